Source: an optimization exercise on an open RTL-to-GDS flow (aim: small area). Production flows keep margins and buffers that such runs may drop. Where RTL was checked, it was by simulation tests only, not by an equivalence proof against the original. The runs stand in the order in which they began. Some may have run side by side, so a run need not build on the results above it, and the first need not be the original design. Some runs may be left out. An edit can pass the tests and still lose a function that they never use. The RTL of runs 1 to 6 was laid out without a check of its function. Power is estimated from default activity; no workload was simulated.

$ cat design/flow/design.v
module lane_rx (
    input  wire         clk,
    input  wire         rst,             
    input  wire         cdr_lock,        
    input  wire         rx_valid,
    input  wire [65:0]  rx_data,
    input  wire         descr_en,
    input  wire [15:0]  hunt_limit,      
    input  wire         match_en,
    input  wire         hdr_care,
    input  wire [1:0]   match_hdr,
    input  wire [63:0]  match_val,
    input  wire [63:0]  match_mask,
    input  wire [1:0]   prbs_sel,        
    input  wire [1:0]   start_mode,      
    input  wire [19:0]  cmp_count,       
    input  wire [63:0]  pmask,
    input  wire         burst,
    input  wire         cmp_event,
    output reg  [1:0]   lane_state,      
    output reg          block_lock,
    output reg          ev_lock,
    output reg          ev_lol,
    output reg          ev_hunt_slow,
    output reg          ev_match,
    output reg          ev_mismatch,
    output reg          ev_cmp_done,
    output reg          blk_valid,
    output reg  [1:0]   blk_hdr,
    output reg  [63:0]  blk_payload,
    output reg  [2:0]   cmp_result,
    output reg  [19:0]  blocks,
    output reg  [19:0]  block_errs,
    output reg  [23:0]  bit_errs,
    output reg  [19:0]  header_errs,
    output reg  [19:0]  first_err,
    output reg  [15:0]  lock_losses
);
    localparam [1:0] ST_ACQUIRE = 2'd1, ST_HUNT = 2'd2, ST_LOCKED = 2'd3;
    localparam [2:0] R_NOT_STARTED = 3'd0, R_PASS = 3'd1, R_FAIL = 3'd2,
                     R_LOST = 3'd3, R_INCOMPLETE = 3'd4;
    reg  [65:0] prev_word;       
    reg  [6:0]  offset;          
    reg         skip;            
    reg  [5:0]  valid_cnt;       
    reg  [25:0] hunt_cnt;        
    reg  [63:0] hdr_window;      
    reg  [57:0] descr_hist;      
    wire [131:0] window = {rx_data, prev_word};
    wire [65:0]  cand   = window >> offset;
    wire [1:0]   hdr    = cand[1:0];
    wire [63:0]  raw_pay = cand[65:2];
    wire         hdr_ok = hdr[0] ^ hdr[1];
    wire in_sync  = (lane_state == ST_HUNT) || (lane_state == ST_LOCKED);
    wire examine  = cdr_lock && in_sync && rx_valid && !skip;
    wire [121:0] descr_ext = {raw_pay, descr_hist};
    reg  [63:0]  descr_pay;
    integer p;
    always @(*) begin
        for (p = 0; p < 64; p = p + 1)
            descr_pay[p] = descr_ext[p + 58] ^ descr_ext[p + 19] ^ descr_ext[p];
    end
    wire [63:0] pay = descr_en ? descr_pay : raw_pay;
    wire [63:0] window_next  = {hdr_window[62:0], ~hdr_ok};
    wire [6:0]  window_bad   = $countones(window_next);
    wire        lose_lock    = examine && (lane_state == ST_LOCKED) && (window_bad >= 7'd16);
    wire        gain_lock    = examine && (lane_state == ST_HUNT) && hdr_ok && (valid_cnt == 6'd63);
    wire        tested       = gain_lock || (examine && (lane_state == ST_LOCKED) && !lose_lock);
    wire        cdr_drop     = !cdr_lock && in_sync;
    wire        leave_locked = (lane_state == ST_LOCKED) && (lose_lock || cdr_drop);
    wire [25:0] hunt_cnt_inc = hunt_cnt + 26'd1;
    wire        hunt_slow    = examine && (lane_state == ST_HUNT) && !gain_lock &&
                               (hunt_limit != 16'd0) && (hunt_cnt_inc == {hunt_limit, 10'd0});
    wire match = match_en && tested &&
                 (((pay ^ match_val) & match_mask) == 64'd0) &&
                 (!hdr_care || (hdr == match_hdr));
    always @(posedge clk) begin
        if (rst) begin
            lane_state <= ST_ACQUIRE;
            block_lock <= 1'b0;
            prev_word  <= 66'd0;
            offset     <= 7'd0;
            skip       <= 1'b1;
            valid_cnt  <= 6'd0;
            hunt_cnt   <= 26'd0;
            hdr_window <= 64'd0;
            descr_hist <= 58'd0;
            ev_lock      <= 1'b0;
            ev_lol       <= 1'b0;
            ev_hunt_slow <= 1'b0;
        end else begin
            ev_lock      <= gain_lock;
            ev_lol       <= lose_lock || cdr_drop;
            ev_hunt_slow <= hunt_slow;
            if (!cdr_lock) begin
                lane_state <= ST_ACQUIRE;
                block_lock <= 1'b0;
                offset     <= 7'd0;
                skip       <= 1'b1;
                valid_cnt  <= 6'd0;
                hunt_cnt   <= 26'd0;
                descr_hist <= 58'd0;
            end else if (lane_state == ST_ACQUIRE) begin
                lane_state <= ST_HUNT;
                offset     <= 7'd0;
                skip       <= 1'b1;
                valid_cnt  <= 6'd0;
                hunt_cnt   <= 26'd0;
            end else if (rx_valid) begin
                prev_word <= rx_data;
                if (skip) begin
                    skip <= 1'b0;
                end else begin
                    descr_hist <= raw_pay[63:6];
                    if (lane_state == ST_HUNT) begin
                        if (hunt_slow)
                            hunt_cnt <= 26'd0;
                        else
                            hunt_cnt <= hunt_cnt_inc;
                        if (hdr_ok) begin
                            if (gain_lock) begin
                                lane_state <= ST_LOCKED;
                                block_lock <= 1'b1;
                                hdr_window <= 64'd0;
                            end else begin
                                valid_cnt <= valid_cnt + 6'd1;
                            end
                        end else begin
                            valid_cnt <= 6'd0;
                            if (offset == 7'd65) begin
                                offset <= 7'd0;
                                skip   <= 1'b1;
                            end else begin
                                offset <= offset + 7'd1;
                            end
                        end
                    end else begin
                        if (lose_lock) begin
                            lane_state <= ST_HUNT;
                            block_lock <= 1'b0;
                            valid_cnt  <= 6'd0;
                            hunt_cnt   <= 26'd0;
                        end else begin
                            hdr_window <= window_next;
                        end
                    end
                end
            end
        end
    end
    always @(posedge clk) begin
        if (rst) begin
            blk_valid   <= 1'b0;
            blk_hdr     <= 2'd0;
            blk_payload <= 64'd0;
            ev_match    <= 1'b0;
        end else begin
            blk_valid <= tested;
            ev_match  <= match;
            if (tested) begin
                blk_hdr     <= hdr;
                blk_payload <= pay;
            end
        end
    end
    reg  [30:0] prbs_state;      
    reg  [94:0] prbs_ext;
    integer q;
    always @(*) begin
        prbs_ext = 95'd0;
        prbs_ext[30:0] = prbs_state;
        for (q = 31; q < 95; q = q + 1) begin
            case (prbs_sel)
                2'd0:    prbs_ext[q] = prbs_ext[q - 7]  ^ prbs_ext[q - 6];
                2'd1:    prbs_ext[q] = prbs_ext[q - 15] ^ prbs_ext[q - 14];
                default: prbs_ext[q] = prbs_ext[q - 31] ^ prbs_ext[q - 28];
            endcase
        end
    end
    wire [63:0] expected = prbs_ext[94:31];
    wire [63:0] err_bits  = (pay ^ expected) & pmask;
    wire [6:0]  err_count = $countones(err_bits);
    reg burst_q;
    reg running;         
    reg finished;        
    reg anchored;
    reg event_seen;
    reg        n_running, n_finished, n_anchored, n_event_seen;
    reg [19:0] n_blocks, n_block_errs, n_header_errs, n_first_err;
    reg [23:0] n_bit_errs;
    reg [15:0] n_lock_losses;
    reg [2:0]  n_result;
    reg        n_done, n_mismatch;
    reg        start_cond, hdr_err, blk_err;
    reg [30:0] n_prbs;
    always @(*) begin
        n_running     = running;
        n_finished    = finished;
        n_anchored    = anchored;
        n_event_seen  = event_seen;
        n_blocks      = blocks;
        n_block_errs  = block_errs;
        n_bit_errs    = bit_errs;
        n_header_errs = header_errs;
        n_first_err   = first_err;
        n_lock_losses = lock_losses;
        n_result      = cmp_result;
        n_prbs        = prbs_state;
        n_done        = 1'b0;
        n_mismatch    = 1'b0;
        hdr_err       = 1'b0;
        blk_err       = 1'b0;
        start_cond    = 1'b0;
        if (burst && !burst_q) begin
            n_running     = 1'b0;
            n_finished    = 1'b0;
            n_anchored    = 1'b0;
            n_event_seen  = 1'b0;
            n_blocks      = 20'd0;
            n_block_errs  = 20'd0;
            n_bit_errs    = 24'd0;
            n_header_errs = 20'd0;
            n_first_err   = 20'hFFFFF;
            n_lock_losses = 16'd0;
        end
        if (burst) begin
            case (start_mode)
                2'd0:    start_cond = block_lock;
                2'd1:    start_cond = block_lock && n_anchored;
                2'd2:    start_cond = block_lock && n_event_seen;
                default: start_cond = 1'b0;
            endcase
            if (leave_locked && n_lock_losses != 16'hFFFF)
                n_lock_losses = n_lock_losses + 16'd1;
            if (!n_finished) begin
                if (n_running) begin
                    if (leave_locked) begin
                        n_result   = R_LOST;
                        n_done     = 1'b1;
                        n_running  = 1'b0;
                        n_finished = 1'b1;
                    end else if (tested) begin
                        hdr_err = (hdr != 2'b01);
                        blk_err = hdr_err || (err_count != 7'd0);
                        if (blk_err && n_block_errs == 20'd0) begin
                            n_mismatch  = 1'b1;
                            n_first_err = n_blocks;
                        end
                        if (blk_err && n_block_errs != 20'hFFFFF)
                            n_block_errs = n_block_errs + 20'd1;
                        if (hdr_err && n_header_errs != 20'hFFFFF)
                            n_header_errs = n_header_errs + 20'd1;
                        if ({1'b0, n_bit_errs} + {18'd0, err_count} > 25'hFFFFFF)
                            n_bit_errs = 24'hFFFFFF;
                        else
                            n_bit_errs = n_bit_errs + {17'd0, err_count};
                        if (n_blocks != 20'hFFFFF)
                            n_blocks = n_blocks + 20'd1;
                        n_prbs = expected[63:33];
                    end
                end else if (start_cond && tested) begin
                    n_running = 1'b1;
                    n_blocks  = 20'd1;
                    n_prbs    = pay[63:33];
                end
                if (n_running && cmp_count != 20'd0 && n_blocks == cmp_count) begin
                    n_result   = (n_block_errs != 20'd0) ? R_FAIL : R_PASS;
                    n_done     = 1'b1;
                    n_running  = 1'b0;
                    n_finished = 1'b1;
                end
            end
            if (!n_running && !n_finished && match)
                n_anchored = 1'b1;
            if (cmp_event)
                n_event_seen = 1'b1;
        end else if (burst_q && !finished) begin
            if (running)
                n_result = (cmp_count != 20'd0) ? R_INCOMPLETE :
                           (block_errs != 20'd0) ? R_FAIL : R_PASS;
            else
                n_result = R_NOT_STARTED;
            n_done     = 1'b1;
            n_running  = 1'b0;
            n_finished = 1'b1;
        end
    end
    always @(posedge clk) begin
        if (rst) begin
            burst_q     <= 1'b0;
            running     <= 1'b0;
            finished    <= 1'b0;
            anchored    <= 1'b0;
            event_seen  <= 1'b0;
            prbs_state  <= 31'd0;
            blocks      <= 20'd0;
            block_errs  <= 20'd0;
            bit_errs    <= 24'd0;
            header_errs <= 20'd0;
            first_err   <= 20'hFFFFF;
            lock_losses <= 16'd0;
            cmp_result  <= R_NOT_STARTED;
            ev_cmp_done <= 1'b0;
            ev_mismatch <= 1'b0;
        end else begin
            burst_q     <= burst;
            running     <= n_running;
            finished    <= n_finished;
            anchored    <= n_anchored;
            event_seen  <= n_event_seen;
            prbs_state  <= n_prbs;
            blocks      <= n_blocks;
            block_errs  <= n_block_errs;
            bit_errs    <= n_bit_errs;
            header_errs <= n_header_errs;
            first_err   <= n_first_err;
            lock_losses <= n_lock_losses;
            cmp_result  <= n_result;
            ev_cmp_done <= n_done;
            ev_mismatch <= n_mismatch;
        end
    end
endmodule
$ cat design/flow/run.sh
#!/bin/bash
# synth_recipe.tcl (not shown) runs the flow's synth.tcl, then flattens the netlist and writes it again
# the make line also repeats each setting of config.mk as NAME=value (left out here)
make -C /OpenROAD-flow-scripts/flow DESIGN_CONFIG=/design/flow/config.mk WORK_HOME=/design/flow/orfs CLKGATE_MAP_FILE= SYNTH_SCRIPT=/design/flow/synth_recipe.tcl finish
$ cat design/flow/config.mk
export PLATFORM = sky130hd
export DESIGN_NAME = lane_rx
export DESIGN_NICKNAME = lane_rx
export VERILOG_FILES = /design/flow/design.v
export SDC_FILE = /design/flow/constraint.sdc
export NUM_CORES = 4
export LEC_CHECK = 0
export CAP_MARGIN = 20
export CORE_MARGIN = 2
export CORE_UTILIZATION = 40
export SLEW_MARGIN = 20
$ cat design/flow/constraint.sdc
create_clock -name core_clock -period 18.0 [get_ports {clk}]
set_input_delay 3.6000 -clock core_clock [delete_from_list [all_inputs] [get_ports {clk}]]
set_output_delay 3.6000 -clock core_clock [all_outputs]
set_load 0.01 [all_outputs]
==> reports/qor.yml, run 1 <==
power:
  combPwrFrac_pct: 43.4
  p_seq_share_pct: 25.7
  power.net_switching_w: 0.00155
  internal-power_w: 0.00249
  finalPower_w: 0.00404
  power_frac_clock_pct: 30.9
  total_leakage_power_nw: 18.0
  p_per_area_nw_per_um2: 84.7
  peakVddDrop_v: 0.000286
  p_sw_share_pct: 38.4
sta:
  setup_viol: 0
  hold_violations: 0
  setup_tns_ns: 0
  report.final.slew_viol_count: 0
  slew_headroom_pct: 18.3
  post-route-period-util_pct: 92.1
  period_needed_ns: 16.58
  rsz0062_at_grt: "no"
  holdWs_ns: 0.451
  fin_worst_skew_ns: 0.0422
  fmax_mhz: 60.3
  worst_pin_slew_ns: 1.22
synthesis:
  synth_xor_area_share_pct: 12.0
  synth.top_cell.area_share_pct: 23.6
  synth_mux_area_share_pct: 16.1
  synth_cells: 4896
  ys_top_cells_by_area: "dfxtp_1, mux4_2, nand2_1, xor2_1, fa_1"
  yosysWarnings: 1
  ys_top_cells_by_count: "nand2_1, nor2_1, dfxtp_1, a21oi_1, xor2_1"
  syn_nets: 5365
  yosysTopAreaCell: "dfxtp_1"
  syn_area_um2: 39200
  synth_comb_area_leader: "simple AND/OR/NAND/NOR gates"
  synth_top_flop_cell: "dfxtp_1"
  ys_types: 98
  yosysMostFrequentCell: "nand2_1"
  synth_compound_area_share_pct: 15.4
  synth-seq-cells: 462
  avgSynthCellArea_um2: 8.01
  synth_simple_gate_area_share_pct: 20.5
  synth.yosys.seq_area_share_pct: 23.6
  synth_edf_count: 0
  async_flop_share_pct: 0
  synth_fa_ha_area_share_pct: 7.19
route:
  post_drt_wl_per_cell_um: 25.6
  first_iter_violations: 4047
  vias: 38500
  drt_pass1_iterations: 7
  via_per_inst: 5.85
  drc: 0
  drtAntennaViolNets: 0
  drt-total-wl_um: 168000
clock_tree:
  cts_hold_buf: 0
  cts.repair.resized: 0
  root_buffer: "clkbuf_16"
  cts-buffers-inserted: 56
  cts_tree: "built"
  clk_pin_slew_worst_paths_ns: 0.06
  clk_latency_ns: 0.70
  post_cts.repair.setup_buffers: 0
  htreeDepth: 2
  cts.sinks: 462
  cts.path.max_buffers: 3
worst_setup_path:
  setup.worst_path.start_class: "input port"
  path_max_fanout: 14
  crit_top_cell: "fa_1"
  crit_path_max_incr_delay_ns: 0.69
  end_kind: "flop"
  r2r_slack_ns: 4.11
  worst_ep_arrival_time_ns: 17.09
  slowest_stage: "or4b_2"
  crit_start: "prbs_sel[0]"
  reg2reg_from: "prbs_state[27]"
  required_ns: 18.52
  crit_type: "in -> reg"
die:
  die_area_um2: 101000
  fp-row-count: 114
  die_h_um: 317
  core_um2: 97000
  fp.dieW_um: 317
  io_pins: 508
  initial_utilization_pct: 40.4
final_layout:
  layout.nets: 5719
  layout-drive-gt1-share_pct: 10.5
  area_growth_pct: 21.6
  fin_area_um2: 47700
grt:
  grt_first_pass_wirelength_um: 245000
  grt_usage_pct: 32.5
  first_global_vias: 36300
  grt_overflow: 0
  antenna_found_initial: 7
  grt_start_max_net_pins: 117
job:
  cap_violations: 0
worst_hold_path:
  hold_class: "reg -> reg"
  min_from: "blk_payload[1]"
placed_design:
  gp_congestion: 1.06
  port-buffer-count: 507
  dp_hpwl_um: 131000
  dpl_cell_area_um2: 45700
run_status:
  status: "complete, no violations"
-- sequential cells by signal (all words and copies together) (netlist names), 6 cells and up --
signal       cells
descr_hist      58
prev_word       66
hunt_cnt        26
offset           7
prbs_state      31
blocks          20
first_err       20
lock_losses     16
hdr_window      63
header_errs     20
block_errs      20
blk_payload     64
bit_errs        24
valid_cnt        6
-- worst max-delay path, delay by kind of cell --
| kind | cells | cell delay (ns) |
|---|---|---|
| AOI/OAI and AO/OA | 8 | 1.71 |
| adders and majority gates | 10 | 4.69 |
| muxes | 4 | 1.64 |
| buffers and inverters | 7 | 0.94 |
| and+or+nand+nor | 10 | 3.03 |
| xor gates and xnor gates | 5 | 1.42 |
-- metal layers --
layer  up-vias  part of all wire, %  global-route usage [%]
met4         4                  5.3                    15.3
met2      1882                   43                    48.5
met5         -                0.016                       0
li1      17800                    -                       -
met1     18500                   42                    43.8
met3       309                   10                    8.56
-- stage by stage --
step           cells  setup slack, ns  util (%)
6_report        6576             1.42      49.2
5_1_grt         6574            0.626      49.2
4_1_cts         6571             1.51      49.1
3_5_place_dp    6467            0.822      47.1
3_3_place_gp    6466            0.679      47.1
2_1_floorplan   4896             2.55         -
-- layout by cell type (no fill, tap or decap), types with 145 or more instances in the layout --
cell,n
clkdlybuf4s50_1,504
mux4_2,170
xnor2_1,223
nor2_1,519
dfxtp_1,455
inv_1,190
xor2_1,294
a21oi_1,414
o21ai_0,177
mux2i_1,154
nand2_1,743
nand3_1,145
-- power groups by stage --
stage | Combinational [W] | Sequential, W | Clock [W]
after floorplan | 0.00122 | 0.00106 | 0
after global placement | 0.00170 | 0.00106 | 0
after detailed placement | 0.00172 | 0.00106 | 0
after CTS | 0.00174 | 0.00104 | 0.00128
after global routing | 0.00197 | 0.00104 | 0.00131
final | 0.00175 | 0.00104 | 0.00125
-- path summary, 6_finish.rpt --
path,end,cells past startpoint
max,cmp_result[1],44
min reg2reg,blk_payload[1],2
max reg2reg,cmp_result[1],42
min,blk_payload[1],2
-- kinds of logic after synthesis --
family,Yosys count
muxes,404
AOI/OAI and AO/OA,980
DFF,462
buffers and inverters,542
adders and majority gates,160
xor gates and xnor gates,526
and+or+nand+nor,1822
-- area by class of cell --
| class | instances | area [um^2] |
|---|---|---|
| inverters | 197 | 743 |
| clock inverters | 27 | 384 |
| repair buffers | 641 | 6100 |
| multi-input cells | 3892 | 28000 |
| clock buffers | 77 | 1610 |
| flip-flops and latches | 462 | 9260 |
| diodes | 4 | 10.0 |
| fillers | 9615 | 49300 |
| well taps | 1276 | 1600 |
==> inputs of run 2 (changes only) <==
==> design/flow/design.v (replaced) <==
module lane_rx (
    input  wire         clk,
    input  wire         rst,             
    input  wire         cdr_lock,        
    input  wire         rx_valid,
    input  wire [65:0]  rx_data,
    input  wire         descr_en,
    input  wire [15:0]  hunt_limit,      
    input  wire         match_en,
    input  wire         hdr_care,
    input  wire [1:0]   match_hdr,
    input  wire [63:0]  match_val,
    input  wire [63:0]  match_mask,
    input  wire [1:0]   prbs_sel,        
    input  wire [1:0]   start_mode,      
    input  wire [19:0]  cmp_count,       
    input  wire [63:0]  pmask,
    input  wire         burst,
    input  wire         cmp_event,
    output reg  [1:0]   lane_state,      
    output wire         block_lock,
    output reg          ev_lock,
    output reg          ev_lol,
    output reg          ev_hunt_slow,
    output reg          ev_match,
    output reg          ev_mismatch,
    output reg          ev_cmp_done,
    output reg          blk_valid,
    output reg  [1:0]   blk_hdr,
    output reg  [63:0]  blk_payload,
    output reg  [2:0]   cmp_result,
    output reg  [19:0]  blocks,
    output reg  [19:0]  block_errs,
    output reg  [23:0]  bit_errs,
    output reg  [19:0]  header_errs,
    output reg  [19:0]  first_err,
    output reg  [15:0]  lock_losses
);
    localparam [2:0] R_NOT_STARTED = 3'd0, R_PASS = 3'd1, R_FAIL = 3'd2,
                     R_LOST = 3'd3, R_INCOMPLETE = 3'd4;
    wire in_sync = lane_state[1];
    wire locked  = lane_state[1] & lane_state[0];
    wire hunting = lane_state[1] & ~lane_state[0];
    assign block_lock = locked;
    reg  [65:0] prev_word;       
    reg  [6:0]  offset;          
    reg         skip;
    reg  [5:0]  valid_cnt;       
    reg  [9:0]  hunt_lo;         
    reg  [15:0] hunt_hi;         
    reg  [63:0] hdr_window;      
    reg  [3:0]  bad_cnt;         
    reg  [57:0] descr_hist;      
    wire sync_on = cdr_lock & in_sync;
    wire examine = sync_on & rx_valid & ~skip;
    wire [131:0] win = {rx_data, prev_word};
    wire [128:0] sh64;
    wire [80:0]  sh16;
    wire [68:0]  sh4;
    wire [65:0]  cand;
    genvar gi;
    generate
        for (gi = 0; gi < 129; gi = gi + 1) begin : g_s64
            if (gi < 67) begin : g_m
                assign sh64[gi] = offset[6] ? win[gi + 64] : win[gi];
            end else begin : g_p
                assign sh64[gi] = win[gi];
            end
        end
        for (gi = 0; gi < 81; gi = gi + 1) begin : g_s16
            assign sh16[gi] = offset[5] ? (offset[4] ? sh64[gi + 48] : sh64[gi + 32])
                                        : (offset[4] ? sh64[gi + 16] : sh64[gi]);
        end
        for (gi = 0; gi < 69; gi = gi + 1) begin : g_s4
            assign sh4[gi] = offset[3] ? (offset[2] ? sh16[gi + 12] : sh16[gi + 8])
                                       : (offset[2] ? sh16[gi + 4] : sh16[gi]);
        end
        for (gi = 0; gi < 66; gi = gi + 1) begin : g_s1
            assign cand[gi] = offset[1] ? (offset[0] ? sh4[gi + 3] : sh4[gi + 2])
                                        : (offset[0] ? sh4[gi + 1] : sh4[gi]);
        end
    endgenerate
    wire [1:0]  hdr     = cand[1:0];
    wire [63:0] raw_pay = cand[65:2];
    wire        hdr_ok  = hdr[0] ^ hdr[1];
    wire [121:0] dext = {raw_pay, descr_hist};
    wire [63:0]  pay;
    generate
        for (gi = 0; gi < 64; gi = gi + 1) begin : g_descr
            assign pay[gi] = raw_pay[gi] ^ (descr_en & (dext[gi + 19] ^ dext[gi]));
        end
    endgenerate
    wire gain_lock = examine & hunting & hdr_ok & (&valid_cnt);
    wire lose_lock = examine & locked & ~hdr_ok & ~hdr_window[63] & (&bad_cnt);
    wire tested    = gain_lock | (examine & locked & ~lose_lock);
    wire leave_locked = locked & (lose_lock | ~cdr_lock);
    wire hunt_hit  = (&hunt_lo) & (hunt_hi == hunt_limit) & (|hunt_limit);
    wire hunt_step = examine & hunting;
    wire hunt_slow = hunt_step & hunt_hit & ~(hdr_ok & (&valid_cnt));
    wire match = match_en & tested &
                 ~(|((pay ^ match_val) & match_mask)) &
                 (~hdr_care | (hdr == match_hdr));
    always @(posedge clk) begin
        if (rst) begin
            lane_state   <= 2'b01;
            ev_lock      <= 1'b0;
            ev_lol       <= 1'b0;
            ev_hunt_slow <= 1'b0;
        end else begin
            ev_lock      <= gain_lock;
            ev_lol       <= lose_lock | (~cdr_lock & in_sync);
            ev_hunt_slow <= hunt_slow;
            lane_state[1] <= cdr_lock;
            lane_state[0] <= ~cdr_lock | (in_sync & (lane_state[0] ? ~lose_lock : gain_lock));
        end
    end
    always @(posedge clk) begin
        if (rx_valid) begin
            prev_word  <= rx_data;
            descr_hist <= raw_pay[63:6];
            hdr_window <= {hdr_window[62:0], ~hdr_ok};
        end
    end
    always @(posedge clk) begin
        if (!sync_on) begin
            offset    <= 7'd0;
            skip      <= 1'b1;
            valid_cnt <= 6'd0;
        end else if (rx_valid) begin
            if (skip) begin
                skip <= 1'b0;
            end else if (hunting) begin
                valid_cnt <= hdr_ok ? valid_cnt + 6'd1 : 6'd0;
                if (!hdr_ok) begin
                    if (offset[6] & offset[0]) begin
                        offset <= 7'd0;
                        skip   <= 1'b1;
                    end else begin
                        offset <= offset + 7'd1;
                    end
                end
            end
        end
    end
    always @(posedge clk) begin
        if (!(cdr_lock & hunting) || (hunt_step & hunt_hit)) begin
            hunt_lo <= 10'd0;
            hunt_hi <= 16'd1;
        end else if (hunt_step) begin
            hunt_lo <= hunt_lo + 10'd1;
            if (&hunt_lo)
                hunt_hi <= hunt_hi + 16'd1;
        end
    end
    always @(posedge clk) begin
        if (!locked)
            bad_cnt <= 4'd0;
        else if (rx_valid)
            bad_cnt <= bad_cnt + {3'd0, ~hdr_ok} - {3'd0, hdr_window[63]};
    end
    always @(posedge clk) begin
        blk_hdr     <= hdr;
        blk_payload <= pay;
        if (rst) begin
            blk_valid <= 1'b0;
            ev_match  <= 1'b0;
        end else begin
            blk_valid <= tested;
            ev_match  <= match;
        end
    end
    reg  [30:0] prbs_state;      
    reg  [94:0] prbs_ext;
    integer q;
    always @(*) begin
        prbs_ext = 95'd0;
        prbs_ext[30:0] = prbs_state;
        for (q = 31; q < 95; q = q + 1) begin
            case (prbs_sel)
                2'd0:    prbs_ext[q] = prbs_ext[q - 7]  ^ prbs_ext[q - 6];
                2'd1:    prbs_ext[q] = prbs_ext[q - 15] ^ prbs_ext[q - 14];
                default: prbs_ext[q] = prbs_ext[q - 31] ^ prbs_ext[q - 28];
            endcase
        end
    end
    wire [63:0] expected = prbs_ext[94:31];
    reg burst_q;
    reg running;         
    reg finished;        
    reg anchored;
    reg event_seen;
    wire bstart  = burst & ~burst_q;
    wire fin_c   = finished & ~bstart;
    wire anch_c  = anchored & ~bstart;
    wire evs_c   = event_seen & ~bstart;
    wire clr_cnt = rst | bstart;
    wire start_ok = (start_mode == 2'd0) | ((start_mode == 2'd1) & anch_c) |
                    ((start_mode == 2'd2) & evs_c);
    wire do_cmp   = burst & running & tested;
    wire do_lost  = burst & running & leave_locked;
    wire do_start = burst & ~running & ~fin_c & locked & start_ok & tested;
    wire [63:0] err_bits = (pay ^ expected) & pmask & {64{do_cmp}};
    wire hdr_err  = do_cmp & (hdr != 2'b01);
    wire blk_err  = hdr_err | (|err_bits);
    wire no_errs  = ~(|block_errs);
    wire first_e  = blk_err & no_errs;
    wire fs1 = err_bits[0] ^ err_bits[1] ^ err_bits[2];
    wire fc2 = (err_bits[0] & err_bits[1]) | (err_bits[0] & err_bits[2]) | (err_bits[1] & err_bits[2]);
    wire fs3 = err_bits[3] ^ err_bits[4] ^ err_bits[5];
    wire fc4 = (err_bits[3] & err_bits[4]) | (err_bits[3] & err_bits[5]) | (err_bits[4] & err_bits[5]);
    wire fs5 = err_bits[6] ^ err_bits[7] ^ err_bits[8];
    wire fc6 = (err_bits[6] & err_bits[7]) | (err_bits[6] & err_bits[8]) | (err_bits[7] & err_bits[8]);
    wire fs7 = err_bits[9] ^ err_bits[10] ^ err_bits[11];
    wire fc8 = (err_bits[9] & err_bits[10]) | (err_bits[9] & err_bits[11]) | (err_bits[10] & err_bits[11]);
    wire fs9 = err_bits[12] ^ err_bits[13] ^ err_bits[14];
    wire fc10 = (err_bits[12] & err_bits[13]) | (err_bits[12] & err_bits[14]) | (err_bits[13] & err_bits[14]);
    wire fs11 = err_bits[15] ^ err_bits[16] ^ err_bits[17];
    wire fc12 = (err_bits[15] & err_bits[16]) | (err_bits[15] & err_bits[17]) | (err_bits[16] & err_bits[17]);
    wire fs13 = err_bits[18] ^ err_bits[19] ^ err_bits[20];
    wire fc14 = (err_bits[18] & err_bits[19]) | (err_bits[18] & err_bits[20]) | (err_bits[19] & err_bits[20]);
    wire fs15 = err_bits[21] ^ err_bits[22] ^ err_bits[23];
    wire fc16 = (err_bits[21] & err_bits[22]) | (err_bits[21] & err_bits[23]) | (err_bits[22] & err_bits[23]);
    wire fs17 = err_bits[24] ^ err_bits[25] ^ err_bits[26];
    wire fc18 = (err_bits[24] & err_bits[25]) | (err_bits[24] & err_bits[26]) | (err_bits[25] & err_bits[26]);
    wire fs19 = err_bits[27] ^ err_bits[28] ^ err_bits[29];
    wire fc20 = (err_bits[27] & err_bits[28]) | (err_bits[27] & err_bits[29]) | (err_bits[28] & err_bits[29]);
    wire fs21 = err_bits[30] ^ err_bits[31] ^ err_bits[32];
    wire fc22 = (err_bits[30] & err_bits[31]) | (err_bits[30] & err_bits[32]) | (err_bits[31] & err_bits[32]);
    wire fs23 = err_bits[33] ^ err_bits[34] ^ err_bits[35];
    wire fc24 = (err_bits[33] & err_bits[34]) | (err_bits[33] & err_bits[35]) | (err_bits[34] & err_bits[35]);
    wire fs25 = err_bits[36] ^ err_bits[37] ^ err_bits[38];
    wire fc26 = (err_bits[36] & err_bits[37]) | (err_bits[36] & err_bits[38]) | (err_bits[37] & err_bits[38]);
    wire fs27 = err_bits[39] ^ err_bits[40] ^ err_bits[41];
    wire fc28 = (err_bits[39] & err_bits[40]) | (err_bits[39] & err_bits[41]) | (err_bits[40] & err_bits[41]);
    wire fs29 = err_bits[42] ^ err_bits[43] ^ err_bits[44];
    wire fc30 = (err_bits[42] & err_bits[43]) | (err_bits[42] & err_bits[44]) | (err_bits[43] & err_bits[44]);
    wire fs31 = err_bits[45] ^ err_bits[46] ^ err_bits[47];
    wire fc32 = (err_bits[45] & err_bits[46]) | (err_bits[45] & err_bits[47]) | (err_bits[46] & err_bits[47]);
    wire fs33 = err_bits[48] ^ err_bits[49] ^ err_bits[50];
    wire fc34 = (err_bits[48] & err_bits[49]) | (err_bits[48] & err_bits[50]) | (err_bits[49] & err_bits[50]);
    wire fs35 = err_bits[51] ^ err_bits[52] ^ err_bits[53];
    wire fc36 = (err_bits[51] & err_bits[52]) | (err_bits[51] & err_bits[53]) | (err_bits[52] & err_bits[53]);
    wire fs37 = err_bits[54] ^ err_bits[55] ^ err_bits[56];
    wire fc38 = (err_bits[54] & err_bits[55]) | (err_bits[54] & err_bits[56]) | (err_bits[55] & err_bits[56]);
    wire fs39 = err_bits[57] ^ err_bits[58] ^ err_bits[59];
    wire fc40 = (err_bits[57] & err_bits[58]) | (err_bits[57] & err_bits[59]) | (err_bits[58] & err_bits[59]);
    wire fs41 = err_bits[60] ^ err_bits[61] ^ err_bits[62];
    wire fc42 = (err_bits[60] & err_bits[61]) | (err_bits[60] & err_bits[62]) | (err_bits[61] & err_bits[62]);
    wire fs43 = err_bits[63] ^ bit_errs[0] ^ fs1;
    wire fc44 = (err_bits[63] & bit_errs[0]) | (err_bits[63] & fs1) | (bit_errs[0] & fs1);
    wire fs45 = fs11 ^ fs13 ^ fs15;
    wire fc46 = (fs11 & fs13) | (fs11 & fs15) | (fs13 & fs15);
    wire fs47 = fs17 ^ fs19 ^ fs21;
    wire fc48 = (fs17 & fs19) | (fs17 & fs21) | (fs19 & fs21);
    wire fs49 = fs23 ^ fs25 ^ fs27;
    wire fc50 = (fs23 & fs25) | (fs23 & fs27) | (fs25 & fs27);
    wire fs51 = fs29 ^ fs3 ^ fs31;
    wire fc52 = (fs29 & fs3) | (fs29 & fs31) | (fs3 & fs31);
    wire fs53 = fs33 ^ fs35 ^ fs37;
    wire fc54 = (fs33 & fs35) | (fs33 & fs37) | (fs35 & fs37);
    wire fs55 = fs39 ^ fs41 ^ fs5;
    wire fc56 = (fs39 & fs41) | (fs39 & fs5) | (fs41 & fs5);
    wire fs57 = fs7 ^ fs9 ^ fs43;
    wire fc58 = (fs7 & fs9) | (fs7 & fs43) | (fs9 & fs43);
    wire fs59 = fs45 ^ fs47 ^ fs49;
    wire fc60 = (fs45 & fs47) | (fs45 & fs49) | (fs47 & fs49);
    wire fs61 = fs51 ^ fs53 ^ fs55;
    wire fc62 = (fs51 & fs53) | (fs51 & fs55) | (fs53 & fs55);
    wire fs63 = fs57 ^ fs59 ^ fs61;
    wire fc64 = (fs57 & fs59) | (fs57 & fs61) | (fs59 & fs61);
    wire fs65 = bit_errs[1] ^ fc2 ^ fc4;
    wire fc66 = (bit_errs[1] & fc2) | (bit_errs[1] & fc4) | (fc2 & fc4);
    wire fs67 = fc6 ^ fc8 ^ fc10;
    wire fc68 = (fc6 & fc8) | (fc6 & fc10) | (fc8 & fc10);
    wire fs69 = fc12 ^ fc14 ^ fc16;
    wire fc70 = (fc12 & fc14) | (fc12 & fc16) | (fc14 & fc16);
    wire fs71 = fc18 ^ fc20 ^ fc22;
    wire fc72 = (fc18 & fc20) | (fc18 & fc22) | (fc20 & fc22);
    wire fs73 = fc24 ^ fc26 ^ fc28;
    wire fc74 = (fc24 & fc26) | (fc24 & fc28) | (fc26 & fc28);
    wire fs75 = fc30 ^ fc32 ^ fc34;
    wire fc76 = (fc30 & fc32) | (fc30 & fc34) | (fc32 & fc34);
    wire fs77 = fc36 ^ fc38 ^ fc40;
    wire fc78 = (fc36 & fc38) | (fc36 & fc40) | (fc38 & fc40);
    wire fs79 = fc42 ^ fc44 ^ fc46;
    wire fc80 = (fc42 & fc44) | (fc42 & fc46) | (fc44 & fc46);
    wire fs81 = fc48 ^ fc50 ^ fc52;
    wire fc82 = (fc48 & fc50) | (fc48 & fc52) | (fc50 & fc52);
    wire fs83 = fc54 ^ fc56 ^ fs65;
    wire fc84 = (fc54 & fc56) | (fc54 & fs65) | (fc56 & fs65);
    wire fs85 = fs67 ^ fs69 ^ fs71;
    wire fc86 = (fs67 & fs69) | (fs67 & fs71) | (fs69 & fs71);
    wire fs87 = fs73 ^ fs75 ^ fs77;
    wire fc88 = (fs73 & fs75) | (fs73 & fs77) | (fs75 & fs77);
    wire fs89 = fc58 ^ fc60 ^ fc62;
    wire fc90 = (fc58 & fc60) | (fc58 & fc62) | (fc60 & fc62);
    wire fs91 = fs79 ^ fs81 ^ fs83;
    wire fc92 = (fs79 & fs81) | (fs79 & fs83) | (fs81 & fs83);
    wire fs93 = fs85 ^ fs87 ^ fc64;
    wire fc94 = (fs85 & fs87) | (fs85 & fc64) | (fs87 & fc64);
    wire fs95 = fs89 ^ fs91 ^ fs93;
    wire fc96 = (fs89 & fs91) | (fs89 & fs93) | (fs91 & fs93);
    wire fs97 = bit_errs[2] ^ fc66 ^ fc68;
    wire fc98 = (bit_errs[2] & fc66) | (bit_errs[2] & fc68) | (fc66 & fc68);
    wire fs99 = fc70 ^ fc72 ^ fc74;
    wire fc100 = (fc70 & fc72) | (fc70 & fc74) | (fc72 & fc74);
    wire fs101 = fc76 ^ fc78 ^ fc80;
    wire fc102 = (fc76 & fc78) | (fc76 & fc80) | (fc78 & fc80);
    wire fs103 = fc82 ^ fc84 ^ fc86;
    wire fc104 = (fc82 & fc84) | (fc82 & fc86) | (fc84 & fc86);
    wire fs105 = fc88 ^ fs97 ^ fs99;
    wire fc106 = (fc88 & fs97) | (fc88 & fs99) | (fs97 & fs99);
    wire fs107 = fc90 ^ fc92 ^ fs101;
    wire fc108 = (fc90 & fc92) | (fc90 & fs101) | (fc92 & fs101);
    wire fs109 = fs103 ^ fs105 ^ fc94;
    wire fc110 = (fs103 & fs105) | (fs103 & fc94) | (fs105 & fc94);
    wire fs111 = fs107 ^ fc96 ^ fs109;
    wire fc112 = (fs107 & fc96) | (fs107 & fs109) | (fc96 & fs109);
    wire fs113 = bit_errs[3] ^ fc98 ^ fc100;
    wire fc114 = (bit_errs[3] & fc98) | (bit_errs[3] & fc100) | (fc98 & fc100);
    wire fs115 = fc102 ^ fc104 ^ fc106;
    wire fc116 = (fc102 & fc104) | (fc102 & fc106) | (fc104 & fc106);
    wire fs117 = fs113 ^ fc108 ^ fs115;
    wire fc118 = (fs113 & fc108) | (fs113 & fs115) | (fc108 & fs115);
    wire fs119 = fc110 ^ fs117 ^ fc112;
    wire fc120 = (fc110 & fs117) | (fc110 & fc112) | (fs117 & fc112);
    wire fs121 = bit_errs[4] ^ fc114 ^ fc116;
    wire fc122 = (bit_errs[4] & fc114) | (bit_errs[4] & fc116) | (fc114 & fc116);
    wire fs123 = fc118 ^ fs121 ^ fc120;
    wire fc124 = (fc118 & fs121) | (fc118 & fc120) | (fs121 & fc120);
    wire fs125 = bit_errs[5] ^ fc122 ^ fc124;
    wire fc126 = (bit_errs[5] & fc122) | (bit_errs[5] & fc124) | (fc122 & fc124);
    wire hs127 = bit_errs[6] ^ fc126;
    wire hc128 = bit_errs[6] & fc126;
    wire [7:0] csum = {hc128, hs127, fs125, fs123, fs119, fs111, fs95, fs63};
    wire [16:0] be_hi_inc;
    wire [17:0] be_hi_c;
    assign be_hi_c[0] = 1'b1;
    generate
        for (gi = 0; gi < 17; gi = gi + 1) begin : g_behi
            assign be_hi_inc[gi]  = bit_errs[gi + 7] ^ be_hi_c[gi];
            assign be_hi_c[gi + 1] = bit_errs[gi + 7] & be_hi_c[gi];
        end
    endgenerate
    wire be_ovf = csum[7] & be_hi_c[17];
    wire [23:0] be_sum = be_ovf ? 24'hFFFFFF : {csum[7] ? be_hi_inc : bit_errs[23:7], csum[6:0]};
    wire [19:0] blocks_inc = blocks + 20'd1;
    wire [19:0] berr_inc   = block_errs + 20'd1;
    wire [19:0] herr_inc   = header_errs + 20'd1;
    wire [15:0] ll_inc     = lock_losses + 16'd1;
    wire blocks_sat = &blocks;
    wire berr_sat   = &block_errs;
    wire herr_sat   = &header_errs;
    wire ll_sat     = &lock_losses;
    wire [19:0] n_blocks = do_start ? 20'd1 : (do_cmp & ~blocks_sat) ? blocks_inc : blocks;
    wire end_count = burst & ~fin_c & ~do_lost & (running | do_start) &
                     (|cmp_count) & (n_blocks == cmp_count);
    wire end_burst = ~burst & burst_q & ~finished;
    wire any_errs  = (~no_errs & ~bstart) | blk_err;
    wire n_running  = burst & (running | do_start) & ~do_lost & ~end_count;
    wire n_finished = burst ? (fin_c | do_lost | end_count) : (finished | burst_q);
    always @(posedge clk) begin
        anchored   <= burst ? (anch_c | (~n_running & ~n_finished & match)) : anchored;
        event_seen <= burst ? (evs_c | cmp_event) : event_seen;
        finished   <= n_finished;
        if (tested)
            prbs_state <= running ? expected[63:33] : pay[63:33];
        if (rst) begin
            burst_q     <= 1'b0;
            running     <= 1'b0;
            cmp_result  <= R_NOT_STARTED;
            ev_cmp_done <= 1'b0;
            ev_mismatch <= 1'b0;
        end else begin
            burst_q     <= burst;
            running     <= n_running;
            ev_cmp_done <= do_lost | end_count | end_burst;
            ev_mismatch <= first_e;
            if (do_lost)
                cmp_result <= R_LOST;
            else if (end_count)
                cmp_result <= any_errs ? R_FAIL : R_PASS;
            else if (end_burst)
                cmp_result <= ~running ? R_NOT_STARTED :
                              (|cmp_count) ? R_INCOMPLETE :
                              ~no_errs ? R_FAIL : R_PASS;
        end
    end
    always @(posedge clk) begin
        if (clr_cnt) begin
            blocks      <= {19'd0, do_start & ~rst};
            block_errs  <= 20'd0;
            header_errs <= 20'd0;
            bit_errs    <= 24'd0;
            first_err   <= 20'hFFFFF;
        end else begin
            blocks <= n_blocks;
            if (blk_err & ~berr_sat)
                block_errs <= berr_inc;
            if (hdr_err & ~herr_sat)
                header_errs <= herr_inc;
            bit_errs <= be_sum;
            if (first_e)
                first_err <= blocks;
        end
        if (rst)
            lock_losses <= 16'd0;
        else if (bstart)
            lock_losses <= {15'd0, leave_locked};
        else if (burst & leave_locked & ~ll_sat)
            lock_losses <= ll_inc;
    end
endmodule
--- a/design/flow/config.mk
+++ b/design/flow/config.mk
@@ -7,2 +7,3 @@
 export LEC_CHECK = 0
+export ABC_AREA = 1
 export CAP_MARGIN = 20
==> run 2 against run 1 <==
Effect of this change: register-to-register slack gained 1.1 ns; clock power fell by 6%; combinational power shrank 62%; critical path depth up 14; critical path type unchanged; sequential power is 14% higher; non-clock buffer count down 91; total power shrank 25%; setup slack better by 1.7 ns; die area shrank 17%; final cell count down 7.6%; wire length is 22% lower.
==> reports/qor.yml, run 2 <==
final_layout:
  final_cell_mix: "nand2_1, clkdlybuf4s50_1, inv_1, o21ai_0, nand3_1"
  layout_commonest_cell: "nand2_1"
  nFillCells: 8093  # -16%
  regMostFlops: "prev_word"
  largest_reg_flops: 66  # unchanged
  reg_top3: "prev_word: 66 flops, blk_payload: 64 flops, hdr_window: 64 flops"
  layout-drive-gt1-share_pct: 8.58  # -1.9 points
  layout.nets: 5378  # -6.0%
  final_cells: 6075  # -7.6%
  area_growth_pct: 24.2
synthesis:
  yosysMostFrequentCell: "nand2_1"
  yosysWarnings: 1  # unchanged
  synth_top_flop_cell: "dfxtp_1"
  synth_edf_count: 221  # +221
  synth.top_cell.area_share_pct: 20.4  # -3.2 points
  yosysTopAreaCell: "edfxtp_1"
  synth_cells: 4531  # -7.5%
  ys_types: 66  # -33%
  avgSynthCellArea_um2: 7.18  # -10%
  async_flop_share_pct: 0  # unchanged
  synth-seq-cells: 466  # +0.87%
  ys_top_cells_by_area: "edfxtp_1, dfxtp_1, nand2_1, o21ai_0, nand3_1"
  ys_top_cells_by_count: "nand2_1, inv_1, o21ai_0, nand3_1, nor2_1"
  synth.yosys.seq_area_share_pct: 35.5  # +12 points
  syn_nets: 4947  # -7.8%
  syn_area_um2: 32600  # -17%
die:
  core_um2: 80500  # -17%
  die_area_um2: 83700  # -17%
  initial_utilization_pct: 40.4  # about the same
  fp-row-count: 104  # -8.8%
  die_h_um: 289  # -8.8%
  fp.dieW_um: 289  # -8.8%
  io_pins: 508  # unchanged
sta:
  setup_tns_ns: 0  # unchanged
  rsz0062_at_grt: "no"
  setup_viol: 0  # unchanged
  slew_headroom_pct: 18.5  # +0.22 points
  fin_worst_skew_ns: 0.0382  # -0.00400 ns
  period_needed_ns: 14.87  # -1.71 ns
  report.final.slew_viol_count: 0  # unchanged
  post-route-period-util_pct: 82.6  # -9.5 points
  hold_violations: 0  # unchanged
  worst_pin_slew_ns: 1.22  # -0.00478 ns
  finalWorstSetupSlack_ns: 3.13  # +1.71 ns
  fmax_mhz: 67.3  # +12%
clock_tree:
  cts.path.max_buffers: 3  # unchanged
  cts.repair.resized: 0  # unchanged
  htreeDepth: 2  # unchanged
  root_buffer: "clkbuf_16"
  clk_pin_slew_worst_paths_ns: 0.06  # about the same
  cts-buffers-inserted: 56  # unchanged
  post_cts.repair.setup_buffers: 0  # unchanged
  cts.sinks: 466  # +0.87%
  clk_latency_ns: 0.65  # -0.05 ns
  cts_hold_buf: 0  # unchanged
  cts_tree: "built"
worst_setup_path:
  crit_path_max_incr_delay_ns: 0.91  # +0.22 ns
  cpLargestDelayFamily: "adder cells"
  slowest_stage: "nor2_4"
  setup.worst_path.start_class: "input port"
  end_kind: "flop"
  crit_top_cell: "fa_1"
  crit_type: "in -> reg"
  worst_ep_arrival_time_ns: 15.35  # -1.74 ns
  crit_buf_inv: 13  # +6
  required_ns: 18.49  # -0.03 ns
  path_max_fanout: 26  # +12
route:
  first_iter_violations: 2994  # -26%
  drtAntennaViolNets: 0  # unchanged
  post_drt_wl_per_cell_um: 21.5  # -16%
  drc: 0  # unchanged
  drt_pass1_iterations: 8  # +1
  drt-total-wl_um: 130000  # -22%
  via_per_inst: 5.33  # -9.0%
  vias: 32400  # -16%
run_status:
  status: "complete, no violations"
placed_design:
  pre_cts_ws_ns: 2.57  # +1.75 ns
  port-buffer-count: 507  # unchanged
  dp.cells: 5964  # -7.8%
  gp_congestion: 0.995  # -5.9%
  dp_hpwl_um: 105000  # -20%
worst_hold_path:
  hold_class: "reg -> reg"
grt:
  grt_overflow: 0  # unchanged
  antenna_found_initial: 6  # -1
  grt_first_pass_wirelength_um: 189000  # -23%
  grt_usage_pct: 30.2  # -2.3 points
  first_global_vias: 29500  # -19%
  grt_start_max_net_pins: 80  # -32%
power:
  peakVddDrop_v: 0.0000895  # -69%
  p_per_area_nw_per_um2: 75.0  # -11%
  total_leakage_power_nw: 17.1  # -5.1%
job:
  cap_violations: 0  # unchanged
run 2: cell types whose count changed in the layout (fill, tap and decap cells not counted), sizes merged, moves of 77 or more:
cell | previous run | this run
nand3 | 146 | 429
xor2 | 295 | 111
xnor2 | 225 | 41
o21ai | 186 | 477
mux2 | 77 | 0
dfxtp | 462 | 245
edfxtp | 0 | 221
inv | 196 | 552
mux2i | 157 | 45
nand2 | 745 | 1230
a21oi | 418 | 229
nor2 | 525 | 275
buf | 137 | 44
mux4 | 170 | 0
run 2: cell families (layout without fill, tap and decap cells):
kind of cell / Yosys count / count (layout) / share of synthesized area (%)
AO/OA/AOI/OAI: 821 / 821 / 13.9
XOR/XNOR: 152 / 152 / 4.09
adder cells (fa/ha/maj): 107 / 107 / 5.59
buffers and inverters: 729 / 1208 / 8.73
flip-flops: 466 / 466 / 35.5
multiplexers: 45 / 45 / 1.38
other: 0 / 5 / 0
AND/OR/NAND/NOR: 2211 / 2211 / 30.9
run 2: power by group:
part	leakage (nW)	internal [W]	total, W	switching, W
clock network	0.920	0.000682	0.00118	0.000496
registers	4.14	0.00117	0.00119	0.0000200
logic	12.0	0.000237	0.000666	0.000429
total	17.1	0.00209	0.00303	0.000945
run 2: worst paths after layout:
| kind | startpoint | endpoint | slack [ns] | cells after the start |
|---|---|---|---|---|
| hold reg to reg | hdr_window[44] | hdr_window[45] | 0.39 | 0 |
| hold / removal | hdr_window[44] | hdr_window[45] | 0.39 | 0 |
| setup reg to reg | offset[4] | bit_errs[20] | 5.26 | 43 |
| setup / recovery | prbs_sel[1] | bit_errs[20] | 3.13 | 58 |
run 2: metrics by stage:
stage / util [%] / total power [W] / instance area, um^2 / hold slack [ns]
floorplan: - / 0.00153 / 32600 / 0.400
global placement: 47.8 / 0.00187 / 38500 / 0.402
detailed placement: 47.8 / 0.00187 / 38500 / 0.405
CTS: 50.2 / 0.00305 / 40400 / 0.388
global route: 50.2 / 0.00315 / 40400 / 0.406
finish: 50.2 / 0.00303 / 40400 / 0.387
run 2: metal layers:
| layer | track usage, % | vias up | share of wire, % |
|---|---|---|---|
| met4 | 13.6 | 4 | 4.9 |
| met5 | 0 | - | 0.021 |
| met2 | 48.8 | 1264 | 46 |
| met1 | 40.3 | 15000 | 43 |
| li1 | - | 15800 | - |
| met3 | 4.08 | 245 | 6.5 |
run 2: final cells by class:
cell class	instances	area (um^2)	area share (%)
multi-input combinational	3336	18200	45.0
sequential	466	11600	28.6
timing repair buffer	550	5400	13.3
inverter	552	2070	5.12
clock buffer	72	1510	3.72
tap	1060	1330	3.28
clock inverter	34	390	0.965
antenna	5	12.5	0.0309
==> inputs of run 3 (changes only) <==
--- a/design/flow/config.mk
+++ b/design/flow/config.mk
@@ -8,5 +8,6 @@
 export ABC_AREA = 1
-export CAP_MARGIN = 20
+export CAP_MARGIN = 5
 export CORE_MARGIN = 2
 export CORE_UTILIZATION = 40
-export SLEW_MARGIN = 20
+export GPL_TIMING_DRIVEN = 0
+export SLEW_MARGIN = 5
==> run 3 against run 2 <==
Effect of this change: largest cell class unchanged; die area did not move; setup slack got worse by 1.8 ns; final cell count rose by 2.1%; clock power barely moved; still clean; design area rose by 1.3%; largest power group is now clock; synthesized area did not move; first-iteration DRC count rose by 8.7%; worst hold slack improved by 0.024 ns; global-route usage rose by 3.9 points; total power rose by 1.2%; combinational power rose by 2%; synthesized cell count did not move.
==> reports/qor.yml, run 3 <==
run_status:
  status: "complete, no violations"
route:
  post_drt_wl_per_cell_um: 23.8  # +11%
  vias: 33500  # +3.4%
  via_per_inst: 5.39  # +1.2%
  drc: 0  # unchanged
  drt_pass1_iterations: 6  # -2
  drt-total-wl_um: 148000  # +13%
  drtAntennaViolNets: 0  # unchanged
  first_iter_violations: 3254  # +8.7%
die:
  fp-row-count: 104  # unchanged
  fp.dieW_um: 289  # unchanged
  core_um2: 80500  # unchanged
  initial_utilization_pct: 40.4  # unchanged
  die_area_um2: 83700  # unchanged
  io_pins: 508  # unchanged
  die_h_um: 289  # unchanged
power:
  internal-power_w: 0.00212  # +1.2%
  power_frac_clock_pct: 39.1  # +0.3 points
  total_leakage_power_nw: 17.3  # +0.89%
  combPwrFrac_pct: 22.1  # +0.2 points
  p_per_area_nw_per_um2: 75.0  # about the same
  p_seq_share_pct: 38.8  # -0.5 points
  p_sw_share_pct: 31.1  # -0.037 points
  power.net_switching_w: 0.000955  # +1.1%
  peakVddDrop_v: 0.0000865  # -3.4%
final_layout:
  nFillCells: 8080  # -0.16%
  reg_top3: "prev_word: 66 flops, blk_payload: 64 flops, hdr_window: 64 flops"
  area_growth_pct: 25.8
  layout-drive-gt1-share_pct: 7.88  # -0.71 points
  final_cells: 6205  # +2.1%
  layout_commonest_cell: "nand2_1"
  regMostFlops: "prev_word"
  layout.nets: 5512  # +2.5%
  largest_reg_flops: 66  # unchanged
  final_cell_mix: "nand2_1, clkdlybuf4s50_1, inv_1, o21ai_0, nand3_1"
synthesis:
  syn_nets: 4947  # unchanged
  yosysWarnings: 1  # unchanged
  avgSynthCellArea_um2: 7.18  # unchanged
  async_flop_share_pct: 0  # unchanged
  synth.yosys.seq_area_share_pct: 35.5  # unchanged
  synth_cells: 4531  # unchanged
  synth_top_flop_cell: "dfxtp_1"
  syn_area_um2: 32600  # unchanged
  synth-seq-cells: 466  # unchanged
  yosysTopAreaCell: "edfxtp_1"
  ys_types: 66  # unchanged
  synth.top_cell.area_share_pct: 20.4  # unchanged
  synth_edf_count: 221  # unchanged
  ys_top_cells_by_area: "edfxtp_1, dfxtp_1, nand2_1, o21ai_0, nand3_1"
  yosysMostFrequentCell: "nand2_1"
  ys_top_cells_by_count: "nand2_1, inv_1, o21ai_0, nand3_1, nor2_1"
grt:
  grt_overflow: 0  # unchanged
  met3_usage_pct: 4.60  # +0.52 points
  grtUsageMet1_pct: 44.1  # +3.7 points
  grt-busiest-layer: "met2"
  first_global_vias: 31000  # +5.0%
  antenna_found_initial: 5  # -1
  grt_first_pass_wirelength_um: 209000  # +11%
  grt_usage_pct: 34.1  # +3.9 points
  use_met2_pct: 56.5  # +7.8 points
  grt_start_max_net_pins: 101  # +26%
placed_design:
  gp_congestion: 1.02  # +2.5%
  dp_hpwl_um: 124000  # +18%
  dp.cells: 6100  # +2.3%
  port-buffer-count: 507  # unchanged
sta:
  report.final.slew_viol_count: 0  # unchanged
  rsz0062_at_grt: "no"
  fmax_mhz: 60.2  # -11%
  period_needed_ns: 16.62  # +1.75 ns
  worst_pin_slew_ns: 1.25  # +0.0288 ns
  post-route-period-util_pct: 92.3  # +9.7 points
  fin_worst_skew_ns: 0.0710  # +0.0329 ns
  hold_violations: 0  # unchanged
  slew_headroom_pct: 16.6  # -2.0 points
  holdWs_ns: 0.412  # +0.0243 ns
  setup_viol: 0  # unchanged
worst_hold_path:
  min_from: "hdr_window[40]"
  whs_path_depth: 0  # unchanged
  hold_class: "reg -> reg"
  holdPathEnd: "hdr_window[41]"
worst_setup_path:
  reg2reg_from: "offset[4]"
  path_max_fanout: 10  # -62%
  end_kind: "flop"
  crit_type: "in -> reg"
  ff2ff_path_depth: 49  # +14%
  r2r-end: "bit_errs[22]"
  crit_top_cell: "fa_1"
  worst_ep_arrival_time_ns: 17.11  # +1.76 ns
  crit_buf_inv: 16  # +3
  crit_path_max_incr_delay_ns: 0.93  # +0.02 ns
  setup.worst_path.start_class: "input port"
  slowest_stage: "o21ai_0"
  required_ns: 18.49  # about the same
  cpLargestDelayFamily: "adder cells"
  r2r_slack_ns: 2.95  # -2.31 ns
clock_tree:
  cts-buffers-inserted: 54  # -3.6%
  root_buffer: "clkbuf_16"
  post_cts.repair.setup_buffers: 0  # unchanged
  cts.repair.resized: 0  # unchanged
  cts_tree: "built"
  cts.path.max_buffers: 3  # unchanged
  cts.sinks: 466  # unchanged
  clk_latency_ns: 0.67  # +0.02 ns
  htreeDepth: 2  # unchanged
  cts_hold_buf: 0  # unchanged
  clk_pin_slew_worst_paths_ns: 0.06  # about the same
job:
  cap_violations: 0  # unchanged
## run 3: worst max path at each step
stage,slack (ns),cells after the start,end,start
floorplan,4.82,48,bit_errs[14],rx_data[62]
global placement,-5.49,35,bit_errs[22],rx_valid
detailed placement,0.93,45,bit_errs[22],rx_data[40]
CTS,1.60,45,bit_errs[22],rx_data[40]
global route,0.78,45,bit_errs[23],rx_data[40]
finish,1.38,45,bit_errs[22],rx_data[40]
## run 3: routing by layer
metal	routed length [um]	part of all wire, %
met1	61800	42
met2	68300	46
met3	9690	6.6
met4	7720	5.2
met5	13	0.0088
## run 3: power by group through the flow
stage | combinational, W | clock (W) | sequential [W]
finish | 0.000677 | 0.00120 | 0.00119
global route | 0.000717 | 0.00126 | 0.00120
CTS | 0.000665 | 0.00122 | 0.00119
detailed placement | 0.000662 | 0 | 0.00121
global placement | 0.000662 | 0 | 0.00122
floorplan | 0.000314 | 0 | 0.00122
## run 3: cells by family (layout without fill, tap and decap cells)
kind of cell / Yosys count / in the layout / synth area share (%)
AND/OR/NAND/NOR: 2211 / 2211 / 30.9
other: 0 / 3 / 0
XOR/XNOR: 152 / 152 / 4.09
flip-flops: 466 / 466 / 35.5
AO/OA/AOI/OAI: 821 / 821 / 13.9
adder cells (fa/ha/maj): 107 / 107 / 5.59
buffers and inverters: 729 / 1340 / 8.73
multiplexers: 45 / 45 / 1.38
## run 3: final cells by class
type | instances | area [um^2] | share of cell area, %
antenna | 3 | 7.51 | 0.0183
buffer | 177 | 769 | 1.88
clock buffer | 80 | 1570 | 3.82
clock inverter | 22 | 379 | 0.926
inverter | 552 | 2070 | 5.06
multi-input combinational | 3336 | 18200 | 44.4
sequential | 466 | 11500 | 28.2
tap | 1060 | 1330 | 3.24
timing repair buffer | 509 | 5130 | 12.5
## run 3: stage by stage
stage / utilization, % / area [um^2] / setup WS, ns / TNS [ns] / total power, W
global route: 50.9 / 41000 / 0.783 / 0 / 0.00318
detailed placement: 48.4 / 39000 / 0.935 / 0 / 0.00188
CTS: 50.8 / 41000 / 1.60 / 0 / 0.00308
finish: 50.9 / 41000 / 1.38 / 0 / 0.00307
floorplan: - / 32600 / 4.82 / 0 / 0.00153
global placement: 48.4 / 39000 / -5.49 / -235.74 / 0.00188
## run 3: worst reg2reg max path: cells and delay by family, from the launching register on
kind	cells	cell delay [ns]
adder cells (fa/ha/maj)	12	4.89
AO/OA/AOI/OAI	6	1.35
flip-flops	1	0.31
buffers and inverters	22	6.81
AND/OR/NAND/NOR	9	1.52
==> inputs of run 4 (changes only) <==
==> design/flow/flow/run.sh (new file) <==
#!/bin/bash
# Standard layout with two changes: port buffers use the smallest buffer
# (sky130_fd_sc_hd__buf_1) and CTS inserts no dummy loads.
set -euo pipefail
export BUFFER_PORTS_ARGS="-buffer_cell sky130_fd_sc_hd__buf_1"
export CTS_ARGS="-sink_clustering_enable -repair_clock_nets -dont_use_dummy_load"
bash standard.sh > standard_flow.log 2>&1
==> design/flow/standard.sh (new file) <==
#!/bin/bash
# synth_recipe.tcl (not shown) runs the flow's synth.tcl, then flattens the netlist and writes it again
# the make line also repeats each setting of config.mk as NAME=value (left out here)
make -C /OpenROAD-flow-scripts/flow DESIGN_CONFIG=/design/flow/config.mk WORK_HOME=/design/flow/orfs CLKGATE_MAP_FILE= SYNTH_SCRIPT=/design/flow/synth_recipe.tcl "${@:-finish}"
--- a/design/flow/config.mk
+++ b/design/flow/config.mk
@@ -8,6 +8,5 @@
 export ABC_AREA = 1
-export CAP_MARGIN = 5
+export CAP_MARGIN = 20
 export CORE_MARGIN = 2
 export CORE_UTILIZATION = 40
-export GPL_TIMING_DRIVEN = 0
-export SLEW_MARGIN = 5
+export SLEW_MARGIN = 20
removed: design/flow/run.sh
==> run 4 against run 3 <==
Effect of this change: synthesized area did not move; combinational power fell by 11%; final cell count fell by 2.9%; design area fell by 10%; sequential power barely moved; first-iteration DRC count rose by 3.4%; critical endpoint is now bit_errs[9]; largest cell class unchanged.
==> reports/qor.yml, run 4 <==
run_status:
  status: "complete, no violations"
worst_setup_path:
  end_kind: "flop"
  worst_ep_arrival_time_ns: 14.91  # -2.20 ns
  crit_path_max_incr_delay_ns: 0.64  # -0.29 ns
  required_ns: 18.46  # -0.03 ns
  r2r_slack_ns: 5.47  # +2.52 ns
  ff2ff_path_depth: 40  # -18%
  reg2reg_from: "offset[4]"
  crit_top_cell: "fa_1"
  slowest_stage: "clkinv_1"
  r2r-end: "bit_errs[9]"
  path_max_fanout: 28  # +18
  setup.worst_path.start_class: "input port"
  crit_start: "prbs_sel[1]"
  crit_type: "in -> reg"
synthesis:
  synth_cells: 4531  # unchanged
  synth_top_flop_cell: "dfxtp_1"
  synth_fa_ha_area_share_pct: 5.59  # unchanged
  synth_xor_area_share_pct: 4.09  # unchanged
  avgSynthCellArea_um2: 7.18  # unchanged
  synth_edf_count: 221  # unchanged
  syn_area_um2: 32600  # unchanged
  synth_comb_area_leader: "simple AND/OR/NAND/NOR gates"
  yosysWarnings: 1  # unchanged
  yosysTopAreaCell: "edfxtp_1"
  ys_top_cells_by_count: "nand2_1, inv_1, o21ai_0, nand3_1, nor2_1"
  ys_top_cells_by_area: "edfxtp_1, dfxtp_1, nand2_1, o21ai_0, nand3_1"
  async_flop_share_pct: 0  # unchanged
  synth_mux_area_share_pct: 1.38  # unchanged
  syn_nets: 4947  # unchanged
  synth_simple_gate_area_share_pct: 30.9  # unchanged
  yosysMostFrequentCell: "nand2_1"
  ys_types: 66  # unchanged
  synth-seq-cells: 466  # unchanged
  synth_compound_area_share_pct: 13.9  # unchanged
  synth.yosys.seq_area_share_pct: 35.5  # unchanged
  synth.top_cell.area_share_pct: 20.4  # unchanged
placed_design:
  pre_cts_ws_ns: 3.05  # +2.12 ns
  port-buffer-count: 507  # unchanged
  dp_hpwl_um: 106000  # -15%
  dp.cells: 5965  # -2.2%
  gp_congestion: 1.04  # +2.4%
final_layout:
  layout.nets: 5377  # -2.4%
  largest_reg_flops: 66  # unchanged
  reg_top3: "prev_word: 66 flops, blk_payload: 64 flops, hdr_window: 64 flops"
  regMostFlops: "prev_word"
  final_cell_mix: "nand2_1, buf_1, inv_1, o21ai_0, nand3_1"
  layout-drive-gt1-share_pct: 8.01  # +0.13 points
  final_cells: 6023  # -2.9%
  final_util_pct: 45.6  # -5.2 points
  layout_commonest_cell: "nand2_1"
  area_growth_pct: 12.9
die:
  fp-row-count: 104  # unchanged
  core_um2: 80500  # unchanged
  io_pins: 508  # unchanged
  initial_utilization_pct: 40.4  # unchanged
  die_h_um: 289  # unchanged
  die_area_um2: 83700  # unchanged
  fp.dieW_um: 289  # unchanged
worst_hold_path:
  whs_path_depth: 0  # unchanged
  min_from: "hdr_window[47]"
  holdPathEnd: "hdr_window[48]"
  hold_class: "reg -> reg"
grt:
  grt_first_pass_wirelength_um: 189000  # -9.8%
  grt_overflow: 0  # unchanged
  grt_usage_pct: 30.3  # -3.8 points
  grt_start_max_net_pins: 92  # -8.9%
  antenna_found_initial: 8  # +3
  first_global_vias: 29700  # -4.2%
sta:
  worst_pin_slew_ns: 1.09  # -0.161 ns
  hold_violations: 0  # unchanged
  setup_tns_ns: 0  # unchanged
  fmax_mhz: 69.2  # +15%
  report.final.slew_viol_count: 0  # unchanged
  slew_headroom_pct: 27.4  # +11 points
  period_needed_ns: 14.45  # -2.16 ns
  setup_viol: 0  # unchanged
  finalWorstSetupSlack_ns: 3.55  # +2.16 ns
  post-route-period-util_pct: 80.3  # -12 points
  rsz0062_at_grt: "no"
  fin_worst_skew_ns: 0.0930  # +0.0220 ns
  holdWs_ns: 0.398  # -0.0133 ns
clock_tree:
  clk_pin_slew_worst_paths_ns: 0.06  # about the same
  root_buffer: "clkbuf_16"
  htreeDepth: 2  # unchanged
  cts.repair.resized: 0  # unchanged
  post_cts.repair.setup_buffers: 0  # unchanged
  cts-buffers-inserted: 54  # unchanged
  cts_hold_buf: 0  # unchanged
  cts.sinks: 466  # unchanged
  cts.path.max_buffers: 3  # unchanged
  clk_latency_ns: 0.66  # about the same
  cts_tree: "built"
power:
  power.net_switching_w: 0.000897  # -6.1%
  power_frac_clock_pct: 34.8  # -4.3 points
  p_sw_share_pct: 32.6  # +1.5 points
  internal-power_w: 0.00186  # -12%
  total_leakage_power_nw: 15.5  # -10%
  peakVddDrop_v: 0.0000681  # -21%
  p_seq_share_pct: 43.3  # +4.5 points
  combPwrFrac_pct: 21.9  # -0.2 points
  p_per_area_nw_per_um2: 75.0  # about the same
route:
  post_drt_wl_per_cell_um: 21.8  # -8.2%
  drt_pass1_iterations: 6  # unchanged
  drc: 0  # unchanged
  via_per_inst: 5.42  # +0.42%
  drtAntennaViolNets: 0  # unchanged
  vias: 32600  # -2.5%
  drt-total-wl_um: 131000  # -11%
  first_iter_violations: 3364  # +3.4%
job:
  cap_violations: 0  # unchanged
==> run 4: cell counts after synthesis <==
Identical to the previous run, type by type.
==> run 4: critical path: cells and delay by family <==
kind | cells | cell delay, ns
buffers and inverters | 14 | 2.26
AOI/OAI and AO/OA | 4 | 0.42
adders and majority gates | 11 | 4.39
and+or+nand+nor | 27 | 3.61
xor gates and xnor gates | 3 | 0.55
==> run 4: cells by family (layout without fill, tap and decap cells) <==
kind of cell / count (synthesis) / count (layout)
simple gates: 2211 / 2211
fa+ha+maj: 107 / 107
flops: 466 / 466
mux: 45 / 45
xor+xnor: 152 / 152
other cells: 0 / 4
buf+inv: 729 / 1157
compound gates: 821 / 821
==> run 4: layout make-up <==
class                   count  area (um^2)
flip-flops and latches    466        11600
multi-input cells        3336        18200
repair buffers            551         2240
fillers                  8430        43800
well taps                1060         1330
inverters                 552         2070
clock buffers              54         1350
diodes                      4         10.0
==> run 4: layer usage <==
metal / wire (um) / vias to the layer above / track usage (%)
met1: 55600 / 15200 / 40.3
met4: 7320 / 4 / 15.2
met3: 9170 / 276 / 4.10
met5: 27 / - / 0
met2: 59300 / 1351 / 48.3
li1: - / 15800 / -
==> run 4: metrics by stage <==
| stage | power (W) | instance area [um^2] |
|---|---|---|
| 2_1_floorplan | 0.00153 | 32600 |
| 3_3_place_gp | 0.00180 | 35400 |
| 3_5_place_dp | 0.00180 | 35400 |
| 4_1_cts | 0.00276 | 36700 |
| 5_1_grt | 0.00285 | 36700 |
| 6_report | 0.00275 | 36700 |
==> run 4: worst max-delay path by stage <==
stage | endpoint | slack, ns | cells past startpoint
finish | bit_errs[9] | 3.55 | 59
global route | bit_errs[7] | 2.67 | 58
CTS | bit_errs[9] | 3.68 | 59
detailed placement | bit_errs[9] | 3.05 | 59
global placement | bit_errs[7] | 3.13 | 59
floorplan | bit_errs[14] | 4.82 | 48
==> run 4: power groups by stage <==
stage                     clock [W]  combinational, W  sequential [W]
after floorplan                   0          0.000314         0.00122
after global placement            0          0.000590         0.00121
after detailed placement          0          0.000587         0.00121
after CTS                  0.000978          0.000590         0.00119
after global routing        0.00101          0.000645         0.00120
final                      0.000959          0.000603         0.00119
==> inputs of run 5 (changes only) <==
==> design/flow/flow/run.sh (replaced) <==
#!/bin/bash
# Standard layout with two changes: port buffers use the smallest buffer
# (sky130_fd_sc_hd__buf_1); CTS inserts no dummy loads and uses clkbuf_8.
set -euo pipefail
export BUFFER_PORTS_ARGS="-buffer_cell sky130_fd_sc_hd__buf_1"
export CTS_ARGS="-sink_clustering_enable -repair_clock_nets -dont_use_dummy_load -buf_list {sky130_fd_sc_hd__clkbuf_8} -sink_clustering_size 12 -sink_clustering_max_diameter 60"
bash standard.sh > standard_flow.log 2>&1
--- a/design/flow/config.mk
+++ b/design/flow/config.mk
@@ -10,3 +10,3 @@
 export CORE_MARGIN = 2
-export CORE_UTILIZATION = 40
+export CORE_UTILIZATION = 65
 export SLEW_MARGIN = 20
==> run 5 against run 4 <==
Effect of this change: die area down 38%; synthesized area unchanged; critical path type unchanged; combinational power down 2%; final cell count down 6.7%; highest routed layer unchanged; critical path depth down 17.
==> reports/qor.yml, run 5 <==
run_status:
  status: "complete, no violations"
grt:
  grt_overflow: 0  # unchanged
  antenna_found_initial: 5  # -3
  grt_usage_pct: 44.9  # +15 points
  grt_start_max_net_pins: 116  # +26%
  first_global_vias: 31200  # +4.9%
  grt_first_pass_wirelength_um: 180000  # -4.5%
synthesis:
  synth.top_cell.area_share_pct: 20.4  # unchanged
  ys_top_cells_by_area: "edfxtp_1, dfxtp_1, nand2_1, o21ai_0, nand3_1"
  avgSynthCellArea_um2: 7.18  # unchanged
  synth_edf_count: 221  # unchanged
  yosysTopAreaCell: "edfxtp_1"
  async_flop_share_pct: 0  # unchanged
  synth.yosys.seq_area_share_pct: 35.5  # unchanged
  syn_nets: 4947  # unchanged
  ys_top_cells_by_count: "nand2_1, inv_1, o21ai_0, nand3_1, nor2_1"
  ys_types: 66  # unchanged
  synth_top_flop_cell: "dfxtp_1"
  syn_area_um2: 32600  # unchanged
  yosysMostFrequentCell: "nand2_1"
  synth_cells: 4531  # unchanged
  yosysWarnings: 1  # unchanged
  synth-seq-cells: 466  # unchanged
sta:
  post-route-period-util_pct: 80.0  # -0.34 points
  fin_worst_skew_ns: 0.0939  # +0.000843 ns
  report.final.slew_viol_count: 0  # unchanged
  slew_headroom_pct: 21.4  # -5.9 points
  hold_violations: 0  # unchanged
  setup_viol: 0  # unchanged
  worst_pin_slew_ns: 1.17  # +0.0889 ns
  period_needed_ns: 14.39  # -0.0618 ns
  rsz0062_at_grt: "no"
  holdWs_ns: 0.399  # +0.000778 ns
  setup_tns_ns: 0  # unchanged
  fmax_mhz: 69.5  # +0.43%
worst_hold_path:
  holdPathEnd: "hdr_window[32]"
  min_from: "hdr_window[31]"
  whs_path_depth: 0  # unchanged
  hold_class: "reg -> reg"
clock_tree:
  cts_hold_buf: 0  # unchanged
  htreeDepth: 2  # unchanged
  cts-buffers-inserted: 49  # -9.3%
  root_buffer: "clkbuf_8"
  cts.sinks: 466  # unchanged
  cts.repair.resized: 0  # unchanged
  cts_tree: "built"
  post_cts.repair.setup_buffers: 0  # unchanged
  clk_latency_ns: 0.71  # +0.05 ns
  cts.path.max_buffers: 3  # unchanged
  clk_pin_slew_worst_paths_ns: 0.08  # +0.02 ns
power:
  finalPower_w: 0.00239  # -13%
  peakVddDrop_v: 0.0000672  # -1.3%
  total_leakage_power_nw: 15.2  # -2.3%
  p_per_area_nw_per_um2: 67.4  # -10%
route:
  drt_pass1_iterations: 7  # +1
  route.met2.wl_um: 52600  # -11%
  drt-total-wl_um: 120000  # -8.7%
  vias: 33800  # +3.7%
  drtAntennaViolNets: 0  # unchanged
  drc: 0  # unchanged
  highest_layer: "met5"
  via_per_inst: 6.02  # +11%
  first_iter_violations: 4520  # +34%
  met1_length_um: 44400  # -20%
  dr_wl_met3_um: 14500  # +58%
  post_drt_wl_per_cell_um: 21.3  # -2.2%
die:
  fp-row-count: 82  # -21%
  die_h_um: 228  # -21%
  fp.dieW_um: 228  # -21%
  initial_utilization_pct: 65.4  # +25 points
  core_um2: 49800  # -38%
  io_pins: 508  # unchanged
  die_area_um2: 51900  # -38%
worst_setup_path:
  crit_top_cell: "fa_1"
  crit_start: "rx_data[45]"
  slowest_stage: "nand2_2"
  crit_type: "in -> reg"
  crit_path_max_incr_delay_ns: 0.71  # +0.07 ns
  ff2ff_path_depth: 39  # -2.5%
  setup.worst_path.start_class: "input port"
  r2r_slack_ns: 5.29  # -0.18 ns
  required_ns: 18.51  # +0.05 ns
  reg2reg_from: "offset[4]"
  worst_ep_arrival_time_ns: 14.90  # about the same
  path_max_fanout: 57  # +100%
  r2r-end: "bit_errs[11]"
  end_kind: "flop"
final_layout:
  fin_area_um2: 35500  # -3.3%
  final_util_pct: 71.4  # +26 points
  layout_commonest_cell: "nand2_1"
  layout.nets: 5363  # -0.26%
  area_growth_pct: 9.09
  largest_reg_flops: 66  # unchanged
  regMostFlops: "prev_word"
  reg_top3: "prev_word: 66 flops, blk_payload: 64 flops, hdr_window: 64 flops"
  layout-drive-gt1-share_pct: 7.72  # -0.28 points
  final_cell_mix: "nand2_1, buf_1, inv_1, o21ai_0, nand3_1"
placed_design:
  port-buffer-count: 507  # unchanged
  dp_hpwl_um: 95100  # -10%
  dpl_cell_area_um2: 34800  # -1.6%
  gp_congestion: 1.07  # +2.5%
job:
  cap_violations: 0  # unchanged
-- run 5: cell counts after synthesis --
No cell type changed its count.
-- run 5: through the flow --
stage / instances / worst slack [ns]
after global placement: 5568 / 3.44
after floorplan: 4531 / 4.82
after detailed placement: 5568 / 3.12
final: 5622 / 3.61
after CTS: 5617 / 3.72
after global routing: 5621 / 2.82
-- run 5: how the worst max path moves through the flow --
| stage | to | slack [ns] | cells after the start |
|---|---|---|---|
| after floorplan | bit_errs[14] | 4.82 | 48 |
| after global placement | bit_errs[13] | 3.44 | 44 |
| after detailed placement | bit_errs[11] | 3.12 | 44 |
| after CTS | bit_errs[14] | 3.72 | 42 |
| after global routing | bit_errs[14] | 2.82 | 42 |
| final | bit_errs[11] | 3.61 | 42 |
-- run 5: critical path: cells and delay by family --
family          cells  cell delay (ns)
compound gates      6             1.69
fa+ha+maj          12             4.87
buf+inv            12             2.49
mux                 1             0.20
simple gates       11             1.99
-- run 5: where the power goes --
group	internal [W]	switching [W]	total [W]
Sequential	0.00117	0.0000249	0.00119
Clock	0.000241	0.000369	0.000610
Combinational	0.000162	0.000427	0.000589
-- run 5: layout make-up --
cell class | instances | area, um^2
antenna | 5 | 12.5
clock buffer | 49 | 674
fill | 4141 | 14200
inverter | 552 | 2070
multi-input combinational | 3336 | 18200
sequential | 466 | 11600
tap | 672 | 841
timing repair buffer | 542 | 2170
-- run 5: cells by family (layout without fill, tap and decap cells) --
logic type | count (synthesis) | count (layout) | synth area share [%]
muxes | 45 | 45 | 1.38
AOI/OAI and AO/OA | 821 | 821 | 13.9
xor gates and xnor gates | 152 | 152 | 4.09
buffers and inverters | 729 | 1143 | 8.73
adders and majority gates | 107 | 107 | 5.59
other | 0 | 5 | 0
DFF | 466 | 466 | 35.5
and+or+nand+nor | 2211 | 2211 | 30.9
-- run 5: layer usage --
metal	up-vias	track usage, %
li1	15800	-
met1	15300	56.9
met2	2285	69.8
met3	444	11.1
met4	2	27.0
met5	-	0
==> inputs of run 6 (changes only) <==
==> design/flow/flow/run.sh (replaced) <==
#!/bin/bash
# Standard layout with two changes: port buffers use the smallest buffer
# (sky130_fd_sc_hd__buf_1); CTS inserts no dummy loads and uses clkbuf_8.
set -euo pipefail
export BUFFER_PORTS_ARGS="-buffer_cell sky130_fd_sc_hd__buf_1"
export CTS_ARGS="-sink_clustering_enable -repair_clock_nets -dont_use_dummy_load -buf_list {sky130_fd_sc_hd__clkbuf_8} -sink_clustering_size 16 -sink_clustering_max_diameter 50"
bash standard.sh > standard_flow.log 2>&1
==> run 6 against run 5 <==
Effect of this change: still clean on timing, DRC and antenna; critical path depth stayed put; sequential power is essentially flat; utilization hardly changed; wire length hardly changed; setup slack better by 0.070 ns; synthesized area unchanged; sequential share of layout area is essentially flat; clock power about the same; first-iteration DRC count grew 0.46%; register-to-register slack improved by 0.14 ns; worst hold slack worse by 0.0017 ns; final cell count is essentially flat; critical path type unchanged; largest power group unchanged; highest routed layer unchanged.
==> reports/qor.yml, run 6 <==
worst_hold_path:
  min_from: "hdr_window[61]"
  holdPathEnd: "hdr_window[62]"
  hold_class: "reg -> reg"
  whs_path_depth: 0  # unchanged
final_layout:
  final_util_pct: 71.4  # about the same
  fin_area_um2: 35500  # about the same
  layout.nets: 5364  # +0.019%
  area_growth_pct: 9.14  # about the same
  regMostFlops: "prev_word"
  largest_reg_flops: 66  # unchanged
  nFillCells: 4114  # -0.65%
  reg_top3: "prev_word: 66 flops, blk_payload: 64 flops, hdr_window: 64 flops"
  layout-drive-gt1-share_pct: 7.74  # +0.019 points
  layout_commonest_cell: "nand2_1"
  final_cell_mix: "nand2_1, buf_1, inv_1, o21ai_0, nand3_1"
clock_tree:
  cts.repair.resized: 0  # unchanged
  cts_hold_buf: 0  # unchanged
  htreeDepth: 2  # unchanged
  post_cts.repair.setup_buffers: 0  # unchanged
  cts.path.max_buffers: 3  # unchanged
  clk_pin_slew_worst_paths_ns: 0.09  # about the same
  clk_latency_ns: 0.72  # about the same
  cts-buffers-inserted: 50  # +2.0%
  cts.sinks: 466  # unchanged
  root_buffer: "clkbuf_8"
  cts_tree: "built"
worst_setup_path:
  reg2reg_from: "offset[4]"
  crit_type: "in -> reg"
  r2r_slack_ns: 5.43  # +0.14 ns
  slowest_stage: "nand2_2"
  ff2ff_path_depth: 39  # unchanged
  crit_top_cell: "fa_1"
  worst_ep_arrival_time_ns: 14.83  # -0.07 ns
  r2r-end: "bit_errs[20]"
  end_kind: "flop"
  setup.worst_path.start_class: "input port"
  required_ns: 18.51  # about the same
  crit_path_max_incr_delay_ns: 0.70  # about the same
  crit_start: "rx_data[45]"
  path_max_fanout: 57  # unchanged
synthesis:
  yosysMostFrequentCell: "nand2_1"
  ys_top_cells_by_count: "nand2_1, inv_1, o21ai_0, nand3_1, nor2_1"
  synth_cells: 4531  # unchanged
  synth_top_flop_cell: "dfxtp_1"
  synth-seq-cells: 466  # unchanged
  synth_edf_count: 221  # unchanged
  syn_area_um2: 32600  # unchanged
  async_flop_share_pct: 0  # unchanged
  ys_top_cells_by_area: "edfxtp_1, dfxtp_1, nand2_1, o21ai_0, nand3_1"
  ys_types: 66  # unchanged
  synth.yosys.seq_area_share_pct: 35.5  # unchanged
  yosysTopAreaCell: "edfxtp_1"
  syn_nets: 4947  # unchanged
  yosysWarnings: 1  # unchanged
  synth.top_cell.area_share_pct: 20.4  # unchanged
  avgSynthCellArea_um2: 7.18  # unchanged
die:
  fp-row-count: 82  # unchanged
  die_area_um2: 51900  # unchanged
  fp.dieW_um: 228  # unchanged
  initial_utilization_pct: 65.4  # unchanged
  io_pins: 508  # unchanged
  die_h_um: 228  # unchanged
  core_um2: 49800  # unchanged
placed_design:
  gp_congestion: 1.07  # unchanged
  dp_hpwl_um: 95100  # unchanged
  dpl_cell_area_um2: 34800  # unchanged
  port-buffer-count: 507  # unchanged
  pre_cts_ws_ns: 3.12  # unchanged
sta:
  slew_headroom_pct: 24.3  # +2.8 points
  worst_pin_slew_ns: 1.13  # -0.0423 ns
  setup_viol: 0  # unchanged
  rsz0062_at_grt: "no"
  period_needed_ns: 14.32  # -0.0700 ns
  holdWs_ns: 0.397  # -0.00170 ns
  finalWorstSetupSlack_ns: 3.68  # +0.0700 ns
  hold_violations: 0  # unchanged
  post-route-period-util_pct: 79.6  # -0.39 points
  fmax_mhz: 69.8  # +0.49%
  setup_tns_ns: 0  # unchanged
  report.final.slew_viol_count: 0  # unchanged
  fin_worst_skew_ns: 0.0905  # -0.00334 ns
run_status:
  status: "complete, no violations"
route:
  post_drt_wl_per_cell_um: 21.3  # about the same
  via_per_inst: 6.04  # +0.36%
  drt-total-wl_um: 120000  # about the same
  drt_pass1_iterations: 9  # +2
  first_iter_violations: 4541  # +0.46%
  vias: 34000  # +0.40%
  drtAntennaViolNets: 0  # unchanged
  drc: 0  # unchanged
grt:
  grt_overflow: 0  # unchanged
  grt_start_max_net_pins: 116  # unchanged
  grt_usage_pct: 44.8  # -0.12 points
  antenna_found_initial: 5  # unchanged
  first_global_vias: 31000  # -0.55%
  grt_first_pass_wirelength_um: 180000  # -0.27%
power:
  p_per_area_nw_per_um2: 67.4  # about the same
  total_leakage_power_nw: 15.2  # about the same
  peakVddDrop_v: 0.0000752  # +12%
job:
  cap_violations: 0  # unchanged
==> run 6: cell types whose count changed in the layout (fill, tap and decap cells not counted) <==
cell      delta
clkbuf_8     +1
diode_2      +1
==> run 6: logic make-up (layout without fill, tap and decap cells) <==
logic type | after synthesis | after routing | share of synthesized area, %
other | 0 | 6 | 0
adders and majority gates | 107 | 107 | 5.59
buffers and inverters | 729 | 1144 | 8.73
DFF | 466 | 466 | 35.5
muxes | 45 | 45 | 1.38
xor gates and xnor gates | 152 | 152 | 4.09
and+or+nand+nor | 2211 | 2211 | 30.9
AOI/OAI and AO/OA | 821 | 821 | 13.9
==> run 6: worst max path at each step <==
| stage | slack (ns) | end | depth (start not counted) |
|---|---|---|---|
| 2_1_floorplan | 4.82 | bit_errs[14] | 48 |
| 3_3_place_gp | 3.44 | bit_errs[13] | 44 |
| 3_5_place_dp | 3.12 | bit_errs[11] | 44 |
| 4_1_cts | 3.82 | bit_errs[20] | 44 |
| 5_1_grt | 2.96 | bit_errs[20] | 42 |
| 6_report | 3.68 | bit_errs[20] | 42 |
==> run 6: layout make-up <==
class	count	area [um^2]	area share, %
antenna	6	15.0	0.0423
clock buffer	50	688	1.94
inverter	552	2070	5.84
multi-input combinational	3336	18200	51.2
sequential	466	11600	32.5
tap	672	841	2.37
timing repair buffer	542	2170	6.11
==> run 6: routing by layer <==
layer  global-route usage [%]  wire, um  vias to the layer above
li1                         -         -                    15800
met1                     57.7     45200                    15400
met2                     69.3     52200                     2300
met3                     9.84     13700                      493
met4                     27.2      8870                        2
met5                        0        13                        -
==> run 6: worst max-delay path: cells and delay by family <==
family / cells / cell delay (ns)
adder cells (fa/ha/maj): 12 / 4.88
multiplexers: 1 / 0.19
AND/OR/NAND/NOR: 11 / 1.96
buffers and inverters: 12 / 2.48
AO/OA/AOI/OAI: 6 / 1.65
==> run 6: through the flow <==
step           instances  power [W]
5_1_grt             5622    0.00247
3_5_place_dp        5568    0.00178
6_report            5624    0.00239
3_3_place_gp        5568    0.00177
4_1_cts             5618    0.00237
2_1_floorplan       4531    0.00153
==> run 6: power by group <==
group / internal (W) / leakage [nW] / switching [W]
logic: 0.000162 / 10.7 / 0.000427
clock network: 0.000245 / 0.360 / 0.000365
registers: 0.00117 / 4.14 / 0.0000249
total: 0.00158 / 15.2 / 0.000817
==> inputs of run 7 (changes only) <==
--- a/design/flow/design.v
+++ b/design/flow/design.v
@@ -56,26 +56,32 @@
     wire [131:0] win = {rx_data, prev_word};
-    wire [128:0] sh64;
-    wire [80:0]  sh16;
-    wire [68:0]  sh4;
-    wire [65:0]  cand;
+    wire sa0 = ~offset[6] & ~offset[5] & ~offset[4];
+    wire sa1 = ~offset[5] & offset[4];
+    wire sa2 = offset[5] & ~offset[4];
+    wire sa3 = offset[5] & offset[4];
+    wire sa4 = offset[6];
+    wire sb0 = ~offset[3] & ~offset[2], sb1 = ~offset[3] & offset[2];
+    wire sb2 = offset[3] & ~offset[2],  sb3 = offset[3] & offset[2];
+    wire sc0 = ~offset[1] & ~offset[0], sc1 = ~offset[1] & offset[0];
+    wire sc2 = offset[1] & ~offset[0],  sc3 = offset[1] & offset[0];
+    wire [80:0] sh_a;
+    wire [68:0] sh_b;
+    wire [65:0] cand;
     genvar gi;
     generate
-        for (gi = 0; gi < 129; gi = gi + 1) begin : g_s64
-            if (gi < 67) begin : g_m
-                assign sh64[gi] = offset[6] ? win[gi + 64] : win[gi];
-            end else begin : g_p
-                assign sh64[gi] = win[gi];
+        for (gi = 0; gi < 81; gi = gi + 1) begin : g_sa
+            if (gi < 68) begin : g_m5
+                assign sh_a[gi] = (sa0 & win[gi]) | (sa1 & win[gi + 16]) | (sa2 & win[gi + 32]) |
+                                  (sa3 & win[gi + 48]) | (sa4 & win[gi + 64]);
+            end else begin : g_m4
+                assign sh_a[gi] = (sa0 & win[gi]) | (sa1 & win[gi + 16]) | (sa2 & win[gi + 32]) |
+                                  (sa3 & win[gi + 48]);
             end
         end
-        for (gi = 0; gi < 81; gi = gi + 1) begin : g_s16
-            assign sh16[gi] = offset[5] ? (offset[4] ? sh64[gi + 48] : sh64[gi + 32])
-                                        : (offset[4] ? sh64[gi + 16] : sh64[gi]);
-        end
-        for (gi = 0; gi < 69; gi = gi + 1) begin : g_s4
-            assign sh4[gi] = offset[3] ? (offset[2] ? sh16[gi + 12] : sh16[gi + 8])
-                                       : (offset[2] ? sh16[gi + 4] : sh16[gi]);
-        end
-        for (gi = 0; gi < 66; gi = gi + 1) begin : g_s1
-            assign cand[gi] = offset[1] ? (offset[0] ? sh4[gi + 3] : sh4[gi + 2])
-                                        : (offset[0] ? sh4[gi + 1] : sh4[gi]);
+        for (gi = 0; gi < 69; gi = gi + 1) begin : g_sb
+            assign sh_b[gi] = (sb0 & sh_a[gi]) | (sb1 & sh_a[gi + 4]) | (sb2 & sh_a[gi + 8]) |
+                              (sb3 & sh_a[gi + 12]);
+        end
+        for (gi = 0; gi < 66; gi = gi + 1) begin : g_sc
+            assign cand[gi] = (sc0 & sh_b[gi]) | (sc1 & sh_b[gi + 1]) | (sc2 & sh_b[gi + 2]) |
+                              (sc3 & sh_b[gi + 3]);
         end
@@ -173,2 +179,5 @@
     reg  [94:0] prbs_ext;
+    wire p7  = ~prbs_sel[1] & ~prbs_sel[0];
+    wire p15 = ~prbs_sel[1] & prbs_sel[0];
+    wire p31 = prbs_sel[1];
     integer q;
@@ -177,9 +186,6 @@
         prbs_ext[30:0] = prbs_state;
-        for (q = 31; q < 95; q = q + 1) begin
-            case (prbs_sel)
-                2'd0:    prbs_ext[q] = prbs_ext[q - 7]  ^ prbs_ext[q - 6];
-                2'd1:    prbs_ext[q] = prbs_ext[q - 15] ^ prbs_ext[q - 14];
-                default: prbs_ext[q] = prbs_ext[q - 31] ^ prbs_ext[q - 28];
-            endcase
-        end
+        for (q = 31; q < 95; q = q + 1)
+            prbs_ext[q] = (p7  & (prbs_ext[q - 7]  ^ prbs_ext[q - 6])) |
+                          (p15 & (prbs_ext[q - 15] ^ prbs_ext[q - 14])) |
+                          (p31 & (prbs_ext[q - 31] ^ prbs_ext[q - 28]));
     end
==> design/flow/flow/run.sh (replaced) <==
#!/bin/bash
# Own layout flow: the standard ORFS flow (standard.sh) with three changes.
#  1. Synthesis is synth_recipe.tcl unchanged except that ABC maps the
#     combinational logic with flow/abc_area_nf.script (area-oriented &nf)
#     instead of ORFS's abc_area.script. Flip-flops are mapped before ABC, so
#     the registers, their names and cell types are the standard synthesis's.
#  2. Port buffers use the smallest buffer, sky130_fd_sc_hd__buf_1.
#  3. CTS inserts no dummy loads and uses clkbuf_8 with smaller sink clusters.
# Every tool's output goes to a log in this folder (make.log; ORFS's own
# per-step logs stay under orfs/logs).
set -euo pipefail
W=$PWD
sed "s#^source \$::env(SCRIPTS_DIR)/synth_preamble.tcl\$#&\nset abc_args [lreplace \$abc_args 1 1 $W/flow/abc_area_nf.script]#" \
    "$FLOW_HOME/scripts/synth.tcl" > "$W/own_synth_body.tcl"
grep -q "abc_area_nf.script" "$W/own_synth_body.tcl"
sed "s#^source \$::env(SCRIPTS_DIR)/synth.tcl\$#source $W/own_synth_body.tcl#" \
    "$W/synth_recipe.tcl" > "$W/own_synth.tcl"
grep -q "own_synth_body.tcl" "$W/own_synth.tcl"
sed "s#SYNTH_SCRIPT=[^ ]*#SYNTH_SCRIPT=$W/own_synth.tcl#" "$W/standard.sh" > "$W/own_standard.sh"
grep -q "SYNTH_SCRIPT=$W/own_synth.tcl" "$W/own_standard.sh"
export BUFFER_PORTS_ARGS="-buffer_cell sky130_fd_sc_hd__buf_1"
export CTS_ARGS="-sink_clustering_enable -repair_clock_nets -dont_use_dummy_load"
bash "$W/own_standard.sh" > "$W/make.log" 2>&1
==> design/flow/flow/abc_area_nf.script (new file) <==
&get -n
&st
&dc2
&dch -f
&nf -a -F 5 -A 5
&put
topo
--- a/design/flow/config.mk
+++ b/design/flow/config.mk
@@ -7,3 +7,2 @@
 export LEC_CHECK = 0
-export ABC_AREA = 1
 export CAP_MARGIN = 20
==> run 7 against run 6 <==
Effect of this change: critical endpoint is now bit_errs[12]; non-clock buffer count rose by 48; setup slack lost 2.7 ns; largest cell class unchanged; wire length shrank 9.9%; still clean; design area is 9.6% lower; combinational power rose by 4.6%; sequential share of layout area is 3.4 points higher.
==> reports/qor.yml, run 7 <==
sta:
  rsz0062_at_grt: "no"
  post-route-period-util_pct: 94.7  # +15 points
  period_needed_ns: 17.04  # +2.72 ns
  setup_viol: 0  # unchanged
  worst_pin_slew_ns: 1.25  # +0.122 ns
  slew_headroom_pct: 15.8  # -8.5 points
  holdWs_ns: 0.413  # +0.0158 ns
  fin_worst_skew_ns: 0.0523  # -0.0382 ns
  report.final.slew_viol_count: 0  # unchanged
  hold_violations: 0  # unchanged
  setup_tns_ns: 0  # unchanged
  fmax_mhz: 58.7  # -16%
synthesis:
  syn_area_um2: 27600  # -15%
  synth.top_cell.area_share_pct: 24.0  # +3.6 points
  synth_xor_area_share_pct: 12.1  # +8.0 points
  synth_simple_gate_area_share_pct: 14.1  # -17 points
  yosysWarnings: 1  # unchanged
  yosysTopAreaCell: "edfxtp_1"
  synth_edf_count: 221  # unchanged
  synth.yosys.seq_area_share_pct: 41.7  # +6.3 points
  synth_top_flop_cell: "dfxtp_1"
  ys_top_cells_by_area: "edfxtp_1, dfxtp_1, xor2_1, a222oi_1, xnor2_1"
  synth_comb_area_leader: "compound AO/OA/AOI/OAI gates"
  avgSynthCellArea_um2: 9.82  # +37%
  ys_types: 57  # -14%
  yosysMostFrequentCell: "nand2_1"
  synth_compound_area_share_pct: 22.3  # +8.4 points
  synth-seq-cells: 466  # unchanged
  ys_top_cells_by_count: "nand2_1, dfxtp_1, edfxtp_1, xor2_1, clkinv_1"
  synth_cells: 2815  # -38%
  synth_mux_area_share_pct: 0.697  # -0.69 points
  synth_fa_ha_area_share_pct: 6.72  # +1.1 points
  async_flop_share_pct: 0  # unchanged
  syn_nets: 3234  # -35%
final_layout:
  layout_commonest_cell: "buf_1"
  area_growth_pct: 16.2
  nFillCells: 2813  # -32%
  largest_reg_flops: 66  # unchanged
  multi_input_area_um2: 15500  # -15%
  final_cell_mix: "buf_1, nand2_1, dfxtp_1, edfxtp_1, xor2_1"
  final_util_pct: 76.6  # +5.2 points
  fin_area_um2: 32100  # -9.6%
  regMostFlops: "prev_word"
  reg_top3: "prev_word: 66 flops, blk_payload: 64 flops, hdr_window: 64 flops"
  seq_area_um2: 11500  # about the same
  layout-drive-gt1-share_pct: 4.49  # -3.3 points
  layout.nets: 3873  # -28%
die:
  die_h_um: 210  # -7.7%
  fp-row-count: 75  # -8.5%
  die_area_um2: 44200  # -15%
  initial_utilization_pct: 65.9  # +0.48 points
  io_pins: 508  # unchanged
  fp.dieW_um: 210  # -7.7%
  core_um2: 41900  # -16%
worst_setup_path:
  setup.worst_path.start_class: "input port"
  slowest_stage: "a222oi_1"
  end_kind: "flop"
  crit_top_cell: "fa_1"
  path_max_fanout: 30  # -47%
  required_ns: 18.46  # -0.05 ns
  crit_type: "in -> reg"
  crit_path_max_incr_delay_ns: 0.74  # +0.04 ns
  worst_ep_arrival_time_ns: 17.50  # +2.67 ns
clock_tree:
  cts.sinks: 466  # unchanged
  post_cts.repair.setup_buffers: 0  # unchanged
  htreeDepth: 2  # unchanged
  clk_latency_ns: 0.61  # -0.11 ns
  root_buffer: "clkbuf_16"
  cts.repair.resized: 0  # unchanged
  cts_hold_buf: 0  # unchanged
  cts-buffers-inserted: 48  # -4.0%
  clk_pin_slew_worst_paths_ns: 0.06  # -0.03 ns
  cts_tree: "built"
  cts.path.max_buffers: 3  # unchanged
grt:
  grt_first_pass_wirelength_um: 159000  # -12%
  grt_overflow: 0  # unchanged
  first_global_vias: 26500  # -14%
  grt_start_max_net_pins: 92  # -21%
  antenna_found_initial: 12  # +7
  grt_usage_pct: 47.5  # +2.7 points
route:
  post_drt_wl_per_cell_um: 27.0  # +27%
  vias: 28400  # -16%
  drt_pass1_iterations: 22  # +13
  drtAntennaViolNets: 0  # unchanged
  via_per_inst: 7.11  # +18%
  drt-total-wl_um: 108000  # -9.9%
  drc: 0  # unchanged
  first_iter_violations: 5744  # +26%
placed_design:
  dpl_cell_area_um2: 30900  # -11%
  gp_congestion: 1.14  # +6.4%
  dp_hpwl_um: 79400  # -16%
  port-buffer-count: 507  # unchanged
job:
  cap_violations: 0  # unchanged
run_status:
  status: "complete, no violations"
power:
  p_per_area_nw_per_um2: 83.4  # +24%
  total_leakage_power_nw: 11.6  # -23%
  peakVddDrop_v: 0.0000847  # +13%
worst_hold_path:
  hold_class: "reg -> reg"
run 7: cell types whose count changed after synthesis, sizes merged, moves of 73 or more:
cell    before  now
buf         74    1
nor2       275  145
o21ai      477   89
a222oi       0  154
xor2       111  217
inv        547    0
a22oi        2  116
and3         2   81
nand3      429   71
clkbuf     103    0
nand2     1230  339
xnor2       41  164
clkinv       5  173
run 7: logic make-up after synthesis:
family                   Yosys count
buffers and inverters            174
AO/OA/AOI/OAI                    832
multiplexers                      18
AND/OR/NAND/NOR                  834
flip-flops                       466
XOR/XNOR                         381
adder cells (fa/ha/maj)          110
run 7: per-layer routing:
metal	up-vias	global-route usage, %	share of wire [%]
li1	12100	-	-
met3	584	13.8	13
met5	-	0	0.034
met4	6	34.8	8.9
met1	13400	57.3	34
met2	2349	72.6	43
run 7: cell type report:
| type | count | share of cell area, % |
|---|---|---|
| Timing Repair Buffer | 590 | 7.89 |
| Sequential cell | 466 | 35.9 |
| Tap cell | 539 | 2.10 |
| Antenna cell | 5 | 0.0389 |
| Inverter | 173 | 2.02 |
| Clock buffer | 48 | 3.74 |
| Multi-Input combinational cell | 2175 | 48.3 |
run 7: metrics by stage:
step	cells	total power, W	setup WS, ns
floorplan	2815	0.00153	0.189
global placement	3943	0.00179	1.35
detailed placement	3943	0.00180	0.741
CTS	3991	0.00264	1.24
global route	3994	0.00273	0.175
finish	3996	0.00268	0.959
run 7: critical path: cells and delay by family:
| family | cells | cell delay [ns] |
|---|---|---|
| AND/OR/NAND/NOR | 3 | 1.06 |
| AO/OA/AOI/OAI | 13 | 5.16 |
| buffers and inverters | 11 | 1.53 |
| adder cells (fa/ha/maj) | 11 | 4.43 |
| XOR/XNOR | 11 | 1.65 |
run 7: power by group:
group	internal (W)	total [W]	switching [W]
logic	0.000200	0.000616	0.000416
registers	0.00118	0.00121	0.0000290
clock network	0.000466	0.000859	0.000393
run 7: path summary, 6_finish.rpt:
check,from,end,slack (ns),cells after the start
min reg2reg,hdr_window[30],hdr_window[31],0.41,0
max reg2reg,prbs_state[24],bit_errs[12],3.60,47
min,hdr_window[30],hdr_window[31],0.41,0
max,prbs_sel[1],bit_errs[12],0.96,49
==> inputs of run 8 (changes only) <==
--- a/design/flow/flow/run.sh
+++ b/design/flow/flow/run.sh
@@ -7,3 +7,3 @@
 #  2. Port buffers use the smallest buffer, sky130_fd_sc_hd__buf_1.
-#  3. CTS inserts no dummy loads and uses clkbuf_8 with smaller sink clusters.
+#  3. CTS inserts no dummy loads and builds the tree from clkbuf_8.
 # Every tool's output goes to a log in this folder (make.log; ORFS's own
@@ -21,3 +21,3 @@
 export BUFFER_PORTS_ARGS="-buffer_cell sky130_fd_sc_hd__buf_1"
-export CTS_ARGS="-sink_clustering_enable -repair_clock_nets -dont_use_dummy_load"
+export CTS_ARGS="-sink_clustering_enable -repair_clock_nets -dont_use_dummy_load -buf_list {sky130_fd_sc_hd__clkbuf_8}"
 bash "$W/own_standard.sh" > "$W/make.log" 2>&1
--- a/design/flow/config.mk
+++ b/design/flow/config.mk
@@ -9,3 +9,3 @@
 export CORE_MARGIN = 2
-export CORE_UTILIZATION = 65
+export CORE_UTILIZATION = 50
 export SLEW_MARGIN = 20
==> run 8 against run 7 <==
Effect of this change: non-clock buffer count rose by 12; worst hold slack got worse by 0.0049 ns; utilization fell by 18 points; sequential share of layout area fell by 0.24 points; fmax rose by 2.7%; via count fell by 3.2%; count of clock-buffer cells in the layout rose by 33; flip-flop and latch count did not move; critical path type unchanged; critical endpoint is now bit_errs[19].
==> reports/qor.yml, run 8 <==
clock_tree:
  clk_pin_slew_worst_paths_ns: 0.06  # about the same
  cts.sinks: 466  # unchanged
  cts.repair.resized: 0  # unchanged
  cts.path.max_buffers: 3  # unchanged
  clk_latency_ns: 0.69  # +0.08 ns
  cts_tree: "built"
  post_cts.repair.setup_buffers: 0  # unchanged
  root_buffer: "clkbuf_8"
  cts-buffers-inserted: 81  # +69%
  htreeDepth: 3  # +1
  cts_hold_buf: 0  # unchanged
final_layout:
  reg_top3: "prev_word: 66 flops, blk_payload: 64 flops, hdr_window: 64 flops"
  final_cells: 4212  # +5.4%
  fin_area_um2: 32400  # +0.68%
  layout-drive-gt1-share_pct: 5.69  # +1.2 points
  layout.nets: 3918  # +1.2%
  layout_commonest_cell: "buf_1"
  largest_reg_flops: 66  # unchanged
  final_cell_mix: "buf_1, nand2_1, dfxtp_1, edfxtp_1, xor2_1"
  area_growth_pct: 17.0
  regMostFlops: "prev_word"
worst_hold_path:
  min_from: "hdr_window[51]"
  hold_class: "reg -> reg"
placed_design:
  port-buffer-count: 507  # unchanged
  dp.cells: 4120  # +4.5%
  dpl_cell_area_um2: 31200  # +0.95%
  gp_congestion: 1.03  # -9.9%
  dp_hpwl_um: 86400  # +8.8%
sta:
  rsz0062_at_grt: "no"
  setup_viol: 0  # unchanged
  hold_violations: 0  # unchanged
  fin_worst_skew_ns: 0.0987  # +0.0464 ns
  fmax_mhz: 60.3  # +2.7%
  slew_headroom_pct: 20.4  # +4.6 points
  setup_tns_ns: 0  # unchanged
  report.final.slew_viol_count: 0  # unchanged
  worst_pin_slew_ns: 1.19  # -0.0679 ns
  period_needed_ns: 16.59  # -0.454 ns
  post-route-period-util_pct: 92.2  # -2.5 points
power:
  peakVddDrop_v: 0.0000706  # -17%
  finalPower_w: 0.00261  # -2.7%
  p_per_area_nw_per_um2: 80.6  # -3.3%
  total_leakage_power_nw: 11.7  # +0.43%
die:
  die_h_um: 239  # +14%
  io_pins: 508  # unchanged
  die_area_um2: 57200  # +29%
  fp.dieW_um: 239  # +14%
  fp-row-count: 86  # +15%
  initial_utilization_pct: 50.4  # -16 points
  core_um2: 54900  # +31%
grt:
  grt_overflow: 0  # unchanged
  grt_usage_pct: 38.1  # -9.3 points
  first_global_vias: 25700  # -2.9%
  grt_start_max_net_pins: 93  # +1.1%
  antenna_found_initial: 13  # +1
  grt_first_pass_wirelength_um: 163000  # +2.6%
route:
  drtAntennaViolNets: 0  # unchanged
  drt-total-wl_um: 112000  # +4.0%
  vias: 27500  # -3.2%
  post_drt_wl_per_cell_um: 26.7  # -1.3%
  drt_pass1_iterations: 17  # -23%
  via_per_inst: 6.53  # -8.2%
  first_iter_violations: 4068  # -29%
  drc: 0  # unchanged
synthesis:
  syn_area_um2: 27600  # unchanged
  synth.yosys.seq_area_share_pct: 41.7  # unchanged
  ys_types: 57  # unchanged
  async_flop_share_pct: 0  # unchanged
  synth_cells: 2815  # unchanged
  yosysMostFrequentCell: "nand2_1"
  synth-seq-cells: 466  # unchanged
  ys_top_cells_by_count: "nand2_1, dfxtp_1, edfxtp_1, xor2_1, clkinv_1"
  syn_nets: 3234  # unchanged
  ys_top_cells_by_area: "edfxtp_1, dfxtp_1, xor2_1, a222oi_1, xnor2_1"
  synth_edf_count: 221  # unchanged
  avgSynthCellArea_um2: 9.82  # unchanged
  synth_top_flop_cell: "dfxtp_1"
  yosysWarnings: 1  # unchanged
  yosysTopAreaCell: "edfxtp_1"
  synth.top_cell.area_share_pct: 24.0  # unchanged
worst_setup_path:
  end_kind: "flop"
  cpLargestDelayFamily: "compound AO/OA/AOI/OAI gates"
  crit_type: "in -> reg"
  crit_path_max_incr_delay_ns: 0.74  # about the same
  path_max_fanout: 17  # -43%
  worst_ep_arrival_time_ns: 17.09  # -0.41 ns
  setup.worst_path.start_class: "input port"
  crit_buf_inv: 10  # -1
  reg2reg_from: "prbs_state[17]"
  crit_top_cell: "fa_1"
  required_ns: 18.50  # +0.04 ns
  crit_start: "prbs_sel[1]"
  slowest_stage: "a222oi_1"
job:
  cap_violations: 0  # unchanged
run_status:
  status: "complete, no violations"
run 8: changes by cell type in the layout (fill, tap and decap cells not counted), sizes merged:
cell | before | now
diode | 5 | 11
buf | 587 | 599
clkbuf | 51 | 84
run 8: cells by family after synthesis:
family | synth area share (%)
xor gates and xnor gates | 12.1
adders and majority gates | 6.72
AOI/OAI and AO/OA | 22.3
muxes | 0.697
and+or+nand+nor | 14.1
DFF | 41.7
buffers and inverters | 2.38
run 8: path summary, 6_finish.rpt:
kind,end,slack (ns),depth (start not counted)
worst min-delay path,hdr_window[52],0.41,0
worst min register to register,hdr_window[52],0.41,0
worst max register to register,bit_errs[19],4.08,46
worst max-delay path,bit_errs[19],1.41,48
run 8: final cells by class:
type | count | area, um^2
antenna | 11 | 27.5
inverter | 173 | 649
fill | 4857 | 22500
sequential | 466 | 11500
tap | 704 | 881
clock buffer | 81 | 1110
multi-input combinational | 2175 | 15500
timing repair buffer | 602 | 2620
run 8: stage by stage:
stage | util (%) | setup slack (ns) | hold slack (ns)
finish | 59.0 | 1.41 | 0.408
global route | 58.9 | 0.713 | 0.408
CTS | 58.9 | 1.72 | 0.410
detailed placement | 56.9 | 1.08 | 0.405
global placement | 56.9 | 1.47 | 0.401
floorplan | - | 0.189 | 0.400
run 8: layer usage:
metal / vias up / part of all wire, % / GRT usage [%]
met5: - / 0.012 / 0
met4: 2 / 6.8 / 24.2
met3: 365 / 9.6 / 7.58
met2: 1754 / 45 / 59.2
met1: 13200 / 39 / 48.8
li1: 12100 / - / -
run 8: where the power goes:
part / switching, W / internal [W]
Clock: 0.000396 / 0.000395
Combinational: 0.000411 / 0.000203
Sequential: 0.0000275 / 0.00118
Total: 0.000834 / 0.00177
run 8: worst reg2reg max path: cells and delay by family, from the launching register on:
family / cells / cell delay (ns)
AND/OR/NAND/NOR: 4 / 1.20
AO/OA/AOI/OAI: 12 / 5.44
adder cells (fa/ha/maj): 11 / 4.01
buffers and inverters: 8 / 0.87
flip-flops: 1 / 0.62
XOR/XNOR: 11 / 1.68
==> inputs of run 9 (changes only) <==
--- a/design/flow/flow/run.sh
+++ b/design/flow/flow/run.sh
@@ -21,3 +21,3 @@
 export BUFFER_PORTS_ARGS="-buffer_cell sky130_fd_sc_hd__buf_1"
-export CTS_ARGS="-sink_clustering_enable -repair_clock_nets -dont_use_dummy_load -buf_list {sky130_fd_sc_hd__clkbuf_8}"
+export CTS_ARGS="-sink_clustering_enable -repair_clock_nets -dont_use_dummy_load -buf_list {sky130_fd_sc_hd__clkbuf_8} -sink_clustering_size 16 -sink_clustering_max_diameter 50"
 bash "$W/own_standard.sh" > "$W/make.log" 2>&1
--- a/design/flow/config.mk
+++ b/design/flow/config.mk
@@ -10,2 +10,3 @@
 export CORE_UTILIZATION = 50
+export GPL_TIMING_DRIVEN = 0
 export SLEW_MARGIN = 20
==> run 9 against run 8 <==
Effect of this change: still clean on timing, DRC and antenna; worst hold slack worse by 0.011 ns; die area unchanged; register-to-register slack worse by 0.55 ns; synthesized cell count unchanged; largest power group unchanged.
==> reports/qor.yml, run 9 <==
run_status:
  status: "complete, no violations"
sta:
  worst_pin_slew_ns: 1.20  # +0.00959 ns
  slew_headroom_pct: 19.7  # -0.64 points
  fin_worst_skew_ns: 0.0937  # -0.00506 ns
  hold_violations: 0  # unchanged
  rsz0062_at_grt: "no"
  post-route-period-util_pct: 96.8  # +4.7 points
  setup_tns_ns: 0  # unchanged
  report.final.slew_viol_count: 0  # unchanged
  period_needed_ns: 17.43  # +0.845 ns
  fmax_mhz: 57.4  # -4.8%
  setup_viol: 0  # unchanged
clock_tree:
  cts_hold_buf: 0  # unchanged
  cts.sinks: 466  # unchanged
  cts_tree: "built"
  htreeDepth: 2  # -1
  cts.path.max_buffers: 3  # unchanged
  cts-buffers-inserted: 51  # -37%
  root_buffer: "clkbuf_8"
  clk_latency_ns: 0.68  # about the same
  clk_pin_slew_worst_paths_ns: 0.09  # +0.03 ns
synthesis:
  synth-seq-cells: 466  # unchanged
  synth_compound_area_share_pct: 22.3  # unchanged
  synth_cells: 2815  # unchanged
  synth_edf_count: 221  # unchanged
  synth_simple_gate_area_share_pct: 14.1  # unchanged
  synth_comb_area_leader: "compound AO/OA/AOI/OAI gates"
  synth_xor_area_share_pct: 12.1  # unchanged
  synth.yosys.seq_area_share_pct: 41.7  # unchanged
  avgSynthCellArea_um2: 9.82  # unchanged
  syn_nets: 3234  # unchanged
  ys_types: 57  # unchanged
  synth_top_flop_cell: "dfxtp_1"
  yosysWarnings: 1  # unchanged
  async_flop_share_pct: 0  # unchanged
  ys_top_cells_by_count: "nand2_1, dfxtp_1, edfxtp_1, xor2_1, clkinv_1"
  yosysTopAreaCell: "edfxtp_1"
  ys_top_cells_by_area: "edfxtp_1, dfxtp_1, xor2_1, a222oi_1, xnor2_1"
  synth.top_cell.area_share_pct: 24.0  # unchanged
  yosysMostFrequentCell: "nand2_1"
  synth_fa_ha_area_share_pct: 6.72  # unchanged
  synth_mux_area_share_pct: 0.697  # unchanged
  syn_area_um2: 27600  # unchanged
worst_hold_path:
  hold_class: "reg -> reg"
worst_setup_path:
  crit_top_cell: "fa_1"
  end_kind: "flop"
  path_max_fanout: 31  # +14
  crit_path_max_incr_delay_ns: 0.59  # -0.15 ns
  slowest_stage: "a222oi_1"
  worst_ep_arrival_time_ns: 17.96  # +0.87 ns
  setup.worst_path.start_class: "input port"
  crit_type: "in -> reg"
  required_ns: 18.53  # +0.03 ns
final_layout:
  seq_area_um2: 11500  # about the same
  layout-drive-gt1-share_pct: 5.20  # -0.49 points
  multi_input_area_um2: 15800  # +1.6%
  layout_commonest_cell: "buf_1"
  nFillCells: 4926  # +1.4%
  final_util_pct: 58.9  # -0.064 points
  final_cell_mix: "buf_1, nand2_1, dfxtp_1, edfxtp_1, xor2_1"
  reg_top3: "prev_word: 66 flops, blk_payload: 64 flops, hdr_window: 64 flops"
  area_growth_pct: 16.9
  largest_reg_flops: 66  # unchanged
  layout.nets: 3864  # -1.4%
  regMostFlops: "prev_word"
job:
  cap_violations: 0  # unchanged
power:
  combPwrFrac_pct: 25.0  # +1.5 points
  internal-power_w: 0.00162  # -8.6%
  power_frac_clock_pct: 25.1  # -5.2 points
  p_per_area_nw_per_um2: 74.5  # -7.7%
  peakVddDrop_v: 0.0000788  # +12%
  p_sw_share_pct: 32.6  # +0.61 points
  total_leakage_power_nw: 11.5  # -1.3%
  power.net_switching_w: 0.000784  # -6.0%
  p_seq_share_pct: 49.9  # +3.7 points
grt:
  antenna_found_initial: 6  # -7
  grt_usage_pct: 35.4  # -2.7 points
  grt_overflow: 0  # unchanged
  first_global_vias: 24800  # -3.9%
  grt_first_pass_wirelength_um: 153000  # -6.1%
  grt_start_max_net_pins: 79  # -15%
route:
  drt-total-wl_um: 105000  # -6.7%
  drc: 0  # unchanged
  drt_pass1_iterations: 13  # -4
  via_per_inst: 6.43  # -1.4%
  vias: 26700  # -2.8%
  drtAntennaViolNets: 0  # unchanged
  post_drt_wl_per_cell_um: 25.3  # -5.3%
  first_iter_violations: 3797  # -6.7%
die:
  initial_utilization_pct: 50.4  # unchanged
  die_area_um2: 57200  # unchanged
  io_pins: 508  # unchanged
  fp-row-count: 86  # unchanged
  fp.dieW_um: 239  # unchanged
  die_h_um: 239  # unchanged
  core_um2: 54900  # unchanged
placed_design:
  gp_congestion: 1.03  # +0.40%
  port-buffer-count: 507  # unchanged
  dp_hpwl_um: 80800  # -6.4%
[run 9: cell counts after synthesis]
Identical to the previous run, type by type.
[run 9: power by group through the flow]
stage	registers, W	clock network (W)	logic (W)
finish	0.00120	0.000604	0.000601
global route	0.00121	0.000658	0.000629
CTS	0.00120	0.000623	0.000577
detailed placement	0.00122	0	0.000567
global placement	0.00123	0	0.000554
floorplan	0.00123	0	0.000300
[run 9: cell families after synthesis]
kind of cell,count (synthesis)
AND/OR/NAND/NOR,834
AO/OA/AOI/OAI,832
flip-flops,466
XOR/XNOR,381
buffers and inverters,174
adder cells (fa/ha/maj),110
multiplexers,18
[run 9: per-layer routing]
| metal | track usage [%] | part of all wire [%] | vias up | wire length [um] |
|---|---|---|---|---|
| met2 | 57.4 | 46 | 1525 | 48600 |
| met4 | 17.4 | 5.3 | 2 | 5550 |
| met1 | 45.4 | 39 | 12900 | 40600 |
| met5 | 0 | 0.012 | - | 13 |
| met3 | 7.03 | 9.6 | 273 | 10100 |
| li1 | - | - | 12000 | - |
[run 9: final timing paths]
check / from / end / slack, ns / depth (start not counted)
max: prbs_sel[1] / bit_errs[18] / 0.57 / 46
min reg2reg: hdr_window[20] / hdr_window[21] / 0.40 / 0
max reg2reg: prbs_state[17] / bit_errs[18] / 3.53 / 48
min: hdr_window[20] / hdr_window[21] / 0.40 / 0
[run 9: repair_timing]
action,4_1_cts,5_1_grt
setup endpoints to repair,24,24
setup buffers,8,8
endpoints found under the hold margin,0,0
gates resized for setup,12,9
pin swaps,4,3
[run 9: cell type report]
cell class,count,area share (%)
sequential,466,35.7
clock buffer,51,2.17
timing repair buffer,577,8.54
buffer,1,0.0232
tap,704,2.73
inverter,173,2.01
multi-input combinational,2175,48.8
antenna,5,0.0387
[run 9: critical path: cells and delay by family]
family / cells / cell delay [ns]
AO/OA/AOI/OAI: 11 / 5.20
AND/OR/NAND/NOR: 4 / 1.24
adder cells (fa/ha/maj): 11 / 4.33
buffers and inverters: 10 / 1.65
XOR/XNOR: 10 / 1.92
[run 9: through the flow]
stage | total power, W | setup slack, ns | cell area, um^2 | std cells | hold WS (ns)
2_1_floorplan | 0.00153 | 0.189 | 27700 | 2815 | 0.400
3_3_place_gp | 0.00178 | -8.39 | 30400 | 4026 | 0.404
3_5_place_dp | 0.00179 | -2.28 | 31400 | 4080 | 0.405
4_1_cts | 0.00240 | 0.103 | 32200 | 4139 | 0.406
5_1_grt | 0.00249 | 0.0696 | 32300 | 4151 | 0.414
6_report | 0.00241 | 0.568 | 32300 | 4152 | 0.398
==> inputs of run 10 (changes only) <==
--- a/design/flow/flow/run.sh
+++ b/design/flow/flow/run.sh
@@ -7,3 +7,3 @@
 #  2. Port buffers use the smallest buffer, sky130_fd_sc_hd__buf_1.
-#  3. CTS inserts no dummy loads and builds the tree from clkbuf_8.
+#  3. CTS inserts no dummy loads and builds the tree from clkbuf_4/clkbuf_8.
 # Every tool's output goes to a log in this folder (make.log; ORFS's own
@@ -21,3 +21,3 @@
 export BUFFER_PORTS_ARGS="-buffer_cell sky130_fd_sc_hd__buf_1"
-export CTS_ARGS="-sink_clustering_enable -repair_clock_nets -dont_use_dummy_load -buf_list {sky130_fd_sc_hd__clkbuf_8} -sink_clustering_size 16 -sink_clustering_max_diameter 50"
+export CTS_ARGS="-sink_clustering_enable -repair_clock_nets -dont_use_dummy_load -buf_list {sky130_fd_sc_hd__clkbuf_4 sky130_fd_sc_hd__clkbuf_8} -sink_clustering_size 10 -sink_clustering_max_diameter 40"
 bash "$W/own_standard.sh" > "$W/make.log" 2>&1
==> run 10 against run 9 <==
Effect of this change: register-to-register slack improved by 0.07 ns; clock skew up 0.0021 ns; design area increased by 1.3%; sequential share of layout area shrank 0.44 points; utilization increased by 0.74 points; total power is 7.6% higher; critical endpoint unchanged; largest cell class unchanged; highest routed layer unchanged.
==> reports/qor.yml, run 10 <==
clock_tree:
  cts_tree: "built"
  cts-buffers-inserted: 80  # +57%
  cts_hold_buf: 0  # unchanged
  htreeDepth: 3  # +1
  clk_pin_slew_worst_paths_ns: 0.06  # -0.03 ns
  cts.sinks: 466  # unchanged
  cts.path.max_buffers: 3  # unchanged
  clk_latency_ns: 0.69  # about the same
  root_buffer: "clkbuf_8"
final_layout:
  largest_reg_flops: 66  # unchanged
  layout-drive-gt1-share_pct: 6.02  # +0.82 points
  layout.nets: 3894  # +0.78%
  multi_input_area_um2: 15800  # unchanged
  final_util_pct: 59.6  # +0.74 points
  reg_top3: "prev_word: 66 flops, blk_payload: 64 flops, hdr_window: 64 flops"
  seq_area_um2: 11500  # unchanged
  nFillCells: 4874  # -1.1%
  regMostFlops: "prev_word"
  layout_commonest_cell: "buf_1"
  area_growth_pct: 18.4
  final_cell_mix: "buf_1, nand2_1, dfxtp_1, edfxtp_1, xor2_1"
  final_cells: 4181  # +0.70%
placed_design:
  dp_hpwl_um: 80800  # unchanged
  dp.cells: 4080  # unchanged
  pre_cts_ws_ns: -2.28  # unchanged
  gp_congestion: 1.03  # unchanged
  port-buffer-count: 507  # unchanged
route:
  via_per_inst: 6.43  # about the same
  vias: 26900  # +0.65%
  drt_pass1_iterations: 15  # +2
  first_iter_violations: 3847  # +1.3%
  drt-total-wl_um: 105000  # +0.32%
  drc: 0  # unchanged
  drtAntennaViolNets: 0  # unchanged
  post_drt_wl_per_cell_um: 25.2  # -0.37%
worst_hold_path:
  min_from: "hdr_window[58]"
  holdPathEnd: "hdr_window[59]"
  whs_path_depth: 0  # unchanged
  hold_class: "reg -> reg"
grt:
  grt_overflow: 0  # unchanged
  grt-busiest-layer: "met2"
  grt_start_max_net_pins: 79  # unchanged
  first_global_vias: 25000  # +0.98%
  antenna_found_initial: 5  # -1
  grt_first_pass_wirelength_um: 154000  # +0.79%
  grt_usage_pct: 35.8  # +0.35 points
  use_met2_pct: 57.4  # +0.062 points
  grtUsageMet1_pct: 45.8  # +0.37 points
  met3_usage_pct: 7.32  # +0.29 points
synthesis:
  synth-seq-cells: 466  # unchanged
  synth.top_cell.area_share_pct: 24.0  # unchanged
  ys_top_cells_by_area: "edfxtp_1, dfxtp_1, xor2_1, a222oi_1, xnor2_1"
  synth_cells: 2815  # unchanged
  yosysWarnings: 1  # unchanged
  syn_nets: 3234  # unchanged
  yosysTopAreaCell: "edfxtp_1"
  synth.yosys.seq_area_share_pct: 41.7  # unchanged
  async_flop_share_pct: 0  # unchanged
  avgSynthCellArea_um2: 9.82  # unchanged
  syn_area_um2: 27600  # unchanged
  ys_types: 57  # unchanged
  ys_top_cells_by_count: "nand2_1, dfxtp_1, edfxtp_1, xor2_1, clkinv_1"
  synth_top_flop_cell: "dfxtp_1"
  yosysMostFrequentCell: "nand2_1"
  synth_edf_count: 221  # unchanged
die:
  fp.dieW_um: 239  # unchanged
  initial_utilization_pct: 50.4  # unchanged
  die_h_um: 239  # unchanged
  io_pins: 508  # unchanged
  die_area_um2: 57200  # unchanged
  fp-row-count: 86  # unchanged
  core_um2: 54900  # unchanged
worst_setup_path:
  required_ns: 18.55  # +0.02 ns
  crit_type: "in -> reg"
  path_max_fanout: 31  # unchanged
  slowest_stage: "a221oi_2"
  r2r-end: "bit_errs[18]"
  worst_ep_arrival_time_ns: 17.98  # +0.02 ns
  r2r_slack_ns: 3.60  # +0.07 ns
  crit_top_cell: "fa_1"
  crit_buf_inv: 10  # unchanged
  setup.worst_path.start_class: "input port"
  end_kind: "flop"
  cpLargestDelayFamily: "compound AO/OA/AOI/OAI gates"
  crit_path_max_incr_delay_ns: 0.61  # +0.02 ns
  reg2reg_from: "prbs_state[17]"
  ff2ff_path_depth: 45  # -6.3%
power:
  finalPower_w: 0.00259  # +7.6%
  peakVddDrop_v: 0.0000879  # +12%
  total_leakage_power_nw: 11.7  # +1.9%
  p_per_area_nw_per_um2: 79.1  # +6.2%
sta:
  fin_worst_skew_ns: 0.0958  # +0.00211 ns
  setup_viol: 0  # unchanged
  period_needed_ns: 17.43  # -0.00518 ns
  fmax_mhz: 57.4  # about the same
  finalWorstSetupSlack_ns: 0.573  # +0.00518 ns
  rsz0062_at_grt: "no"
  hold_violations: 0  # unchanged
  worst_pin_slew_ns: 1.23  # +0.0376 ns
  slew_headroom_pct: 17.5  # -2.2 points
  post-route-period-util_pct: 96.8  # about the same
  report.final.slew_viol_count: 0  # unchanged
  holdWs_ns: 0.397  # -0.000648 ns
job:
  cap_violations: 0  # unchanged
run_status:
  status: "complete, no violations"
[run 10: kinds of logic after synthesis]
family,synth area share (%)
buf+inv,2.38
compound gates,22.3
xor+xnor,12.1
mux,0.697
simple gates,14.1
fa+ha+maj,6.72
flops,41.7
[run 10: how the worst max path moves through the flow]
stage | from | to | slack [ns] | cells past startpoint
after floorplan | offset[6] | bit_errs[7] | 0.19 | 30
after global placement | rx_valid | bit_errs[7] | -8.39 | 25
after detailed placement | prbs_sel[1] | bit_errs[11] | -2.28 | 48
after CTS | prbs_sel[1] | bit_errs[18] | 0.12 | 46
after global routing | prbs_sel[1] | bit_errs[7] | 0.06 | 47
final | prbs_sel[1] | bit_errs[18] | 0.57 | 46
[run 10: through the flow]
| stage | cell area (um^2) | setup TNS [ns] |
|---|---|---|
| after floorplan | 27700 | 0 |
| after global placement | 30400 | -641.24 |
| after detailed placement | 31400 | -49.81 |
| after CTS | 32600 | 0 |
| after global routing | 32700 | 0 |
| final | 32700 | 0 |
[run 10: routing by layer]
metal  share of wire (%)  wire length (um)
met1                  39             41100
met2                  47             49000
met3                 9.3              9740
met4                 5.2              5440
met5               0.012                13
[run 10: what timing repair did]
action,in CTS,in global routing
setup buffers,8,9
gates resized for setup,12,10
gates cloned,0,0
pin swaps,4,3
setup endpoints to repair,24,24
[run 10: where the power goes]
part / switching (W) / leakage (nW) / internal (W)
Sequential: 0.0000276 / 4.14 / 0.00118
Clock: 0.000394 / 0.575 / 0.000389
Combinational: 0.000404 / 7.03 / 0.000198
[run 10: cell type report]
| type | instances | share of cell area [%] |
|---|---|---|
| multi-input combinational | 2175 | 48.2 |
| clock buffer | 80 | 3.36 |
| timing repair buffer | 578 | 8.46 |
| buffer | 1 | 0.0229 |
| sequential | 466 | 35.3 |
| tap | 704 | 2.69 |
| antenna | 4 | 0.0306 |
| inverter | 173 | 1.98 |
==> inputs of run 11 (changes only) <==
--- a/design/flow/flow/run.sh
+++ b/design/flow/flow/run.sh
@@ -7,3 +7,3 @@
 #  2. Port buffers use the smallest buffer, sky130_fd_sc_hd__buf_1.
-#  3. CTS inserts no dummy loads and builds the tree from clkbuf_4/clkbuf_8.
+#  3. CTS inserts no dummy loads and builds the tree from clkbuf_8.
 # Every tool's output goes to a log in this folder (make.log; ORFS's own
@@ -21,3 +21,3 @@
 export BUFFER_PORTS_ARGS="-buffer_cell sky130_fd_sc_hd__buf_1"
-export CTS_ARGS="-sink_clustering_enable -repair_clock_nets -dont_use_dummy_load -buf_list {sky130_fd_sc_hd__clkbuf_4 sky130_fd_sc_hd__clkbuf_8} -sink_clustering_size 10 -sink_clustering_max_diameter 40"
+export CTS_ARGS="-sink_clustering_enable -repair_clock_nets -dont_use_dummy_load -buf_list {sky130_fd_sc_hd__clkbuf_8} -sink_clustering_size 16 -sink_clustering_max_diameter 50"
 bash "$W/own_standard.sh" > "$W/make.log" 2>&1
--- a/design/flow/config.mk
+++ b/design/flow/config.mk
@@ -9,4 +9,3 @@
 export CORE_MARGIN = 2
-export CORE_UTILIZATION = 50
-export GPL_TIMING_DRIVEN = 0
+export CORE_UTILIZATION = 45
 export SLEW_MARGIN = 20
==> run 11 against run 10 <==
Effect of this change: utilization down 6.6 points; count of clock-buffer cells in the layout down 26; sequential share of layout area up 0.65 points; register-to-register slack worse by 0.09 ns.
==> reports/qor.yml, run 11 <==
synthesis:
  synth_comb_area_leader: "compound AO/OA/AOI/OAI gates"
  async_flop_share_pct: 0  # unchanged
  ys_top_cells_by_area: "edfxtp_1, dfxtp_1, xor2_1, a222oi_1, xnor2_1"
  syn_nets: 3234  # unchanged
  synth_compound_area_share_pct: 22.3  # unchanged
  yosysWarnings: 1  # unchanged
  synth.yosys.seq_area_share_pct: 41.7  # unchanged
  yosysMostFrequentCell: "nand2_1"
  synth_top_flop_cell: "dfxtp_1"
  ys_top_cells_by_count: "nand2_1, dfxtp_1, edfxtp_1, xor2_1, clkinv_1"
  synth_simple_gate_area_share_pct: 14.1  # unchanged
  synth_xor_area_share_pct: 12.1  # unchanged
  synth.top_cell.area_share_pct: 24.0  # unchanged
  syn_area_um2: 27600  # unchanged
  synth_mux_area_share_pct: 0.697  # unchanged
  synth_cells: 2815  # unchanged
  synth-seq-cells: 466  # unchanged
  synth_fa_ha_area_share_pct: 6.72  # unchanged
  synth_edf_count: 221  # unchanged
  yosysTopAreaCell: "edfxtp_1"
  avgSynthCellArea_um2: 9.82  # unchanged
  ys_types: 57  # unchanged
sta:
  finalWorstSetupSlack_ns: 0.945  # +0.372 ns
  fmax_mhz: 58.6  # +2.2%
  setup_viol: 0  # unchanged
  period_needed_ns: 17.06  # -0.372 ns
  hold_violations: 0  # unchanged
  slew_headroom_pct: 18.3  # +0.77 points
  holdWs_ns: 0.382  # -0.0145 ns
  rsz0062_at_grt: "no"
  fin_worst_skew_ns: 0.0968  # +0.00103 ns
  worst_pin_slew_ns: 1.22  # -0.0161 ns
  post-route-period-util_pct: 94.8  # -2.1 points
  report.final.slew_viol_count: 0  # unchanged
grt:
  grt_start_max_net_pins: 72  # -8.9%
  grt_overflow: 0  # unchanged
  antenna_found_initial: 7  # +2
  grt_usage_pct: 33.8  # -2.0 points
  grt_first_pass_wirelength_um: 161000  # +4.5%
  first_global_vias: 24900  # -0.45%
worst_setup_path:
  path_max_fanout: 23  # -26%
  end_kind: "flop"
  worst_ep_arrival_time_ns: 17.59  # -0.39 ns
  crit_top_cell: "fa_1"
  required_ns: 18.53  # -0.02 ns
  setup.worst_path.start_class: "input port"
  crit_type: "in -> reg"
  crit_path_max_incr_delay_ns: 0.62  # about the same
  slowest_stage: "o21ai_0"
clock_tree:
  clk_latency_ns: 0.70  # about the same
  clk_pin_slew_worst_paths_ns: 0.10  # +0.04 ns
  cts.sinks: 466  # unchanged
  htreeDepth: 2  # -1
  cts_tree: "built"
  cts-buffers-inserted: 54  # -33%
  root_buffer: "clkbuf_8"
  cts.path.max_buffers: 3  # unchanged
placed_design:
  dp_hpwl_um: 86600  # +7.1%
  pre_cts_ws_ns: -0.0358  # +2.24 ns
  dpl_cell_area_um2: 31300  # about the same
  port-buffer-count: 507  # unchanged
  gp_congestion: 0.946  # -8.2%
final_layout:
  final_cell_mix: "buf_1, nand2_1, dfxtp_1, edfxtp_1, xor2_1"
  fin_area_um2: 32100  # -1.8%
  layout_commonest_cell: "buf_1"
  regMostFlops: "prev_word"
  layout-drive-gt1-share_pct: 5.20  # -0.81 points
  largest_reg_flops: 66  # unchanged
  area_growth_pct: 16.2
  final_util_pct: 53.0  # -6.6 points
  layout.nets: 3899  # +0.13%
  reg_top3: "prev_word: 66 flops, blk_payload: 64 flops, hdr_window: 64 flops"
power:
  p_per_area_nw_per_um2: 76.1  # -3.8%
  total_leakage_power_nw: 11.5  # -1.9%
  peakVddDrop_v: 0.0000768  # -13%
route:
  drt-total-wl_um: 111000  # +5.9%
  drc: 0  # unchanged
  first_iter_violations: 3871  # +0.62%
  drtAntennaViolNets: 0  # unchanged
  post_drt_wl_per_cell_um: 26.1  # +3.8%
  drt_pass1_iterations: 17  # +2
  vias: 26800  # -0.35%
  via_per_inst: 6.28  # -2.3%
die:
  fp-row-count: 90  # +4.7%
  fp.dieW_um: 252  # +5.3%
  io_pins: 508  # unchanged
  core_um2: 60600  # +10%
  die_area_um2: 63400  # +11%
  die_h_um: 252  # +5.3%
  initial_utilization_pct: 45.6  # -4.7 points
job:
  cap_violations: 0  # unchanged
worst_hold_path:
  hold_class: "reg -> reg"
run_status:
  status: "complete, no violations"
==> run 11: changes by cell type in the layout (fill, tap and decap cells not counted), sizes merged <==
| cell | previous run | this run |
|---|---|---|
| diode | 4 | 5 |
| clkbuf | 81 | 57 |
| buf | 577 | 607 |
| clkdlybuf4s18 | 1 | 0 |
==> run 11: critical path, delay by kind of cell <==
kind	cells	cell delay, ns
compound gates	12	5.88
simple gates	4	1.03
fa+ha+maj	11	4.22
xor+xnor	11	1.97
buf+inv	8	0.85
==> run 11: timing repair <==
action	in CTS	in global routing
resized for setup	0	1
setup buffers	0	3
setup endpoints to repair	0	17
hold buffers	0	0
==> run 11: where the power goes <==
part | leakage [nW] | switching [W] | internal, W
logic | 6.99 | 0.000408 | 0.000209
registers | 4.14 | 0.0000274 | 0.00117
clock network | 0.388 | 0.000362 | 0.000264
==> run 11: area by class of cell <==
type / count / area, um^2
multi-input combinational: 2175 / 15500
clock buffer: 54 / 743
sequential: 466 / 11500
timing repair buffer: 610 / 2680
inverter: 173 / 649
antenna: 5 / 12.5
tap: 782 / 978
fill: 5729 / 28500
==> run 11: stage by stage <==
step,std cells,TNS (ns),power [W]
after global routing,4262,0,0.00253
after floorplan,2815,0,0.00153
after CTS,4257,0,0.00244
final,4265,0,0.00244
after global placement,4203,0,0.00182
after detailed placement,4203,-0.463,0.00182
==> run 11: worst paths after layout <==
| check | startpoint | end | slack [ns] | cells past startpoint |
|---|---|---|---|---|
| worst max-delay path | prbs_sel[1] | bit_errs[12] | 0.94 | 46 |
| worst min-delay path | hdr_window[61] | hdr_window[62] | 0.38 | 0 |
| worst max register to register | prbs_state[17] | bit_errs[12] | 3.51 | 45 |
| worst min register to register | hdr_window[61] | hdr_window[62] | 0.38 | 0 |
==> run 11: cells by family (layout without fill, tap and decap cells) <==
kind of cell | count (synthesis) | count (layout)
and+or+nand+nor | 834 | 834
AOI/OAI and AO/OA | 832 | 832
DFF | 466 | 466
xor gates and xnor gates | 381 | 381
buffers and inverters | 174 | 837
adders and majority gates | 110 | 110
muxes | 18 | 18
other | 0 | 5
==> run 11: per-layer routing <==
metal  part of all wire, %  track usage (%)  up-vias
li1                      -                -    12100
met1                    40             44.4    13000
met2                    46             54.2     1452
met4                   5.1             16.2        2
met5                0.0099                0        -
met3                   8.4             5.79      243
==> inputs of run 12 (changes only) <==
--- a/design/flow/flow/run.sh
+++ b/design/flow/flow/run.sh
@@ -8,2 +8,3 @@
 #  3. CTS inserts no dummy loads and builds the tree from clkbuf_8.
+#  4. Timing-driven global placement does not keep its resizer changes.
 # Every tool's output goes to a log in this folder (make.log; ORFS's own
@@ -22,2 +23,3 @@
 export CTS_ARGS="-sink_clustering_enable -repair_clock_nets -dont_use_dummy_load -buf_list {sky130_fd_sc_hd__clkbuf_8} -sink_clustering_size 16 -sink_clustering_max_diameter 50"
+export GPL_KEEP_OVERFLOW=0
 bash "$W/own_standard.sh" > "$W/make.log" 2>&1
==> run 12 against run 11 <==
Effect of this change: setup slack got worse by 0.22 ns; count of clock-buffer cells in the layout fell by 2; synthesized cell count did not move; sequential share of layout area fell by 0.22 points; largest power group unchanged; critical path type unchanged; combinational power fell by 1%; register-to-register slack improved by 0.22 ns; wire length rose by 0.96%; sequential power barely moved; design area rose by 0.65%; clock skew rose by 0.016 ns.
==> reports/qor.yml, run 12 <==
power:
  p_per_area_nw_per_um2: 74.9  # -1.6%
  total_leakage_power_nw: 11.5  # -0.21%
  peakVddDrop_v: 0.0000709  # -7.7%
  finalPower_w: 0.00242  # -0.97%
synthesis:
  syn_nets: 3234  # unchanged
  ys_top_cells_by_count: "nand2_1, dfxtp_1, edfxtp_1, xor2_1, clkinv_1"
  synth.top_cell.area_share_pct: 24.0  # unchanged
  synth_edf_count: 221  # unchanged
  synth.yosys.seq_area_share_pct: 41.7  # unchanged
  ys_top_cells_by_area: "edfxtp_1, dfxtp_1, xor2_1, a222oi_1, xnor2_1"
  synth_top_flop_cell: "dfxtp_1"
  avgSynthCellArea_um2: 9.82  # unchanged
  synth_cells: 2815  # unchanged
  ys_types: 57  # unchanged
  yosysWarnings: 1  # unchanged
  async_flop_share_pct: 0  # unchanged
  synth-seq-cells: 466  # unchanged
  yosysTopAreaCell: "edfxtp_1"
  yosysMostFrequentCell: "nand2_1"
  syn_area_um2: 27600  # unchanged
final_layout:
  layout-drive-gt1-share_pct: 4.75  # -0.45 points
  area_growth_pct: 17.0
  reg_top3: "prev_word: 66 flops, blk_payload: 64 flops, hdr_window: 64 flops"
  multi_input_area_um2: 15700  # +1.2%
  fin_area_um2: 32300  # +0.65%
  regMostFlops: "prev_word"
  seq_area_um2: 11500  # about the same
  layout_commonest_cell: "buf_1"
  final_cell_mix: "buf_1, nand2_1, dfxtp_1, edfxtp_1, xor2_1"
  layout.nets: 3851  # -1.2%
  final_cells: 4216  # -1.1%
  largest_reg_flops: 66  # unchanged
  final_util_pct: 53.4  # +0.34 points
  nFillCells: 5684  # -0.79%
worst_setup_path:
  slowest_stage: "a222oi_1"
  crit_type: "in -> reg"
  worst_ep_arrival_time_ns: 17.77  # +0.18 ns
  required_ns: 18.49  # -0.04 ns
  crit_top_cell: "fa_1"
  path_max_fanout: 37  # +61%
  crit_path_max_incr_delay_ns: 0.68  # +0.06 ns
  end_kind: "flop"
  setup.worst_path.start_class: "input port"
route:
  vias: 26700  # -0.23%
  drc: 0  # unchanged
  drtAntennaViolNets: 0  # unchanged
  via_per_inst: 6.34  # +0.93%
  post_drt_wl_per_cell_um: 26.7  # +2.1%
  drt_pass1_iterations: 17  # unchanged
  drt-total-wl_um: 113000  # +0.96%
  first_iter_violations: 3467  # -10%
grt:
  antenna_found_initial: 6  # -1
  first_global_vias: 24800  # -0.16%
  grt_start_max_net_pins: 77  # +6.9%
  grt_usage_pct: 34.3  # +0.54 points
  grt_first_pass_wirelength_um: 163000  # +1.2%
  grt_overflow: 0  # unchanged
sta:
  hold_violations: 0  # unchanged
  period_needed_ns: 17.28  # +0.223 ns
  slew_headroom_pct: 18.3  # about the same
  setup_viol: 0  # unchanged
  fmax_mhz: 57.9  # -1.3%
  fin_worst_skew_ns: 0.113  # +0.0158 ns
  holdWs_ns: 0.403  # +0.0200 ns
  worst_pin_slew_ns: 1.22  # +0.00442 ns
  report.final.slew_viol_count: 0  # unchanged
  post-route-period-util_pct: 96.0  # +1.2 points
  rsz0062_at_grt: "no"
clock_tree:
  clk_pin_slew_worst_paths_ns: 0.08  # -0.02 ns
  root_buffer: "clkbuf_8"
  htreeDepth: 2  # unchanged
  cts-buffers-inserted: 52  # -3.7%
  clk_latency_ns: 0.70  # about the same
  cts.path.max_buffers: 3  # unchanged
  cts_tree: "built"
  cts.sinks: 466  # unchanged
job:
  cap_violations: 0  # unchanged
die:
  initial_utilization_pct: 45.6  # unchanged
  fp.dieW_um: 252  # unchanged
  fp-row-count: 90  # unchanged
  io_pins: 508  # unchanged
  core_um2: 60600  # unchanged
  die_h_um: 252  # unchanged
  die_area_um2: 63400  # unchanged
placed_design:
  dpl_cell_area_um2: 31400  # +0.27%
  dp_hpwl_um: 88900  # +2.7%
  gp_congestion: 0.970  # +2.6%
  dp.cells: 4150  # -1.3%
  port-buffer-count: 507  # unchanged
worst_hold_path:
  hold_class: "reg -> reg"
run_status:
  status: "complete, no violations"
==> run 12: worst max-delay path: cells and delay by family <==
family,cells,cell delay (ns)
fa+ha+maj,11,4.24
mux,1,0.22
xor+xnor,11,1.73
compound gates,11,5.16
simple gates,5,1.23
buf+inv,11,1.55
==> run 12: final timing paths <==
check                 start             end  slack [ns]  cells after the start
max reg2reg  prbs_state[17]     bit_errs[7]        3.73                     48
min reg2reg  hdr_window[46]  hdr_window[47]        0.40                      0
max             prbs_sel[1]     bit_errs[7]        0.72                     50
min          hdr_window[46]  hdr_window[47]        0.40                      0
==> run 12: cell families after synthesis <==
| group | share of synthesized area, % |
|---|---|
| and+or+nand+nor | 14.1 |
| AOI/OAI and AO/OA | 22.3 |
| DFF | 41.7 |
| xor gates and xnor gates | 12.1 |
| buffers and inverters | 2.38 |
| adders and majority gates | 6.72 |
| muxes | 0.697 |
==> run 12: per-stage QoR <==
step	TNS (ns)	setup WS, ns
finish	0	0.721
global route	0	0.0268
CTS	0	0.0573
detailed placement	-70.87	-2.65
global placement	-716.20	-8.97
floorplan	0	0.189
==> run 12: cell type report <==
class | count | share of cell area [%]
antenna | 4 | 0.0310
inverter | 173 | 2.01
multi-input combinational | 2175 | 48.6
sequential | 466 | 35.7
timing repair buffer | 564 | 8.43
tap | 782 | 3.03
clock buffer | 52 | 2.21
==> run 12: per-layer routing <==
metal / vias up / GRT usage, % / wire, um / share of wire (%)
met5: - / 0 / 0 / 0
met4: 0 / 16.7 / 6190 / 5.5
met3: 257 / 5.02 / 9200 / 8.2
met2: 1454 / 54.9 / 51200 / 45
met1: 13000 / 45.8 / 46000 / 41
li1: 12000 / - / - / -
==> run 12: report_power, final <==
part / total (W) / leakage, nW / switching, W / internal, W
logic: 0.000611 / 6.98 / 0.000414 / 0.000197
registers: 0.00120 / 4.14 / 0.0000281 / 0.00117
clock network: 0.000607 / 0.374 / 0.000353 / 0.000254
==> run 12: timing repair <==
action                                  4_1_cts  5_1_grt
pin swaps                                     3        1
hold buffers                                  0        0
cloned                                        0        0
resized for setup                            14       10
endpoints found under the setup margin       24       24
setup buffers                                 6        4
==> inputs of run 13 (changes only) <==
--- a/design/flow/design.v
+++ b/design/flow/design.v
@@ -45,3 +45,5 @@
     reg  [65:0] prev_word;       
-    reg  [6:0]  offset;          
+    reg  [4:0]  off_a;
+    reg  [3:0]  off_b;
+    reg  [3:0]  off_c;
     reg         skip;
@@ -56,11 +58,5 @@
     wire [131:0] win = {rx_data, prev_word};
-    wire sa0 = ~offset[6] & ~offset[5] & ~offset[4];
-    wire sa1 = ~offset[5] & offset[4];
-    wire sa2 = offset[5] & ~offset[4];
-    wire sa3 = offset[5] & offset[4];
-    wire sa4 = offset[6];
-    wire sb0 = ~offset[3] & ~offset[2], sb1 = ~offset[3] & offset[2];
-    wire sb2 = offset[3] & ~offset[2],  sb3 = offset[3] & offset[2];
-    wire sc0 = ~offset[1] & ~offset[0], sc1 = ~offset[1] & offset[0];
-    wire sc2 = offset[1] & ~offset[0],  sc3 = offset[1] & offset[0];
+    wire sa0 = off_a[0], sa1 = off_a[1], sa2 = off_a[2], sa3 = off_a[3], sa4 = off_a[4];
+    wire sb0 = off_b[0], sb1 = off_b[1], sb2 = off_b[2], sb3 = off_b[3];
+    wire sc0 = off_c[0], sc1 = off_c[1], sc2 = off_c[2], sc3 = off_c[3];
     wire [80:0] sh_a;
@@ -131,3 +127,5 @@
         if (!sync_on) begin
-            offset    <= 7'd0;
+            off_a     <= 5'b00001;
+            off_b     <= 4'b0001;
+            off_c     <= 4'b0001;
             skip      <= 1'b1;
@@ -140,7 +138,13 @@
                 if (!hdr_ok) begin
-                    if (offset[6] & offset[0]) begin
-                        offset <= 7'd0;
-                        skip   <= 1'b1;
+                    if (off_a[4] & off_c[1]) begin        
+                        off_a <= 5'b00001;
+                        off_b <= 4'b0001;
+                        off_c <= 4'b0001;
+                        skip  <= 1'b1;
                     end else begin
-                        offset <= offset + 7'd1;
+                        off_c <= {off_c[2:0], off_c[3]};
+                        if (off_c[3])
+                            off_b <= {off_b[2:0], off_b[3]};
+                        if (off_c[3] & off_b[3])
+                            off_a <= {off_a[3:0], 1'b0};
                     end
@@ -212,126 +216,126 @@
     wire first_e  = blk_err & no_errs;
-    wire fs1 = err_bits[0] ^ err_bits[1] ^ err_bits[2];
-    wire fc2 = (err_bits[0] & err_bits[1]) | (err_bits[0] & err_bits[2]) | (err_bits[1] & err_bits[2]);
-    wire fs3 = err_bits[3] ^ err_bits[4] ^ err_bits[5];
-    wire fc4 = (err_bits[3] & err_bits[4]) | (err_bits[3] & err_bits[5]) | (err_bits[4] & err_bits[5]);
-    wire fs5 = err_bits[6] ^ err_bits[7] ^ err_bits[8];
-    wire fc6 = (err_bits[6] & err_bits[7]) | (err_bits[6] & err_bits[8]) | (err_bits[7] & err_bits[8]);
-    wire fs7 = err_bits[9] ^ err_bits[10] ^ err_bits[11];
-    wire fc8 = (err_bits[9] & err_bits[10]) | (err_bits[9] & err_bits[11]) | (err_bits[10] & err_bits[11]);
-    wire fs9 = err_bits[12] ^ err_bits[13] ^ err_bits[14];
-    wire fc10 = (err_bits[12] & err_bits[13]) | (err_bits[12] & err_bits[14]) | (err_bits[13] & err_bits[14]);
-    wire fs11 = err_bits[15] ^ err_bits[16] ^ err_bits[17];
-    wire fc12 = (err_bits[15] & err_bits[16]) | (err_bits[15] & err_bits[17]) | (err_bits[16] & err_bits[17]);
-    wire fs13 = err_bits[18] ^ err_bits[19] ^ err_bits[20];
-    wire fc14 = (err_bits[18] & err_bits[19]) | (err_bits[18] & err_bits[20]) | (err_bits[19] & err_bits[20]);
-    wire fs15 = err_bits[21] ^ err_bits[22] ^ err_bits[23];
-    wire fc16 = (err_bits[21] & err_bits[22]) | (err_bits[21] & err_bits[23]) | (err_bits[22] & err_bits[23]);
-    wire fs17 = err_bits[24] ^ err_bits[25] ^ err_bits[26];
-    wire fc18 = (err_bits[24] & err_bits[25]) | (err_bits[24] & err_bits[26]) | (err_bits[25] & err_bits[26]);
-    wire fs19 = err_bits[27] ^ err_bits[28] ^ err_bits[29];
-    wire fc20 = (err_bits[27] & err_bits[28]) | (err_bits[27] & err_bits[29]) | (err_bits[28] & err_bits[29]);
-    wire fs21 = err_bits[30] ^ err_bits[31] ^ err_bits[32];
-    wire fc22 = (err_bits[30] & err_bits[31]) | (err_bits[30] & err_bits[32]) | (err_bits[31] & err_bits[32]);
-    wire fs23 = err_bits[33] ^ err_bits[34] ^ err_bits[35];
-    wire fc24 = (err_bits[33] & err_bits[34]) | (err_bits[33] & err_bits[35]) | (err_bits[34] & err_bits[35]);
-    wire fs25 = err_bits[36] ^ err_bits[37] ^ err_bits[38];
-    wire fc26 = (err_bits[36] & err_bits[37]) | (err_bits[36] & err_bits[38]) | (err_bits[37] & err_bits[38]);
-    wire fs27 = err_bits[39] ^ err_bits[40] ^ err_bits[41];
-    wire fc28 = (err_bits[39] & err_bits[40]) | (err_bits[39] & err_bits[41]) | (err_bits[40] & err_bits[41]);
-    wire fs29 = err_bits[42] ^ err_bits[43] ^ err_bits[44];
-    wire fc30 = (err_bits[42] & err_bits[43]) | (err_bits[42] & err_bits[44]) | (err_bits[43] & err_bits[44]);
-    wire fs31 = err_bits[45] ^ err_bits[46] ^ err_bits[47];
-    wire fc32 = (err_bits[45] & err_bits[46]) | (err_bits[45] & err_bits[47]) | (err_bits[46] & err_bits[47]);
-    wire fs33 = err_bits[48] ^ err_bits[49] ^ err_bits[50];
-    wire fc34 = (err_bits[48] & err_bits[49]) | (err_bits[48] & err_bits[50]) | (err_bits[49] & err_bits[50]);
-    wire fs35 = err_bits[51] ^ err_bits[52] ^ err_bits[53];
-    wire fc36 = (err_bits[51] & err_bits[52]) | (err_bits[51] & err_bits[53]) | (err_bits[52] & err_bits[53]);
-    wire fs37 = err_bits[54] ^ err_bits[55] ^ err_bits[56];
-    wire fc38 = (err_bits[54] & err_bits[55]) | (err_bits[54] & err_bits[56]) | (err_bits[55] & err_bits[56]);
-    wire fs39 = err_bits[57] ^ err_bits[58] ^ err_bits[59];
-    wire fc40 = (err_bits[57] & err_bits[58]) | (err_bits[57] & err_bits[59]) | (err_bits[58] & err_bits[59]);
-    wire fs41 = err_bits[60] ^ err_bits[61] ^ err_bits[62];
-    wire fc42 = (err_bits[60] & err_bits[61]) | (err_bits[60] & err_bits[62]) | (err_bits[61] & err_bits[62]);
-    wire fs43 = err_bits[63] ^ bit_errs[0] ^ fs1;
-    wire fc44 = (err_bits[63] & bit_errs[0]) | (err_bits[63] & fs1) | (bit_errs[0] & fs1);
-    wire fs45 = fs11 ^ fs13 ^ fs15;
-    wire fc46 = (fs11 & fs13) | (fs11 & fs15) | (fs13 & fs15);
-    wire fs47 = fs17 ^ fs19 ^ fs21;
-    wire fc48 = (fs17 & fs19) | (fs17 & fs21) | (fs19 & fs21);
-    wire fs49 = fs23 ^ fs25 ^ fs27;
-    wire fc50 = (fs23 & fs25) | (fs23 & fs27) | (fs25 & fs27);
-    wire fs51 = fs29 ^ fs3 ^ fs31;
-    wire fc52 = (fs29 & fs3) | (fs29 & fs31) | (fs3 & fs31);
-    wire fs53 = fs33 ^ fs35 ^ fs37;
-    wire fc54 = (fs33 & fs35) | (fs33 & fs37) | (fs35 & fs37);
-    wire fs55 = fs39 ^ fs41 ^ fs5;
-    wire fc56 = (fs39 & fs41) | (fs39 & fs5) | (fs41 & fs5);
-    wire fs57 = fs7 ^ fs9 ^ fs43;
-    wire fc58 = (fs7 & fs9) | (fs7 & fs43) | (fs9 & fs43);
-    wire fs59 = fs45 ^ fs47 ^ fs49;
-    wire fc60 = (fs45 & fs47) | (fs45 & fs49) | (fs47 & fs49);
-    wire fs61 = fs51 ^ fs53 ^ fs55;
-    wire fc62 = (fs51 & fs53) | (fs51 & fs55) | (fs53 & fs55);
-    wire fs63 = fs57 ^ fs59 ^ fs61;
-    wire fc64 = (fs57 & fs59) | (fs57 & fs61) | (fs59 & fs61);
+    wire fs1 = err_bits[0] ^ bit_errs[0] ^ err_bits[1];
+    wire fc2 = (err_bits[0] & bit_errs[0]) | (err_bits[0] & err_bits[1]) | (bit_errs[0] & err_bits[1]);
+    wire fs3 = err_bits[2] ^ err_bits[3] ^ err_bits[4];
+    wire fc4 = (err_bits[2] & err_bits[3]) | (err_bits[2] & err_bits[4]) | (err_bits[3] & err_bits[4]);
+    wire fs5 = err_bits[5] ^ fs1 ^ err_bits[6];
+    wire fc6 = (err_bits[5] & fs1) | (err_bits[5] & err_bits[6]) | (fs1 & err_bits[6]);
+    wire fs7 = err_bits[7] ^ err_bits[8] ^ fs3;
+    wire fc8 = (err_bits[7] & err_bits[8]) | (err_bits[7] & fs3) | (err_bits[8] & fs3);
+    wire fs9 = err_bits[9] ^ err_bits[10] ^ fs5;
+    wire fc10 = (err_bits[9] & err_bits[10]) | (err_bits[9] & fs5) | (err_bits[10] & fs5);
+    wire fs11 = err_bits[11] ^ err_bits[12] ^ fs7;
+    wire fc12 = (err_bits[11] & err_bits[12]) | (err_bits[11] & fs7) | (err_bits[12] & fs7);
+    wire fs13 = err_bits[13] ^ err_bits[14] ^ fs9;
+    wire fc14 = (err_bits[13] & err_bits[14]) | (err_bits[13] & fs9) | (err_bits[14] & fs9);
+    wire fs15 = err_bits[15] ^ err_bits[16] ^ fs11;
+    wire fc16 = (err_bits[15] & err_bits[16]) | (err_bits[15] & fs11) | (err_bits[16] & fs11);
+    wire fs17 = err_bits[17] ^ err_bits[18] ^ fs13;
+    wire fc18 = (err_bits[17] & err_bits[18]) | (err_bits[17] & fs13) | (err_bits[18] & fs13);
+    wire fs19 = err_bits[19] ^ err_bits[20] ^ fs15;
+    wire fc20 = (err_bits[19] & err_bits[20]) | (err_bits[19] & fs15) | (err_bits[20] & fs15);
+    wire fs21 = err_bits[21] ^ err_bits[22] ^ fs17;
+    wire fc22 = (err_bits[21] & err_bits[22]) | (err_bits[21] & fs17) | (err_bits[22] & fs17);
+    wire fs23 = err_bits[23] ^ err_bits[24] ^ fs19;
+    wire fc24 = (err_bits[23] & err_bits[24]) | (err_bits[23] & fs19) | (err_bits[24] & fs19);
+    wire fs25 = err_bits[25] ^ err_bits[26] ^ fs21;
+    wire fc26 = (err_bits[25] & err_bits[26]) | (err_bits[25] & fs21) | (err_bits[26] & fs21);
+    wire fs27 = err_bits[27] ^ err_bits[28] ^ fs23;
+    wire fc28 = (err_bits[27] & err_bits[28]) | (err_bits[27] & fs23) | (err_bits[28] & fs23);
+    wire fs29 = err_bits[29] ^ err_bits[30] ^ fs25;
+    wire fc30 = (err_bits[29] & err_bits[30]) | (err_bits[29] & fs25) | (err_bits[30] & fs25);
+    wire fs31 = err_bits[31] ^ err_bits[32] ^ fs27;
+    wire fc32 = (err_bits[31] & err_bits[32]) | (err_bits[31] & fs27) | (err_bits[32] & fs27);
+    wire fs33 = err_bits[33] ^ err_bits[34] ^ fs29;
+    wire fc34 = (err_bits[33] & err_bits[34]) | (err_bits[33] & fs29) | (err_bits[34] & fs29);
+    wire fs35 = err_bits[35] ^ err_bits[36] ^ fs31;
+    wire fc36 = (err_bits[35] & err_bits[36]) | (err_bits[35] & fs31) | (err_bits[36] & fs31);
+    wire fs37 = err_bits[37] ^ err_bits[38] ^ fs33;
+    wire fc38 = (err_bits[37] & err_bits[38]) | (err_bits[37] & fs33) | (err_bits[38] & fs33);
+    wire fs39 = err_bits[39] ^ err_bits[40] ^ fs35;
+    wire fc40 = (err_bits[39] & err_bits[40]) | (err_bits[39] & fs35) | (err_bits[40] & fs35);
+    wire fs41 = err_bits[41] ^ err_bits[42] ^ fs37;
+    wire fc42 = (err_bits[41] & err_bits[42]) | (err_bits[41] & fs37) | (err_bits[42] & fs37);
+    wire fs43 = err_bits[43] ^ err_bits[44] ^ fs39;
+    wire fc44 = (err_bits[43] & err_bits[44]) | (err_bits[43] & fs39) | (err_bits[44] & fs39);
+    wire fs45 = err_bits[45] ^ err_bits[46] ^ fs41;
+    wire fc46 = (err_bits[45] & err_bits[46]) | (err_bits[45] & fs41) | (err_bits[46] & fs41);
+    wire fs47 = err_bits[47] ^ err_bits[48] ^ fs43;
+    wire fc48 = (err_bits[47] & err_bits[48]) | (err_bits[47] & fs43) | (err_bits[48] & fs43);
+    wire fs49 = err_bits[49] ^ err_bits[50] ^ fs45;
+    wire fc50 = (err_bits[49] & err_bits[50]) | (err_bits[49] & fs45) | (err_bits[50] & fs45);
+    wire fs51 = err_bits[51] ^ err_bits[52] ^ fs47;
+    wire fc52 = (err_bits[51] & err_bits[52]) | (err_bits[51] & fs47) | (err_bits[52] & fs47);
+    wire fs53 = err_bits[53] ^ err_bits[54] ^ fs49;
+    wire fc54 = (err_bits[53] & err_bits[54]) | (err_bits[53] & fs49) | (err_bits[54] & fs49);
+    wire fs55 = err_bits[55] ^ err_bits[56] ^ fs51;
+    wire fc56 = (err_bits[55] & err_bits[56]) | (err_bits[55] & fs51) | (err_bits[56] & fs51);
+    wire fs57 = err_bits[57] ^ err_bits[58] ^ fs53;
+    wire fc58 = (err_bits[57] & err_bits[58]) | (err_bits[57] & fs53) | (err_bits[58] & fs53);
+    wire fs59 = err_bits[59] ^ err_bits[60] ^ fs55;
+    wire fc60 = (err_bits[59] & err_bits[60]) | (err_bits[59] & fs55) | (err_bits[60] & fs55);
+    wire fs61 = err_bits[61] ^ err_bits[62] ^ fs57;
+    wire fc62 = (err_bits[61] & err_bits[62]) | (err_bits[61] & fs57) | (err_bits[62] & fs57);
+    wire fs63 = err_bits[63] ^ fs59 ^ fs61;
+    wire fc64 = (err_bits[63] & fs59) | (err_bits[63] & fs61) | (fs59 & fs61);
     wire fs65 = bit_errs[1] ^ fc2 ^ fc4;
     wire fc66 = (bit_errs[1] & fc2) | (bit_errs[1] & fc4) | (fc2 & fc4);
-    wire fs67 = fc6 ^ fc8 ^ fc10;
-    wire fc68 = (fc6 & fc8) | (fc6 & fc10) | (fc8 & fc10);
-    wire fs69 = fc12 ^ fc14 ^ fc16;
-    wire fc70 = (fc12 & fc14) | (fc12 & fc16) | (fc14 & fc16);
-    wire fs71 = fc18 ^ fc20 ^ fc22;
-    wire fc72 = (fc18 & fc20) | (fc18 & fc22) | (fc20 & fc22);
-    wire fs73 = fc24 ^ fc26 ^ fc28;
-    wire fc74 = (fc24 & fc26) | (fc24 & fc28) | (fc26 & fc28);
-    wire fs75 = fc30 ^ fc32 ^ fc34;
-    wire fc76 = (fc30 & fc32) | (fc30 & fc34) | (fc32 & fc34);
-    wire fs77 = fc36 ^ fc38 ^ fc40;
-    wire fc78 = (fc36 & fc38) | (fc36 & fc40) | (fc38 & fc40);
-    wire fs79 = fc42 ^ fc44 ^ fc46;
-    wire fc80 = (fc42 & fc44) | (fc42 & fc46) | (fc44 & fc46);
-    wire fs81 = fc48 ^ fc50 ^ fc52;
-    wire fc82 = (fc48 & fc50) | (fc48 & fc52) | (fc50 & fc52);
-    wire fs83 = fc54 ^ fc56 ^ fs65;
-    wire fc84 = (fc54 & fc56) | (fc54 & fs65) | (fc56 & fs65);
-    wire fs85 = fs67 ^ fs69 ^ fs71;
-    wire fc86 = (fs67 & fs69) | (fs67 & fs71) | (fs69 & fs71);
-    wire fs87 = fs73 ^ fs75 ^ fs77;
-    wire fc88 = (fs73 & fs75) | (fs73 & fs77) | (fs75 & fs77);
-    wire fs89 = fc58 ^ fc60 ^ fc62;
-    wire fc90 = (fc58 & fc60) | (fc58 & fc62) | (fc60 & fc62);
-    wire fs91 = fs79 ^ fs81 ^ fs83;
-    wire fc92 = (fs79 & fs81) | (fs79 & fs83) | (fs81 & fs83);
-    wire fs93 = fs85 ^ fs87 ^ fc64;
-    wire fc94 = (fs85 & fs87) | (fs85 & fc64) | (fs87 & fc64);
-    wire fs95 = fs89 ^ fs91 ^ fs93;
-    wire fc96 = (fs89 & fs91) | (fs89 & fs93) | (fs91 & fs93);
+    wire fs67 = fc6 ^ fc8 ^ fs65;
+    wire fc68 = (fc6 & fc8) | (fc6 & fs65) | (fc8 & fs65);
+    wire fs69 = fc10 ^ fc12 ^ fs67;
+    wire fc70 = (fc10 & fc12) | (fc10 & fs67) | (fc12 & fs67);
+    wire fs71 = fc14 ^ fc16 ^ fs69;
+    wire fc72 = (fc14 & fc16) | (fc14 & fs69) | (fc16 & fs69);
+    wire fs73 = fc18 ^ fc20 ^ fs71;
+    wire fc74 = (fc18 & fc20) | (fc18 & fs71) | (fc20 & fs71);
+    wire fs75 = fc22 ^ fc24 ^ fs73;
+    wire fc76 = (fc22 & fc24) | (fc22 & fs73) | (fc24 & fs73);
+    wire fs77 = fc26 ^ fc28 ^ fs75;
+    wire fc78 = (fc26 & fc28) | (fc26 & fs75) | (fc28 & fs75);
+    wire fs79 = fc30 ^ fc32 ^ fs77;
+    wire fc80 = (fc30 & fc32) | (fc30 & fs77) | (fc32 & fs77);
+    wire fs81 = fc34 ^ fc36 ^ fs79;
+    wire fc82 = (fc34 & fc36) | (fc34 & fs79) | (fc36 & fs79);
+    wire fs83 = fc38 ^ fc40 ^ fs81;
+    wire fc84 = (fc38 & fc40) | (fc38 & fs81) | (fc40 & fs81);
+    wire fs85 = fc42 ^ fc44 ^ fs83;
+    wire fc86 = (fc42 & fc44) | (fc42 & fs83) | (fc44 & fs83);
+    wire fs87 = fc46 ^ fc48 ^ fs85;
+    wire fc88 = (fc46 & fc48) | (fc46 & fs85) | (fc48 & fs85);
+    wire fs89 = fc50 ^ fc52 ^ fs87;
+    wire fc90 = (fc50 & fc52) | (fc50 & fs87) | (fc52 & fs87);
+    wire fs91 = fc54 ^ fc56 ^ fs89;
+    wire fc92 = (fc54 & fc56) | (fc54 & fs89) | (fc56 & fs89);
+    wire fs93 = fc58 ^ fc60 ^ fs91;
+    wire fc94 = (fc58 & fc60) | (fc58 & fs91) | (fc60 & fs91);
+    wire fs95 = fc62 ^ fs93 ^ fc64;
+    wire fc96 = (fc62 & fs93) | (fc62 & fc64) | (fs93 & fc64);
     wire fs97 = bit_errs[2] ^ fc66 ^ fc68;
     wire fc98 = (bit_errs[2] & fc66) | (bit_errs[2] & fc68) | (fc66 & fc68);
-    wire fs99 = fc70 ^ fc72 ^ fc74;
-    wire fc100 = (fc70 & fc72) | (fc70 & fc74) | (fc72 & fc74);
-    wire fs101 = fc76 ^ fc78 ^ fc80;
-    wire fc102 = (fc76 & fc78) | (fc76 & fc80) | (fc78 & fc80);
-    wire fs103 = fc82 ^ fc84 ^ fc86;
-    wire fc104 = (fc82 & fc84) | (fc82 & fc86) | (fc84 & fc86);
-    wire fs105 = fc88 ^ fs97 ^ fs99;
-    wire fc106 = (fc88 & fs97) | (fc88 & fs99) | (fs97 & fs99);
-    wire fs107 = fc90 ^ fc92 ^ fs101;
-    wire fc108 = (fc90 & fc92) | (fc90 & fs101) | (fc92 & fs101);
-    wire fs109 = fs103 ^ fs105 ^ fc94;
-    wire fc110 = (fs103 & fs105) | (fs103 & fc94) | (fs105 & fc94);
-    wire fs111 = fs107 ^ fc96 ^ fs109;
-    wire fc112 = (fs107 & fc96) | (fs107 & fs109) | (fc96 & fs109);
+    wire fs99 = fc70 ^ fs97 ^ fc72;
+    wire fc100 = (fc70 & fs97) | (fc70 & fc72) | (fs97 & fc72);
+    wire fs101 = fc74 ^ fs99 ^ fc76;
+    wire fc102 = (fc74 & fs99) | (fc74 & fc76) | (fs99 & fc76);
+    wire fs103 = fc78 ^ fs101 ^ fc80;
+    wire fc104 = (fc78 & fs101) | (fc78 & fc80) | (fs101 & fc80);
+    wire fs105 = fc82 ^ fs103 ^ fc84;
+    wire fc106 = (fc82 & fs103) | (fc82 & fc84) | (fs103 & fc84);
+    wire fs107 = fc86 ^ fs105 ^ fc88;
+    wire fc108 = (fc86 & fs105) | (fc86 & fc88) | (fs105 & fc88);
+    wire fs109 = fc90 ^ fs107 ^ fc92;
+    wire fc110 = (fc90 & fs107) | (fc90 & fc92) | (fs107 & fc92);
+    wire fs111 = fc94 ^ fs109 ^ fc96;
+    wire fc112 = (fc94 & fs109) | (fc94 & fc96) | (fs109 & fc96);
     wire fs113 = bit_errs[3] ^ fc98 ^ fc100;
     wire fc114 = (bit_errs[3] & fc98) | (bit_errs[3] & fc100) | (fc98 & fc100);
-    wire fs115 = fc102 ^ fc104 ^ fc106;
-    wire fc116 = (fc102 & fc104) | (fc102 & fc106) | (fc104 & fc106);
-    wire fs117 = fs113 ^ fc108 ^ fs115;
-    wire fc118 = (fs113 & fc108) | (fs113 & fs115) | (fc108 & fs115);
-    wire fs119 = fc110 ^ fs117 ^ fc112;
-    wire fc120 = (fc110 & fs117) | (fc110 & fc112) | (fs117 & fc112);
+    wire fs115 = fs113 ^ fc102 ^ fc104;
+    wire fc116 = (fs113 & fc102) | (fs113 & fc104) | (fc102 & fc104);
+    wire fs117 = fs115 ^ fc106 ^ fc108;
+    wire fc118 = (fs115 & fc106) | (fs115 & fc108) | (fc106 & fc108);
+    wire fs119 = fs117 ^ fc110 ^ fc112;
+    wire fc120 = (fs117 & fc110) | (fs117 & fc112) | (fc110 & fc112);
     wire fs121 = bit_errs[4] ^ fc114 ^ fc116;
     wire fc122 = (bit_errs[4] & fc114) | (bit_errs[4] & fc116) | (fc114 & fc116);
-    wire fs123 = fc118 ^ fs121 ^ fc120;
-    wire fc124 = (fc118 & fs121) | (fc118 & fc120) | (fs121 & fc120);
+    wire fs123 = fs121 ^ fc118 ^ fc120;
+    wire fc124 = (fs121 & fc118) | (fs121 & fc120) | (fc118 & fc120);
     wire fs125 = bit_errs[5] ^ fc122 ^ fc124;
@@ -361,4 +365,4 @@
     wire [19:0] n_blocks = do_start ? 20'd1 : (do_cmp & ~blocks_sat) ? blocks_inc : blocks;
-    wire end_count = burst & ~fin_c & ~do_lost & (running | do_start) &
-                     (|cmp_count) & (n_blocks == cmp_count);
+    wire end_count = burst & ~fin_c & (|cmp_count) &
+                     ((do_start & (cmp_count == 20'd1)) | (do_cmp & (blocks_inc == cmp_count)));
     wire end_burst = ~burst & burst_q & ~finished;
--- a/design/flow/flow/run.sh
+++ b/design/flow/flow/run.sh
@@ -1,3 +1,3 @@
 #!/bin/bash
-# Own layout flow: the standard ORFS flow (standard.sh) with three changes.
+# Own layout flow: the standard ORFS flow (standard.sh) with these changes.
 #  1. Synthesis is synth_recipe.tcl unchanged except that ABC maps the
@@ -7,4 +7,4 @@
 #  2. Port buffers use the smallest buffer, sky130_fd_sc_hd__buf_1.
-#  3. CTS inserts no dummy loads and builds the tree from clkbuf_8.
-#  4. Timing-driven global placement does not keep its resizer changes.
+#  3. CTS inserts no dummy loads and builds the tree from clkbuf_8, with
+#     sink clusters of at most 16 sinks and 50 um.
 # Every tool's output goes to a log in this folder (make.log; ORFS's own
@@ -23,3 +23,2 @@
 export CTS_ARGS="-sink_clustering_enable -repair_clock_nets -dont_use_dummy_load -buf_list {sky130_fd_sc_hd__clkbuf_8} -sink_clustering_size 16 -sink_clustering_max_diameter 50"
-export GPL_KEEP_OVERFLOW=0
 bash "$W/own_standard.sh" > "$W/make.log" 2>&1
==> run 13 against run 12 <==
Effect of this change: worst hold slack worse by 0.013 ns; design area is 0.70% lower; sequential share of layout area is 0.70 points higher; fmax hardly changed; count of clock-buffer cells in the layout is 6 higher; synthesized cell count is 0.28% higher; first-iteration DRC count is 28% higher.
==> reports/qor.yml, run 13 <==
route:
  drt_pass1_iterations: 13  # -4
  drc: 0  # unchanged
  via_per_inst: 6.27  # -1.2%
  post_drt_wl_per_cell_um: 25.2  # -5.6%
  first_iter_violations: 4454  # +28%
  vias: 26800  # +0.18%
  drt-total-wl_um: 108000  # -4.3%
  drtAntennaViolNets: 0  # unchanged
worst_setup_path:
  required_ns: 18.57  # +0.08 ns
  crit_type: "in -> reg"
  setup.worst_path.start_class: "input port"
  reg2reg_from: "off_a[0]"
  crit_top_cell: "fa_1"
  crit_start: "rx_data[9]"
  worst_ep_arrival_time_ns: 17.85  # +0.08 ns
  slowest_stage: "fa_1"
  crit_path_max_incr_delay_ns: 0.55  # -0.13 ns
  end_kind: "flop"
  path_max_fanout: 18  # -51%
final_layout:
  final_util_pct: 53.1  # -0.28 points
  layout-drive-gt1-share_pct: 5.56  # +0.81 points
  nFillCells: 5690  # +0.11%
  fin_area_um2: 32100  # -0.70%
  layout_commonest_cell: "nand2_1"
  reg_top3: "prev_word: 66 flops, blk_payload: 64 flops, hdr_window: 64 flops"
  final_cell_mix: "nand2_1, buf_1, dfxtp_1, edfxtp_1, a222oi_1"
  seq_area_um2: 11700  # +1.2%
  area_growth_pct: 16.5
  largest_reg_flops: 66  # unchanged
  multi_input_area_um2: 15500  # -1.3%
  layout.nets: 3896  # +1.2%
  regMostFlops: "prev_word"
sta:
  hold_violations: 0  # unchanged
  holdWs_ns: 0.389  # -0.0133 ns
  setup_viol: 0  # unchanged
  report.final.slew_viol_count: 0  # unchanged
  slew_headroom_pct: 27.1  # +8.8 points
  post-route-period-util_pct: 96.0  # about the same
  period_needed_ns: 17.28  # +0.00303 ns
  fin_worst_skew_ns: 0.105  # -0.00765 ns
  fmax_mhz: 57.9  # about the same
  worst_pin_slew_ns: 1.09  # -0.128 ns
  rsz0062_at_grt: "no"
synthesis:
  ys_types: 60  # +5.3%
  yosysMostFrequentCell: "nand2_1"
  synth_edf_count: 222  # +0.45%
  synth.top_cell.area_share_pct: 24.2  # +0.19 points
  avgSynthCellArea_um2: 9.76  # -0.62%
  synth-seq-cells: 472  # +1.3%
  async_flop_share_pct: 0  # unchanged
  synth_cells: 2823  # +0.28%
  syn_nets: 3228  # -0.19%
  yosysWarnings: 1  # unchanged
  ys_top_cells_by_count: "nand2_1, dfxtp_1, edfxtp_1, a222oi_1, xor2_1"
  yosysTopAreaCell: "edfxtp_1"
  ys_top_cells_by_area: "edfxtp_1, dfxtp_1, a222oi_1, nand2_1, xor2_1"
  synth.yosys.seq_area_share_pct: 42.4  # +0.61 points
  synth_top_flop_cell: "dfxtp_1"
  syn_area_um2: 27600  # -0.33%
grt:
  grt_usage_pct: 32.9  # -1.4 points
  grt_first_pass_wirelength_um: 159000  # -2.6%
  antenna_found_initial: 6  # unchanged
  grt_start_max_net_pins: 88  # +14%
  first_global_vias: 25200  # +1.3%
  grt_overflow: 0  # unchanged
clock_tree:
  cts_hold_buf: 0  # unchanged
  root_buffer: "clkbuf_8"
  cts.path.max_buffers: 3  # unchanged
  clk_pin_slew_worst_paths_ns: 0.09  # about the same
  cts-buffers-inserted: 58  # +12%
  cts_tree: "built"
  clk_latency_ns: 0.73  # +0.03 ns
  cts.sinks: 472  # +1.3%
  htreeDepth: 2  # unchanged
power:
  total_leakage_power_nw: 11.7  # +1.4%
  p_per_area_nw_per_um2: 76.7  # +2.5%
  finalPower_w: 0.00246  # +1.7%
  peakVddDrop_v: 0.0000604  # -15%
placed_design:
  dp_hpwl_um: 83500  # -6.1%
  port-buffer-count: 507  # unchanged
  dpl_cell_area_um2: 31300  # -0.49%
  gp_congestion: 0.957  # -1.3%
die:
  initial_utilization_pct: 45.6  # -0.068 points
  fp.dieW_um: 251  # -0.16%
  die_area_um2: 63200  # -0.33%
  core_um2: 60500  # -0.19%
  fp-row-count: 90  # unchanged
  io_pins: 508  # unchanged
  die_h_um: 251  # -0.16%
run_status:
  status: "complete, no violations"
job:
  cap_violations: 0  # unchanged
worst_hold_path:
  min_from: "hdr_window[30]"
  hold_class: "reg -> reg"
-- run 13: changes by cell type after synthesis, moves of 11 or more --
| cell | change |
|---|---|
| a211o_1 | -16 |
| a21boi_0 | -34 |
| a21oi_1 | -26 |
| a221oi_1 | -32 |
| a222oi_1 | +62 |
| clkinv_1 | -54 |
| ha_1 | -14 |
| mux2i_1 | +28 |
| nand2_1 | +182 |
| nand3_1 | -11 |
| nor2_1 | -15 |
| o211ai_1 | -20 |
| o22ai_1 | -22 |
-- run 13: cell type report --
type / count / area share, %
well taps: 782 / 3.05
flip-flops and latches: 472 / 36.4
inverters: 119 / 1.40
diodes: 2 / 0.0156
multi-input cells: 2231 / 48.3
repair buffers: 609 / 8.34
clock buffers: 58 / 2.49
-- run 13: logic make-up (layout without fill, tap and decap cells) --
logic type               count (synthesis)  in the layout  synth area share, %
AO/OA/AOI/OAI                          735            735                 20.4
XOR/XNOR                               369            369                 11.7
adder cells (fa/ha/maj)                 96             96                 6.10
buffers and inverters                  120            786                 1.65
flip-flops                             472            472                 42.4
multiplexers                            36             36                 1.31
other                                    0              2                    0
AND/OR/NAND/NOR                        995            995                 16.5
-- run 13: timing repair --
item,CTS,global route
gates resized for setup,0,1
setup buffers,0,2
endpoints found under the setup margin,0,18
-- run 13: critical path, delay by kind of cell --
kind                     cells  cell delay [ns]
AND/OR/NAND/NOR              6             1.14
buffers and inverters       17             1.48
AO/OA/AOI/OAI                8             1.90
adder cells (fa/ha/maj)     23             9.74
-- run 13: final timing paths --
| kind | depth (start not counted) | end | slack, ns |
|---|---|---|---|
| worst max-delay path | 54 | bit_errs[20] | 0.72 |
| worst min-delay path | 0 | hdr_window[31] | 0.39 |
| worst max register to register | 53 | bit_errs[20] | 2.80 |
| worst min register to register | 0 | hdr_window[31] | 0.39 |
-- run 13: report_power, final --
| part | switching (W) | total, W | internal [W] |
|---|---|---|---|
| Combinational | 0.000381 | 0.000587 | 0.000206 |
| Clock | 0.000374 | 0.000657 | 0.000283 |
| Sequential | 0.0000307 | 0.00122 | 0.00119 |
| Total | 0.000786 | 0.00246 | 0.00168 |
-- run 13: through the flow --
stage	TNS [ns]	setup WS, ns	std cells
final	0	0.718	4273
after detailed placement	-0.0273	-0.0112	4210
after CTS	0	0.608	4268
after global placement	0	0.206	4210
after global routing	0	0.0476	4271
after floorplan	-13.96	-0.640	2823
-- run 13: per-layer routing --
layer | vias to the layer above | part of all wire (%) | track usage [%]
met3 | 211 | 9.7 | 6.69
met4 | 8 | 3.9 | 12.2
met5 | - | 0.058 | 0
met2 | 1484 | 45 | 51.8
li1 | 12100 | - | -
met1 | 12900 | 42 | 44.9
==> inputs of run 14 (changes only) <==
--- a/design/flow/flow/run.sh
+++ b/design/flow/flow/run.sh
@@ -7,4 +7,4 @@
 #  2. Port buffers use the smallest buffer, sky130_fd_sc_hd__buf_1.
-#  3. CTS inserts no dummy loads and builds the tree from clkbuf_8, with
-#     sink clusters of at most 16 sinks and 50 um.
+#  3. CTS inserts no dummy loads and builds the tree from clkbuf_16, with
+#     sink clusters of at most 24 sinks and 60 um.
 # Every tool's output goes to a log in this folder (make.log; ORFS's own
@@ -22,3 +22,3 @@
 export BUFFER_PORTS_ARGS="-buffer_cell sky130_fd_sc_hd__buf_1"
-export CTS_ARGS="-sink_clustering_enable -repair_clock_nets -dont_use_dummy_load -buf_list {sky130_fd_sc_hd__clkbuf_8} -sink_clustering_size 16 -sink_clustering_max_diameter 50"
+export CTS_ARGS="-sink_clustering_enable -repair_clock_nets -dont_use_dummy_load -buf_list {sky130_fd_sc_hd__clkbuf_16} -sink_clustering_size 24 -sink_clustering_max_diameter 60"
 bash "$W/own_standard.sh" > "$W/make.log" 2>&1
==> run 14 against run 13 <==
Effect of this change: clock power is 21% higher; sequential share of layout area fell by 0.29 points; first-iteration DRC count grew 2.7%; flip-flop and latch count unchanged; highest routed layer unchanged; critical path depth is the same; synthesized cell count stayed put; synthesized area stayed put.
==> reports/qor.yml, run 14 <==
run_status:
  status: "complete, no violations"
power:
  power_frac_clock_pct: 30.6  # +3.9 points
  peakVddDrop_v: 0.0000700  # +16%
  p_sw_share_pct: 30.6  # -1.2 points
  total_leakage_power_nw: 11.8  # +0.86%
  internal-power_w: 0.00181  # +7.6%
  power.net_switching_w: 0.000798  # +1.5%
  combPwrFrac_pct: 22.6  # -1.2 points
  p_per_area_nw_per_um2: 80.4  # +4.8%
  p_seq_share_pct: 46.9  # -2.6 points
sta:
  post-route-period-util_pct: 96.2  # +0.20 points
  slew_headroom_pct: 26.8  # -0.30 points
  worst_pin_slew_ns: 1.10  # +0.00446 ns
  report.final.slew_viol_count: 0  # unchanged
  rsz0062_at_grt: "no"
  setup_viol: 0  # unchanged
  holdWs_ns: 0.401  # +0.0116 ns
  period_needed_ns: 17.32  # +0.0357 ns
  fin_worst_skew_ns: 0.0725  # -0.0325 ns
  hold_violations: 0  # unchanged
  fmax_mhz: 57.7  # -0.21%
  setup_tns_ns: 0  # unchanged
synthesis:
  synth.yosys.seq_area_share_pct: 42.4  # unchanged
  synth.top_cell.area_share_pct: 24.2  # unchanged
  ys_top_cells_by_area: "edfxtp_1, dfxtp_1, a222oi_1, nand2_1, xor2_1"
  synth-seq-cells: 472  # unchanged
  yosysWarnings: 1  # unchanged
  synth_xor_area_share_pct: 11.7  # unchanged
  syn_nets: 3228  # unchanged
  synth_comb_area_leader: "compound AO/OA/AOI/OAI gates"
  synth_fa_ha_area_share_pct: 6.10  # unchanged
  avgSynthCellArea_um2: 9.76  # unchanged
  synth_top_flop_cell: "dfxtp_1"
  yosysTopAreaCell: "edfxtp_1"
  synth_simple_gate_area_share_pct: 16.5  # unchanged
  ys_types: 60  # unchanged
  syn_area_um2: 27600  # unchanged
  synth_cells: 2823  # unchanged
  yosysMostFrequentCell: "nand2_1"
  synth_edf_count: 222  # unchanged
  ys_top_cells_by_count: "nand2_1, dfxtp_1, edfxtp_1, a222oi_1, xor2_1"
  async_flop_share_pct: 0  # unchanged
  synth_mux_area_share_pct: 1.31  # unchanged
  synth_compound_area_share_pct: 20.4  # unchanged
worst_setup_path:
  crit_buf_inv: 17  # unchanged
  cpLargestDelayFamily: "adder cells"
  slowest_stage: "fa_1"
  required_ns: 18.50  # -0.07 ns
  worst_ep_arrival_time_ns: 17.81  # -0.04 ns
  reg2reg_from: "off_a[0]"
  r2r_slack_ns: 2.89  # +0.09 ns
  path_max_fanout: 18  # unchanged
  end_kind: "flop"
  crit_type: "in -> reg"
  crit_top_cell: "fa_1"
  crit_path_max_incr_delay_ns: 0.55  # about the same
  ff2ff_path_depth: 53  # unchanged
  r2r-end: "bit_errs[9]"
  crit_start: "rx_data[9]"
  setup.worst_path.start_class: "input port"
route:
  via_per_inst: 6.28  # +0.15%
  vias: 26700  # -0.22%
  drc: 0  # unchanged
  post_drt_wl_per_cell_um: 25.3  # +0.38%
  drt_pass1_iterations: 17  # +4
  first_iter_violations: 4574  # +2.7%
  drtAntennaViolNets: 0  # unchanged
  drt-total-wl_um: 108000  # about the same
clock_tree:
  cts_tree: "built"
  htreeDepth: 2  # unchanged
  root_buffer: "clkbuf_16"
  clk_latency_ns: 0.62  # -0.11 ns
  cts.path.max_buffers: 3  # unchanged
  cts.sinks: 472  # unchanged
  clk_pin_slew_worst_paths_ns: 0.09  # about the same
  cts-buffers-inserted: 42  # -28%
die:
  die_area_um2: 63200  # unchanged
  initial_utilization_pct: 45.6  # unchanged
  fp-row-count: 90  # unchanged
  fp.dieW_um: 251  # unchanged
  core_um2: 60500  # unchanged
  die_h_um: 251  # unchanged
  io_pins: 508  # unchanged
placed_design:
  port-buffer-count: 507  # unchanged
  dp.cells: 4210  # unchanged
  gp_congestion: 0.957  # unchanged
  dp_hpwl_um: 83500  # unchanged
final_layout:
  final_cell_mix: "nand2_1, buf_1, dfxtp_1, edfxtp_1, a222oi_1"
  layout_commonest_cell: "nand2_1"
  final_cells: 4257  # -0.37%
  area_growth_pct: 17.5
  seq_area_um2: 11700  # unchanged
  layout.nets: 3880  # -0.41%
  largest_reg_flops: 66  # unchanged
  regMostFlops: "prev_word"
  layout-drive-gt1-share_pct: 5.15  # -0.41 points
  nFillCells: 5635  # -0.97%
  reg_top3: "prev_word: 66 flops, blk_payload: 64 flops, hdr_window: 64 flops"
  multi_input_area_um2: 15500  # about the same
worst_hold_path:
  whs_path_depth: 0  # unchanged
  hold_class: "reg -> reg"
  holdPathEnd: "hdr_window[9]"
  min_from: "hdr_window[8]"
grt:
  grt_first_pass_wirelength_um: 159000  # about the same
  grt_usage_pct: 33.0  # +0.070 points
  antenna_found_initial: 7  # +1
  grt_overflow: 0  # unchanged
  grt_start_max_net_pins: 88  # unchanged
  first_global_vias: 25000  # -0.81%
job:
  cap_violations: 0  # unchanged
-- run 14: cell families (layout without fill, tap and decap cells) --
kind of cell / Yosys count / after routing
AND/OR/NAND/NOR: 995 / 995
adder cells (fa/ha/maj): 96 / 96
XOR/XNOR: 369 / 369
other: 0 / 2
flip-flops: 472 / 472
buffers and inverters: 120 / 770
multiplexers: 36 / 36
AO/OA/AOI/OAI: 735 / 735
-- run 14: power by group through the flow --
stage	sequential, W	combinational (W)	clock [W]
floorplan	0.00125	0.000304	0
finish	0.00122	0.000588	0.000795
global route	0.00122	0.000624	0.000853
detailed placement	0.00124	0.000575	0
global placement	0.00124	0.000573	0
CTS	0.00122	0.000578	0.000816
-- run 14: cell type report --
type                            instances  share of cell area [%]
Antenna cell                            2                  0.0155
Clock buffer                           42                    3.25
Inverter                              119                    1.39
Tap cell                              782                    3.02
Multi-Input combinational cell       2231                    47.9
Timing Repair Buffer                  609                    8.27
Sequential cell                       472                    36.1
-- run 14: worst max path at each step --
| stage | end | slack [ns] | depth (start not counted) |
|---|---|---|---|
| 2_1_floorplan | bit_errs[7] | -0.64 | 53 |
| 3_3_place_gp | bit_errs[10] | 0.21 | 54 |
| 3_5_place_dp | bit_errs[20] | -0.01 | 54 |
| 4_1_cts | bit_errs[9] | 0.52 | 54 |
| 5_1_grt | bit_errs[9] | 0.02 | 54 |
| 6_report | bit_errs[9] | 0.68 | 54 |
-- run 14: repair_timing --
item,CTS,global route
setup buffers,0,2
resized for setup,0,2
endpoints found under the setup margin,0,23
hold buffers,0,0
endpoints found under the hold margin,0,0
-- run 14: routing by layer --
layer	part of all wire, %	wire length [um]	vias up	global-route usage [%]
met5	0.053	57	-	0
met4	4.4	4720	8	13.6
met3	10	11000	208	6.49
met2	44	47700	1557	51.3
met1	41	44300	12800	45.1
li1	-	-	12100	-
-- run 14: through the flow --
| stage | instance area [um^2] | setup slack (ns) | power (W) | util (%) |
|---|---|---|---|---|
| 6_report | 32400 | 0.683 | 0.00260 | 53.5 |
| 5_1_grt | 32400 | 0.0156 | 0.00270 | 53.5 |
| 4_1_cts | 32300 | 0.521 | 0.00261 | 53.5 |
| 3_5_place_dp | 31300 | -0.0112 | 0.00182 | 51.7 |
| 3_3_place_gp | 31300 | 0.206 | 0.00181 | 51.7 |
| 2_1_floorplan | 27600 | -0.640 | 0.00155 | - |
==> inputs of run 15 (changes only) <==
--- a/design/flow/design.v
+++ b/design/flow/design.v
@@ -216,108 +216,108 @@
     wire first_e  = blk_err & no_errs;
-    wire fs1 = err_bits[0] ^ bit_errs[0] ^ err_bits[1];
-    wire fc2 = (err_bits[0] & bit_errs[0]) | (err_bits[0] & err_bits[1]) | (bit_errs[0] & err_bits[1]);
+    wire fs1 = bit_errs[0] ^ err_bits[0] ^ err_bits[1];
+    wire fc2 = (bit_errs[0] & err_bits[0]) | (bit_errs[0] & err_bits[1]) | (err_bits[0] & err_bits[1]);
     wire fs3 = err_bits[2] ^ err_bits[3] ^ err_bits[4];
     wire fc4 = (err_bits[2] & err_bits[3]) | (err_bits[2] & err_bits[4]) | (err_bits[3] & err_bits[4]);
-    wire fs5 = err_bits[5] ^ fs1 ^ err_bits[6];
-    wire fc6 = (err_bits[5] & fs1) | (err_bits[5] & err_bits[6]) | (fs1 & err_bits[6]);
-    wire fs7 = err_bits[7] ^ err_bits[8] ^ fs3;
-    wire fc8 = (err_bits[7] & err_bits[8]) | (err_bits[7] & fs3) | (err_bits[8] & fs3);
-    wire fs9 = err_bits[9] ^ err_bits[10] ^ fs5;
-    wire fc10 = (err_bits[9] & err_bits[10]) | (err_bits[9] & fs5) | (err_bits[10] & fs5);
-    wire fs11 = err_bits[11] ^ err_bits[12] ^ fs7;
-    wire fc12 = (err_bits[11] & err_bits[12]) | (err_bits[11] & fs7) | (err_bits[12] & fs7);
-    wire fs13 = err_bits[13] ^ err_bits[14] ^ fs9;
-    wire fc14 = (err_bits[13] & err_bits[14]) | (err_bits[13] & fs9) | (err_bits[14] & fs9);
-    wire fs15 = err_bits[15] ^ err_bits[16] ^ fs11;
-    wire fc16 = (err_bits[15] & err_bits[16]) | (err_bits[15] & fs11) | (err_bits[16] & fs11);
-    wire fs17 = err_bits[17] ^ err_bits[18] ^ fs13;
-    wire fc18 = (err_bits[17] & err_bits[18]) | (err_bits[17] & fs13) | (err_bits[18] & fs13);
-    wire fs19 = err_bits[19] ^ err_bits[20] ^ fs15;
-    wire fc20 = (err_bits[19] & err_bits[20]) | (err_bits[19] & fs15) | (err_bits[20] & fs15);
-    wire fs21 = err_bits[21] ^ err_bits[22] ^ fs17;
-    wire fc22 = (err_bits[21] & err_bits[22]) | (err_bits[21] & fs17) | (err_bits[22] & fs17);
-    wire fs23 = err_bits[23] ^ err_bits[24] ^ fs19;
-    wire fc24 = (err_bits[23] & err_bits[24]) | (err_bits[23] & fs19) | (err_bits[24] & fs19);
-    wire fs25 = err_bits[25] ^ err_bits[26] ^ fs21;
-    wire fc26 = (err_bits[25] & err_bits[26]) | (err_bits[25] & fs21) | (err_bits[26] & fs21);
-    wire fs27 = err_bits[27] ^ err_bits[28] ^ fs23;
-    wire fc28 = (err_bits[27] & err_bits[28]) | (err_bits[27] & fs23) | (err_bits[28] & fs23);
-    wire fs29 = err_bits[29] ^ err_bits[30] ^ fs25;
-    wire fc30 = (err_bits[29] & err_bits[30]) | (err_bits[29] & fs25) | (err_bits[30] & fs25);
-    wire fs31 = err_bits[31] ^ err_bits[32] ^ fs27;
-    wire fc32 = (err_bits[31] & err_bits[32]) | (err_bits[31] & fs27) | (err_bits[32] & fs27);
-    wire fs33 = err_bits[33] ^ err_bits[34] ^ fs29;
-    wire fc34 = (err_bits[33] & err_bits[34]) | (err_bits[33] & fs29) | (err_bits[34] & fs29);
-    wire fs35 = err_bits[35] ^ err_bits[36] ^ fs31;
-    wire fc36 = (err_bits[35] & err_bits[36]) | (err_bits[35] & fs31) | (err_bits[36] & fs31);
-    wire fs37 = err_bits[37] ^ err_bits[38] ^ fs33;
-    wire fc38 = (err_bits[37] & err_bits[38]) | (err_bits[37] & fs33) | (err_bits[38] & fs33);
-    wire fs39 = err_bits[39] ^ err_bits[40] ^ fs35;
-    wire fc40 = (err_bits[39] & err_bits[40]) | (err_bits[39] & fs35) | (err_bits[40] & fs35);
-    wire fs41 = err_bits[41] ^ err_bits[42] ^ fs37;
-    wire fc42 = (err_bits[41] & err_bits[42]) | (err_bits[41] & fs37) | (err_bits[42] & fs37);
-    wire fs43 = err_bits[43] ^ err_bits[44] ^ fs39;
-    wire fc44 = (err_bits[43] & err_bits[44]) | (err_bits[43] & fs39) | (err_bits[44] & fs39);
-    wire fs45 = err_bits[45] ^ err_bits[46] ^ fs41;
-    wire fc46 = (err_bits[45] & err_bits[46]) | (err_bits[45] & fs41) | (err_bits[46] & fs41);
-    wire fs47 = err_bits[47] ^ err_bits[48] ^ fs43;
-    wire fc48 = (err_bits[47] & err_bits[48]) | (err_bits[47] & fs43) | (err_bits[48] & fs43);
-    wire fs49 = err_bits[49] ^ err_bits[50] ^ fs45;
-    wire fc50 = (err_bits[49] & err_bits[50]) | (err_bits[49] & fs45) | (err_bits[50] & fs45);
-    wire fs51 = err_bits[51] ^ err_bits[52] ^ fs47;
-    wire fc52 = (err_bits[51] & err_bits[52]) | (err_bits[51] & fs47) | (err_bits[52] & fs47);
-    wire fs53 = err_bits[53] ^ err_bits[54] ^ fs49;
-    wire fc54 = (err_bits[53] & err_bits[54]) | (err_bits[53] & fs49) | (err_bits[54] & fs49);
-    wire fs55 = err_bits[55] ^ err_bits[56] ^ fs51;
-    wire fc56 = (err_bits[55] & err_bits[56]) | (err_bits[55] & fs51) | (err_bits[56] & fs51);
-    wire fs57 = err_bits[57] ^ err_bits[58] ^ fs53;
-    wire fc58 = (err_bits[57] & err_bits[58]) | (err_bits[57] & fs53) | (err_bits[58] & fs53);
-    wire fs59 = err_bits[59] ^ err_bits[60] ^ fs55;
-    wire fc60 = (err_bits[59] & err_bits[60]) | (err_bits[59] & fs55) | (err_bits[60] & fs55);
-    wire fs61 = err_bits[61] ^ err_bits[62] ^ fs57;
-    wire fc62 = (err_bits[61] & err_bits[62]) | (err_bits[61] & fs57) | (err_bits[62] & fs57);
-    wire fs63 = err_bits[63] ^ fs59 ^ fs61;
-    wire fc64 = (err_bits[63] & fs59) | (err_bits[63] & fs61) | (fs59 & fs61);
+    wire fs5 = err_bits[5] ^ err_bits[6] ^ err_bits[7];
+    wire fc6 = (err_bits[5] & err_bits[6]) | (err_bits[5] & err_bits[7]) | (err_bits[6] & err_bits[7]);
+    wire fs7 = err_bits[8] ^ err_bits[9] ^ err_bits[10];
+    wire fc8 = (err_bits[8] & err_bits[9]) | (err_bits[8] & err_bits[10]) | (err_bits[9] & err_bits[10]);
+    wire fs9 = err_bits[11] ^ err_bits[12] ^ err_bits[13];
+    wire fc10 = (err_bits[11] & err_bits[12]) | (err_bits[11] & err_bits[13]) | (err_bits[12] & err_bits[13]);
+    wire fs11 = err_bits[14] ^ err_bits[15] ^ err_bits[16];
+    wire fc12 = (err_bits[14] & err_bits[15]) | (err_bits[14] & err_bits[16]) | (err_bits[15] & err_bits[16]);
+    wire fs13 = err_bits[17] ^ err_bits[18] ^ err_bits[19];
+    wire fc14 = (err_bits[17] & err_bits[18]) | (err_bits[17] & err_bits[19]) | (err_bits[18] & err_bits[19]);
+    wire fs15 = err_bits[20] ^ err_bits[21] ^ err_bits[22];
+    wire fc16 = (err_bits[20] & err_bits[21]) | (err_bits[20] & err_bits[22]) | (err_bits[21] & err_bits[22]);
+    wire fs17 = err_bits[23] ^ err_bits[24] ^ err_bits[25];
+    wire fc18 = (err_bits[23] & err_bits[24]) | (err_bits[23] & err_bits[25]) | (err_bits[24] & err_bits[25]);
+    wire fs19 = err_bits[26] ^ err_bits[27] ^ err_bits[28];
+    wire fc20 = (err_bits[26] & err_bits[27]) | (err_bits[26] & err_bits[28]) | (err_bits[27] & err_bits[28]);
+    wire fs21 = err_bits[29] ^ err_bits[30] ^ err_bits[31];
+    wire fc22 = (err_bits[29] & err_bits[30]) | (err_bits[29] & err_bits[31]) | (err_bits[30] & err_bits[31]);
+    wire fs23 = err_bits[32] ^ err_bits[33] ^ err_bits[34];
+    wire fc24 = (err_bits[32] & err_bits[33]) | (err_bits[32] & err_bits[34]) | (err_bits[33] & err_bits[34]);
+    wire fs25 = err_bits[35] ^ err_bits[36] ^ fs1;
+    wire fc26 = (err_bits[35] & err_bits[36]) | (err_bits[35] & fs1) | (err_bits[36] & fs1);
+    wire fs27 = fs11 ^ fs13 ^ fs15;
+    wire fc28 = (fs11 & fs13) | (fs11 & fs15) | (fs13 & fs15);
+    wire fs29 = fs17 ^ fs19 ^ fs21;
+    wire fc30 = (fs17 & fs19) | (fs17 & fs21) | (fs19 & fs21);
+    wire fs31 = fs3 ^ fs5 ^ fs7;
+    wire fc32 = (fs3 & fs5) | (fs3 & fs7) | (fs5 & fs7);
+    wire fs33 = fs9 ^ err_bits[37] ^ err_bits[38];
+    wire fc34 = (fs9 & err_bits[37]) | (fs9 & err_bits[38]) | (err_bits[37] & err_bits[38]);
+    wire fs35 = fs23 ^ err_bits[39] ^ err_bits[40];
+    wire fc36 = (fs23 & err_bits[39]) | (fs23 & err_bits[40]) | (err_bits[39] & err_bits[40]);
+    wire fs37 = fs25 ^ fs27 ^ fs29;
+    wire fc38 = (fs25 & fs27) | (fs25 & fs29) | (fs27 & fs29);
+    wire fs39 = fs31 ^ err_bits[41] ^ err_bits[42];
+    wire fc40 = (fs31 & err_bits[41]) | (fs31 & err_bits[42]) | (err_bits[41] & err_bits[42]);
+    wire fs41 = fs33 ^ err_bits[43] ^ err_bits[44];
+    wire fc42 = (fs33 & err_bits[43]) | (fs33 & err_bits[44]) | (err_bits[43] & err_bits[44]);
+    wire fs43 = fs35 ^ fs37 ^ err_bits[45];
+    wire fc44 = (fs35 & fs37) | (fs35 & err_bits[45]) | (fs37 & err_bits[45]);
+    wire fs45 = err_bits[46] ^ fs39 ^ err_bits[47];
+    wire fc46 = (err_bits[46] & fs39) | (err_bits[46] & err_bits[47]) | (fs39 & err_bits[47]);
+    wire fs47 = err_bits[48] ^ fs41 ^ err_bits[49];
+    wire fc48 = (err_bits[48] & fs41) | (err_bits[48] & err_bits[49]) | (fs41 & err_bits[49]);
+    wire fs49 = fs43 ^ err_bits[50] ^ err_bits[51];
+    wire fc50 = (fs43 & err_bits[50]) | (fs43 & err_bits[51]) | (err_bits[50] & err_bits[51]);
+    wire fs51 = fs45 ^ err_bits[52] ^ err_bits[53];
+    wire fc52 = (fs45 & err_bits[52]) | (fs45 & err_bits[53]) | (err_bits[52] & err_bits[53]);
+    wire fs53 = fs47 ^ err_bits[54] ^ err_bits[55];
+    wire fc54 = (fs47 & err_bits[54]) | (fs47 & err_bits[55]) | (err_bits[54] & err_bits[55]);
+    wire fs55 = fs49 ^ err_bits[56] ^ err_bits[57];
+    wire fc56 = (fs49 & err_bits[56]) | (fs49 & err_bits[57]) | (err_bits[56] & err_bits[57]);
+    wire fs57 = fs51 ^ err_bits[58] ^ err_bits[59];
+    wire fc58 = (fs51 & err_bits[58]) | (fs51 & err_bits[59]) | (err_bits[58] & err_bits[59]);
+    wire fs59 = fs53 ^ err_bits[60] ^ err_bits[61];
+    wire fc60 = (fs53 & err_bits[60]) | (fs53 & err_bits[61]) | (err_bits[60] & err_bits[61]);
+    wire fs61 = fs55 ^ err_bits[62] ^ err_bits[63];
+    wire fc62 = (fs55 & err_bits[62]) | (fs55 & err_bits[63]) | (err_bits[62] & err_bits[63]);
+    wire fs63 = fs57 ^ fs59 ^ fs61;
+    wire fc64 = (fs57 & fs59) | (fs57 & fs61) | (fs59 & fs61);
     wire fs65 = bit_errs[1] ^ fc2 ^ fc4;
     wire fc66 = (bit_errs[1] & fc2) | (bit_errs[1] & fc4) | (fc2 & fc4);
-    wire fs67 = fc6 ^ fc8 ^ fs65;
-    wire fc68 = (fc6 & fc8) | (fc6 & fs65) | (fc8 & fs65);
-    wire fs69 = fc10 ^ fc12 ^ fs67;
-    wire fc70 = (fc10 & fc12) | (fc10 & fs67) | (fc12 & fs67);
-    wire fs71 = fc14 ^ fc16 ^ fs69;
-    wire fc72 = (fc14 & fc16) | (fc14 & fs69) | (fc16 & fs69);
-    wire fs73 = fc18 ^ fc20 ^ fs71;
-    wire fc74 = (fc18 & fc20) | (fc18 & fs71) | (fc20 & fs71);
-    wire fs75 = fc22 ^ fc24 ^ fs73;
-    wire fc76 = (fc22 & fc24) | (fc22 & fs73) | (fc24 & fs73);
-    wire fs77 = fc26 ^ fc28 ^ fs75;
-    wire fc78 = (fc26 & fc28) | (fc26 & fs75) | (fc28 & fs75);
-    wire fs79 = fc30 ^ fc32 ^ fs77;
-    wire fc80 = (fc30 & fc32) | (fc30 & fs77) | (fc32 & fs77);
-    wire fs81 = fc34 ^ fc36 ^ fs79;
-    wire fc82 = (fc34 & fc36) | (fc34 & fs79) | (fc36 & fs79);
-    wire fs83 = fc38 ^ fc40 ^ fs81;
-    wire fc84 = (fc38 & fc40) | (fc38 & fs81) | (fc40 & fs81);
-    wire fs85 = fc42 ^ fc44 ^ fs83;
-    wire fc86 = (fc42 & fc44) | (fc42 & fs83) | (fc44 & fs83);
-    wire fs87 = fc46 ^ fc48 ^ fs85;
-    wire fc88 = (fc46 & fc48) | (fc46 & fs85) | (fc48 & fs85);
-    wire fs89 = fc50 ^ fc52 ^ fs87;
-    wire fc90 = (fc50 & fc52) | (fc50 & fs87) | (fc52 & fs87);
-    wire fs91 = fc54 ^ fc56 ^ fs89;
-    wire fc92 = (fc54 & fc56) | (fc54 & fs89) | (fc56 & fs89);
-    wire fs93 = fc58 ^ fc60 ^ fs91;
-    wire fc94 = (fc58 & fc60) | (fc58 & fs91) | (fc60 & fs91);
-    wire fs95 = fc62 ^ fs93 ^ fc64;
-    wire fc96 = (fc62 & fs93) | (fc62 & fc64) | (fs93 & fc64);
+    wire fs67 = fc6 ^ fc8 ^ fc10;
+    wire fc68 = (fc6 & fc8) | (fc6 & fc10) | (fc8 & fc10);
+    wire fs69 = fc12 ^ fc14 ^ fc16;
+    wire fc70 = (fc12 & fc14) | (fc12 & fc16) | (fc14 & fc16);
+    wire fs71 = fc18 ^ fc20 ^ fc22;
+    wire fc72 = (fc18 & fc20) | (fc18 & fc22) | (fc20 & fc22);
+    wire fs73 = fc24 ^ fc26 ^ fc28;
+    wire fc74 = (fc24 & fc26) | (fc24 & fc28) | (fc26 & fc28);
+    wire fs75 = fc30 ^ fc32 ^ fs65;
+    wire fc76 = (fc30 & fc32) | (fc30 & fs65) | (fc32 & fs65);
+    wire fs77 = fs67 ^ fs69 ^ fs71;
+    wire fc78 = (fs67 & fs69) | (fs67 & fs71) | (fs69 & fs71);
+    wire fs79 = fc34 ^ fc36 ^ fc38;
+    wire fc80 = (fc34 & fc36) | (fc34 & fc38) | (fc36 & fc38);
+    wire fs81 = fs73 ^ fs75 ^ fs77;
+    wire fc82 = (fs73 & fs75) | (fs73 & fs77) | (fs75 & fs77);
+    wire fs83 = fc40 ^ fc42 ^ fs79;
+    wire fc84 = (fc40 & fc42) | (fc40 & fs79) | (fc42 & fs79);
+    wire fs85 = fs81 ^ fc44 ^ fc46;
+    wire fc86 = (fs81 & fc44) | (fs81 & fc46) | (fc44 & fc46);
+    wire fs87 = fs83 ^ fc48 ^ fc50;
+    wire fc88 = (fs83 & fc48) | (fs83 & fc50) | (fc48 & fc50);
+    wire fs89 = fs85 ^ fc52 ^ fc54;
+    wire fc90 = (fs85 & fc52) | (fs85 & fc54) | (fc52 & fc54);
+    wire fs91 = fs87 ^ fc56 ^ fc58;
+    wire fc92 = (fs87 & fc56) | (fs87 & fc58) | (fc56 & fc58);
+    wire fs93 = fs89 ^ fc60 ^ fc62;
+    wire fc94 = (fs89 & fc60) | (fs89 & fc62) | (fc60 & fc62);
+    wire fs95 = fs91 ^ fc64 ^ fs93;
+    wire fc96 = (fs91 & fc64) | (fs91 & fs93) | (fc64 & fs93);
     wire fs97 = bit_errs[2] ^ fc66 ^ fc68;
     wire fc98 = (bit_errs[2] & fc66) | (bit_errs[2] & fc68) | (fc66 & fc68);
-    wire fs99 = fc70 ^ fs97 ^ fc72;
-    wire fc100 = (fc70 & fs97) | (fc70 & fc72) | (fs97 & fc72);
-    wire fs101 = fc74 ^ fs99 ^ fc76;
-    wire fc102 = (fc74 & fs99) | (fc74 & fc76) | (fs99 & fc76);
-    wire fs103 = fc78 ^ fs101 ^ fc80;
-    wire fc104 = (fc78 & fs101) | (fc78 & fc80) | (fs101 & fc80);
-    wire fs105 = fc82 ^ fs103 ^ fc84;
-    wire fc106 = (fc82 & fs103) | (fc82 & fc84) | (fs103 & fc84);
+    wire fs99 = fc70 ^ fc72 ^ fc74;
+    wire fc100 = (fc70 & fc72) | (fc70 & fc74) | (fc72 & fc74);
+    wire fs101 = fc76 ^ fc78 ^ fs97;
+    wire fc102 = (fc76 & fc78) | (fc76 & fs97) | (fc78 & fs97);
+    wire fs103 = fc80 ^ fc82 ^ fs101;
+    wire fc104 = (fc80 & fc82) | (fc80 & fs101) | (fc82 & fs101);
+    wire fs105 = fs99 ^ fc84 ^ fs103;
+    wire fc106 = (fs99 & fc84) | (fs99 & fs103) | (fc84 & fs103);
     wire fs107 = fc86 ^ fs105 ^ fc88;
@@ -330,6 +330,6 @@
     wire fc114 = (bit_errs[3] & fc98) | (bit_errs[3] & fc100) | (fc98 & fc100);
-    wire fs115 = fs113 ^ fc102 ^ fc104;
-    wire fc116 = (fs113 & fc102) | (fs113 & fc104) | (fc102 & fc104);
-    wire fs117 = fs115 ^ fc106 ^ fc108;
-    wire fc118 = (fs115 & fc106) | (fs115 & fc108) | (fc106 & fc108);
+    wire fs115 = fc102 ^ fc104 ^ fs113;
+    wire fc116 = (fc102 & fc104) | (fc102 & fs113) | (fc104 & fs113);
+    wire fs117 = fc106 ^ fs115 ^ fc108;
+    wire fc118 = (fc106 & fs115) | (fc106 & fc108) | (fs115 & fc108);
     wire fs119 = fs117 ^ fc110 ^ fc112;
--- a/design/flow/flow/run.sh
+++ b/design/flow/flow/run.sh
@@ -7,4 +7,4 @@
 #  2. Port buffers use the smallest buffer, sky130_fd_sc_hd__buf_1.
-#  3. CTS inserts no dummy loads and builds the tree from clkbuf_16, with
-#     sink clusters of at most 24 sinks and 60 um.
+#  3. CTS inserts no dummy loads and builds the tree from clkbuf_8, with
+#     sink clusters of at most 16 sinks and 50 um.
 # Every tool's output goes to a log in this folder (make.log; ORFS's own
@@ -22,3 +22,3 @@
 export BUFFER_PORTS_ARGS="-buffer_cell sky130_fd_sc_hd__buf_1"
-export CTS_ARGS="-sink_clustering_enable -repair_clock_nets -dont_use_dummy_load -buf_list {sky130_fd_sc_hd__clkbuf_16} -sink_clustering_size 24 -sink_clustering_max_diameter 60"
+export CTS_ARGS="-sink_clustering_enable -repair_clock_nets -dont_use_dummy_load -buf_list {sky130_fd_sc_hd__clkbuf_8} -sink_clustering_size 16 -sink_clustering_max_diameter 50"
 bash "$W/own_standard.sh" > "$W/make.log" 2>&1
==> run 15 against run 14 <==
Effect of this change: synthesized area about the same; clock power down 22%; still clean; sequential share of layout area up 0.45 points; final cell count up 0.28%; global-route usage up 0.67 points; critical path depth down 8; combinational power up 8.0%; synthesized cell count up 0.32%; die area about the same; clock skew up 0.019 ns; largest power group unchanged.
==> reports/qor.yml, run 15 <==
clock_tree:
  clk_pin_slew_worst_paths_ns: 0.07  # -0.02 ns
  cts.sinks: 472  # unchanged
  post_cts.repair.setup_buffers: 0  # unchanged
  cts_hold_buf: 0  # unchanged
  cts.path.max_buffers: 3  # unchanged
  root_buffer: "clkbuf_8"
  cts.repair.resized: 0  # unchanged
  cts-buffers-inserted: 53  # +26%
  htreeDepth: 2  # unchanged
  clk_latency_ns: 0.70  # +0.08 ns
  cts_tree: "built"
route:
  vias: 26800  # +0.30%
  drt_pass1_iterations: 17  # unchanged
  drtAntennaViolNets: 0  # unchanged
  post_drt_wl_per_cell_um: 25.8  # +1.9%
  first_iter_violations: 4262  # -6.8%
  drt-total-wl_um: 110000  # +2.2%
  via_per_inst: 6.28  # about the same
  drc: 0  # unchanged
power:
  power_frac_clock_pct: 25.2  # -5.4 points
  power.net_switching_w: 0.000812  # +1.7%
  p_per_area_nw_per_um2: 77.5  # -3.6%
  total_leakage_power_nw: 11.3  # -3.7%
  p_sw_share_pct: 32.8  # +2.1 points
  p_seq_share_pct: 49.2  # +2.3 points
  combPwrFrac_pct: 25.6  # +3.0 points
  peakVddDrop_v: 0.0000716  # +2.3%
  internal-power_w: 0.00167  # -7.7%
sta:
  slew_headroom_pct: 15.7  # -11 points
  report.final.slew_viol_count: 0  # unchanged
  period_needed_ns: 15.43  # -1.88 ns
  fin_worst_skew_ns: 0.0912  # +0.0187 ns
  rsz0062_at_grt: "no"
  holdWs_ns: 0.398  # -0.00321 ns
  setup_viol: 0  # unchanged
  worst_pin_slew_ns: 1.25  # +0.157 ns
  post-route-period-util_pct: 85.7  # -10 points
  fmax_mhz: 64.8  # +12%
  setup_tns_ns: 0  # unchanged
  hold_violations: 0  # unchanged
die:
  die_area_um2: 63200  # about the same
  initial_utilization_pct: 45.6  # about the same
  die_h_um: 251  # about the same
  core_um2: 60500  # unchanged
  io_pins: 508  # unchanged
  fp.dieW_um: 251  # about the same
  fp-row-count: 90  # unchanged
final_layout:
  layout_commonest_cell: "nand2_1"
  final_cell_mix: "nand2_1, buf_1, dfxtp_1, edfxtp_1, a222oi_1"
  final_cells: 4269  # +0.28%
  final_util_pct: 52.9  # -0.66 points
  layout.nets: 3897  # +0.44%
  reg_top3: "prev_word: 66 flops, blk_payload: 64 flops, hdr_window: 64 flops"
  largest_reg_flops: 66  # unchanged
  layout-drive-gt1-share_pct: 5.08  # -0.075 points
  regMostFlops: "prev_word"
  area_growth_pct: 16.0
worst_setup_path:
  end_kind: "flop"
  slowest_stage: "a221oi_1"
  crit_start: "prbs_sel[1]"
  crit_path_max_incr_delay_ns: 0.80  # +0.25 ns
  path_max_fanout: 36  # +18
  worst_ep_arrival_time_ns: 15.93  # -1.88 ns
  crit_top_cell: "fa_1"
  setup.worst_path.start_class: "input port"
  crit_type: "in -> reg"
  required_ns: 18.50  # about the same
  reg2reg_from: "off_a[1]"
synthesis:
  syn_nets: 3242  # +0.43%
  synth_top_flop_cell: "dfxtp_1"
  ys_top_cells_by_area: "edfxtp_1, dfxtp_1, a222oi_1, nand2_1, xnor2_1"
  synth.top_cell.area_share_pct: 24.2  # about the same
  syn_area_um2: 27600  # about the same
  yosysMostFrequentCell: "nand2_1"
  async_flop_share_pct: 0  # unchanged
  ys_types: 59  # -1.7%
  synth_edf_count: 222  # unchanged
  ys_top_cells_by_count: "nand2_1, dfxtp_1, edfxtp_1, a222oi_1, xnor2_1"
  avgSynthCellArea_um2: 9.73  # -0.31%
  yosysWarnings: 1  # unchanged
  synth-seq-cells: 472  # unchanged
  yosysTopAreaCell: "edfxtp_1"
  synth_cells: 2832  # +0.32%
  synth.yosys.seq_area_share_pct: 42.4  # about the same
placed_design:
  port-buffer-count: 507  # unchanged
  gp_congestion: 1.02  # +6.9%
  dp_hpwl_um: 85200  # +2.1%
  dp.cells: 4214  # +0.095%
grt:
  grt_usage_pct: 33.7  # +0.67 points
  first_global_vias: 25300  # +1.4%
  grt_overflow: 0  # unchanged
  grt_first_pass_wirelength_um: 161000  # +1.2%
  grt_start_max_net_pins: 84  # -4.5%
  antenna_found_initial: 7  # unchanged
job:
  cap_violations: 0  # unchanged
worst_hold_path:
  hold_class: "reg -> reg"
  min_from: "hdr_window[4]"
run_status:
  status: "complete, no violations"
-- run 15: changes by cell type in the layout (fill, tap and decap cells not counted), sizes merged, moves of 10 or more --
cell | before | now
clkinv | 119 | 129
a21oi | 142 | 124
a211oi | 21 | 31
xnor2 | 161 | 187
o21ai | 90 | 80
nor3 | 61 | 46
xor2 | 208 | 186
clkbuf | 46 | 56
o21a | 7 | 17
o221a | 16 | 4
o22ai | 5 | 25
nand3 | 60 | 74
-- run 15: per-layer routing --
metal | vias to the layer above | GRT usage (%) | share of wire [%]
met5 | - | 0 | 0.012
met4 | 2 | 16.2 | 5.3
met3 | 240 | 5.14 | 7.9
met2 | 1482 | 55.9 | 47
met1 | 13000 | 43.1 | 40
li1 | 12100 | - | -
-- run 15: metrics by stage --
step | instance area (um^2) | worst slack, ns | power (W)
2_1_floorplan | 27600 | 0.918 | 0.00156
3_3_place_gp | 31200 | 2.07 | 0.00186
3_5_place_dp | 31200 | 1.94 | 0.00186
4_1_cts | 32000 | 2.64 | 0.00248
5_1_grt | 32000 | 1.71 | 0.00256
6_report | 32000 | 2.57 | 0.00248
-- run 15: final cells by class --
type	count	area [um^2]
Sequential cell	472	11700
Timing Repair Buffer	601	2620
Clock buffer	53	729
Fill cell	5704	28500
Tap cell	782	978
Multi-Input combinational cell	2230	15500
Antenna cell	2	5.00
Inverter	129	484
-- run 15: kinds of logic (layout without fill, tap and decap cells) --
| logic type | after synthesis | in the layout | synth area share, % |
|---|---|---|---|
| AND/OR/NAND/NOR | 990 | 990 | 16.1 |
| XOR/XNOR | 373 | 373 | 11.9 |
| adder cells (fa/ha/maj) | 101 | 101 | 6.33 |
| other | 0 | 2 | 0 |
| flip-flops | 472 | 472 | 42.4 |
| buffers and inverters | 130 | 783 | 1.78 |
| AO/OA/AOI/OAI | 736 | 736 | 20.4 |
| multiplexers | 30 | 30 | 1.10 |
-- run 15: power groups by stage --
stage                     Sequential, W  Combinational, W  Clock (W)
final                           0.00122          0.000635   0.000624
after global routing            0.00122          0.000667   0.000674
after CTS                       0.00122          0.000623   0.000640
after detailed placement        0.00124          0.000620          0
after global placement          0.00124          0.000619          0
after floorplan                 0.00125          0.000315          0
-- run 15: worst max-delay path: cells and delay by family --
kind	cells	cell delay, ns
simple gates	5	1.16
fa+ha+maj	9	3.23
xor+xnor	10	2.10
buf+inv	11	2.01
compound gates	11	3.76
-- run 15: final timing paths --
check	to	slack [ns]	cells after the start
max	bit_errs[15]	2.57	46
min	hdr_window[5]	0.40	0
max reg2reg	bit_errs[15]	5.31	37
min reg2reg	hdr_window[5]	0.40	0
==> inputs of run 16 (changes only) <==
--- a/design/flow/flow/run.sh
+++ b/design/flow/flow/run.sh
@@ -8,3 +8,3 @@
 #  3. CTS inserts no dummy loads and builds the tree from clkbuf_8, with
-#     sink clusters of at most 16 sinks and 50 um.
+#     sink clusters of at most 20 sinks and 60 um.
 # Every tool's output goes to a log in this folder (make.log; ORFS's own
@@ -22,3 +22,3 @@
 export BUFFER_PORTS_ARGS="-buffer_cell sky130_fd_sc_hd__buf_1"
-export CTS_ARGS="-sink_clustering_enable -repair_clock_nets -dont_use_dummy_load -buf_list {sky130_fd_sc_hd__clkbuf_8} -sink_clustering_size 16 -sink_clustering_max_diameter 50"
+export CTS_ARGS="-sink_clustering_enable -repair_clock_nets -dont_use_dummy_load -buf_list {sky130_fd_sc_hd__clkbuf_8} -sink_clustering_size 20 -sink_clustering_max_diameter 60"
 bash "$W/own_standard.sh" > "$W/make.log" 2>&1
==> run 16 against run 15 <==
Effect of this change: synthesized cell count did not move; register-to-register slack improved by 0.02 ns; non-clock buffer count did not move; design area fell by 0.55%; flip-flop and latch count did not move; global-route usage fell by 0.081 points; wire length fell by 0.24%; critical path depth fell by 1; utilization fell by 0.29 points; critical endpoint is now bit_errs[9]; count of clock-buffer cells in the layout fell by 13; sequential power barely moved; final cell count fell by 0.28%.
==> reports/qor.yml, run 16 <==
power:
  peakVddDrop_v: 0.0000761  # +6.2%
  total_leakage_power_nw: 11.2  # -0.83%
  p_per_area_nw_per_um2: 75.5  # -2.6%
route:
  vias: 26700  # -0.29%
  first_iter_violations: 4378  # +2.7%
  via_per_inst: 6.28  # about the same
  drt-total-wl_um: 110000  # -0.24%
  drtAntennaViolNets: 0  # unchanged
  post_drt_wl_per_cell_um: 25.8  # about the same
  drt_pass1_iterations: 15  # -2
  drc: 0  # unchanged
synthesis:
  synth.top_cell.area_share_pct: 24.2  # unchanged
  synth_edf_count: 222  # unchanged
  synth-seq-cells: 472  # unchanged
  avgSynthCellArea_um2: 9.73  # unchanged
  synth.yosys.seq_area_share_pct: 42.4  # unchanged
  yosysWarnings: 1  # unchanged
  yosysMostFrequentCell: "nand2_1"
  synth_cells: 2832  # unchanged
  ys_top_cells_by_area: "edfxtp_1, dfxtp_1, a222oi_1, nand2_1, xnor2_1"
  ys_types: 59  # unchanged
  synth_top_flop_cell: "dfxtp_1"
  syn_area_um2: 27600  # unchanged
  async_flop_share_pct: 0  # unchanged
  syn_nets: 3242  # unchanged
  ys_top_cells_by_count: "nand2_1, dfxtp_1, edfxtp_1, a222oi_1, xnor2_1"
  yosysTopAreaCell: "edfxtp_1"
die:
  fp-row-count: 90  # unchanged
  core_um2: 60500  # unchanged
  die_area_um2: 63200  # unchanged
  fp.dieW_um: 251  # unchanged
  die_h_um: 251  # unchanged
  initial_utilization_pct: 45.6  # unchanged
  io_pins: 508  # unchanged
final_layout:
  multi_input_area_um2: 15500  # unchanged
  layout-drive-gt1-share_pct: 4.72  # -0.36 points
  final_cell_mix: "nand2_1, buf_1, dfxtp_1, edfxtp_1, a222oi_1"
  layout.nets: 3884  # -0.33%
  reg_top3: "prev_word: 66 flops, blk_payload: 64 flops, hdr_window: 64 flops"
  fin_area_um2: 31800  # -0.55%
  layout_commonest_cell: "nand2_1"
  final_util_pct: 52.6  # -0.29 points
  seq_area_um2: 11700  # unchanged
  regMostFlops: "prev_word"
  largest_reg_flops: 66  # unchanged
  nFillCells: 5715  # +0.19%
  area_growth_pct: 15.4
worst_hold_path:
  whs_path_depth: 0  # unchanged
  holdPathEnd: "hdr_window[56]"
  hold_class: "reg -> reg"
  min_from: "hdr_window[55]"
worst_setup_path:
  reg2reg_from: "off_a[1]"
  r2r-end: "bit_errs[9]"
  crit_top_cell: "fa_1"
  ff2ff_path_depth: 36  # -2.7%
  end_kind: "flop"
  crit_type: "in -> reg"
  worst_ep_arrival_time_ns: 15.96  # +0.03 ns
  slowest_stage: "a221oi_1"
  required_ns: 18.52  # +0.02 ns
  path_max_fanout: 36  # unchanged
  setup.worst_path.start_class: "input port"
  r2r_slack_ns: 5.33  # +0.02 ns
  crit_path_max_incr_delay_ns: 0.82  # +0.02 ns
grt:
  use_met2_pct: 56.1  # +0.24 points
  met3_usage_pct: 5.16  # +0.021 points
  first_global_vias: 25100  # -0.63%
  grt_usage_pct: 33.6  # -0.081 points
  grt-busiest-layer: "met2"
  grt_overflow: 0  # unchanged
  antenna_found_initial: 7  # unchanged
  grt_start_max_net_pins: 84  # unchanged
  grtUsageMet1_pct: 43.0  # -0.093 points
  grt_first_pass_wirelength_um: 160000  # -0.36%
sta:
  fmax_mhz: 64.8  # about the same
  setup_tns_ns: 0  # unchanged
  period_needed_ns: 15.44  # +0.00737 ns
  setup_viol: 0  # unchanged
  hold_violations: 0  # unchanged
  post-route-period-util_pct: 85.8  # about the same
  rsz0062_at_grt: "no"
  worst_pin_slew_ns: 1.14  # -0.118 ns
  report.final.slew_viol_count: 0  # unchanged
  finalWorstSetupSlack_ns: 2.56  # -0.00737 ns
  slew_headroom_pct: 23.7  # +8.0 points
  fin_worst_skew_ns: 0.0955  # +0.00431 ns
clock_tree:
  htreeDepth: 2  # unchanged
  root_buffer: "clkbuf_8"
  cts.sinks: 472  # unchanged
  cts_tree: "built"
  cts_hold_buf: 0  # unchanged
  cts.path.max_buffers: 3  # unchanged
  clk_pin_slew_worst_paths_ns: 0.10  # +0.03 ns
  clk_latency_ns: 0.66  # -0.04 ns
  cts.repair.resized: 0  # unchanged
  cts-buffers-inserted: 40  # -25%
  post_cts.repair.setup_buffers: 0  # unchanged
placed_design:
  dp_hpwl_um: 85200  # unchanged
  pre_cts_ws_ns: 1.94  # unchanged
  dpl_cell_area_um2: 31200  # unchanged
  port-buffer-count: 507  # unchanged
  gp_congestion: 1.02  # unchanged
run_status:
  status: "complete, no violations"
job:
  cap_violations: 0  # unchanged
-- run 16: power breakdown --
group / total (W) / internal [W] / switching (W) / leakage, nW
Sequential: 0.00122 / 0.00119 / 0.0000296 / 4.19
Combinational: 0.000635 / 0.000218 / 0.000418 / 6.74
Clock: 0.000546 / 0.000199 / 0.000347 / 0.288
Total: 0.00240 / 0.00160 / 0.000794 / 11.2
-- run 16: critical path, delay by kind of cell --
family	cells	cell delay (ns)
AO/OA/AOI/OAI	11	3.89
XOR/XNOR	10	2.08
adder cells (fa/ha/maj)	9	3.24
AND/OR/NAND/NOR	4	1.08
buffers and inverters	11	2.03
-- run 16: layout make-up --
| class | count | share of cell area (%) |
|---|---|---|
| tap | 782 | 3.08 |
| antenna | 3 | 0.0236 |
| multi-input combinational | 2230 | 48.7 |
| sequential | 472 | 36.8 |
| timing repair buffer | 601 | 8.23 |
| inverter | 129 | 1.52 |
| clock buffer | 40 | 1.73 |
-- run 16: worst max-delay path by stage --
stage               slack (ns)        start           end  cells after the start
global route              1.73  prbs_sel[1]  bit_errs[12]                     41
floorplan                 0.92  rx_data[14]  bit_errs[12]                     34
detailed placement        1.94  prbs_sel[1]  bit_errs[15]                     46
global placement          2.07  prbs_sel[1]   bit_errs[9]                     45
finish                    2.56  prbs_sel[1]   bit_errs[9]                     45
CTS                       2.65  prbs_sel[1]   bit_errs[9]                     45
-- run 16: kinds of logic (layout without fill, tap and decap cells) --
group | count (synthesis) | in the layout | synth area share [%]
XOR/XNOR | 373 | 373 | 11.9
other | 0 | 3 | 0
AO/OA/AOI/OAI | 736 | 736 | 20.4
multiplexers | 30 | 30 | 1.10
flip-flops | 472 | 472 | 42.4
AND/OR/NAND/NOR | 990 | 990 | 16.1
buffers and inverters | 130 | 770 | 1.78
adder cells (fa/ha/maj) | 101 | 101 | 6.33
-- run 16: per-layer routing --
metal  part of all wire [%]  vias up
met5                  0.011        -
met3                    8.2      227
met4                    5.0        2
li1                       -    12100
met1                     39    12900
met2                     47     1479
-- run 16: metrics by stage --
stage	instances	hold WS, ns	total power [W]
after floorplan	2832	0.400	0.00156
after global placement	4214	0.405	0.00186
after detailed placement	4214	0.405	0.00186
after CTS	4254	0.411	0.00240
after global routing	4257	0.427	0.00248
final	4257	0.410	0.00240

-- separate check: timing with driven ports --
The flow's constraints put no driver on any port. The routed layouts listed below were extracted and timed again, unchanged, in two steps.
Step 1 (the two cells are an assumption about what drives the block):
set clk [get_ports {clk}]
set_driving_cell -lib_cell sky130_fd_sc_hd__clkbuf_16 $clk
set_driving_cell -lib_cell sky130_fd_sc_hd__buf_2 [delete_from_list [all_inputs] $clk]
Step 2 adds t to the input delays and takes it off the output delays; t is the mean of the earliest and latest rising clock arrival at the registers after step 1. Input paths then give back, and output paths get back, about the clock's delay inside the block.
a / b / c = ideal ports / drivers / drivers and shift; a / b = the first two.
run | shift t [ns] | setup slack, ns | pins driven straight from the clock port
run 1 | 0.749 | 1.422 / 1.459 / 0.710 | 1
run 2 | 0.692 | 3.134 / 3.163 / 2.471 | 1
run 3 | 0.700 | 1.382 / 1.428 / 0.728 | 1
run 4 | 0.681 | 3.545 / 3.582 / 2.900 | 1
run 5 | 0.732 | 3.607 / 3.648 / 2.916 | 1
run 6 | 0.734 | 3.677 / 3.713 / 2.978 | 1
run 7 | 0.651 | 0.959 / 0.876 / 0.226 | 1
run 8 | 0.704 | 1.413 / 1.415 / 0.712 | 1
run 9 | 0.695 | 0.568 / 0.541 / -0.154 | 1
run 10 | 0.701 | 0.573 / 0.559 / -0.142 | 1
run 11 | 0.716 | 0.945 / 0.982 / 0.266 | 1
run 12 | 0.706 | 0.721 / 0.732 / 0.027 | 1
run 13 | 0.735 | 0.718 / 0.749 / 0.015 | 1
run 14 | 0.637 | 0.683 / 0.716 / 0.078 | 1
run 15 | 0.707 | 2.567 / 2.583 / 1.876 | 1
run 16 | 0.677 | 2.560 / 2.577 / 1.900 | 1
Met with ideal ports but missed after step 2: setup timing in run 9 and run 10. The setup slack of run 7, which loses most, moves by -0.083 ns with the drivers and by -0.733 ns with both steps.
